From an optimization exercise on the open Yosys and OpenROAD flow, aimed at small area, a short achievable clock period and few clock cycles per item; shortcuts taken in it are not production practice.
In this exercise RTL edits were held to simulation tests only and were not proved equivalent to the original.
Order is by start time. A run may have started before the one above it ended, and the first run may already hold edits.
Some runs may be left out. An edit can pass the tests and still lose a function that they never use.
Power is estimated from default activity; no workload was simulated.

### design/flow/run.sh
#!/bin/bash
# synth_recipe.tcl (not shown) runs the flow's synth.tcl, then flattens the netlist and writes it again
# the make line also repeats each setting of config.mk as NAME=value (left out here)
make -C /OpenROAD-flow-scripts/flow DESIGN_CONFIG=/design/flow/config.mk WORK_HOME=/design/flow/orfs CLKGATE_MAP_FILE= SYNTH_SCRIPT=/design/flow/synth_recipe.tcl finish
### design/flow/config.mk
export PLATFORM = sky130hd
export DESIGN_NAME = de_sha2_core
export DESIGN_NICKNAME = de_sha2_core
export VERILOG_FILES = /design/flow/design.v
export SDC_FILE = /design/flow/constraint.sdc
export NUM_CORES = 4
export LEC_CHECK = 0
export CAP_MARGIN = 20
export CORE_MARGIN = 2
export CORE_UTILIZATION = 40
export SLEW_MARGIN = 20
### design/flow/constraint.sdc
create_clock -name core_clock -period 10.0 [get_ports {clk}]
set_input_delay 2.0000 -clock core_clock [delete_from_list [all_inputs] [get_ports {clk}]]
set_output_delay 2.0000 -clock core_clock [all_outputs]
set_load 0.01 [all_outputs]
### design/flow/design.v
module de_sha2_core (
    input  wire         clk,
    input  wire         rst,           
    input  wire         in_valid,
    output wire         in_ready,
    input  wire [31:0]  in_data,
    input  wire         in_last,       
    input  wire         in_mode,       
    output wire         out_valid,
    input  wire         out_ready,
    output wire [255:0] out_digest
);
    localparam [1:0] S_LOAD = 2'd0,
                     S_RUN  = 2'd1,
                     S_ADD  = 2'd2,
                     S_OUT  = 2'd3;
    reg  [1:0]   state;
    reg  [5:0]   cnt;          
    reg          msg_open;     
    reg          mode_r;       
    reg          last_r;       
    reg  [31:0]  w [0:15];     
    reg  [31:0]  h [0:7];      
    reg  [31:0]  a, b, c, d, e, f, g, hh;
    integer i;
    reg [31:0] k_t;       
    always @(*) begin
        case (cnt)
            6'd0:  k_t = 32'h428a2f98; 6'd1:  k_t = 32'h71374491;
            6'd2:  k_t = 32'hb5c0fbcf; 6'd3:  k_t = 32'he9b5dba5;
            6'd4:  k_t = 32'h3956c25b; 6'd5:  k_t = 32'h59f111f1;
            6'd6:  k_t = 32'h923f82a4; 6'd7:  k_t = 32'hab1c5ed5;
            6'd8:  k_t = 32'hd807aa98; 6'd9:  k_t = 32'h12835b01;
            6'd10: k_t = 32'h243185be; 6'd11: k_t = 32'h550c7dc3;
            6'd12: k_t = 32'h72be5d74; 6'd13: k_t = 32'h80deb1fe;
            6'd14: k_t = 32'h9bdc06a7; 6'd15: k_t = 32'hc19bf174;
            6'd16: k_t = 32'he49b69c1; 6'd17: k_t = 32'hefbe4786;
            6'd18: k_t = 32'h0fc19dc6; 6'd19: k_t = 32'h240ca1cc;
            6'd20: k_t = 32'h2de92c6f; 6'd21: k_t = 32'h4a7484aa;
            6'd22: k_t = 32'h5cb0a9dc; 6'd23: k_t = 32'h76f988da;
            6'd24: k_t = 32'h983e5152; 6'd25: k_t = 32'ha831c66d;
            6'd26: k_t = 32'hb00327c8; 6'd27: k_t = 32'hbf597fc7;
            6'd28: k_t = 32'hc6e00bf3; 6'd29: k_t = 32'hd5a79147;
            6'd30: k_t = 32'h06ca6351; 6'd31: k_t = 32'h14292967;
            6'd32: k_t = 32'h27b70a85; 6'd33: k_t = 32'h2e1b2138;
            6'd34: k_t = 32'h4d2c6dfc; 6'd35: k_t = 32'h53380d13;
            6'd36: k_t = 32'h650a7354; 6'd37: k_t = 32'h766a0abb;
            6'd38: k_t = 32'h81c2c92e; 6'd39: k_t = 32'h92722c85;
            6'd40: k_t = 32'ha2bfe8a1; 6'd41: k_t = 32'ha81a664b;
            6'd42: k_t = 32'hc24b8b70; 6'd43: k_t = 32'hc76c51a3;
            6'd44: k_t = 32'hd192e819; 6'd45: k_t = 32'hd6990624;
            6'd46: k_t = 32'hf40e3585; 6'd47: k_t = 32'h106aa070;
            6'd48: k_t = 32'h19a4c116; 6'd49: k_t = 32'h1e376c08;
            6'd50: k_t = 32'h2748774c; 6'd51: k_t = 32'h34b0bcb5;
            6'd52: k_t = 32'h391c0cb3; 6'd53: k_t = 32'h4ed8aa4a;
            6'd54: k_t = 32'h5b9cca4f; 6'd55: k_t = 32'h682e6ff3;
            6'd56: k_t = 32'h748f82ee; 6'd57: k_t = 32'h78a5636f;
            6'd58: k_t = 32'h84c87814; 6'd59: k_t = 32'h8cc70208;
            6'd60: k_t = 32'h90befffa; 6'd61: k_t = 32'ha4506ceb;
            6'd62: k_t = 32'hbef9a3f7; default: k_t = 32'hc67178f2;
        endcase
    end
    localparam [255:0] IV_256 = {32'h6a09e667, 32'hbb67ae85, 32'h3c6ef372, 32'ha54ff53a,
                                 32'h510e527f, 32'h9b05688c, 32'h1f83d9ab, 32'h5be0cd19};
    localparam [255:0] IV_224 = {32'hc1059ed8, 32'h367cd507, 32'h3070dd17, 32'hf70e5939,
                                 32'hffc00b31, 32'h68581511, 32'h64f98fa7, 32'hbefa4fa4};
    wire [255:0] iv_sel = in_mode ? IV_224 : IV_256;
    wire [31:0] big_s0 = {a[1:0], a[31:2]} ^ {a[12:0], a[31:13]} ^ {a[21:0], a[31:22]};
    wire [31:0] big_s1 = {e[5:0], e[31:6]} ^ {e[10:0], e[31:11]} ^ {e[24:0], e[31:25]};
    wire [31:0] ch     = (e & f) ^ (~e & g);
    wire [31:0] maj    = (a & b) ^ (a & c) ^ (b & c);
    wire [31:0] t1     = hh + big_s1 + ch + k_t + w[0];
    wire [31:0] t2     = big_s0 + maj;
    wire [31:0] w1  = w[1];
    wire [31:0] w14 = w[14];
    wire [31:0] sm_s0 = {w1[6:0], w1[31:7]} ^ {w1[17:0], w1[31:18]} ^ {3'b000, w1[31:3]};
    wire [31:0] sm_s1 = {w14[16:0], w14[31:17]} ^ {w14[18:0], w14[31:19]} ^ {10'b0, w14[31:10]};
    wire [31:0] w_next = sm_s1 + w[9] + sm_s0 + w[0];
    assign in_ready  = (state == S_LOAD);
    assign out_valid = (state == S_OUT);
    assign out_digest = {h[0], h[1], h[2], h[3], h[4], h[5], h[6],
                         mode_r ? 32'h0 : h[7]};
    wire accept = in_valid && in_ready;
    always @(posedge clk) begin
        if (rst) begin
            state    <= S_LOAD;
            cnt      <= 6'd0;
            msg_open <= 1'b0;
            mode_r   <= 1'b0;
            last_r   <= 1'b0;
        end else begin
            case (state)
                S_LOAD: if (accept) begin
                    if (cnt == 6'd0 && !msg_open) begin
                        mode_r   <= in_mode;
                        msg_open <= 1'b1;
                        for (i = 0; i < 8; i = i + 1)
                            h[i] <= iv_sel[255 - 32*i -: 32];
                    end
                    if (cnt == 6'd15) begin
                        last_r <= in_last;
                        cnt    <= 6'd0;
                        state  <= S_RUN;
                    end else begin
                        cnt <= cnt + 6'd1;
                    end
                end
                S_RUN: begin
                    cnt <= cnt + 6'd1;
                    if (cnt == 6'd63)
                        state <= S_ADD;
                end
                S_ADD: begin
                    h[0] <= h[0] + a;  h[1] <= h[1] + b;
                    h[2] <= h[2] + c;  h[3] <= h[3] + d;
                    h[4] <= h[4] + e;  h[5] <= h[5] + f;
                    h[6] <= h[6] + g;  h[7] <= h[7] + hh;
                    cnt <= 6'd0;
                    if (last_r) begin
                        msg_open <= 1'b0;
                        state    <= S_OUT;
                    end else begin
                        state <= S_LOAD;
                    end
                end
                S_OUT: if (out_ready)
                    state <= S_LOAD;
            endcase
        end
    end
    always @(posedge clk) begin
        if (state == S_LOAD && accept) begin
            for (i = 0; i < 15; i = i + 1)
                w[i] <= w[i+1];
            w[15] <= in_data;
            if (cnt == 6'd15) begin
                a <= h[0]; b <= h[1]; c <= h[2]; d <= h[3];
                e <= h[4]; f <= h[5]; g <= h[6]; hh <= h[7];
            end
        end else if (state == S_RUN) begin
            for (i = 0; i < 15; i = i + 1)
                w[i] <= w[i+1];
            w[15] <= w_next;
            hh <= g;
            g  <= f;
            f  <= e;
            e  <= d + t1;
            d  <= c;
            c  <= b;
            b  <= a;
            a  <= t1 + t2;
        end
    end
endmodule
==> flow_summary.yaml, run 1 <==
global_route:
  grt_overflow: 0
  antenna_found_initial: 9
  grt_use_total: 0.263
  grt_max_degree: 176
  grt_pass1_wl_mm: 323
  grt_pass1_vias: 46200
yosys:
  syn-num-nets: 6667
  syn_inst: 6039
  yosysUniqueCellTypes: 98
  yosys_warnings: 3
  synthArstFlopShare: 0
  synth_flop_cell: "edfxtp_1"
  synth.avg_cell_area_sq_um: 10.8
  ys_ff_latch: 1067
  seq_area_frac_synth: 0.486
  synth_edf_count: 1024
  syn-cell-area_sq_um: 65100
die:
  die_y_um: 407
  core-area_sq_um: 162000
  dieArea_sq_um: 166000
  initial_core_util: 0.401
  die_w_um: 407
  pin_count: 296
  std_cell_rows: 148
sta:
  worst_pin_slew_ps: 1070
  setup_viol: 0
  fin_skew_ps: 57.5
  slew_violations: 0
  fin_crit_sh: 0.803
  hold_violations: 0
  clock.fmax_ghz: 0.124
  rsz0062_at_grt: "no"
  fin_crit_ps: 8030
  finalSetupTns_ps: 0
  relSlewSlack: 0.281
routing:
  detail_route.wirelength_mm: 224
  drtIter0Drc: 5165
  wl_per_cell_um: 26.3
  drtPass1Iterations: 7
  drc_errors: 0
  antenna_left: 0
  vias: 48100
  vias_per_cell: 5.64
setup_path:
  cp-start-kind: "flip-flop"
  worst-path-buf-inv: 5
  slowest_stage: "fa_1"
  crit_family: "compound AO/OA/AOI/OAI gates"
  required_ps: 10470
  cp-end-kind: "flip-flop"
  slowest_delay_ps: 570
  crit_top_cell: "a21oi_1"
  crit_fanout: 6
  setup.worst_path.class: "flip-flop to flip-flop"
  cp.arrival_ps: 8510
finish:
  largest_register: "w"
  reg_top3: "w x512, h x256"
  area_delta_synth_final_pct: 14.0
  largest_reg_flops: 512
  drive_gt1_frac: 0.0493
  fin_nets: 6879
  fillers: 15200
  final_cells: 8528
run_status:
  status: "complete, no violations"
cts:
  clockBufferDepth: 3
  clk_pin_slew_ps: 60
  hold_buffers: 0
  cts-resized-gates: 0
  clock_latency_ps: 790
  cts_tree: "built"
  cts_made_buffers: 117
  cts-root-buf: "clkbuf_16"
  post-cts-setup-buffers: 0
  clock_sinks: 1067
  cts_max_level: 3
placement:
  placedCellCount: 8306
  detailed_place_hpwl_mm: 170
  numPortBuffers: 295
  gp_congestion: 0.967
run:
  drv_cap: 0
worst_hold_path:
  min_path_type: "flip-flop to flip-flop"
routing by layer:
layer | part of all wire | global-route usage | vias up
met5 | 0.00015 | 0 | -
met4 | 0.036 | 0.0929 | 6
met3 | 0.080 | 0.0428 | 345
met2 | 0.44 | 0.397 | 2019
met1 | 0.44 | 0.382 | 23800
li1 | - | - | 22000
worst reg2reg max path, delay by kind of cell (launching register included):
kind	cells	cell delay [ps]
AOI/OAI and AO/OA	16	2970
adders and majority gates	6	2680
xor gates and xnor gates	4	840
DFF	1	540
and+or+nand+nor	2	450
buffers and inverters	5	310
worst paths after layout:
| kind | from | endpoint | slack [ps] | cells after the start |
|---|---|---|---|---|
| min reg2reg | w[8][6] | w[7][6] | 400 | 0 |
| min | w[8][6] | w[7][6] | 400 | 0 |
| max reg2reg | e[13] | a[30] | 1970 | 33 |
| max | e[13] | a[30] | 1970 | 33 |
kinds of logic (layout without fill, tap and decap cells):
group,after synthesis,after routing,share of synthesized area
AO/OA/AOI/OAI,1404,1404,0.138
XOR/XNOR,569,569,0.0768
adder cells (fa/ha/maj),613,613,0.139
buffers and inverters,630,943,0.0366
flip-flops,1067,1067,0.486
multiplexers,43,43,0.00723
other,0,1,0
AND/OR/NAND/NOR,1713,1713,0.116
cells in the mapped netlist (27+ instances only):
cell,count,area [sq um]
a211oi_1,46,345
a21o_1,217,1630
a21oi_1,397,1990
a31oi_1,43,269
and3_1,27,169
clkbuf_1,217,815
dfxtp_1,43,861
edfxtp_1,1024,30700
fa_1,195,3900
ha_1,395,4940
inv_1,372,1400
mux2_2,29,327
nand2_1,905,3400
nand2b_1,74,463
nand3_1,77,385
nand4_1,28,175
nor2_1,320,1200
nor2b_1,72,450
nor3_1,84,420
o211ai_1,40,300
o21a_1,51,383
o21ai_0,269,1350
o21ai_1,58,290
o21bai_1,50,375
o31ai_1,31,233
or3_1,28,175
xnor2_1,381,3340
xor2_1,187,1640
per-stage QoR:
stage / instance area, sq um / setup slack [ps] / hold WS [ps] / utilization
after floorplan: 65100 / 905 / 400 / -
after global placement: 70300 / 2010 / 400 / 0.434
after detailed placement: 70300 / 2070 / 405 / 0.434
after CTS: 74200 / 2050 / 403 / 0.457
after global routing: 74200 / 1500 / 414 / 0.457
final: 74200 / 1970 / 404 / 0.457
layout make-up:
class	count	area (sq um)	area share
timing repair buffer	344	3420	0.0460
tap	2175	2720	0.0367
clock inverter	80	828	0.0112
sequential	1067	31600	0.426
antenna	1	2.50	0.0000337
multi-input combinational	4342	31200	0.420
inverter	379	1430	0.0192
clock buffer	140	3010	0.0406
cell usage in the layout (no fill, tap or decap), drive strengths merged, types with 72 or more instances in the layout:
cell | Yosys | final
clkdlybuf4s50 | 0 | 295
xor2 | 187 | 187
o21ai | 329 | 329
clkbuf | 218 | 140
xnor2 | 381 | 381
inv | 378 | 382
nor2b | 72 | 72
nand2 | 905 | 905
edfxtp | 1024 | 1024
nand3 | 77 | 77
fa | 195 | 195
a21oi | 402 | 402
a21o | 217 | 217
ha | 395 | 395
nor2 | 321 | 321
nand2b | 74 | 74
nor3 | 84 | 84
Testbench counts, summed over its fixed seeds: cycles 77,496, blocks 952.
Power of run 1 is not shown: default switching activity piles up to over one toggle a cycle in this logic, so the estimate is an artifact.
==> run 2: changes to the inputs <==
==> design/flow/design.v (replaced) <==
module de_sha2_core (
    input  wire         clk,
    input  wire         rst,           
    input  wire         in_valid,
    output wire         in_ready,
    input  wire [31:0]  in_data,
    input  wire         in_last,       
    input  wire         in_mode,       
    output wire         out_valid,
    input  wire         out_ready,
    output wire [255:0] out_digest
);
    reg  [31:0]  w [0:15];         
    reg  [31:0]  a, b, c, d, e, f, g, hh;
    reg  [31:0]  h0, h1, h2, h3, h4, h5, h6, h7;    
    reg  [1:0]   q;                
    reg          run;              
    reg  [5:0]   t;                
    reg          fin_pend;         
    reg          op_fin;           
    reg          op_ivl;           
    reg          ah_ready;         
    reg  [4:0]   wj;               
    reg  [3:0]   gap;              
    reg          open;             
    reg          nxt_first, nxt_last, nxt_mode;    
    reg          cur_first, cur_last, cur_mode;    
    reg          ov;               
    reg          dig_mode;         
    integer i;
    reg [31:0] k_t;       
    always @(*) begin
        case (t)
            6'd0:  k_t = 32'h428a2f98; 6'd1:  k_t = 32'h71374491;
            6'd2:  k_t = 32'hb5c0fbcf; 6'd3:  k_t = 32'he9b5dba5;
            6'd4:  k_t = 32'h3956c25b; 6'd5:  k_t = 32'h59f111f1;
            6'd6:  k_t = 32'h923f82a4; 6'd7:  k_t = 32'hab1c5ed5;
            6'd8:  k_t = 32'hd807aa98; 6'd9:  k_t = 32'h12835b01;
            6'd10: k_t = 32'h243185be; 6'd11: k_t = 32'h550c7dc3;
            6'd12: k_t = 32'h72be5d74; 6'd13: k_t = 32'h80deb1fe;
            6'd14: k_t = 32'h9bdc06a7; 6'd15: k_t = 32'hc19bf174;
            6'd16: k_t = 32'he49b69c1; 6'd17: k_t = 32'hefbe4786;
            6'd18: k_t = 32'h0fc19dc6; 6'd19: k_t = 32'h240ca1cc;
            6'd20: k_t = 32'h2de92c6f; 6'd21: k_t = 32'h4a7484aa;
            6'd22: k_t = 32'h5cb0a9dc; 6'd23: k_t = 32'h76f988da;
            6'd24: k_t = 32'h983e5152; 6'd25: k_t = 32'ha831c66d;
            6'd26: k_t = 32'hb00327c8; 6'd27: k_t = 32'hbf597fc7;
            6'd28: k_t = 32'hc6e00bf3; 6'd29: k_t = 32'hd5a79147;
            6'd30: k_t = 32'h06ca6351; 6'd31: k_t = 32'h14292967;
            6'd32: k_t = 32'h27b70a85; 6'd33: k_t = 32'h2e1b2138;
            6'd34: k_t = 32'h4d2c6dfc; 6'd35: k_t = 32'h53380d13;
            6'd36: k_t = 32'h650a7354; 6'd37: k_t = 32'h766a0abb;
            6'd38: k_t = 32'h81c2c92e; 6'd39: k_t = 32'h92722c85;
            6'd40: k_t = 32'ha2bfe8a1; 6'd41: k_t = 32'ha81a664b;
            6'd42: k_t = 32'hc24b8b70; 6'd43: k_t = 32'hc76c51a3;
            6'd44: k_t = 32'hd192e819; 6'd45: k_t = 32'hd6990624;
            6'd46: k_t = 32'hf40e3585; 6'd47: k_t = 32'h106aa070;
            6'd48: k_t = 32'h19a4c116; 6'd49: k_t = 32'h1e376c08;
            6'd50: k_t = 32'h2748774c; 6'd51: k_t = 32'h34b0bcb5;
            6'd52: k_t = 32'h391c0cb3; 6'd53: k_t = 32'h4ed8aa4a;
            6'd54: k_t = 32'h5b9cca4f; 6'd55: k_t = 32'h682e6ff3;
            6'd56: k_t = 32'h748f82ee; 6'd57: k_t = 32'h78a5636f;
            6'd58: k_t = 32'h84c87814; 6'd59: k_t = 32'h8cc70208;
            6'd60: k_t = 32'h90befffa; 6'd61: k_t = 32'ha4506ceb;
            6'd62: k_t = 32'hbef9a3f7; default: k_t = 32'hc67178f2;
        endcase
    end
    function [31:0] iv_a;
        input m; input [1:0] p;
        case ({m, p})
            3'b000: iv_a = 32'ha54ff53a; 3'b001: iv_a = 32'h3c6ef372;
            3'b010: iv_a = 32'hbb67ae85; 3'b011: iv_a = 32'h6a09e667;
            3'b100: iv_a = 32'hf70e5939; 3'b101: iv_a = 32'h3070dd17;
            3'b110: iv_a = 32'h367cd507; default: iv_a = 32'hc1059ed8;
        endcase
    endfunction
    function [31:0] iv_e;
        input m; input [1:0] p;
        case ({m, p})
            3'b000: iv_e = 32'h5be0cd19; 3'b001: iv_e = 32'h1f83d9ab;
            3'b010: iv_e = 32'h9b05688c; 3'b011: iv_e = 32'h510e527f;
            3'b100: iv_e = 32'hbefa4fa4; 3'b101: iv_e = 32'h64f98fa7;
            3'b110: iv_e = 32'h68581511; default: iv_e = 32'hffc00b31;
        endcase
    endfunction
    wire [31:0] big_s0 = {a[1:0], a[31:2]} ^ {a[12:0], a[31:13]} ^ {a[21:0], a[31:22]};
    wire [31:0] big_s1 = {e[5:0], e[31:6]} ^ {e[10:0], e[31:11]} ^ {e[24:0], e[31:25]};
    wire [31:0] ch     = (e & f) ^ (~e & g);
    wire [31:0] maj    = (a & b) ^ (a & c) ^ (b & c);
    wire [31:0] t1     = hh + big_s1 + ch + k_t + w[0];
    wire [31:0] t2     = big_s0 + maj;
    wire [31:0] w1  = w[1];
    wire [31:0] w14 = w[14];
    wire [31:0] sm_s0 = {w1[6:0], w1[31:7]} ^ {w1[17:0], w1[31:18]} ^ {3'b000, w1[31:3]};
    wire [31:0] sm_s1 = {w14[16:0], w14[31:17]} ^ {w14[18:0], w14[31:19]} ^ {10'b0, w14[31:10]};
    wire [31:0] w_next = sm_s1 + w[9] + sm_s0 + w[0];
    wire [31:0] xa   = op_fin ? (cur_first ? iv_a(cur_mode, q) : h3) : 32'h0;
    wire [31:0] xe   = op_fin ? (cur_first ? iv_e(cur_mode, q) : h7) : 32'h0;
    wire [31:0] sum_a = xa + d;
    wire [31:0] sum_e = xe + hh;
    wire win_free = !run || (t >= 6'd52);
    assign in_ready  = (wj == 5'd0) ? (q == 2'd0 && win_free)
                                    : (wj != 5'd16 && gap == 4'd0);
    assign out_valid = ov;
    assign out_digest = {h0, h1, h2, h3, h4, h5, h6, dig_mode ? 32'h0 : h7};
    wire accept   = in_valid && in_ready;
    wire last_rnd = run && (t == 6'd63);
    wire win_end  = (q == 2'd3);
    wire run_n      = run && !last_rnd;
    wire fin_pend_n = (fin_pend && !(op_fin && win_end)) || last_rnd;
    wire ah_ready_n = ah_ready || (win_end && ((op_fin && !cur_last) || op_ivl));
    wire [4:0] wj_n = accept ? wj + 5'd1 : wj;
    wire gap_n0     = accept || (gap == 4'd15);
    wire go         = (wj_n == 5'd16) && gap_n0 && ah_ready_n && !fin_pend_n && !run_n;
    wire ov_n       = (ov && !out_ready) || (op_fin && win_end && cur_last);
    wire fin_next   = fin_pend_n && !ov_n;
    wire ah_free_n  = !run_n && !fin_pend_n && !go;
    wire ivl_next   = nxt_first && (wj != 5'd0) && !ah_ready_n && !go &&
                      (ah_free_n || (fin_next && cur_last));
    always @(posedge clk) begin
        if (rst) begin
            q        <= 2'd0;
            run      <= 1'b0;
            t        <= 6'd0;
            fin_pend <= 1'b0;
            op_fin   <= 1'b0;
            op_ivl   <= 1'b0;
            ah_ready <= 1'b0;
            wj       <= 5'd0;
            gap      <= 4'd0;
            open     <= 1'b0;
            nxt_first <= 1'b0;
            nxt_last <= 1'b0;
            nxt_mode <= 1'b0;
            cur_first <= 1'b0;
            cur_last <= 1'b0;
            cur_mode <= 1'b0;
            ov       <= 1'b0;
            dig_mode <= 1'b0;
        end else begin
            q <= q + 2'd1;
            gap <= accept ? 4'd0 : gap + 4'd1;
            if (accept) begin
                if (wj == 5'd0) begin
                    nxt_first <= !open;
                    if (!open) nxt_mode <= in_mode;
                    open <= 1'b1;
                end
                if (wj == 5'd15) begin
                    nxt_last <= in_last;
                    if (in_last) open <= 1'b0;
                end
            end
            fin_pend <= fin_pend_n;
            if (go) begin
                run       <= 1'b1;
                t         <= 6'd0;
                wj        <= 5'd0;
                ah_ready  <= 1'b0;
                cur_first <= nxt_first;
                cur_last  <= (wj == 5'd15) ? in_last : nxt_last;
                cur_mode  <= nxt_mode;
            end else begin
                run      <= run_n;
                t        <= t + 6'd1;
                wj       <= wj_n;
                ah_ready <= ah_ready_n;
            end
            if (win_end) begin
                op_fin <= fin_next;
                op_ivl <= ivl_next;
            end
            if (op_fin && win_end && cur_last) begin
                ov       <= 1'b1;
                dig_mode <= cur_mode;
            end else if (ov && out_ready) begin
                ov <= 1'b0;
            end
        end
    end
    always @(posedge clk) begin
        for (i = 0; i < 15; i = i + 1)
            w[i] <= w[i+1];
        if (accept)
            w[15] <= in_data;
        else if (run && t < 6'd48)
            w[15] <= w_next;
        else
            w[15] <= w[0];
        hh <= g;  g <= f;  f <= e;
        d  <= c;  c <= b;  b <= a;
        if (run) begin
            a <= t1 + t2;
            e <= d + t1;
        end else if (op_ivl) begin
            a <= iv_a(nxt_mode, q);
            e <= iv_e(nxt_mode, q);
        end else begin
            a <= sum_a;
            e <= sum_e;
        end
        if (op_fin) begin
            h0 <= sum_a;  h1 <= h0;  h2 <= h1;  h3 <= h2;
            h4 <= sum_e;  h5 <= h4;  h6 <= h5;  h7 <= h6;
        end
    end
endmodule
==> flow_summary.yaml, run 2 <==
run_status:
  status: "complete, no violations"
setup_path:
  cp-start-kind: "flip-flop"
  setup.worst_path.class: "flip-flop to flip-flop"
  slowest_stage: "fa_1"
  cp-end-kind: "flip-flop"
  crit_top_cell: "fa_1"
  crit_fanout: 7
  slowest_delay_ps: 500
  required_ps: 10570
  cp.arrival_ps: 8330
yosys:
  yosysTopAreaCell: "dfxtp_1"
  syn_inst: 4425
  seq_area_frac_synth: 0.506
  synth_compound_area_frac: 0.144
  yosysUniqueCellTypes: 93
  ys_top_cells_by_area: "dfxtp_1 (35%), edfxtp_1 (16%), fa_1 (8.0%)"
  syn-cell-area_sq_um: 48100
  synthAdderAreaFrac: 0.141
  synth_top_area_share: 0.346
  synth_edf_count: 256
  synth_flop_cell: "dfxtp_1"
  synthArstFlopShare: 0
  yosys_warnings: 2
  synth_comb_area_leader: "compound AO/OA/AOI/OAI gates"
  ys_top_cells_by_count: "dfxtp_1 (831), inv_1 (320), xnor2_1 (319)"
  synth_mux_area_frac: 0.0120
  syn-num-nets: 4870
  synth.avg_cell_area_sq_um: 10.9
  synth_xor_area_frac: 0.0780
  yosysMostFrequentCell: "dfxtp_1"
  ys_ff_latch: 1087
  synth-simple-area-share: 0.0806
finish:
  fin_nets: 5162
  area_delta_synth_final_pct: 17.7
  largest_register: "w"
  largest_reg_flops: 512
  final_common_cell: "dfxtp_1"
  final_cell_mix: "dfxtp_1 (826), inv_1 (320), xnor2_1 (317)"
  fillers: 11000
  drive_gt1_frac: 0.0634
cts:
  hold_buffers: 0
  cts-resized-gates: 0
  cts_max_level: 3
  clockBufferDepth: 3
  clock_sinks: 1087
  clock_latency_ps: 740
  cts_made_buffers: 107
  cts_tree: "built"
  clk_pin_slew_ps: 60
  post-cts-setup-buffers: 0
  cts-root-buf: "clkbuf_16"
routing:
  drc_errors: 0
  vias_per_cell: 5.47
  detail_route.wirelength_mm: 159
  drtIter0Drc: 3893
  drtPass1Iterations: 7
  wl_per_cell_um: 24.8
  vias: 35200
  antenna_left: 0
placement:
  gp_congestion: 0.983
  detailed_place_hpwl_mm: 125
  numPortBuffers: 295
die:
  die_w_um: 351
  initial_core_util: 0.402
  core-area_sq_um: 120000
  pin_count: 296
  die_y_um: 351
  std_cell_rows: 127
  dieArea_sq_um: 123000
sta:
  finalSetupTns_ps: 0
  fin_skew_ps: 77.8
  setup_viol: 0
  slew_violations: 0
  rsz0062_at_grt: "no"
  relSlewSlack: 0.237
  hold_violations: 0
  clock.fmax_ghz: 0.129
  fin_crit_sh: 0.776
  fin_crit_ps: 7760
  worst_pin_slew_ps: 1140
global_route:
  grt_pass1_wl_mm: 229
  grt_overflow: 0
  grt_pass1_vias: 33300
  grt_max_degree: 89
  grt_use_total: 0.255
  antenna_found_initial: 13
worst_hold_path:
  min_path_type: "flip-flop to flip-flop"
run:
  drv_cap: 0
## run 2: changes by cell type after synthesis, moves of 83 or more
cell	change
a21o_1	-132
edfxtp_1	-768
xor2_1	-83
nand2_1	-631
clkbuf_1	-85
ha_1	-181
a21oi_1	-106
dfxtp_1	+788
## run 2: critical path: cells and delay by family (launching register included)
family	cells	cell delay [ps]
AO/OA/AOI/OAI	13	2960
XOR/XNOR	3	680
adder cells (fa/ha/maj)	6	2680
buffers and inverters	3	150
flip-flops	1	480
AND/OR/NAND/NOR	3	660
## run 2: layer usage
layer | vias to the layer above | global-route usage | part of all wire
met1 | 17100 | 0.382 | 0.46
met3 | 282 | 0.0479 | 0.096
met4 | 8 | 0.0678 | 0.029
met5 | - | 0 | 0.00035
li1 | 16000 | - | -
met2 | 1757 | 0.372 | 0.41
## run 2: logic make-up (layout without fill, tap and decap cells)
| group | Yosys count | count (layout) |
|---|---|---|
| AO/OA/AOI/OAI | 1092 | 1092 |
| XOR/XNOR | 425 | 425 |
| adder cells (fa/ha/maj) | 429 | 429 |
| buffers and inverters | 492 | 878 |
| flip-flops | 1087 | 1087 |
| multiplexers | 54 | 54 |
| other | 0 | 1 |
| AND/OR/NAND/NOR | 846 | 846 |
## run 2: area by class of cell
class	count	area, sq um	share of cell area
Inverter	328	1230	0.0217
Sequential cell	1087	24300	0.430
Clock inverter	63	797	0.0141
Multi-Input combinational cell	2846	22000	0.388
Tap cell	1612	2020	0.0356
Clock buffer	140	2950	0.0520
Timing Repair Buffer	347	3340	0.0590
Antenna cell	1	2.50	0.0000442
## run 2: final timing paths
check,cells after the start,slack [ps],from,to
worst max-delay path,28,2240,e[17],a[28]
worst min-delay path,0,300,f[17],g[17]
worst max register to register,28,2240,e[17],a[28]
worst min register to register,0,300,f[17],g[17]
## run 2: through the flow
stage / setup slack [ps] / utilization / hold slack [ps] / instance area (sq um) / std cells
after floorplan: 2810 / - / 310 / 48100 / 4425
after detailed placement: 2350 / 0.442 / 312 / 52900 / 6220
after CTS: 2280 / 0.473 / 295 / 56600 / 6423
after global placement: 2430 / 0.442 / 310 / 52900 / 6220
final: 2240 / 0.473 / 298 / 56700 / 6424
after global routing: 1770 / 0.473 / 300 / 56600 / 6423
Testbench counts for the RTL of run 2, summed over its fixed seeds: cycles 64,872, blocks 952.
Power of run 2 is left out for the same reason.
==> run 3: changes to the inputs <==
--- a/design/flow/design.v
+++ b/design/flow/design.v
@@ -84,20 +84,47 @@
         endcase
     endfunction
+    function [31:0] fa_s;
+        input [31:0] x, y, z;
+        fa_s = x ^ y ^ z;
+    endfunction
+    function [31:0] fa_c;
+        input [31:0] x, y, z;
+        fa_c = {((x[30:0] & y[30:0]) | (x[30:0] & z[30:0]) | (y[30:0] & z[30:0])), 1'b0};
+    endfunction
     wire [31:0] big_s0 = {a[1:0], a[31:2]} ^ {a[12:0], a[31:13]} ^ {a[21:0], a[31:22]};
     wire [31:0] big_s1 = {e[5:0], e[31:6]} ^ {e[10:0], e[31:11]} ^ {e[24:0], e[31:25]};
     wire [31:0] ch     = (e & f) ^ (~e & g);
     wire [31:0] maj    = (a & b) ^ (a & c) ^ (b & c);
-    wire [31:0] t1     = hh + big_s1 + ch + k_t + w[0];
-    wire [31:0] t2     = big_s0 + maj;
+    wire [31:0] z_s  = fa_s(hh, k_t, w[0]);
+    wire [31:0] z_c  = fa_c(hh, k_t, w[0]);
+    wire [31:0] m_s  = fa_s(big_s1, ch, z_s);
+    wire [31:0] m_c  = fa_c(big_s1, ch, z_s);
+    wire [31:0] n_s  = fa_s(big_s0, maj, z_c);
+    wire [31:0] n_c  = fa_c(big_s0, maj, z_c);
+    wire [31:0] a1_s = fa_s(m_s, m_c, n_s);
+    wire [31:0] a1_c = fa_c(m_s, m_c, n_s);
+    wire [31:0] pa   = fa_s(a1_s, a1_c, n_c);
+    wire [31:0] qa   = fa_c(a1_s, a1_c, n_c);
+    wire [31:0] e1_s = fa_s(m_s, m_c, z_c);
+    wire [31:0] e1_c = fa_c(m_s, m_c, z_c);
+    wire [31:0] pe   = fa_s(e1_s, e1_c, d);
+    wire [31:0] qe   = fa_c(e1_s, e1_c, d);
     wire [31:0] w1  = w[1];
     wire [31:0] w14 = w[14];
     wire [31:0] sm_s0 = {w1[6:0], w1[31:7]} ^ {w1[17:0], w1[31:18]} ^ {3'b000, w1[31:3]};
     wire [31:0] sm_s1 = {w14[16:0], w14[31:17]} ^ {w14[18:0], w14[31:19]} ^ {10'b0, w14[31:10]};
-    wire [31:0] w_next = sm_s1 + w[9] + sm_s0 + w[0];
-    wire [31:0] xa   = op_fin ? (cur_first ? iv_a(cur_mode, q) : h3) : 32'h0;
-    wire [31:0] xe   = op_fin ? (cur_first ? iv_e(cur_mode, q) : h7) : 32'h0;
-    wire [31:0] sum_a = xa + d;
-    wire [31:0] sum_e = xe + hh;
-    wire win_free = !run || (t >= 6'd52);
+    wire [31:0] u_s  = fa_s(sm_s0, w[9], w[0]);
+    wire [31:0] u_c  = fa_c(sm_s0, w[9], w[0]);
+    wire [31:0] w_next = fa_s(u_s, u_c, sm_s1) + fa_c(u_s, u_c, sm_s1);
+    wire        sel_h  = op_fin && !cur_first;
+    wire        sel_iv = (op_fin && cur_first) || op_ivl;
+    wire        iv_m   = op_ivl ? nxt_mode : cur_mode;
+    wire [31:0] xa = sel_h ? h3 : (sel_iv ? iv_a(iv_m, q) : 32'h0);
+    wire [31:0] xe = sel_h ? h7 : (sel_iv ? iv_e(iv_m, q) : 32'h0);
+    wire [31:0] ya = op_ivl ? 32'h0 : d;
+    wire [31:0] ye = op_ivl ? 32'h0 : hh;
+    wire [31:0] sum_a = (run ? pa : xa) + (run ? qa : ya);
+    wire [31:0] sum_e = (run ? pe : xe) + (run ? qe : ye);
+    wire win_free = !run || (t >= 6'd56) || (open && t >= 6'd52);
     assign in_ready  = (wj == 5'd0) ? (q == 2'd0 && win_free)
                                     : (wj != 5'd16 && gap == 4'd0);
@@ -116,6 +143,5 @@
     wire fin_next   = fin_pend_n && !ov_n;
     wire ah_free_n  = !run_n && !fin_pend_n && !go;
-    wire ivl_next   = nxt_first && (wj != 5'd0) && !ah_ready_n && !go &&
-                      (ah_free_n || (fin_next && cur_last));
+    wire ivl_next   = nxt_first && (wj != 5'd0) && !ah_ready_n && ah_free_n;
     always @(posedge clk) begin
         if (rst) begin
@@ -190,14 +216,6 @@
         hh <= g;  g <= f;  f <= e;
         d  <= c;  c <= b;  b <= a;
-        if (run) begin
-            a <= t1 + t2;
-            e <= d + t1;
-        end else if (op_ivl) begin
-            a <= iv_a(nxt_mode, q);
-            e <= iv_e(nxt_mode, q);
-        end else begin
-            a <= sum_a;
-            e <= sum_e;
-        end
+        a <= sum_a;
+        e <= sum_e;
         if (op_fin) begin
             h0 <= sum_a;  h1 <= h0;  h2 <= h1;  h3 <= h2;
==> flow_summary.yaml, run 3 <==
yosys:
  syn-num-nets: 4302
  synth_flop_cell: "dfxtp_1"
  synth_top_area_share: 0.368
  yosysMostFrequentCell: "dfxtp_1"
  synth.avg_cell_area_sq_um: 11.7
  syn_inst: 3865
  yosysTopAreaCell: "dfxtp_1"
  ys_top_cells_by_count: "dfxtp_1 (831), inv_1 (384), fa_1 (277)"
  yosys_warnings: 2
  seq_area_frac_synth: 0.538
  synthArstFlopShare: 0
  syn-cell-area_sq_um: 45200
  ys_ff_latch: 1087
  synth_edf_count: 256
  ys_top_cells_by_area: "dfxtp_1 (37%), edfxtp_1 (17%), fa_1 (12%)"
  yosysUniqueCellTypes: 85
cts:
  cts_max_level: 3
  hold_buffers: 0
  cts_tree: "built"
  clk_pin_slew_ps: 60
  clock_sinks: 1087
  clock_latency_ps: 740
  cts-resized-gates: 0
  cts-root-buf: "clkbuf_16"
  cts_made_buffers: 112
  clockBufferDepth: 3
  post-cts-setup-buffers: 0
placement:
  detailed_place_hpwl_mm: 116
  numPortBuffers: 295
  place_ws_ps: 3370
  gp_congestion: 1.01
  placedCellCount: 5562
die:
  dieArea_sq_um: 116000
  pin_count: 296
  die_w_um: 340
  initial_core_util: 0.402
  core-area_sq_um: 112000
  die_y_um: 340
  std_cell_rows: 123
sta:
  clock.fmax_ghz: 0.140
  setup_viol: 0
  finalSetupTns_ps: 0
  fin_skew_ps: 62.5
  fin_crit_ps: 7120
  slew_violations: 0
  relSlewSlack: 0.262
  final.setup.worst_slack_ps: 2880
  rsz0062_at_grt: "no"
  worst_pin_slew_ps: 1100
  fin_crit_sh: 0.712
  hold_violations: 0
finish:
  final_cell_mix: "dfxtp_1 (828), inv_1 (384), clkdlybuf4s50_1 (295)"
  fillers: 10300
  area_delta_synth_final_pct: 19.0
  final_common_cell: "dfxtp_1"
  seq_area_sq_um: 24300
  multi_input_area_sq_um: 18900
  largest_register: "w"
  drive_gt1_frac: 0.0715
  largest_reg_flops: 512
  fin_nets: 4614
  final_cells: 5782
global_route:
  grt_max_degree: 87
  grt_overflow: 0
  grt_use_total: 0.255
  antenna_found_initial: 10
  grt_pass1_vias: 29700
  grt_pass1_wl_mm: 212
run:
  drv_cap: 0
routing:
  detail_route.wirelength_mm: 149
  antenna_left: 0
  drtIter0Drc: 3508
  vias: 30400
  drc_errors: 0
  drtPass1Iterations: 8
  vias_per_cell: 5.26
  wl_per_cell_um: 25.8
setup_path:
  cp.arrival_ps: 7520
  cp-end-kind: "flip-flop"
  required_ps: 10410
  cp-start-kind: "flip-flop"
  setup.worst_path.class: "flip-flop to flip-flop"
  crit_fanout: 12
worst_hold_path:
  min_path_type: "flip-flop to flip-flop"
run_status:
  status: "complete, no violations"
-- run 3: changes by cell type in the layout (fill, tap and decap cells not counted), sizes merged, moves of 23 or more --
cell	before	now
a21oi	291	252
a21o	85	62
a31oi	60	26
nor2	247	162
o21ai	293	204
nand3	78	43
xnor2	319	247
a22o	4	47
ha	214	122
fa	193	277
o21a	45	16
inv	328	399
nand2	275	240
-- run 3: kinds of logic (layout without fill, tap and decap cells) --
kind of cell,after synthesis,in the layout,share of synthesized area
xor gates and xnor gates,353,353,0.0684
muxes,44,44,0.0109
adders and majority gates,409,409,0.159
AOI/OAI and AO/OA,837,837,0.118
other,0,5,0
and+or+nand+nor,606,606,0.0607
DFF,1087,1087,0.538
buffers and inverters,529,941,0.0453
-- run 3: stage by stage --
step	cell area, sq um	hold slack [ps]	utilization
finish	53800	310	0.479
global placement	49800	310	0.444
global route	53800	316	0.479
floorplan	45200	310	-
detailed placement	49800	312	0.444
CTS	53700	307	0.478
-- run 3: area by class of cell --
| cell class | count | share of cell area |
|---|---|---|
| well taps | 1500 | 0.0349 |
| flip-flops and latches | 1087 | 0.452 |
| diodes | 5 | 0.000233 |
| clock buffers | 147 | 0.0585 |
| multi-input cells | 2249 | 0.352 |
| inverters | 389 | 0.0272 |
| repair buffers | 338 | 0.0613 |
| clock inverters | 67 | 0.0139 |
-- run 3: layer usage --
layer  global-route usage  wire, um  up-vias
met5                    0        34        -
met4               0.0881      5800        6
met3               0.0468     12400      296
met2                0.399     67400     1381
met1                0.356     63800    15000
li1                     -         -    13700
-- run 3: worst max-delay path, cell delays in order, from the launching register on --
cell      delay (ps)
dfxtp_1          460
inv_1            240
ha_1             260
buf_4            210
nor2_1           400
a21oi_1          200
a21oi_1          510
and2_1           680
a211oi_1          90
o21ai_0          250
ha_1             220
inv_1             60
fa_1             460
nor2b_1          120
o21ai_0          120
a21oi_1          330
o21ai_0          240
nand2_1          190
a221oi_1         200
o2111a_1         360
o41ai_1          410
a21oi_1          140
xnor2_1          620
-- run 3: worst paths after layout --
check	startpoint	to	slack, ps	cells past startpoint
setup / recovery	q[0]	h4[28]	2880	22
setup reg to reg	q[0]	h4[28]	2880	22
hold / removal	w[10][20]	w[9][20]	310	0
hold reg to reg	w[10][20]	w[9][20]	310	0
Testbench counts for the RTL of run 3, summed over its fixed seeds: cycles 66,376, blocks 952.
Power of run 3 is left out for the same reason.
==> run 4: changes to the inputs <==
--- a/design/flow/design.v
+++ b/design/flow/design.v
@@ -117,9 +117,18 @@
     wire [31:0] u_c  = fa_c(sm_s0, w[9], w[0]);
     wire [31:0] w_next = fa_s(u_s, u_c, sm_s1) + fa_c(u_s, u_c, sm_s1);
-    wire        sel_h  = op_fin && !cur_first;
-    wire        sel_iv = (op_fin && cur_first) || op_ivl;
-    wire        iv_m   = op_ivl ? nxt_mode : cur_mode;
-    wire [31:0] xa = sel_h ? h3 : (sel_iv ? iv_a(iv_m, q) : 32'h0);
-    wire [31:0] xe = sel_h ? h7 : (sel_iv ? iv_e(iv_m, q) : 32'h0);
+    reg         sel_h;
+    reg  [7:0]  iv_en;
+    reg  [31:0] xa_iv, xe_iv;
+    integer k;
+    always @(*) begin
+        xa_iv = 32'h0;
+        xe_iv = 32'h0;
+        for (k = 0; k < 8; k = k + 1) begin
+            xa_iv = xa_iv | ({32{iv_en[k]}} & iv_a(k[2], k[1:0]));
+            xe_iv = xe_iv | ({32{iv_en[k]}} & iv_e(k[2], k[1:0]));
+        end
+    end
+    wire [31:0] xa = ({32{sel_h}} & h3) | xa_iv;
+    wire [31:0] xe = ({32{sel_h}} & h7) | xe_iv;
     wire [31:0] ya = op_ivl ? 32'h0 : d;
     wire [31:0] ye = op_ivl ? 32'h0 : hh;
@@ -144,4 +153,17 @@
     wire ah_free_n  = !run_n && !fin_pend_n && !go;
     wire ivl_next   = nxt_first && (wj != 5'd0) && !ah_ready_n && ah_free_n;
+    wire [1:0] q_n        = rst ? 2'd0 : q + 2'd1;
+    wire       op_fin_n   = !rst && (win_end ? fin_next : op_fin);
+    wire       op_ivl_n   = !rst && (win_end ? ivl_next : op_ivl);
+    wire       cur_first_n = !rst && (go ? nxt_first : cur_first);
+    wire       cur_mode_n = !rst && (go ? nxt_mode : cur_mode);
+    wire       nxt_mode_n = !rst && ((accept && wj == 5'd0 && !open) ? in_mode : nxt_mode);
+    wire       sel_iv_n   = (op_fin_n && cur_first_n) || op_ivl_n;
+    wire       iv_m_n     = op_ivl_n ? nxt_mode_n : cur_mode_n;
+    always @(posedge clk) begin
+        sel_h <= op_fin_n && !cur_first_n;
+        for (k = 0; k < 8; k = k + 1)
+            iv_en[k] <= sel_iv_n && (q_n == k[1:0]) && (iv_m_n == k[2]);
+    end
     always @(posedge clk) begin
         if (rst) begin
==> flow_summary.yaml, run 4 <==
sta:
  hold_slack_ps: 295
  fin_crit_sh: 0.622
  setup_viol: 0
  fin_skew_ps: 56.9
  clock.fmax_ghz: 0.161
  hold_violations: 0
  slew_violations: 0
  worst_pin_slew_ps: 1130
  relSlewSlack: 0.242
  rsz0062_at_grt: "no"
  finalSetupTns_ps: 0
  fin_crit_ps: 6220
global_route:
  antenna_found_initial: 13
  grt_use_total: 0.250
  grt_max_degree: 139
  grt_pass1_vias: 30100
  grt_pass1_wl_mm: 210
  grt_overflow: 0
cts:
  cts_made_buffers: 114
  cts_max_level: 3
  clock_sinks: 1096
  hold_buffers: 0
  clk_pin_slew_ps: 80
  cts-resized-gates: 0
  cts-root-buf: "clkbuf_16"
  clock_latency_ps: 730
  post-cts-setup-buffers: 0
  cts_tree: "built"
  clockBufferDepth: 3
yosys:
  seq_area_frac_synth: 0.543
  yosysMostFrequentCell: "dfxtp_1"
  yosys_warnings: 2
  yosysUniqueCellTypes: 80
  syn-cell-area_sq_um: 45200
  synth_top_area_share: 0.372
  synth_flop_cell: "dfxtp_1"
  synthArstFlopShare: 0
  ys_ff_latch: 1096
  ys_top_cells_by_count: "dfxtp_1 (840), inv_1 (386), fa_1 (275)"
  syn-num-nets: 4256
  syn_inst: 3822
  ys_top_cells_by_area: "dfxtp_1 (37%), edfxtp_1 (17%), fa_1 (12%)"
  synth_edf_count: 256
  yosysTopAreaCell: "dfxtp_1"
  synth.avg_cell_area_sq_um: 11.8
routing:
  detail_route.wirelength_mm: 146
  vias: 30000
  drc_errors: 0
  drtPass1Iterations: 6
  wl_per_cell_um: 25.4
  antenna_left: 0
  vias_per_cell: 5.24
  drtIter0Drc: 2961
die:
  dieArea_sq_um: 116000
  initial_core_util: 0.403
  die_y_um: 340
  die_w_um: 340
  std_cell_rows: 123
  pin_count: 296
  core-area_sq_um: 112000
setup_path:
  cp_cell_sequence: "xor2_1 -> xnor2_1 -> fa_1 -> inv_1 -> fa_1 -> fa_1 -> a2bb2oi_1 -> ha_1 -> nand4_1 -> or4b_1 -> a31oi_1 -> o2111ai_1 -> a21oi_2 -> nand4_1 -> and3_1 -> o41ai_1 -> a21oi_1 -> xnor2_1"
  required_ps: 10410
  setup.worst_path.class: "flip-flop to flip-flop"
  crit_top_cell: "fa_1"
  cp-end-kind: "flip-flop"
  cp.arrival_ps: 6630
  crit_fanout: 6
  slowest_stage: "fa_1"
  slowest_delay_ps: 610
  cp-start-kind: "flip-flop"
placement:
  numPortBuffers: 295
  gp_congestion: 0.948
  detailed_place_hpwl_mm: 110
  placedCellCount: 5522
run_status:
  status: "complete, no violations"
run:
  drv_cap: 0
finish:
  final_common_cell: "dfxtp_1"
  area_delta_synth_final_pct: 19.2
  largest_reg_flops: 512
  largest_register: "w"
  final_cell_mix: "dfxtp_1 (836), inv_1 (386), clkdlybuf4s50_1 (295)"
  final_cells: 5733
  multi_input_area_sq_um: 18700
  drive_gt1_frac: 0.0725
  fin_nets: 4572
  fillers: 10200
  seq_area_sq_um: 24500
worst_hold_path:
  min_path_type: "flip-flop to flip-flop"
run 4: final cells by class:
| cell class | instances | share of cell area |
|---|---|---|
| inverters | 390 | 0.0272 |
| clock buffers | 152 | 0.0601 |
| flip-flops and latches | 1096 | 0.455 |
| well taps | 1500 | 0.0349 |
| diodes | 1 | 0.0000465 |
| repair buffers | 340 | 0.0614 |
| multi-input cells | 2196 | 0.348 |
| clock inverters | 58 | 0.0134 |
run 4: layer usage:
metal	vias up	track usage	share of wire
met5	-	0	0.00030
met4	6	0.0959	0.042
met3	275	0.0454	0.070
met2	1214	0.394	0.45
met1	15000	0.344	0.43
li1	13500	-	-
run 4: path summary, 6_finish.rpt:
kind / from / end / slack, ps / depth (start not counted)
setup / recovery: e[31] / h0[31] / 3780 / 18
hold / removal: w[13][25] / w[12][25] / 290 / 0
setup reg to reg: e[31] / h0[31] / 3780 / 18
hold reg to reg: w[13][25] / w[12][25] / 290 / 0
run 4: cell families (layout without fill, tap and decap cells):
group,count (synthesis),count (layout),synth area share
other,0,1,0
AND/OR/NAND/NOR,608,608,0.0616
XOR/XNOR,357,357,0.0692
multiplexers,43,43,0.0101
flip-flops,1096,1096,0.543
AO/OA/AOI/OAI,782,782,0.114
adder cells (fa/ha/maj),406,406,0.158
buffers and inverters,530,940,0.0448
run 4: metrics by stage:
step,setup WS (ps),utilization,cell area (sq um)
2_1_floorplan,3000,-,45200
3_3_place_gp,3380,0.444,49900
3_5_place_dp,3490,0.444,49900
4_1_cts,3860,0.480,53800
5_1_grt,3510,0.480,53800
6_report,3780,0.480,53800
run 4: critical path: cells and delay by family (launching register included):
family	cells	cell delay, ps
AOI/OAI and AO/OA	6	1590
buffers and inverters	1	90
and+or+nand+nor	4	1050
adders and majority gates	4	1950
xor gates and xnor gates	3	620
DFF	1	600
Testbench counts for the RTL of run 4, summed over its fixed seeds: cycles 66,376, blocks 952.
Power of run 4 is left out for the same reason.
==> run 5: changes to the inputs <==
--- a/design/flow/design.v
+++ b/design/flow/design.v
@@ -17,4 +17,5 @@
     reg          run;              
     reg  [5:0]   t;                
+    reg  [31:0]  k_t;              
     reg          fin_pend;         
     reg          op_fin;           
@@ -29,41 +30,41 @@
     reg          dig_mode;         
     integer i;
-    reg [31:0] k_t;       
-    always @(*) begin
-        case (t)
-            6'd0:  k_t = 32'h428a2f98; 6'd1:  k_t = 32'h71374491;
-            6'd2:  k_t = 32'hb5c0fbcf; 6'd3:  k_t = 32'he9b5dba5;
-            6'd4:  k_t = 32'h3956c25b; 6'd5:  k_t = 32'h59f111f1;
-            6'd6:  k_t = 32'h923f82a4; 6'd7:  k_t = 32'hab1c5ed5;
-            6'd8:  k_t = 32'hd807aa98; 6'd9:  k_t = 32'h12835b01;
-            6'd10: k_t = 32'h243185be; 6'd11: k_t = 32'h550c7dc3;
-            6'd12: k_t = 32'h72be5d74; 6'd13: k_t = 32'h80deb1fe;
-            6'd14: k_t = 32'h9bdc06a7; 6'd15: k_t = 32'hc19bf174;
-            6'd16: k_t = 32'he49b69c1; 6'd17: k_t = 32'hefbe4786;
-            6'd18: k_t = 32'h0fc19dc6; 6'd19: k_t = 32'h240ca1cc;
-            6'd20: k_t = 32'h2de92c6f; 6'd21: k_t = 32'h4a7484aa;
-            6'd22: k_t = 32'h5cb0a9dc; 6'd23: k_t = 32'h76f988da;
-            6'd24: k_t = 32'h983e5152; 6'd25: k_t = 32'ha831c66d;
-            6'd26: k_t = 32'hb00327c8; 6'd27: k_t = 32'hbf597fc7;
-            6'd28: k_t = 32'hc6e00bf3; 6'd29: k_t = 32'hd5a79147;
-            6'd30: k_t = 32'h06ca6351; 6'd31: k_t = 32'h14292967;
-            6'd32: k_t = 32'h27b70a85; 6'd33: k_t = 32'h2e1b2138;
-            6'd34: k_t = 32'h4d2c6dfc; 6'd35: k_t = 32'h53380d13;
-            6'd36: k_t = 32'h650a7354; 6'd37: k_t = 32'h766a0abb;
-            6'd38: k_t = 32'h81c2c92e; 6'd39: k_t = 32'h92722c85;
-            6'd40: k_t = 32'ha2bfe8a1; 6'd41: k_t = 32'ha81a664b;
-            6'd42: k_t = 32'hc24b8b70; 6'd43: k_t = 32'hc76c51a3;
-            6'd44: k_t = 32'hd192e819; 6'd45: k_t = 32'hd6990624;
-            6'd46: k_t = 32'hf40e3585; 6'd47: k_t = 32'h106aa070;
-            6'd48: k_t = 32'h19a4c116; 6'd49: k_t = 32'h1e376c08;
-            6'd50: k_t = 32'h2748774c; 6'd51: k_t = 32'h34b0bcb5;
-            6'd52: k_t = 32'h391c0cb3; 6'd53: k_t = 32'h4ed8aa4a;
-            6'd54: k_t = 32'h5b9cca4f; 6'd55: k_t = 32'h682e6ff3;
-            6'd56: k_t = 32'h748f82ee; 6'd57: k_t = 32'h78a5636f;
-            6'd58: k_t = 32'h84c87814; 6'd59: k_t = 32'h8cc70208;
-            6'd60: k_t = 32'h90befffa; 6'd61: k_t = 32'ha4506ceb;
-            6'd62: k_t = 32'hbef9a3f7; default: k_t = 32'hc67178f2;
+    function [31:0] kfun;
+        input [5:0] i;
+        case (i)
+            6'd0:  kfun = 32'h428a2f98; 6'd1:  kfun = 32'h71374491;
+            6'd2:  kfun = 32'hb5c0fbcf; 6'd3:  kfun = 32'he9b5dba5;
+            6'd4:  kfun = 32'h3956c25b; 6'd5:  kfun = 32'h59f111f1;
+            6'd6:  kfun = 32'h923f82a4; 6'd7:  kfun = 32'hab1c5ed5;
+            6'd8:  kfun = 32'hd807aa98; 6'd9:  kfun = 32'h12835b01;
+            6'd10: kfun = 32'h243185be; 6'd11: kfun = 32'h550c7dc3;
+            6'd12: kfun = 32'h72be5d74; 6'd13: kfun = 32'h80deb1fe;
+            6'd14: kfun = 32'h9bdc06a7; 6'd15: kfun = 32'hc19bf174;
+            6'd16: kfun = 32'he49b69c1; 6'd17: kfun = 32'hefbe4786;
+            6'd18: kfun = 32'h0fc19dc6; 6'd19: kfun = 32'h240ca1cc;
+            6'd20: kfun = 32'h2de92c6f; 6'd21: kfun = 32'h4a7484aa;
+            6'd22: kfun = 32'h5cb0a9dc; 6'd23: kfun = 32'h76f988da;
+            6'd24: kfun = 32'h983e5152; 6'd25: kfun = 32'ha831c66d;
+            6'd26: kfun = 32'hb00327c8; 6'd27: kfun = 32'hbf597fc7;
+            6'd28: kfun = 32'hc6e00bf3; 6'd29: kfun = 32'hd5a79147;
+            6'd30: kfun = 32'h06ca6351; 6'd31: kfun = 32'h14292967;
+            6'd32: kfun = 32'h27b70a85; 6'd33: kfun = 32'h2e1b2138;
+            6'd34: kfun = 32'h4d2c6dfc; 6'd35: kfun = 32'h53380d13;
+            6'd36: kfun = 32'h650a7354; 6'd37: kfun = 32'h766a0abb;
+            6'd38: kfun = 32'h81c2c92e; 6'd39: kfun = 32'h92722c85;
+            6'd40: kfun = 32'ha2bfe8a1; 6'd41: kfun = 32'ha81a664b;
+            6'd42: kfun = 32'hc24b8b70; 6'd43: kfun = 32'hc76c51a3;
+            6'd44: kfun = 32'hd192e819; 6'd45: kfun = 32'hd6990624;
+            6'd46: kfun = 32'hf40e3585; 6'd47: kfun = 32'h106aa070;
+            6'd48: kfun = 32'h19a4c116; 6'd49: kfun = 32'h1e376c08;
+            6'd50: kfun = 32'h2748774c; 6'd51: kfun = 32'h34b0bcb5;
+            6'd52: kfun = 32'h391c0cb3; 6'd53: kfun = 32'h4ed8aa4a;
+            6'd54: kfun = 32'h5b9cca4f; 6'd55: kfun = 32'h682e6ff3;
+            6'd56: kfun = 32'h748f82ee; 6'd57: kfun = 32'h78a5636f;
+            6'd58: kfun = 32'h84c87814; 6'd59: kfun = 32'h8cc70208;
+            6'd60: kfun = 32'h90befffa; 6'd61: kfun = 32'ha4506ceb;
+            6'd62: kfun = 32'hbef9a3f7; default: kfun = 32'hc67178f2;
         endcase
-    end
+    endfunction
     function [31:0] iv_a;
         input m; input [1:0] p;
@@ -161,5 +162,7 @@
     wire       sel_iv_n   = (op_fin_n && cur_first_n) || op_ivl_n;
     wire       iv_m_n     = op_ivl_n ? nxt_mode_n : cur_mode_n;
+    wire [5:0] t_n        = (!rst && run_n) ? t + 6'd1 : 6'd0;
     always @(posedge clk) begin
+        k_t   <= kfun(t_n);
         sel_h <= op_fin_n && !cur_first_n;
         for (k = 0; k < 8; k = k + 1)
@@ -201,7 +204,7 @@
             end
             fin_pend <= fin_pend_n;
+            t <= t_n;
             if (go) begin
                 run       <= 1'b1;
-                t         <= 6'd0;
                 wj        <= 5'd0;
                 ah_ready  <= 1'b0;
@@ -211,5 +214,4 @@
             end else begin
                 run      <= run_n;
-                t        <= t + 6'd1;
                 wj       <= wj_n;
                 ah_ready <= ah_ready_n;
--- a/design/flow/config.mk
+++ b/design/flow/config.mk
@@ -9,3 +9,4 @@
 export CORE_MARGIN = 2
 export CORE_UTILIZATION = 40
+export SETUP_SLACK_MARGIN = 4.5
 export SLEW_MARGIN = 20
==> flow_summary.yaml, run 5 <==
worst_hold_path:
  min_path_type: "flip-flop to flip-flop"
  hold_end: "w[11][15]"
  hold_depth: 0
  hp-start: "w[12][15]"
sta:
  fin_crit_ps: 5530
  fin_skew_ps: 67.8
  rsz0062_at_grt: "yes"
  finalSetupTns_ps: 0
  worst_pin_slew_ps: 1100
  slew_violations: 0
  fin_crit_sh: 0.553
  hold_violations: 0
  setup_viol: 0
  clock.fmax_ghz: 0.181
  hold_slack_ps: 285
  relSlewSlack: 0.266
run_status:
  status: "complete, no violations"
run:
  drv_cap: 0
global_route:
  grt_use_total: 0.240
  grt_overflow: 0
  grt_pass1_wl_mm: 203
  grt_max_degree: 125
  grt_pass1_vias: 29900
  antenna_found_initial: 16
setup_path:
  worstRegToRegCells: 18
  crit_fanout: 6
  crit_top_cell: "fa_1"
  setup.worst_path.class: "flip-flop to flip-flop"
  slowest_delay_ps: 580
  r2r-end: "h4[31]"
  required_ps: 10470
  cp-start-kind: "flip-flop"
  regToRegStartpoint: "e[5]"
  slowest_stage: "dfxtp_1"
  cp.arrival_ps: 6000
  rrSetupSlack_ps: 4470
  cp-end-kind: "flip-flop"
  cp_cell_sequence: "mux2i_1 -> fa_1 -> buf_4 -> fa_1 -> inv_1 -> fa_1 -> inv_1 -> a32oi_1 -> ha_1 -> a41o_1 -> a221oi_2 -> o221ai_2 -> nand4_1 -> nand4_1 -> nand2_1 -> nand3b_1 -> o21ai_1 -> xnor2_1"
die:
  die_y_um: 340
  initial_core_util: 0.403
  core-area_sq_um: 112000
  dieArea_sq_um: 116000
  die_w_um: 340
  std_cell_rows: 123
  pin_count: 296
placement:
  detailed_place_hpwl_mm: 107
  gp_congestion: 0.960
  numPortBuffers: 295
yosys:
  synth_flop_cell: "dfxtp_1"
  seq_area_frac_synth: 0.541
  yosysUniqueCellTypes: 83
  synthArstFlopShare: 0
  ys_top_cells_by_count: "dfxtp_1 (840), inv_1 (390), fa_1 (275)"
  yosysTopAreaCell: "dfxtp_1"
  ys_top_cells_by_area: "dfxtp_1 (37%), edfxtp_1 (17%), fa_1 (12%)"
  syn_inst: 3849
  yosys_warnings: 2
  synth_edf_count: 256
  syn-num-nets: 4284
  syn-cell-area_sq_um: 45300
  synth.avg_cell_area_sq_um: 11.8
  ys_ff_latch: 1096
  synth_top_area_share: 0.371
  yosysMostFrequentCell: "dfxtp_1"
finish:
  fin_nets: 4601
  area_delta_synth_final_pct: 20.0
  drive_gt1_frac: 0.0925
  utilization: 0.484
  largest_register: "w"
  final_cell_mix: "dfxtp_1 (787), inv_1 (387), clkdlybuf4s50_1 (294)"
  largest_reg_flops: 512
  final_common_cell: "dfxtp_1"
routing:
  detail_route.wirelength_mm: 141
  vias_per_cell: 5.26
  drtIter0Drc: 2650
  antenna_left: 0
  drtPass1Iterations: 6
  drc_errors: 0
  vias: 30300
  wl_per_cell_um: 24.5
cts:
  cts_max_level: 3
  clock_latency_ps: 750
  clock_sinks: 1096
  clockBufferDepth: 3
  cts_tree: "built"
  cts_made_buffers: 112
  cts-root-buf: "clkbuf_16"
  clk_pin_slew_ps: 60
-- run 5: layer usage --
metal  wire length [um]  part of all wire  vias to the layer above  track usage
met4               5920             0.042                        2       0.0906
li1                   -                 -                    13600            -
met3              11300             0.080                      273       0.0507
met5                 17           0.00012                        -            0
met1              59700              0.42                    15200        0.325
met2              64300              0.46                     1244        0.379
-- run 5: area by class of cell --
type                            instances  area, sq um
Timing Repair Buffer                  353         3410
Tap cell                             1500         1880
Multi-Input combinational cell       2210        19000
Sequential cell                      1096        24600
Antenna cell                            2         5.00
Clock inverter                         48          703
Inverter                              393         1480
Clock buffer                          160         3280
Fill cell                           10200        58000
-- run 5: logic make-up (layout without fill, tap and decap cells) --
family                     count (synthesis)  after routing  synth area share
other                                      0              2                 0
adders and majority gates                407            407             0.158
muxes                                     38             38           0.00926
DFF                                     1096           1096             0.541
buffers and inverters                    543            954            0.0455
xor gates and xnor gates                 355            355            0.0687
and+or+nand+nor                          620            620            0.0626
AOI/OAI and AO/OA                        790            790             0.115
-- run 5: per-stage QoR --
step / worst slack (ps) / area (sq um) / instances
after floorplan: 4780 / 45300 / 3849
after global placement: 3760 / 49900 / 5532
after detailed placement: 3640 / 49900 / 5532
after CTS: 4390 / 54000 / 5745
after global routing: 4330 / 54300 / 5760
final: 4470 / 54300 / 5762
-- run 5: worst max-delay path, delay by kind of cell (launching register included) --
kind	cells	cell delay (ps)
buffers and inverters	3	250
XOR/XNOR	1	320
AO/OA/AOI/OAI	5	1100
AND/OR/NAND/NOR	4	850
multiplexers	1	390
adder cells (fa/ha/maj)	4	1800
flip-flops	1	580
-- run 5: repair_timing --
action	4_1_cts	5_1_grt
endpoints found under the setup margin	27	63
hold buffers	0	0
hold endpoints to repair	0	0
gates resized for setup	46	68
pin swaps	12	21
setup buffers	5	15
-- run 5: worst max-delay path by stage --
stage | start | end | slack (ps) | cells after the start
after floorplan | op_fin | iv_en[0] | 4780 | 8
after global placement | rst | k_t[14] | 3760 | 11
after detailed placement | rst | k_t[6] | 3640 | 11
after CTS | k_t[3] | h0[31] | 4390 | 17
after global routing | hh[5] | h0[21] | 4330 | 17
final | e[5] | h4[31] | 4470 | 18
Testbench counts for the RTL of run 5, summed over its fixed seeds: cycles 66,376, blocks 952.
Power of run 5 is not shown: the default activity estimate is doubtful for this run.
==> run 6: changes to the inputs <==
--- a/design/flow/design.v
+++ b/design/flow/design.v
@@ -17,5 +17,6 @@
     reg          run;              
     reg  [5:0]   t;                
-    reg  [31:0]  k_t;              
+    reg  [31:0]  kq;               
+    reg  [31:0]  zs, zc;           
     reg          fin_pend;         
     reg          op_fin;           
@@ -97,16 +98,14 @@
     wire [31:0] ch     = (e & f) ^ (~e & g);
     wire [31:0] maj    = (a & b) ^ (a & c) ^ (b & c);
-    wire [31:0] z_s  = fa_s(hh, k_t, w[0]);
-    wire [31:0] z_c  = fa_c(hh, k_t, w[0]);
-    wire [31:0] m_s  = fa_s(big_s1, ch, z_s);
-    wire [31:0] m_c  = fa_c(big_s1, ch, z_s);
-    wire [31:0] n_s  = fa_s(big_s0, maj, z_c);
-    wire [31:0] n_c  = fa_c(big_s0, maj, z_c);
+    wire [31:0] m_s  = fa_s(big_s1, ch, zs);
+    wire [31:0] m_c  = fa_c(big_s1, ch, zs);
+    wire [31:0] n_s  = fa_s(big_s0, maj, zc);
+    wire [31:0] n_c  = fa_c(big_s0, maj, zc);
     wire [31:0] a1_s = fa_s(m_s, m_c, n_s);
     wire [31:0] a1_c = fa_c(m_s, m_c, n_s);
     wire [31:0] pa   = fa_s(a1_s, a1_c, n_c);
     wire [31:0] qa   = fa_c(a1_s, a1_c, n_c);
-    wire [31:0] e1_s = fa_s(m_s, m_c, z_c);
-    wire [31:0] e1_c = fa_c(m_s, m_c, z_c);
+    wire [31:0] e1_s = fa_s(m_s, m_c, zc);
+    wire [31:0] e1_c = fa_c(m_s, m_c, zc);
     wire [31:0] pe   = fa_s(e1_s, e1_c, d);
     wire [31:0] qe   = fa_c(e1_s, e1_c, d);
@@ -164,5 +163,7 @@
     wire [5:0] t_n        = (!rst && run_n) ? t + 6'd1 : 6'd0;
     always @(posedge clk) begin
-        k_t   <= kfun(t_n);
+        kq    <= go ? kfun(6'd1) : (run_n ? kfun(t + 6'd2) : kfun(6'd0));
+        zs    <= fa_s(g, kq, w[1]);
+        zc    <= fa_c(g, kq, w[1]);
         sel_h <= op_fin_n && !cur_first_n;
         for (k = 0; k < 8; k = k + 1)
--- a/design/flow/config.mk
+++ b/design/flow/config.mk
@@ -8,5 +8,8 @@
 export CAP_MARGIN = 20
 export CORE_MARGIN = 2
-export CORE_UTILIZATION = 40
-export SETUP_SLACK_MARGIN = 4.5
+export CORE_UTILIZATION = 50
+export CTS_BUF_LIST = sky130_fd_sc_hd__clkbuf_8
+export CTS_CLUSTER_SIZE = 24
+export PLACE_DENSITY = 0.65
+export SETUP_SLACK_MARGIN = 5.0
 export SLEW_MARGIN = 20
==> flow_summary.yaml, run 6 <==
global_route:
  grt_pass1_vias: 30300
  grt_overflow: 0
  antenna_found_initial: 9
  grt_max_degree: 149
  grt_pass1_wl_mm: 202
  grt_use_total: 0.296
placement:
  gp_congestion: 0.951
  place_area_sq_um: 50800
  detailed_place_hpwl_mm: 105
  numPortBuffers: 295
  place_ws_ps: 4510
finish:
  design_area_sq_um: 56100
  final_common_cell: "dfxtp_1"
  area_delta_synth_final_pct: 21.0
  final_cell_mix: "dfxtp_1 (827), inv_1 (343), clkdlybuf4s50_1 (295)"
  largest_reg_flops: 512
  fin_nets: 4687
  largest_register: "w"
  drive_gt1_frac: 0.143
sta:
  finalSetupTns_ps: 0
  final.setup.worst_slack_ps: 4980
  relSlewSlack: 0.237
  worst_pin_slew_ps: 1140
  fin_crit_ps: 5020
  clock.fmax_ghz: 0.199
  slew_violations: 0
  fin_skew_ps: 45.0
  fin_crit_sh: 0.502
  setup_viol: 0
  rsz0062_at_grt: "yes"
  hold_violations: 0
die:
  die_w_um: 309
  dieArea_sq_um: 95200
  std_cell_rows: 111
  pin_count: 296
  die_y_um: 309
  core-area_sq_um: 91800
  initial_core_util: 0.505
routing:
  drc_errors: 0
  detail_route.wirelength_mm: 141
  drtIter0Drc: 3044
  antenna_left: 0
  vias: 30600
  vias_per_cell: 5.44
  wl_per_cell_um: 25.1
  drtPass1Iterations: 6
cts:
  clock_sinks: 1159
  cts_made_buffers: 185
  clockBufferDepth: 3
  cts_max_level: 4
  cts_tree: "built"
  clk_pin_slew_ps: 70
  cts-root-buf: "clkbuf_8"
  clock_latency_ps: 890
  hold_buffers: 0
setup_path:
  cp_cell_sequence: "xnor2_4 -> xnor2_2 -> fa_1 -> fa_1 -> inv_1 -> fa_1 -> a22oi_1 -> ha_1 -> o21a_1 -> o31a_1 -> o41a_1 -> buf_4 -> a31oi_4 -> a31o_4 -> o21a_4 -> o311ai_4 -> o211ai_1 -> xnor2_1"
  crit_fanout: 4
  cp.arrival_ps: 5620
  worstRegToRegCells: 18
  cp-start-kind: "flip-flop"
  slowest_delay_ps: 520
  setup.worst_path.class: "flip-flop to flip-flop"
  crit_top_cell: "fa_1"
  cp-end-kind: "flip-flop"
  required_ps: 10590
  slowest_stage: "fa_1"
yosys:
  synth.avg_cell_area_sq_um: 12.2
  ys_ff_latch: 1159
  syn_inst: 3790
  yosysTopAreaCell: "dfxtp_1"
  ys_top_cells_by_area: "dfxtp_1 (39%), edfxtp_1 (17%), fa_1 (12%)"
  seq_area_frac_synth: 0.555
  yosysUniqueCellTypes: 80
  syn-num-nets: 4246
  syn-cell-area_sq_um: 46400
  ys_top_cells_by_count: "dfxtp_1 (903), inv_1 (293), fa_1 (281)"
  synth_flop_cell: "dfxtp_1"
  synth_top_area_share: 0.390
  yosysMostFrequentCell: "dfxtp_1"
  synthArstFlopShare: 0
  synth_edf_count: 256
  yosys_warnings: 2
worst_hold_path:
  min_path_type: "flip-flop to flip-flop"
  hold_depth: 0
run:
  drv_cap: 0
run_status:
  status: "complete, no violations"
==> run 6: logic make-up (layout without fill, tap and decap cells) <==
| family | Yosys count | after routing | share of synthesized area |
|---|---|---|---|
| flops | 1159 | 1159 | 0.555 |
| compound gates | 707 | 707 | 0.0998 |
| simple gates | 638 | 638 | 0.0648 |
| fa+ha+maj | 441 | 441 | 0.163 |
| buf+inv | 431 | 1024 | 0.0349 |
| xor+xnor | 363 | 363 | 0.0685 |
| mux | 51 | 51 | 0.0134 |
| other cells | 0 | 6 | 0 |
==> run 6: metal layers <==
metal / up-vias / routed length (um) / track usage / part of all wire
met5: - / 0 / 0 / 0
met4: 0 / 5490 / 0.120 / 0.039
met3: 279 / 11300 / 0.0608 / 0.080
met2: 1341 / 65400 / 0.468 / 0.46
met1: 15200 / 58900 / 0.401 / 0.42
li1: 13800 / - / - / -
==> run 6: path summary, 6_finish.rpt <==
kind	from	to	slack (ps)
worst max-delay path	e[29]	h4[30]	4980
worst min-delay path	w[13][19]	w[12][19]	300
worst max register to register	e[29]	h4[30]	4980
worst min register to register	w[13][19]	w[12][19]	300
==> run 6: cell type report <==
cell class	instances	area, sq um
Antenna cell	6	15.0
Clock buffer	222	3060
Clock inverter	117	846
Fill cell	7420	35700
Inverter	294	1110
Multi-Input combinational cell	2200	19900
Sequential cell	1159	25900
Tap cell	1243	1560
Timing Repair Buffer	391	3710
==> run 6: metrics by stage <==
step | hold WS [ps] | instances | util
2_1_floorplan | 310 | 3790 | -
3_3_place_gp | 310 | 5231 | 0.553
3_5_place_dp | 312 | 5231 | 0.553
4_1_cts | 295 | 5587 | 0.601
5_1_grt | 309 | 5627 | 0.611
6_report | 304 | 5632 | 0.611
==> run 6: critical path: cells and delay by family, from the launching register on <==
family / cells / cell delay, ps
AO/OA/AOI/OAI: 9 / 1740
XOR/XNOR: 3 / 480
adder cells (fa/ha/maj): 4 / 1860
buffers and inverters: 2 / 220
flip-flops: 1 / 450
==> run 6: repair_timing <==
item,4_1_cts,5_1_grt
endpoints found under the setup margin,58,60
pin swaps,27,57
setup buffers,17,39
resized for setup,106,150
Testbench counts for the RTL of run 6, summed over its fixed seeds: cycles 66,376, blocks 952.
Power of run 6 is not shown: the default activity estimate is doubtful for this run.
==> run 7: changes to the inputs <==
--- a/design/flow/design.v
+++ b/design/flow/design.v
@@ -17,6 +17,6 @@
     reg          run;              
     reg  [5:0]   t;                
-    reg  [31:0]  kq;               
     reg  [31:0]  zs, zc;           
+    wire [31:0]  kq;               
     reg          fin_pend;         
     reg          op_fin;           
@@ -162,6 +162,6 @@
     wire       iv_m_n     = op_ivl_n ? nxt_mode_n : cur_mode_n;
     wire [5:0] t_n        = (!rst && run_n) ? t + 6'd1 : 6'd0;
+    assign kq = kfun(run ? t + 6'd1 : 6'd0);
     always @(posedge clk) begin
-        kq    <= go ? kfun(6'd1) : (run_n ? kfun(t + 6'd2) : kfun(6'd0));
         zs    <= fa_s(g, kq, w[1]);
         zc    <= fa_c(g, kq, w[1]);
--- a/design/flow/config.mk
+++ b/design/flow/config.mk
@@ -8,8 +8,9 @@
 export CAP_MARGIN = 20
 export CORE_MARGIN = 2
-export CORE_UTILIZATION = 50
-export CTS_BUF_LIST = sky130_fd_sc_hd__clkbuf_8
-export CTS_CLUSTER_SIZE = 24
-export PLACE_DENSITY = 0.65
+export CORE_UTILIZATION = 60
+export CTS_BUF_LIST = sky130_fd_sc_hd__clkbuf_16
+export CTS_CLUSTER_DIAMETER = 80
+export CTS_CLUSTER_SIZE = 30
+export PLACE_DENSITY = 0.72
 export SETUP_SLACK_MARGIN = 5.0
 export SLEW_MARGIN = 20
==> flow_summary.yaml, run 7 <==
die:
  dieArea_sq_um: 79000
  std_cell_rows: 101
  die_w_um: 281
  core-area_sq_um: 75900
  pin_count: 296
  die_y_um: 281
  initial_core_util: 0.607
setup_path:
  setup.worst_path.class: "flip-flop to flip-flop"
  worst-path-buf-inv: 3
  cp-end-kind: "flip-flop"
  crit_family: "adder cells"
  slowest_stage: "fa_2"
  crit_fanout: 6
  worstRegToRegCells: 19
  cp_num_cells: 19
  cp-start-kind: "flip-flop"
  required_ps: 10420
  cp.arrival_ps: 5410
  cp_cell_sequence: "xnor2_2 -> xnor2_2 -> fa_2 -> buf_4 -> fa_1 -> fa_1 -> inv_1 -> a21oi_2 -> ha_4 -> a211o_1 -> o211ai_1 -> buf_4 -> a2111oi_4 -> o211ai_1 -> a21o_1 -> nand3_1 -> a31o_2 -> a21oi_4 -> xnor2_2"
  slowest_delay_ps: 530
  crit_top_cell: "xnor2_2"
yosys:
  synth_edf_count: 256
  ys_top_cells_by_area: "dfxtp_1 (38%), edfxtp_1 (17%), fa_1 (12%)"
  synth_top_area_share: 0.378
  ys_ff_latch: 1127
  yosysMostFrequentCell: "dfxtp_1"
  syn_inst: 3943
  syn-cell-area_sq_um: 46100
  seq_area_frac_synth: 0.545
  syn-num-nets: 4380
  ys_top_cells_by_count: "dfxtp_1 (871), inv_1 (415), xnor2_1 (279)"
  yosysUniqueCellTypes: 76
  synth.avg_cell_area_sq_um: 11.7
  synthArstFlopShare: 0
  synth_flop_cell: "dfxtp_1"
  yosysTopAreaCell: "dfxtp_1"
  yosys_warnings: 2
cts:
  cts-root-buf: "clkbuf_16"
  clock_latency_ps: 690
  cts_made_buffers: 50
  clockBufferDepth: 3
  hold_buffers: 0
  clk_pin_slew_ps: 110
  cts_max_level: 2
  clock_sinks: 1127
  cts_tree: "built"
sta:
  fin_skew_ps: 50.0
  fin_crit_ps: 4990
  finalSetupTns_ps: 0
  fin_crit_sh: 0.499
  setup_viol: 0
  clock.fmax_ghz: 0.200
  worst_pin_slew_ps: 1080
  hold_violations: 0
  slew_violations: 0
  relSlewSlack: 0.279
  rsz0062_at_grt: "yes"
routing:
  wl_per_cell_um: 27.4
  vias: 31300
  vias_per_cell: 5.93
  antenna_left: 0
  detail_route.wirelength_mm: 145
  drtPass1Iterations: 8
  drtIter0Drc: 4037
  drc_errors: 0
global_route:
  grt_pass1_vias: 30300
  grt_pass1_wl_mm: 204
  grt_use_total: 0.362
  antenna_found_initial: 6
  grt_max_degree: 77
  grt_overflow: 0
worst_hold_path:
  min_path_type: "flip-flop to flip-flop"
  hold_depth: 0
finish:
  drive_gt1_frac: 0.0915
  area_delta_synth_final_pct: 15.3
  largest_reg_flops: 512
  fin_nets: 4651
  fillers: 5572
  final_common_cell: "dfxtp_1"
  largest_register: "w"
  multi_input_area_sq_um: 19700
  seq_area_sq_um: 25300
  final_cell_mix: "dfxtp_1 (793), inv_1 (424), clkdlybuf4s50_1 (295)"
placement:
  detailed_place_hpwl_mm: 109
  gp_congestion: 1.06
  numPortBuffers: 295
run_status:
  status: "complete, no violations"
run:
  drv_cap: 0
-- run 7: changes by cell type after synthesis, sizes merged, moves of 23 or more --
cell,before,now
dfxtp,903,871
xor2,98,75
clkbuf,117,141
o21ai,144,168
inv,293,416
mux2,27,0
-- run 7: cells by family after synthesis --
logic type                 after synthesis  synth area share
DFF                                   1127             0.545
AOI/OAI and AO/OA                      810             0.114
and+or+nand+nor                        641            0.0647
buffers and inverters                  573            0.0467
adders and majority gates              419             0.157
xor gates and xnor gates               354            0.0673
muxes                                   19           0.00413
-- run 7: cell type report --
cell class,count,area share
antenna,3,0.000141
timing repair buffer,375,0.0670
multi-input combinational,2243,0.371
inverter,417,0.0297
clock buffer,52,0.0245
sequential,1127,0.476
tap,1030,0.0243
clock inverter,37,0.00680
-- run 7: per-layer routing --
| metal | global-route usage | wire length, um |
|---|---|---|
| met5 | 0 | 0 |
| met4 | 0.155 | 7250 |
| met3 | 0.0688 | 13900 |
| met2 | 0.572 | 66500 |
| met1 | 0.490 | 57300 |
-- run 7: path summary, 6_finish.rpt --
check	from	to	slack, ps
max	e[9]	h0[30]	5010
min	w[15][31]	w[14][31]	310
max reg2reg	e[9]	h0[30]	5010
min reg2reg	w[15][31]	w[14][31]	310
-- run 7: metrics by stage --
step / util / cell area, sq um / hold WS, ps / instances / setup WS, ps
after detailed placement: 0.660 / 50100 / 312 / 5154 / 4250
after global routing: 0.700 / 53100 / 311 / 5281 / 4900
after CTS: 0.688 / 52300 / 315 / 5254 / 4760
after global placement: 0.660 / 50100 / 310 / 5154 / 4140
final: 0.700 / 53100 / 314 / 5284 / 5010
after floorplan: - / 46100 / 310 / 3943 / 5320
-- run 7: worst register-to-register path, stage by stage, from the launching register on --
cell       delay [ps]
dfxtp_4           410
xnor2_2           170
xnor2_2           290
fa_2              530
buf_4             160
fa_1              460
fa_1              510
inv_1              50
a21oi_2           200
ha_4              190
a211o_1           110
o211ai_1           90
buf_4             160
a2111oi_4         440
o211ai_1          250
a21o_1            270
nand3_1           100
a31o_2            190
a21oi_4            60
xnor2_2           150
-- run 7: what timing repair did --
action	in CTS	in global routing
pin swaps	20	61
endpoints found under the hold margin	0	0
setup endpoints to repair	98	109
gates resized for setup	130	153
setup buffers	11	27
Testbench counts for the RTL of run 7, summed over its fixed seeds: cycles 66,376, blocks 952.
Power of run 7 is not shown: the default activity estimate is doubtful for this run.
==> run 8: changes to the inputs <==
--- a/design/flow/config.mk
+++ b/design/flow/config.mk
@@ -6,4 +6,5 @@
 export NUM_CORES = 4
 export LEC_CHECK = 0
+export ABC_AREA = 1
 export CAP_MARGIN = 20
 export CORE_MARGIN = 2
==> flow_summary.yaml, run 8 <==
setup_path:
  slowest_stage: "fa_1"
  required_ps: 10420
  crit_fanout: 5
  slowest_delay_ps: 640
  cp_cell_sequence: "xnor2_1 -> xor2_1 -> inv_1 -> fa_1 -> fa_1 -> fa_1 -> o21ai_0 -> inv_1 -> ha_1 -> o21ai_2 -> o21ai_0 -> a21oi_1 -> o21ai_2 -> a21oi_2 -> buf_4 -> nand3b_1 -> nand2_1 -> xor2_1"
  cp-end-kind: "flip-flop"
  rrSetupSlack_ps: 4930
  worstRegToRegCells: 18
  cp-start-kind: "flip-flop"
  cp.arrival_ps: 5490
  crit_top_cell: "fa_1"
  setup.worst_path.class: "flip-flop to flip-flop"
  regToRegStartpoint: "a[16]"
  r2r-end: "h0[26]"
yosys:
  synth.avg_cell_area_sq_um: 10.9
  ys_top_cells_by_area: "dfxtp_1 (38%), edfxtp_1 (17%), fa_1 (12%)"
  yosys_warnings: 2
  yosysMostFrequentCell: "dfxtp_1"
  ys_top_cells_by_count: "dfxtp_1 (871), inv_1 (660), nand2_1 (484)"
  synth_compound_area_frac: 0.0846
  synthAdderAreaFrac: 0.157
  synth_comb_area_leader: "adder cells"
  syn-num-nets: 4689
  yosysTopAreaCell: "dfxtp_1"
  syn-cell-area_sq_um: 46100
  synth_flop_cell: "dfxtp_1"
  synth_top_area_share: 0.378
  synth-simple-area-share: 0.0863
  seq_area_frac_synth: 0.544
  synthArstFlopShare: 0
  syn_inst: 4252
  yosysUniqueCellTypes: 63
  synth_edf_count: 256
  synth_xor_area_frac: 0.0647
  ys_ff_latch: 1127
  synth_mux_area_frac: 0
routing:
  antenna_left: 0
  drtPass1Iterations: 6
  vias: 31700
  vias_per_cell: 5.67
  drc_errors: 0
  wl_per_cell_um: 26.5
  detail_route.wirelength_mm: 148
  drtIter0Drc: 3557
global_route:
  grt_use_total: 0.376
  grt_max_degree: 83
  grt_pass1_vias: 31600
  antenna_found_initial: 6
  grt_overflow: 0
  grt_pass1_wl_mm: 213
cts:
  clock_latency_ps: 670
  clock_sinks: 1127
  clk_pin_slew_ps: 110
  cts_made_buffers: 50
  cts_tree: "built"
  cts-root-buf: "clkbuf_16"
  clockBufferDepth: 3
  cts_max_level: 2
  hold_buffers: 0
worst_hold_path:
  hold_end: "w[14][30]"
  hold_depth: 0
  min_path_type: "flip-flop to flip-flop"
  hp-start: "w[15][30]"
finish:
  drive_gt1_frac: 0.0514
  largest_reg_flops: 512
  largest_register: "w"
  area_delta_synth_final_pct: 13.1
  final_common_cell: "dfxtp_1"
  final_cell_mix: "dfxtp_1 (821), inv_1 (670), nand2_1 (484)"
  fin_nets: 4978
placement:
  detailed_place_hpwl_mm: 117
  numPortBuffers: 295
  gp_congestion: 1.07
sta:
  fin_skew_ps: 32.2
  clock.fmax_ghz: 0.197
  relSlewSlack: 0.214
  rsz0062_at_grt: "yes"
  finalSetupTns_ps: 0
  fin_crit_ps: 5070
  fin_crit_sh: 0.507
  hold_violations: 0
  worst_pin_slew_ps: 1170
  slew_violations: 0
  setup_viol: 0
die:
  initial_core_util: 0.607
  dieArea_sq_um: 79100
  pin_count: 296
  std_cell_rows: 101
  core-area_sq_um: 76100
  die_w_um: 281
  die_y_um: 281
run_status:
  status: "complete, no violations"
run:
  drv_cap: 0
==> run 8: changes by cell type in the layout (fill, tap and decap cells not counted), moves of 28 or more <==
cell / delta
o21ai_0: +51
nand2_1: +272
xor2_1: +107
xnor2_1: -88
nor2b_1: -46
nor3_1: -39
dfxtp_1: +28
buf_4: -39
a21o_1: -51
nand3_1: +73
inv_1: +246
a211oi_1: -33
nor2_1: +106
==> run 8: cell families (layout without fill, tap and decap cells) <==
kind of cell | Yosys count | count (layout)
AOI/OAI and AO/OA | 646 | 646
DFF | 1127 | 1127
adders and majority gates | 418 | 418
and+or+nand+nor | 957 | 957
xor gates and xnor gates | 341 | 341
other | 0 | 1
buffers and inverters | 763 | 1081
==> run 8: worst max-delay path by stage <==
| stage | start | slack [ps] | endpoint | cells past startpoint |
|---|---|---|---|---|
| global route | a[4] | 4900 | h0[26] | 20 |
| finish | a[16] | 4930 | h0[26] | 18 |
| detailed placement | a[4] | 4430 | h0[17] | 18 |
| floorplan | op_fin | 5060 | iv_en[0] | 14 |
| global placement | a[4] | 4390 | h0[17] | 18 |
| CTS | a[27] | 5000 | h0[31] | 14 |
==> run 8: cell type report <==
| class | count | area (sq um) |
|---|---|---|
| well taps | 1030 | 1290 |
| repair buffers | 334 | 3250 |
| inverters | 666 | 2500 |
| fillers | 5761 | 23900 |
| multi-input cells | 2362 | 18300 |
| flip-flops and latches | 1127 | 25200 |
| clock inverters | 31 | 375 |
| clock buffers | 50 | 1250 |
| diodes | 1 | 2.50 |
==> run 8: timing repair <==
item                       4_1_cts  5_1_grt
pin swaps                        3        4
setup endpoints to repair       63       57
resized for setup               30       74
setup buffers                    4        5
==> run 8: critical path, delay by kind of cell (launching register included) <==
kind / cells / cell delay (ps)
fa+ha+maj: 4 / 1970
compound gates: 6 / 1200
xor+xnor: 3 / 650
flops: 1 / 480
buf+inv: 3 / 300
simple gates: 2 / 200
==> run 8: per-stage QoR <==
step	area (sq um)	instances	hold slack (ps)	setup WS, ps	util
global placement	50200	5510	310	4390	0.660
detailed placement	50200	5510	312	4430	0.660
CTS	51900	5595	324	5000	0.683
finish	52200	5601	321	4930	0.686
floorplan	46100	4252	310	5060	-
global route	52200	5600	322	4900	0.686
==> run 8: per-layer routing <==
layer | vias up | wire length (um) | global-route usage
li1 | 14200 | - | -
met1 | 15600 | 57500 | 0.487
met2 | 1590 | 68500 | 0.598
met3 | 396 | 11700 | 0.0601
met4 | 6 | 10600 | 0.227
met5 | - | 38 | 0
Power of run 8 is not shown: the default activity estimate is doubtful for this run.
==> run 9: changes to the inputs <==
==> design/flow/flow/run.sh (new file) <==
#!/bin/bash
# Layout flow: the standard ORFS layout (standard.sh, unchanged synthesis,
# floorplan, power grid, placement, CTS and routing) with two settings passed
# to ORFS through its own environment variables:
#  - the port buffers that ORFS inserts on every input and output use
#    sky130_fd_sc_hd__buf_1 instead of the cell buffer_ports picks by default;
#  - clock tree synthesis runs with the same options as the standard flow
#    (sink clustering, clock net repair, clkbuf_16, clusters of at most 25
#    sinks within 60 um) but without dummy loads.
# Every tool's output goes to standard.log here; ORFS also keeps its per-step
# logs under orfs/logs.
set -euo pipefail
cd "$(dirname "$0")/.."
export BUFFER_PORTS_ARGS="-buffer_cell sky130_fd_sc_hd__buf_1"
export CTS_ARGS="-sink_clustering_enable -repair_clock_nets -sink_clustering_size 25 -sink_clustering_max_diameter 60 -buf_list sky130_fd_sc_hd__clkbuf_16 -dont_use_dummy_load"
bash standard.sh > standard.log 2>&1
==> design/flow/standard.sh (new file) <==
#!/bin/bash
# synth_recipe.tcl (not shown) runs the flow's synth.tcl, then flattens the netlist and writes it again
# the make line also repeats each setting of config.mk as NAME=value (left out here)
make -C /OpenROAD-flow-scripts/flow DESIGN_CONFIG=/design/flow/config.mk WORK_HOME=/design/flow/orfs CLKGATE_MAP_FILE= SYNTH_SCRIPT=/design/flow/synth_recipe.tcl "${@:-finish}"
--- a/design/flow/config.mk
+++ b/design/flow/config.mk
@@ -6,11 +6,10 @@
 export NUM_CORES = 4
 export LEC_CHECK = 0
-export ABC_AREA = 1
 export CAP_MARGIN = 20
 export CORE_MARGIN = 2
 export CORE_UTILIZATION = 60
 export CTS_BUF_LIST = sky130_fd_sc_hd__clkbuf_16
-export CTS_CLUSTER_DIAMETER = 80
-export CTS_CLUSTER_SIZE = 30
+export CTS_CLUSTER_DIAMETER = 60
+export CTS_CLUSTER_SIZE = 25
 export PLACE_DENSITY = 0.72
 export SETUP_SLACK_MARGIN = 5.0
removed: design/flow/run.sh
==> flow_summary.yaml, run 9 <==
yosys:
  syn_inst: 3943
  synth-simple-area-share: 0.0647
  synth_xor_area_frac: 0.0673
  yosysUniqueCellTypes: 76
  synthArstFlopShare: 0
  synth_mux_area_frac: 0.00413
  yosysMostFrequentCell: "dfxtp_1"
  yosys_warnings: 2
  synthAdderAreaFrac: 0.157
  syn-num-nets: 4380
  synth_edf_count: 256
  synth_compound_area_frac: 0.114
  ys_top_cells_by_count: "dfxtp_1 (871), inv_1 (415), xnor2_1 (279)"
  syn-cell-area_sq_um: 46100
  ys_ff_latch: 1127
  synth_flop_cell: "dfxtp_1"
  ys_top_cells_by_area: "dfxtp_1 (38%), edfxtp_1 (17%), fa_1 (12%)"
  synth.avg_cell_area_sq_um: 11.7
  yosysTopAreaCell: "dfxtp_1"
  synth_comb_area_leader: "adder cells"
  seq_area_frac_synth: 0.545
  synth_top_area_share: 0.378
die:
  dieArea_sq_um: 79000
  initial_core_util: 0.607
  std_cell_rows: 101
  die_w_um: 281
  pin_count: 296
  die_y_um: 281
  core-area_sq_um: 75900
routing:
  wl_per_cell_um: 26.5
  drtPass1Iterations: 7
  vias: 31000
  vias_per_cell: 5.90
  drtIter0Drc: 3619
  detail_route.wirelength_mm: 140
  drc_errors: 0
  antenna_left: 0
cts:
  clock_latency_ps: 650
  cts_tree: "built"
  hold_buffers: 0
  clockBufferDepth: 3
  cts-root-buf: "clkbuf_16"
  clk_pin_slew_ps: 90
  cts_max_level: 3
  clock_sinks: 1127
  cts_made_buffers: 73
setup_path:
  setup.worst_path.class: "flip-flop to flip-flop"
  cp.arrival_ps: 5440
  cp-end-kind: "flip-flop"
  required_ps: 10350
  crit_family: "adder cells"
  crit_fanout: 6
  cp-start-kind: "flip-flop"
  cp_cell_sequence: "xnor2_1 -> xnor2_1 -> fa_1 -> fa_1 -> inv_1 -> fa_1 -> a21oi_1 -> ha_1 -> o211ai_1 -> a2111oi_4 -> o21ai_4 -> a21oi_4 -> o211a_1 -> nor3_2 -> o41ai_2 -> a21oi_1 -> xnor2_1"
  slowest_delay_ps: 560
  slowest_stage: "fa_1"
  worst-path-buf-inv: 1
sta:
  relSlewSlack: 0.228
  clock.fmax_ghz: 0.197
  hold_slack_ps: 264
  hold_violations: 0
  rsz0062_at_grt: "yes"
  slew_violations: 0
  setup_viol: 0
  final.setup.worst_slack_ps: 4920
  finalSetupTns_ps: 0
  fin_crit_sh: 0.508
  worst_pin_slew_ps: 1150
  fin_crit_ps: 5080
  fin_skew_ps: 74.3
finish:
  largest_register: "w"
  fin_nets: 4666
  largest_reg_flops: 512
  drive_gt1_frac: 0.0819
  design_area_sq_um: 51200
  final_cell_mix: "dfxtp_1 (802), inv_1 (412), buf_1 (295)"
  final_common_cell: "dfxtp_1"
  area_delta_synth_final_pct: 11.1
global_route:
  grt_max_degree: 167
  grt_pass1_vias: 29800
  use_met1: 0.481
  gr-usage-met2: 0.540
  grt-busiest-layer: "met2"
  grt_pass1_wl_mm: 199
  antenna_found_initial: 11
  met3_usage: 0.0683
  grt_use_total: 0.352
  grt_overflow: 0
placement:
  gp_congestion: 1.00
  numPortBuffers: 295
  detailed_place_hpwl_mm: 105
  place_ws_ps: 4370
  place_area_sq_um: 48300
run_status:
  status: "complete, no violations"
run:
  drv_cap: 0
worst_hold_path:
  min_path_type: "flip-flop to flip-flop"
==> run 9: changes by cell type after synthesis, moves of 70 or more <==
| cell | delta |
|---|---|
| clkbuf_1 | +71 |
| inv_1 | -245 |
| xnor2_1 | +116 |
| nand2_1 | -267 |
| nand3_1 | -70 |
| xor2_1 | -103 |
| nor2_1 | -102 |
==> run 9: metal layers <==
layer	wire (um)	vias to the layer above
li1	-	13800
met1	56400	15200
met2	62500	1677
met3	12500	379
met4	8060	6
met5	44	-
==> run 9: cell type report <==
class	instances	area [sq um]
Inverter	417	1570
Sequential cell	1127	25300
Clock buffer	73	1830
Timing Repair Buffer	367	1660
Multi-Input combinational cell	2243	19600
Antenna cell	2	5.00
Fill cell	5802	24800
Tap cell	1030	1290
==> run 9: cells by family after synthesis <==
logic type,count (synthesis)
AOI/OAI and AO/OA,810
muxes,19
adders and majority gates,419
DFF,1127
buffers and inverters,573
and+or+nand+nor,641
xor gates and xnor gates,354
==> run 9: metrics by stage <==
step                 util  cells
floorplan               -   3943
global placement    0.636   5154
global route        0.674   5257
detailed placement  0.636   5155
finish              0.674   5259
CTS                 0.665   5235
==> run 9: worst register-to-register path, stage by stage (launching register included) <==
cell       delay (ps)
dfxtp_2           430
xnor2_1           100
xnor2_1           290
fa_1              570
fa_1              530
inv_1              50
fa_1              490
a21oi_1            80
ha_1              400
o211ai_1          190
a2111oi_4         440
o21ai_4           140
a21oi_4           260
o211a_1           250
nor3_2             80
o41ai_2           240
a21oi_1           140
xnor2_1           170
==> run 9: final timing paths <==
path / start / depth (start not counted) / slack [ps] / endpoint
worst max-delay path: e[15] / 17 / 4920 / h4[31]
worst min-delay path: w[8][5] / 0 / 260 / w[7][5]
worst max register to register: e[15] / 17 / 4920 / h4[31]
worst min register to register: w[8][5] / 0 / 260 / w[7][5]
==> run 9: repair_timing <==
item                                    CTS  global route
pin swaps                                12            26
cloned                                    0             0
setup buffers                             7            22
resized for setup                       105           118
endpoints found under the setup margin   90            68
Power of run 9 is not shown: the default activity estimate is doubtful for this run.
==> run 10: changes to the inputs <==
--- a/design/flow/config.mk
+++ b/design/flow/config.mk
@@ -6,4 +6,5 @@
 export NUM_CORES = 4
 export LEC_CHECK = 0
+export ABC_AREA = 1
 export CAP_MARGIN = 20
 export CORE_MARGIN = 2
==> flow_summary.yaml, run 10 <==
setup_path:
  cp-end-kind: "flip-flop"
  r2r-end: "zs[14]"
  regToRegStartpoint: "t[0]"
  cp.arrival_ps: 5530
  crit_fanout: 51
  worstRegToRegCells: 13
  required_ps: 10560
  rrSetupSlack_ps: 5030
  cp-start-kind: "flip-flop"
  setup.worst_path.class: "flip-flop to flip-flop"
yosys:
  syn-cell-area_sq_um: 46100
  synth_edf_count: 256
  synth_flop_cell: "dfxtp_1"
  synth.avg_cell_area_sq_um: 10.9
  yosysUniqueCellTypes: 63
  syn_inst: 4252
  synth_top_area_share: 0.378
  yosys_warnings: 2
  ys_top_cells_by_area: "dfxtp_1 (38%), edfxtp_1 (17%), fa_1 (12%)"
  ys_ff_latch: 1127
  ys_top_cells_by_count: "dfxtp_1 (871), inv_1 (660), nand2_1 (484)"
  seq_area_frac_synth: 0.544
  syn-num-nets: 4689
  yosysMostFrequentCell: "dfxtp_1"
  yosysTopAreaCell: "dfxtp_1"
  synthArstFlopShare: 0
die:
  pin_count: 296
  initial_core_util: 0.607
  dieArea_sq_um: 79100
  core-area_sq_um: 76100
  std_cell_rows: 101
  die_y_um: 281
  die_w_um: 281
routing:
  wl_per_cell_um: 26.5
  drc_errors: 0
  drtPass1Iterations: 8
  vias_per_cell: 5.67
  drtIter0Drc: 3424
  vias: 31700
  antenna_left: 0
  detail_route.wirelength_mm: 148
finish:
  largest_register: "w"
  drive_gt1_frac: 0.0533
  largest_reg_flops: 512
  fin_nets: 4997
  final_common_cell: "dfxtp_1"
  design_area_sq_um: 50500
  fillers: 5912
  final_cell_mix: "dfxtp_1 (819), inv_1 (658), nand2_1 (484)"
  area_delta_synth_final_pct: 9.54
global_route:
  grt_pass1_vias: 31400
  grt_overflow: 0
  antenna_found_initial: 8
  grt_max_degree: 82
  grt_use_total: 0.375
  grt_pass1_wl_mm: 211
cts:
  clock_sinks: 1127
  cts_max_level: 3
  cts_made_buffers: 72
  clk_pin_slew_ps: 90
  clock_latency_ps: 660
  cts_tree: "built"
  cts-root-buf: "clkbuf_16"
  clockBufferDepth: 3
  hold_buffers: 0
sta:
  fin_crit_sh: 0.497
  final.setup.worst_slack_ps: 5030
  setup_viol: 0
  slew_violations: 0
  hold_slack_ps: 254
  relSlewSlack: 0.224
  hold_violations: 0
  fin_skew_ps: 91.0
  clock.fmax_ghz: 0.201
  worst_pin_slew_ps: 1150
  fin_crit_ps: 4970
  rsz0062_at_grt: "yes"
  finalSetupTns_ps: 0
worst_hold_path:
  min_path_type: "flip-flop to flip-flop"
  hp-start: "w[13][18]"
  hold_end: "w[12][18]"
  hold_depth: 0
placement:
  place_ws_ps: 4430
  detailed_place_hpwl_mm: 118
  gp_congestion: 1.06
  numPortBuffers: 295
  place_area_sq_um: 48400
run_status:
  status: "complete, no violations"
run:
  drv_cap: 0
-- run 10: cell count changes in the layout (fill, tap and decap cells not counted), sizes merged, moves of 30 or more --
cell,previous run,this run
a2111oi,31,1
a211oi,42,4
a21o,64,13
buf,367,331
inv,415,665
nand2,217,491
nand3,46,120
nor2,166,275
nor2b,47,0
nor3,67,23
o21ai,168,217
xnor2,279,163
xor2,75,178
-- run 10: through the flow --
step	instances	utilization
floorplan	4252	-
global placement	5510	0.636
detailed placement	5511	0.636
CTS	5584	0.661
global route	5588	0.664
finish	5591	0.664
-- run 10: cell families (layout without fill, tap and decap cells) --
logic type / count (synthesis) / in the layout / synth area share
AO/OA/AOI/OAI: 646 / 646 / 0.0846
XOR/XNOR: 341 / 341 / 0.0647
adder cells (fa/ha/maj): 418 / 418 / 0.157
buffers and inverters: 763 / 1069 / 0.0629
flip-flops: 1127 / 1127 / 0.544
other: 0 / 3 / 0
AND/OR/NAND/NOR: 957 / 957 / 0.0863
-- run 10: critical path, stage by stage (launching register included) --
cell and delay, ps:
dfxtp_1 560, nand4_1 210, nand2_2 290, inv_2 200, nand2_2 470, buf_4 560
inv_2 40, buf_4 300, or2_2 380, nand2_1 190, a21oi_1 70, o31ai_1 950
fa_1 560, inv_1 60
-- run 10: what timing repair did --
item	CTS	global route
setup buffers	1	4
setup endpoints to repair	53	44
pin swaps	1	1
resized for setup	31	78
endpoints found under the hold margin	0	0
-- run 10: worst max-delay path by stage --
stage,start,to,cells after the start
after global placement,a[31],h0[22],17
after floorplan,op_fin,iv_en[0],14
after CTS,a[29],h0[22],18
final,t[0],zs[14],13
after detailed placement,a[21],h0[22],17
after global routing,a[9],h0[21],16
-- run 10: final cells by class --
| class | instances | area, sq um | share of cell area |
|---|---|---|---|
| Inverter | 666 | 2500 | 0.0495 |
| Sequential cell | 1127 | 25200 | 0.499 |
| Timing Repair Buffer | 331 | 1380 | 0.0273 |
| Antenna cell | 3 | 7.51 | 0.000149 |
| Clock buffer | 72 | 1800 | 0.0356 |
| Tap cell | 1030 | 1290 | 0.0255 |
| Multi-Input combinational cell | 2362 | 18400 | 0.363 |
-- run 10: per-layer routing --
metal / vias up / share of wire / global-route usage
met2: 1649 / 0.46 / 0.610
met5: - / 0.00023 / 0
li1: 14200 / - / -
met3: 453 / 0.078 / 0.0616
met4: 4 / 0.072 / 0.228
met1: 15400 / 0.39 / 0.473
Power of run 10 is not shown: the default activity estimate is doubtful for this run.
==> run 11: changes to the inputs <==
--- a/design/flow/config.mk
+++ b/design/flow/config.mk
@@ -6,12 +6,11 @@
 export NUM_CORES = 4
 export LEC_CHECK = 0
-export ABC_AREA = 1
 export CAP_MARGIN = 20
 export CORE_MARGIN = 2
-export CORE_UTILIZATION = 60
+export CORE_UTILIZATION = 70
 export CTS_BUF_LIST = sky130_fd_sc_hd__clkbuf_16
 export CTS_CLUSTER_DIAMETER = 60
 export CTS_CLUSTER_SIZE = 25
-export PLACE_DENSITY = 0.72
+export PLACE_DENSITY = 0.8
 export SETUP_SLACK_MARGIN = 5.0
 export SLEW_MARGIN = 20
==> flow_summary.yaml, run 11 <==
run_status:
  status: "complete, no violations"
cts:
  cts_max_level: 3
  cts_made_buffers: 66
  hold_buffers: 0
  clk_pin_slew_ps: 100
  clockBufferDepth: 3
  cts_tree: "built"
  clock_latency_ps: 640
  cts-root-buf: "clkbuf_16"
  clock_sinks: 1127
yosys:
  ys_top_cells_by_area: "dfxtp_1 (38%), edfxtp_1 (17%), fa_1 (12%)"
  ys_ff_latch: 1127
  yosys_warnings: 2
  synth_top_area_share: 0.378
  syn-num-nets: 4380
  synth_edf_count: 256
  seq_area_frac_synth: 0.545
  synth.avg_cell_area_sq_um: 11.7
  synth_flop_cell: "dfxtp_1"
  yosysMostFrequentCell: "dfxtp_1"
  syn_inst: 3943
  ys_top_cells_by_count: "dfxtp_1 (871), inv_1 (415), xnor2_1 (279)"
  yosysUniqueCellTypes: 76
  synthArstFlopShare: 0
  syn-cell-area_sq_um: 46100
  yosysTopAreaCell: "dfxtp_1"
run:
  drv_cap: 0
sta:
  setup_viol: 0
  hold_violations: 0
  relSlewSlack: 0.232
  slew_violations: 0
  rsz0062_at_grt: "yes"
  clock.fmax_ghz: 0.195
  fin_crit_ps: 5140
  fin_skew_ps: 61.0
  worst_pin_slew_ps: 1140
  fin_crit_sh: 0.514
  finalSetupTns_ps: 0
routing:
  drc_errors: 0
  antenna_left: 0
  vias: 31800
  drtPass1Iterations: 10
  wl_per_cell_um: 27.9
  vias_per_cell: 6.25
  detail_route.wirelength_mm: 142
  drtIter0Drc: 4276
finish:
  final_cell_mix: "dfxtp_1 (809), inv_1 (412), buf_1 (295)"
  drive_gt1_frac: 0.0784
  final_common_cell: "dfxtp_1"
  area_delta_synth_final_pct: 10.3
  largest_reg_flops: 512
  fin_nets: 4672
  largest_register: "w"
global_route:
  antenna_found_initial: 13
  grt_overflow: 0
  grt_max_degree: 74
  grt_pass1_vias: 30900
  grt_pass1_wl_mm: 202
  grt_use_total: 0.416
setup_path:
  cp-start-kind: "flip-flop"
  crit_fanout: 37
  cp-end-kind: "flip-flop"
  cp.arrival_ps: 5700
  required_ps: 10570
  setup.worst_path.class: "flip-flop to flip-flop"
die:
  core-area_sq_um: 65500
  dieArea_sq_um: 67900
  std_cell_rows: 94
  die_y_um: 261
  pin_count: 296
  initial_core_util: 0.703
  die_w_um: 261
worst_hold_path:
  min_path_type: "flip-flop to flip-flop"
placement:
  detailed_place_hpwl_mm: 106
  numPortBuffers: 295
  gp_congestion: 1.06
-- run 11: changes by cell type in the layout (fill, tap and decap cells not counted), sizes merged, moves of 44 or more --
cell / before / now
a21o: 13 / 64
buf: 331 / 380
nand3: 120 / 46
nor3: 23 / 67
inv: 665 / 414
o21ai: 217 / 168
xnor2: 163 / 279
xor2: 178 / 75
nor2: 275 / 166
nand2: 491 / 217
nor2b: 0 / 47
-- run 11: final timing paths --
check / from / to / slack (ps) / cells after the start
worst max register to register: run / zs[22] / 4860 / 12
worst min register to register: w[7][28] / w[6][28] / 280 / 0
worst min-delay path: w[7][28] / w[6][28] / 280 / 0
worst max-delay path: run / zs[22] / 4860 / 12
-- run 11: layout make-up --
type,instances,area (sq um)
inverters,417,1570
repair buffers,380,1750
well taps,864,1080
clock buffers,66,1650
flip-flops and latches,1127,25200
fillers,4035,14700
multi-input cells,2243,19500
diodes,2,5.00
-- run 11: kinds of logic after synthesis --
logic type / synth area share
fa+ha+maj: 0.157
buf+inv: 0.0467
xor+xnor: 0.0673
compound gates: 0.114
simple gates: 0.0647
flops: 0.545
mux: 0.00413
-- run 11: metal layers --
layer / global-route usage / share of wire
met5: 0 / 0.00018
met3: 0.111 / 0.11
met2: 0.646 / 0.45
met4: 0.231 / 0.070
met1: 0.535 / 0.37
-- run 11: what timing repair did --
action / CTS / global route
resized for setup: 87 / 119
setup buffers: 11 / 30
pin swaps: 13 / 49
endpoints found under the setup margin: 65 / 75
-- run 11: worst max-delay path, stage by stage (launching register included) --
cell and delay, ps:
dfxtp_4 650, clkinv_1 690, buf_4 570, nor2_4 600, buf_4 480, nor2_1 200
nand2_1 280, o221ai_1 160, nor2_1 120, a31oi_1 40, o21ai_0 610, fa_1 540
inv_1 70
-- run 11: through the flow --
stage                     cells  utilization  setup WS [ps]  hold WS [ps]  cell area, sq um
final                      5099        0.775           4860           281             50800
after global routing       5098        0.775           4730           277             50800
after CTS                  5067        0.764           4970           277             50100
after detailed placement   4990        0.734           4290           312             48100
after global placement     4990        0.734           4290           310             48100
after floorplan            3943            -           5320           310             46100
Power of run 11 is not shown: the default activity estimate is doubtful for this run.
==> run 12: changes to the inputs <==
==> design/flow/flow/run.sh (replaced) <==
#!/bin/bash
# Layout flow: the standard ORFS layout (standard.sh, unchanged synthesis,
# floorplan, power grid, placement, CTS and routing) with two settings passed
# to ORFS through its own environment variables:
#  - the port buffers that ORFS inserts on every input and output use
#    sky130_fd_sc_hd__buf_1 instead of the cell buffer_ports picks by default;
#  - clock tree synthesis runs with the same options as the standard flow
#    (sink clustering, clock net repair, clkbuf_16, clusters of at most 30
#    sinks within 75 um) but without dummy loads.
# Every tool's output goes to standard.log here; ORFS also keeps its per-step
# logs under orfs/logs.
set -euo pipefail
cd "$(dirname "$0")/.."
export BUFFER_PORTS_ARGS="-buffer_cell sky130_fd_sc_hd__buf_1"
export CTS_ARGS="-sink_clustering_enable -repair_clock_nets -sink_clustering_size 30 -sink_clustering_max_diameter 75 -buf_list sky130_fd_sc_hd__clkbuf_16 -dont_use_dummy_load"
bash standard.sh > standard.log 2>&1
==> design/flow/config.mk (replaced) <==
export PLATFORM = sky130hd
export DESIGN_NAME = de_sha2_core
export DESIGN_NICKNAME = de_sha2_core
export VERILOG_FILES = /design/flow/design.v
export SDC_FILE = /design/flow/constraint.sdc
export NUM_CORES = 4
export LEC_CHECK = 0
export ABC_AREA = 1
export CAP_MARGIN = 20
export CORE_MARGIN = 2
export CORE_UTILIZATION = 60
export CTS_BUF_LIST = sky130_fd_sc_hd__clkbuf_16
export CTS_CLUSTER_DIAMETER = 75
export CTS_CLUSTER_SIZE = 30
export PLACE_DENSITY = 0.72
export SETUP_SLACK_MARGIN = 5.0
export SLEW_MARGIN = 20
==> flow_summary.yaml, run 12 <==
run_status:
  status: "complete, no violations"
cts:
  cts_made_buffers: 52
  cts-root-buf: "clkbuf_16"
  hold_buffers: 0
  clock_latency_ps: 670
  clock_sinks: 1127
  clk_pin_slew_ps: 110
  clockBufferDepth: 3
  cts_max_level: 2
  cts_tree: "built"
yosys:
  synth_flop_cell: "dfxtp_1"
  syn-cell-area_sq_um: 46100
  seq_area_frac_synth: 0.544
  synth_top_area_share: 0.378
  syn-num-nets: 4689
  ys_top_cells_by_count: "dfxtp_1 (871), inv_1 (660), nand2_1 (484)"
  synth.avg_cell_area_sq_um: 10.9
  yosys_warnings: 2
  ys_ff_latch: 1127
  synthArstFlopShare: 0
  yosysMostFrequentCell: "dfxtp_1"
  yosysTopAreaCell: "dfxtp_1"
  syn_inst: 4252
  synth_edf_count: 256
  yosysUniqueCellTypes: 63
  ys_top_cells_by_area: "dfxtp_1 (38%), edfxtp_1 (17%), fa_1 (12%)"
sta:
  clock.fmax_ghz: 0.202
  relSlewSlack: 0.185
  worst_pin_slew_ps: 1210
  setup_viol: 0
  finalSetupTns_ps: 0
  hold_violations: 0
  slew_violations: 0
  fin_crit_sh: 0.495
  fin_crit_ps: 4950
  rsz0062_at_grt: "yes"
  fin_skew_ps: 99.9
placement:
  detailed_place_hpwl_mm: 118
  gp_congestion: 1.06
  numPortBuffers: 295
finish:
  final_common_cell: "dfxtp_1"
  largest_register: "w"
  fillers: 5952
  multi_input_area_sq_um: 18400
  drive_gt1_frac: 0.0485
  seq_area_sq_um: 25200
  fin_nets: 4976
  area_delta_synth_final_pct: 8.46
  largest_reg_flops: 512
  final_cell_mix: "dfxtp_1 (822), inv_1 (658), nand2_1 (484)"
routing:
  drtPass1Iterations: 6
  drtIter0Drc: 3139
  detail_route.wirelength_mm: 147
  vias: 31400
  vias_per_cell: 5.64
  antenna_left: 0
  drc_errors: 0
  wl_per_cell_um: 26.5
setup_path:
  worstRegToRegCells: 16
  regToRegStartpoint: "w[1][20]"
  crit_fanout: 5
  cp-startpoint: "w[1][20]"
  cp-start-kind: "flip-flop"
  required_ps: 10590
  r2r-end: "w[15][31]"
  rrSetupSlack_ps: 5050
  crit_end: "w[15][31]"
  cp.arrival_ps: 5540
  cp-end-kind: "flip-flop"
  setup.worst_path.class: "flip-flop to flip-flop"
global_route:
  grt_pass1_vias: 31200
  grt_use_total: 0.373
  grt_max_degree: 82
  grt_pass1_wl_mm: 210
  grt_overflow: 0
  antenna_found_initial: 9
die:
  dieArea_sq_um: 79100
  initial_core_util: 0.607
  pin_count: 296
  die_w_um: 281
  die_y_um: 281
  std_cell_rows: 101
  core-area_sq_um: 76100
run:
  drv_cap: 0
worst_hold_path:
  min_path_type: "flip-flop to flip-flop"
## run 12: changes by cell type after synthesis, sizes merged, moves of 38 or more
cell and change:
nor2b -47, o21ai +49, a21o -51, nor2 +109, xnor2 -116, xor2 +103
nor3 -44, a211oi -38, nand2 +274, inv +249, clkbuf -71, nand3 +74
## run 12: layer usage
layer / up-vias / wire, um / GRT usage
met5: - / 46 / 0
met4: 6 / 10400 / 0.215
met3: 414 / 11500 / 0.0614
met2: 1574 / 68600 / 0.609
met1: 15300 / 56800 / 0.472
li1: 14200 / - / -
## run 12: repair_timing
action | CTS | global route
setup endpoints to repair | 58 | 55
setup buffers | 1 | 3
endpoints found under the hold margin | 0 | 0
pin swaps | 1 | 3
resized for setup | 27 | 80
## run 12: kinds of logic (layout without fill, tap and decap cells)
group,after synthesis,after routing,synth area share
DFF,1127,1127,0.544
other,0,5,0
and+or+nand+nor,957,957,0.0863
xor gates and xnor gates,341,341,0.0647
AOI/OAI and AO/OA,646,646,0.0846
adders and majority gates,418,418,0.157
buffers and inverters,763,1048,0.0629
## run 12: how the worst min path moves through the flow
stage / startpoint / end / cells past startpoint
6_report: w[13][5] / w[12][5] / 0
3_5_place_dp: w[11][0] / w[10][0] / 0
2_1_floorplan: w[11][0] / w[10][0] / 0
5_1_grt: w[13][18] / w[12][18] / 0
3_3_place_gp: w[6][22] / w[5][22] / 0
4_1_cts: w[13][18] / w[12][18] / 0
## run 12: critical path, stage by stage, from the launching register on
cell and delay, ps:
dfxtp_1 790, xnor2_1 210, xor2_1 260, fa_1 480, fa_1 490, inv_1 80
fa_1 450, nand3_1 170, nand2_1 160, a21boi_0 420, o21ai_0 370, nand2_1 160
nand4_1 210, or2_2 340, nand3_1 90, nand3_1 90, nand2_1 80
## run 12: cell type report
cell class | count | share of cell area
Tap cell | 1030 | 0.0258
Inverter | 666 | 0.0500
Sequential cell | 1127 | 0.503
Multi-Input combinational cell | 2362 | 0.367
Timing Repair Buffer | 330 | 0.0274
Clock buffer | 52 | 0.0260
Antenna cell | 5 | 0.000250
## run 12: metrics by stage
stage          utilization  hold WS [ps]  cells  setup slack [ps]  area [sq um]
5_1_grt              0.658           240   5567              4920         50000
3_5_place_dp         0.636           312   5511              4430         48400
4_1_cts              0.654           247   5564              4930         49800
3_3_place_gp         0.636           310   5510              4380         48400
6_report             0.658           244   5572              5050         50000
2_1_floorplan            -           310   4252              5060         46100
Power of run 12 is not shown: the default activity estimate is doubtful for this run.
==> run 13: changes to the inputs <==
--- a/design/flow/design.v
+++ b/design/flow/design.v
@@ -86,35 +86,29 @@
         endcase
     endfunction
-    function [31:0] fa_s;
-        input [31:0] x, y, z;
-        fa_s = x ^ y ^ z;
-    endfunction
-    function [31:0] fa_c;
-        input [31:0] x, y, z;
-        fa_c = {((x[30:0] & y[30:0]) | (x[30:0] & z[30:0]) | (y[30:0] & z[30:0])), 1'b0};
-    endfunction
     wire [31:0] big_s0 = {a[1:0], a[31:2]} ^ {a[12:0], a[31:13]} ^ {a[21:0], a[31:22]};
     wire [31:0] big_s1 = {e[5:0], e[31:6]} ^ {e[10:0], e[31:11]} ^ {e[24:0], e[31:25]};
     wire [31:0] ch     = (e & f) ^ (~e & g);
     wire [31:0] maj    = (a & b) ^ (a & c) ^ (b & c);
-    wire [31:0] m_s  = fa_s(big_s1, ch, zs);
-    wire [31:0] m_c  = fa_c(big_s1, ch, zs);
-    wire [31:0] n_s  = fa_s(big_s0, maj, zc);
-    wire [31:0] n_c  = fa_c(big_s0, maj, zc);
-    wire [31:0] a1_s = fa_s(m_s, m_c, n_s);
-    wire [31:0] a1_c = fa_c(m_s, m_c, n_s);
-    wire [31:0] pa   = fa_s(a1_s, a1_c, n_c);
-    wire [31:0] qa   = fa_c(a1_s, a1_c, n_c);
-    wire [31:0] e1_s = fa_s(m_s, m_c, zc);
-    wire [31:0] e1_c = fa_c(m_s, m_c, zc);
-    wire [31:0] pe   = fa_s(e1_s, e1_c, d);
-    wire [31:0] qe   = fa_c(e1_s, e1_c, d);
+    wire [31:0] m_s, m_c;
+    csa32 u_m_s (.x(big_s1), .y(ch), .z(zs), .s(m_s), .c(m_c));
+    wire [31:0] n_s, n_c;
+    csa32 u_n_s (.x(big_s0), .y(maj), .z(zc), .s(n_s), .c(n_c));
+    wire [31:0] a1_s, a1_c;
+    csa32 u_a1_s (.x(m_s), .y(m_c), .z(n_s), .s(a1_s), .c(a1_c));
+    wire [31:0] pa, qa;
+    csa32 u_pa (.x(a1_s), .y(a1_c), .z(n_c), .s(pa), .c(qa));
+    wire [31:0] e1_s, e1_c;
+    csa32 u_e1_s (.x(m_s), .y(m_c), .z(zc), .s(e1_s), .c(e1_c));
+    wire [31:0] pe, qe;
+    csa32 u_pe (.x(e1_s), .y(e1_c), .z(d), .s(pe), .c(qe));
     wire [31:0] w1  = w[1];
     wire [31:0] w14 = w[14];
     wire [31:0] sm_s0 = {w1[6:0], w1[31:7]} ^ {w1[17:0], w1[31:18]} ^ {3'b000, w1[31:3]};
     wire [31:0] sm_s1 = {w14[16:0], w14[31:17]} ^ {w14[18:0], w14[31:19]} ^ {10'b0, w14[31:10]};
-    wire [31:0] u_s  = fa_s(sm_s0, w[9], w[0]);
-    wire [31:0] u_c  = fa_c(sm_s0, w[9], w[0]);
-    wire [31:0] w_next = fa_s(u_s, u_c, sm_s1) + fa_c(u_s, u_c, sm_s1);
+    wire [31:0] u_s, u_c;
+    csa32 u_u_s (.x(sm_s0), .y(w[9]), .z(w[0]), .s(u_s), .c(u_c));
+    wire [31:0] v_s, v_c;
+    csa32 u_v_s (.x(u_s), .y(u_c), .z(sm_s1), .s(v_s), .c(v_c));
+    wire [31:0] w_next = v_s + v_c;
     reg         sel_h;
     reg  [7:0]  iv_en;
@@ -163,7 +157,9 @@
     wire [5:0] t_n        = (!rst && run_n) ? t + 6'd1 : 6'd0;
     assign kq = kfun(run ? t + 6'd1 : 6'd0);
+    wire [31:0] z_s_n, z_c_n;
+    csa32 u_z (.x(g), .y(kq), .z(w[1]), .s(z_s_n), .c(z_c_n));
     always @(posedge clk) begin
-        zs    <= fa_s(g, kq, w[1]);
-        zc    <= fa_c(g, kq, w[1]);
+        zs    <= z_s_n;
+        zc    <= z_c_n;
         sel_h <= op_fin_n && !cur_first_n;
         for (k = 0; k < 8; k = k + 1)
@@ -249,2 +245,9 @@
     end
 endmodule
+module csa32 (
+    input  wire [31:0] x, y, z,
+    output wire [31:0] s, c
+);
+    assign s = x ^ y ^ z;
+    assign c = {((x[30:0] & y[30:0]) | (x[30:0] & z[30:0]) | (y[30:0] & z[30:0])), 1'b0};
+endmodule
==> design/flow/flow/run.sh (replaced) <==
#!/bin/bash
# Layout flow: the standard ORFS layout (standard.sh, unchanged synthesis,
# floorplan, power grid, placement, CTS and routing) with two settings passed
# to ORFS through its own environment variables:
#  - the port buffers that ORFS inserts on every input and output use
#    sky130_fd_sc_hd__buf_1 instead of the cell buffer_ports picks by default;
#  - clock tree synthesis runs with the same options as the standard flow
#    (sink clustering, clock net repair, clkbuf_16, clusters of at most 25
#    sinks within 60 um) but without dummy loads.
# Every tool's output goes to standard.log here; ORFS also keeps its per-step
# logs under orfs/logs.
set -euo pipefail
cd "$(dirname "$0")/.."
export BUFFER_PORTS_ARGS="-buffer_cell sky130_fd_sc_hd__buf_1"
export CTS_ARGS="-sink_clustering_enable -repair_clock_nets -sink_clustering_size 25 -sink_clustering_max_diameter 60 -buf_list sky130_fd_sc_hd__clkbuf_16 -dont_use_dummy_load"
bash standard.sh > standard.log 2>&1
--- a/design/flow/config.mk
+++ b/design/flow/config.mk
@@ -11,7 +11,9 @@
 export CORE_UTILIZATION = 60
 export CTS_BUF_LIST = sky130_fd_sc_hd__clkbuf_16
-export CTS_CLUSTER_DIAMETER = 75
-export CTS_CLUSTER_SIZE = 30
+export CTS_CLUSTER_DIAMETER = 60
+export CTS_CLUSTER_SIZE = 25
 export PLACE_DENSITY = 0.72
 export SETUP_SLACK_MARGIN = 5.0
 export SLEW_MARGIN = 20
+export SYNTH_HIERARCHICAL = 1
+export SYNTH_MINIMUM_KEEP_SIZE = 0
==> flow_summary.yaml, run 13 <==
yosys:
  ys_top_cells_by_area: "dfxtp_1 (39%), edfxtp_1 (17%), fa_1 (12%)"
  yosys_warnings: 9
  synth_flop_cell: "dfxtp_1"
  seq_area_frac_synth: 0.556
  syn-cell-area_sq_um: 45200
  syn_inst: 3939
  yosysTopAreaCell: "dfxtp_1"
  ys_ff_latch: 1128
  syn-num-nets: 4377
  synth_top_area_share: 0.386
  ys_top_cells_by_count: "dfxtp_1 (872), nand2_1 (488), nor2_1 (321)"
  yosysUniqueCellTypes: 62
  yosysMostFrequentCell: "dfxtp_1"
  synth.avg_cell_area_sq_um: 11.5
  synthArstFlopShare: 0
  synth_edf_count: 256
die:
  pin_count: 296
  initial_core_util: 0.606
  std_cell_rows: 100
  core-area_sq_um: 74600
  dieArea_sq_um: 77600
  die_y_um: 279
  die_w_um: 279
setup_path:
  required_ps: 10360
  cp-end-kind: "flip-flop"
  cp.arrival_ps: 5270
  setup.worst_path.class: "flip-flop to flip-flop"
  cp-start-kind: "flip-flop"
  crit_fanout: 5
placement:
  detailed_place_hpwl_mm: 112
  gp_congestion: 1.05
  place_area_sq_um: 47400
  numPortBuffers: 295
  placedCellCount: 5136
global_route:
  met3_usage: 0.0563
  grt_use_total: 0.368
  grt_pass1_wl_mm: 204
  antenna_found_initial: 1
  use_met1: 0.463
  grt_pass1_vias: 30600
  grt_overflow: 0
  grt_max_degree: 163
  grt-busiest-layer: "met2"
  gr-usage-met2: 0.608
routing:
  wl_per_cell_um: 27.5
  drtIter0Drc: 3109
  antenna_left: 0
  vias_per_cell: 5.85
  detail_route.wirelength_mm: 143
  vias: 30500
  drtPass1Iterations: 6
  drc_errors: 0
sta:
  rsz0062_at_grt: "yes"
  fin_crit_ps: 4910
  relSlewSlack: 0.214
  clock.fmax_ghz: 0.204
  worst_pin_slew_ps: 1170
  fin_skew_ps: 69.8
  hold_violations: 0
  fin_crit_sh: 0.491
  setup_viol: 0
  finalSetupTns_ps: 0
  slew_violations: 0
finish:
  fin_nets: 4686
  area_delta_synth_final_pct: 9.42
  drive_gt1_frac: 0.0582
  antennaDiodeCount: 0
  largest_reg_flops: 512
  design_area_sq_um: 49500
  final_common_cell: "dfxtp_1"
  largest_register: "w"
  final_cell_mix: "dfxtp_1 (834), nand2_1 (488), nor2_1 (318)"
  final_cells: 5215
  utilization: 0.663
cts:
  clock_latency_ps: 650
  clockBufferDepth: 3
  cts_max_level: 3
  cts_made_buffers: 73
  clock_sinks: 1128
  clk_pin_slew_ps: 90
  cts-root-buf: "clkbuf_16"
  cts_tree: "built"
worst_hold_path:
  min_path_type: "flip-flop to flip-flop"
run:
  drv_cap: 0
run_status:
  status: "complete, no violations"
## run 13: cell types whose count changed after synthesis, sizes merged, moves of 9 or more
cell    previous run  this run
mux2               0        32
xnor2            163       260
inv              665       304
conb               0         9
maj3              19        32
xor2             178        62
a21oi            198       179
nand3            120       137
a22o              47        60
nor2             275       327
o21bai            19         8
o21ai            217       194
## run 13: logic make-up after synthesis
| kind of cell | share of synthesized area |
|---|---|
| adder cells (fa/ha/maj) | 0.165 |
| XOR/XNOR | 0.0624 |
| multiplexers | 0.00797 |
| AND/OR/NAND/NOR | 0.0927 |
| buffers and inverters | 0.0343 |
| other | 0.000747 |
| flip-flops | 0.556 |
| AO/OA/AOI/OAI | 0.0812 |
## run 13: critical path, stage by stage, from the launching register on
cell     delay, ps
dfxtp_2        480
xnor2_1        140
xnor2_1        300
fa_1           550
fa_1           480
fa_1           500
nor2_1          60
a31oi_1        240
ha_1           320
nand3_1        120
nand3_1        130
a21oi_2        250
nor2_1         100
o22ai_2        200
o21ai_1        130
nand2_1         70
nand2_1        110
a21oi_1        300
xnor2_2        180
## run 13: repair_timing
action / CTS / global route
setup buffers: 1 / 5
endpoints found under the hold margin: 0 / 0
endpoints found under the setup margin: 34 / 51
resized for setup: 22 / 57
hold buffers: 0 / 0
pin swaps: 0 / 6
## run 13: layout make-up
| cell class | count | area, sq um |
|---|---|---|
| Clock buffer | 73 | 1830 |
| Fill cell | 5691 | 25100 |
| Inverter | 306 | 1150 |
| Multi-Input combinational cell | 2412 | 18700 |
| Sequential cell | 1128 | 25200 |
| Tap cell | 969 | 1210 |
| Timing Repair Buffer | 327 | 1360 |
## run 13: metrics by stage
stage	worst slack [ps]	hold WS, ps
6_report	5090	293
2_1_floorplan	5120	310
5_1_grt	4970	293
3_3_place_gp	4670	310
4_1_cts	4960	293
3_5_place_dp	4690	312
## run 13: per-module statistics from Yosys, one instance, submodules excluded
| module | flip-flops and latches | cell area (sq um) | times used |
|---|---|---|---|
| de_sha2_core | 1128 | 39200 | 1 |
| csa32 | 0 | 667 | 9 |
## run 13: path summary, 6_finish.rpt
check	startpoint	endpoint	slack, ps	depth (start not counted)
min reg2reg	w[12][18]	w[11][18]	290	0
max	e[13]	h4[19]	5090	18
max reg2reg	e[13]	h4[19]	5090	18
min	w[12][18]	w[11][18]	290	0
## run 13: metal layers
metal	wire length [um]	share of wire
met1	55100	0.38
met2	67800	0.47
met3	10400	0.072
met4	10100	0.070
met5	13	0.000091
Testbench counts for the RTL of run 13, summed over its fixed seeds: cycles 66,376, blocks 952.
Power of run 13 is not shown: the default activity estimate is doubtful for this run.
==> run 14: changes to the inputs <==
--- a/design/flow/design.v
+++ b/design/flow/design.v
@@ -127,6 +127,7 @@
     wire [31:0] ya = op_ivl ? 32'h0 : d;
     wire [31:0] ye = op_ivl ? 32'h0 : hh;
-    wire [31:0] sum_a = (run ? pa : xa) + (run ? qa : ya);
-    wire [31:0] sum_e = (run ? pe : xe) + (run ? qe : ye);
+    wire [31:0] sum_a, sum_e;
+    add32 u_add_a (.x(run ? pa : xa), .y(run ? qa : ya), .s(sum_a));
+    add32 u_add_e (.x(run ? pe : xe), .y(run ? qe : ye), .s(sum_e));
     wire win_free = !run || (t >= 6'd56) || (open && t >= 6'd52);
     assign in_ready  = (wj == 5'd0) ? (q == 2'd0 && win_free)
@@ -252,2 +253,8 @@
     assign c = {((x[30:0] & y[30:0]) | (x[30:0] & z[30:0]) | (y[30:0] & z[30:0])), 1'b0};
 endmodule
+module add32 (
+    input  wire [31:0] x, y,
+    output wire [31:0] s
+);
+    assign s = x + y;
+endmodule
==> flow_summary.yaml, run 14 <==
routing:
  detail_route.wirelength_mm: 152
  wl_met2_mm: 71.6
  wl_met1_mm: 55.8
  drtPass1Iterations: 8
  vias_per_cell: 5.74
  vias: 33600
  top_layer: "met5"
  drtIter0Drc: 3590
  drc_errors: 0
  wl_per_cell_um: 25.9
  wl_met3_mm: 13.0
  antenna_left: 0
sta:
  rsz0062_at_grt: "no"
  slew_violations: 0
  worst_pin_slew_ps: 1100
  fin_crit_sh: 0.497
  finalSetupTns_ps: 0
  relSlewSlack: 0.261
  clock.fmax_ghz: 0.201
  final.setup.worst_slack_ps: 5030
  fin_crit_ps: 4970
  fin_skew_ps: 107
  hold_violations: 0
  setup_viol: 0
  hold_slack_ps: 286
finish:
  fin_nets: 5254
  area_delta_synth_final_pct: 8.84
  largest_register: "w"
  drive_gt1_frac: 0.0496
  final_cell_mix: "nand2_1 (963), dfxtp_1 (869), inv_1 (428)"
  largest_reg_flops: 512
  final_common_cell: "nand2_1"
cts:
  clock_latency_ps: 680
  clock_sinks: 1128
  cts_made_buffers: 80
  cts-root-buf: "clkbuf_16"
  clockBufferDepth: 3
  cts_tree: "built"
  post-cts-setup-buffers: 0
  cts-resized-gates: 0
  hold_buffers: 0
  clk_pin_slew_ps: 90
  cts_max_level: 3
global_route:
  grt_use_total: 0.373
  grt_overflow: 0
  antenna_found_initial: 4
  grt_pass1_wl_mm: 218
  grt_max_degree: 142
  grt_pass1_vias: 33500
yosys:
  ys_top_cells_by_area: "dfxtp_1 (37%), edfxtp_1 (16%), fa_1 (12%)"
  yosysTopAreaCell: "dfxtp_1"
  synth_edf_count: 256
  synth.avg_cell_area_sq_um: 10.4
  synth_flop_cell: "dfxtp_1"
  yosysMostFrequentCell: "nand2_1"
  synthArstFlopShare: 0
  yosysUniqueCellTypes: 65
  syn-cell-area_sq_um: 47100
  ys_top_cells_by_count: "nand2_1 (964), dfxtp_1 (872), inv_1 (428)"
  syn_inst: 4518
  seq_area_frac_synth: 0.534
  syn-num-nets: 4956
  yosys_warnings: 9
  ys_ff_latch: 1128
  synth_top_area_share: 0.370
die:
  die_w_um: 284
  initial_core_util: 0.607
  pin_count: 296
  std_cell_rows: 102
  core-area_sq_um: 77600
  dieArea_sq_um: 80800
  die_y_um: 284
setup_path:
  r2r-end: "h4[24]"
  cp-end-kind: "flip-flop"
  worstRegToRegCells: 15
  crit_fanout: 5
  setup.worst_path.class: "flip-flop to flip-flop"
  required_ps: 10350
  regToRegStartpoint: "e[27]"
  cp.arrival_ps: 5320
  cp-startpoint: "e[27]"
  cp_cell_sequence: "xnor2_1 -> xnor2_1 -> fa_1 -> fa_1 -> fa_1 -> nor2_1 -> a21oi_1 -> ha_1 -> nand2_1 -> inv_1 -> nand2_1 -> nor3_1 -> nand3_1 -> nand4_1 -> nand2_1"
  slowest_stage: "dfxtp_1"
  slowest_delay_ps: 740
  rrSetupSlack_ps: 5030
  cp-start-kind: "flip-flop"
placement:
  detailed_place_hpwl_mm: 120
  place_ws_ps: 5270
  numPortBuffers: 295
  gp_congestion: 1.04
worst_hold_path:
  min_path_type: "flip-flop to flip-flop"
  hold_depth: 0
  hold_end: "w[3][5]"
  hp-start: "w[4][5]"
run:
  drv_cap: 0
power_and_ir_drop:
  ir_drop_mv: 0.440
  powerDensity_nw_per_um2: 373
  p_leak_nw: 22.1
run_status:
  status: "complete, no violations"
==> run 14: changes by cell type in the layout (fill, tap and decap cells not counted), moves of 29 or more <==
cell,before,now
nand2_1,488,963
o21ai_0,165,131
dfxtp_1,834,869
inv_1,295,428
nand2_2,7,36
nand3_1,132,222
dfxtp_2,30,1
a22o_1,60,1
==> run 14: layout make-up <==
cell class	instances	area, sq um
well taps	1040	1300
diodes	1	2.50
inverters	448	1680
clock buffers	80	2000
multi-input cells	2838	19800
flip-flops and latches	1128	25200
repair buffers	320	1320
fillers	6205	26300
==> run 14: worst max-delay path by stage <==
stage / endpoint / slack, ps / cells past startpoint
floorplan: iv_en[0] / 5070 / 14
global placement: h4[18] / 5230 / 15
detailed placement: h4[18] / 5270 / 14
CTS: h4[18] / 5230 / 14
global route: h4[18] / 5000 / 15
finish: h4[24] / 5030 / 15
==> run 14: per-module statistics from Yosys, one instance, submodules excluded <==
module | flops+latches | copies in the design | cells | area [sq um]
de_sha2_core | 1128 | 1 | 3152 | 36400
add32 | 0 | 2 | 494 | 2380
csa32 | 0 | 9 | 42 | 667
==> run 14: per-layer routing <==
layer / track usage / vias to the layer above
li1: - / 15100
met1: 0.447 / 16200
met2: 0.617 / 1778
met3: 0.0795 / 571
met4: 0.227 / 4
met5: 0 / -
==> run 14: kinds of logic after synthesis <==
group	share of synthesized area
buffers and inverters	0.0459
xor gates and xnor gates	0.0559
adders and majority gates	0.158
and+or+nand+nor	0.143
muxes	0.00765
DFF	0.534
other	0.000717
AOI/OAI and AO/OA	0.0558
==> run 14: critical path: cells and delay by family, from the launching register on <==
| kind | cells | cell delay (ps) |
|---|---|---|
| and+or+nand+nor | 7 | 1190 |
| adders and majority gates | 4 | 1980 |
| AOI/OAI and AO/OA | 1 | 130 |
| DFF | 1 | 740 |
| xor gates and xnor gates | 2 | 570 |
| buffers and inverters | 1 | 100 |
==> run 14: per-stage QoR <==
step	power [mW]	cells	cell area (sq um)	utilization
floorplan	12.8	4518	47100	-
global placement	15.8	5774	49300	0.635
detailed placement	16.0	5774	49300	0.635
CTS	18.9	5854	51300	0.661
global route	20.2	5854	51300	0.661
finish	19.1	5855	51300	0.661
==> run 14: report_power, final <==
group	internal (mW)	switching [mW]
Sequential	5.55	0.801
Clock	1.41	1.46
Combinational	3.92	6.00
Total	10.9	8.27
Testbench counts for the RTL of run 14, summed over its fixed seeds: cycles 66,376, blocks 952.
==> run 15: changes to the inputs <==
--- a/design/flow/design.v
+++ b/design/flow/design.v
@@ -127,7 +127,6 @@
     wire [31:0] ya = op_ivl ? 32'h0 : d;
     wire [31:0] ye = op_ivl ? 32'h0 : hh;
-    wire [31:0] sum_a, sum_e;
-    add32 u_add_a (.x(run ? pa : xa), .y(run ? qa : ya), .s(sum_a));
-    add32 u_add_e (.x(run ? pe : xe), .y(run ? qe : ye), .s(sum_e));
+    wire [31:0] sum_a = (run ? pa : xa) + (run ? qa : ya);
+    wire [31:0] sum_e = (run ? pe : xe) + (run ? qe : ye);
     wire win_free = !run || (t >= 6'd56) || (open && t >= 6'd52);
     assign in_ready  = (wj == 5'd0) ? (q == 2'd0 && win_free)
@@ -253,8 +252,2 @@
     assign c = {((x[30:0] & y[30:0]) | (x[30:0] & z[30:0]) | (y[30:0] & z[30:0])), 1'b0};
 endmodule
-module add32 (
-    input  wire [31:0] x, y,
-    output wire [31:0] s
-);
-    assign s = x + y;
-endmodule
==> design/flow/flow/run.sh (replaced) <==
#!/bin/bash
# Layout flow: the standard ORFS layout (standard.sh, unchanged synthesis,
# floorplan, power grid, placement, CTS and routing) with two settings passed
# to ORFS through its own environment variables:
#  - the port buffers that ORFS inserts on every input and output use
#    sky130_fd_sc_hd__buf_1 instead of the cell buffer_ports picks by default;
#  - clock tree synthesis runs with the same options as the standard flow
#    (sink clustering, clock net repair, clkbuf_16, clusters of at most 28
#    sinks within 70 um) but without dummy loads.
# Every tool's output goes to standard.log here; ORFS also keeps its per-step
# logs under orfs/logs.
set -euo pipefail
cd "$(dirname "$0")/.."
export BUFFER_PORTS_ARGS="-buffer_cell sky130_fd_sc_hd__buf_1"
export CTS_ARGS="-sink_clustering_enable -repair_clock_nets -sink_clustering_size 28 -sink_clustering_max_diameter 70 -buf_list sky130_fd_sc_hd__clkbuf_16 -dont_use_dummy_load"
bash standard.sh > standard.log 2>&1
--- a/design/flow/config.mk
+++ b/design/flow/config.mk
@@ -11,6 +11,6 @@
 export CORE_UTILIZATION = 60
 export CTS_BUF_LIST = sky130_fd_sc_hd__clkbuf_16
-export CTS_CLUSTER_DIAMETER = 60
-export CTS_CLUSTER_SIZE = 25
+export CTS_CLUSTER_DIAMETER = 70
+export CTS_CLUSTER_SIZE = 28
 export PLACE_DENSITY = 0.72
 export SETUP_SLACK_MARGIN = 5.0
==> flow_summary.yaml, run 15 <==
global_route:
  grt-busiest-layer: "met2"
  grt_overflow: 0
  grt_pass1_vias: 30200
  grt_pass1_wl_mm: 202
  met3_usage: 0.0498
  use_met1: 0.464
  antenna_found_initial: 1
  grt_use_total: 0.364
  grt_max_degree: 163
  gr-usage-met2: 0.604
yosys:
  yosysMostFrequentCell: "dfxtp_1"
  synth_xor_area_frac: 0.0624
  synth-simple-area-share: 0.0927
  synth_mux_area_frac: 0.00797
  seq_area_frac_synth: 0.556
  yosys_warnings: 9
  syn_inst: 3939
  synth_comb_area_leader: "adder cells"
  ys_ff_latch: 1128
  ys_top_cells_by_area: "dfxtp_1 (39%), edfxtp_1 (17%), fa_1 (12%)"
  synth_flop_cell: "dfxtp_1"
  syn-num-nets: 4377
  synthAdderAreaFrac: 0.165
  synth.avg_cell_area_sq_um: 11.5
  synthArstFlopShare: 0
  yosysUniqueCellTypes: 62
  synth_top_area_share: 0.386
  synth_edf_count: 256
  yosysTopAreaCell: "dfxtp_1"
  syn-cell-area_sq_um: 45200
  ys_top_cells_by_count: "dfxtp_1 (872), nand2_1 (488), nor2_1 (321)"
  synth_compound_area_frac: 0.0812
cts:
  cts_made_buffers: 54
  cts_max_level: 2
  hold_buffers: 0
  clock_sinks: 1128
  clock_latency_ps: 670
  clk_pin_slew_ps: 110
  cts_tree: "built"
  cts-root-buf: "clkbuf_16"
  clockBufferDepth: 3
routing:
  drc_errors: 0
  antenna_left: 0
  wl_per_cell_um: 27.4
  detail_route.wirelength_mm: 142
  drtPass1Iterations: 6
  drtIter0Drc: 3225
  vias: 30600
  vias_per_cell: 5.88
finish:
  area_delta_synth_final_pct: 8.33
  largest_reg_flops: 512
  drive_gt1_frac: 0.0540
  fillers: 5788
  final_cells: 5195
  largest_register: "w"
  fin_nets: 4665
  final_common_cell: "dfxtp_1"
  final_cell_mix: "dfxtp_1 (830), nand2_1 (488), nor2_1 (319)"
setup_path:
  r2r-end: "h4[15]"
  cp-end-kind: "flip-flop"
  crit_fanout: 5
  worstRegToRegCells: 16
  slowest_delay_ps: 610
  slowest_stage: "fa_1"
  cp-start-kind: "flip-flop"
  setup.worst_path.class: "flip-flop to flip-flop"
  regToRegStartpoint: "e[1]"
  rrSetupSlack_ps: 5070
  crit_top_cell: "fa_1"
  cp.arrival_ps: 5310
  cp_cell_sequence: "mux2_2 -> fa_1 -> fa_1 -> fa_1 -> nor2_1 -> a31oi_1 -> ha_1 -> nand3_1 -> nand3_1 -> a21oi_2 -> nor2_1 -> o22ai_2 -> o21ai_1 -> nand2_1 -> nand2_1 -> xor2_1"
  required_ps: 10380
  crit_family: "adder cells"
  worst-path-buf-inv: 0
sta:
  fin_crit_ps: 4930
  relSlewSlack: 0.177
  finalSetupTns_ps: 0
  clock.fmax_ghz: 0.203
  worst_pin_slew_ps: 1230
  rsz0062_at_grt: "yes"
  slew_violations: 0
  hold_violations: 0
  fin_crit_sh: 0.493
  setup_viol: 0
  fin_skew_ps: 78.5
placement:
  numPortBuffers: 295
  detailed_place_hpwl_mm: 112
  placedCellCount: 5136
  gp_congestion: 1.05
die:
  die_y_um: 279
  die_w_um: 279
  core-area_sq_um: 74600
  pin_count: 296
  initial_core_util: 0.606
  std_cell_rows: 100
  dieArea_sq_um: 77600
run_status:
  status: "complete, no violations"
worst_hold_path:
  hp-start: "w[7][2]"
  hold_end: "w[6][2]"
  min_path_type: "flip-flop to flip-flop"
  hold_depth: 0
run:
  drv_cap: 0
## run 15: changes by cell type after synthesis, moves of 10 or more
cell | before | now
a21oi_1 | 151 | 178
a22o_1 | 1 | 60
inv_1 | 428 | 295
inv_2 | 19 | 9
nand2_1 | 964 | 488
nand2_2 | 35 | 7
nand3_1 | 222 | 133
nor2_1 | 297 | 321
o21ai_0 | 131 | 168
xnor2_1 | 243 | 260
## run 15: cell type report
class	instances	area [sq um]	area share
Inverter	306	1150	0.0235
Sequential cell	1128	25200	0.515
Multi-Input combinational cell	2412	18700	0.382
Tap cell	969	1210	0.0248
Antenna cell	1	2.50	0.0000511
Clock buffer	54	1350	0.0276
Timing Repair Buffer	325	1350	0.0275
## run 15: cell families after synthesis
kind of cell,after synthesis
DFF,1128
and+or+nand+nor,1015
AOI/OAI and AO/OA,602
adders and majority gates,432
buffers and inverters,399
xor gates and xnor gates,322
muxes,32
other,9
## run 15: how the worst max path moves through the flow
stage	to	slack, ps	depth (start not counted)	startpoint
after floorplan	iv_en[0]	5120	11	op_fin
after global placement	h4[19]	4670	17	e[4]
after detailed placement	h4[19]	4690	18	e[8]
after CTS	h4[19]	4950	18	e[8]
after global routing	h4[30]	4970	19	e[11]
final	h4[15]	5070	16	e[1]
## run 15: per-stage QoR
step / worst slack, ps / utilization / hold slack, ps / cell area (sq um)
floorplan: 5120 / - / 310 / 45200
global placement: 4670 / 0.635 / 310 / 47400
detailed placement: 4690 / 0.635 / 312 / 47400
CTS: 4950 / 0.654 / 292 / 48800
global route: 4970 / 0.657 / 289 / 49000
finish: 5070 / 0.657 / 291 / 49000
## run 15: worst register-to-register path, cell delays in order (launching register included)
cell	delay, ps
dfxtp_2	480
mux2_2	390
fa_1	610
fa_1	460
fa_1	560
nor2_1	60
a31oi_1	230
ha_1	320
nand3_1	120
nand3_1	130
a21oi_2	240
nor2_1	90
o22ai_2	200
o21ai_1	130
nand2_1	70
nand2_1	130
xor2_1	460
## run 15: what timing repair did
action                     in CTS  in global routing
pin swaps                       0                  7
setup buffers                   1                  3
resized for setup              19                 62
setup endpoints to repair      32                 54
gates cloned                    0                  0
## run 15: per-module statistics from Yosys (local to each module, per instance)
module / copies in the design / cells
csa32: 9 / 42
de_sha2_core: 1 / 3561
## run 15: per-layer routing
layer  share of wire  vias to the layer above
met4           0.069                        0
met5               0                        -
li1                -                    13600
met2            0.47                     1579
met3           0.077                      412
met1            0.38                    15000
Testbench counts for the RTL of run 15, summed over its fixed seeds: cycles 66,376, blocks 952.
Power of run 15 is not shown: the default activity estimate is doubtful for this run.
==> run 16: changes to the inputs <==
==> design/flow/flow/run.sh (replaced) <==
#!/bin/bash
# Layout flow: the standard ORFS layout (standard.sh, unchanged synthesis,
# floorplan, power grid, placement, CTS and routing) with two settings passed
# to ORFS through its own environment variables:
#  - the port buffers that ORFS inserts on every input and output use
#    sky130_fd_sc_hd__buf_1 instead of the cell buffer_ports picks by default;
#  - clock tree synthesis runs with the same options as the standard flow
#    (sink clustering, clock net repair, clkbuf_16, clusters of at most 25
#    sinks within 60 um) but without dummy loads.
# Every tool's output goes to standard.log here; ORFS also keeps its per-step
# logs under orfs/logs.
set -euo pipefail
cd "$(dirname "$0")/.."
export BUFFER_PORTS_ARGS="-buffer_cell sky130_fd_sc_hd__buf_1"
export CTS_ARGS="-sink_clustering_enable -repair_clock_nets -sink_clustering_size 25 -sink_clustering_max_diameter 60 -buf_list sky130_fd_sc_hd__clkbuf_16 -dont_use_dummy_load"
bash standard.sh > standard.log 2>&1
--- a/design/flow/config.mk
+++ b/design/flow/config.mk
@@ -9,9 +9,9 @@
 export CAP_MARGIN = 20
 export CORE_MARGIN = 2
-export CORE_UTILIZATION = 60
+export CORE_UTILIZATION = 55
 export CTS_BUF_LIST = sky130_fd_sc_hd__clkbuf_16
-export CTS_CLUSTER_DIAMETER = 70
-export CTS_CLUSTER_SIZE = 28
-export PLACE_DENSITY = 0.72
+export CTS_CLUSTER_DIAMETER = 60
+export CTS_CLUSTER_SIZE = 25
+export PLACE_DENSITY = 0.68
 export SETUP_SLACK_MARGIN = 5.0
 export SLEW_MARGIN = 20
==> flow_summary.yaml, run 16 <==
yosys:
  ys_ff_latch: 1128
  syn-cell-area_sq_um: 45200
  yosysUniqueCellTypes: 62
  ys_top_cells_by_area: "dfxtp_1 (39%), edfxtp_1 (17%), fa_1 (12%)"
  syn-num-nets: 4377
  ys_top_cells_by_count: "dfxtp_1 (872), nand2_1 (488), nor2_1 (321)"
  synth_edf_count: 256
  synthArstFlopShare: 0
  synth_flop_cell: "dfxtp_1"
  yosys_warnings: 9
  syn_inst: 3939
  synth_top_area_share: 0.386
  yosysMostFrequentCell: "dfxtp_1"
  synth.avg_cell_area_sq_um: 11.5
  yosysTopAreaCell: "dfxtp_1"
  seq_area_frac_synth: 0.556
cts:
  cts_max_level: 3
  cts_made_buffers: 80
  clockBufferDepth: 3
  cts_tree: "built"
  clk_pin_slew_ps: 90
  cts-root-buf: "clkbuf_16"
  clock_latency_ps: 680
  hold_buffers: 0
  clock_sinks: 1128
placement:
  gp_congestion: 1.03
  numPortBuffers: 295
  detailed_place_hpwl_mm: 115
setup_path:
  cp-start-kind: "flip-flop"
  cp-end-kind: "flip-flop"
  crit_fanout: 5
  cp.arrival_ps: 5330
  required_ps: 10380
  cp-startpoint: "e[9]"
  setup.worst_path.class: "flip-flop to flip-flop"
  regToRegStartpoint: "e[9]"
finish:
  largest_reg_flops: 512
  largest_register: "w"
  multi_input_area_sq_um: 18800
  seq_area_sq_um: 25200
  final_cell_mix: "dfxtp_1 (828), nand2_1 (487), nor2_1 (318)"
  area_delta_synth_final_pct: 10.4
  fin_nets: 4696
  fillers: 6762
  drive_gt1_frac: 0.0646
  final_common_cell: "dfxtp_1"
routing:
  vias: 30300
  detail_route.wirelength_mm: 146
  antenna_left: 0
  drc_errors: 0
  drtPass1Iterations: 5
  vias_per_cell: 5.68
  wl_per_cell_um: 27.5
  drtIter0Drc: 2482
sta:
  fin_skew_ps: 105
  fin_crit_sh: 0.495
  relSlewSlack: 0.174
  worst_pin_slew_ps: 1230
  clock.fmax_ghz: 0.202
  hold_violations: 0
  slew_violations: 0
  finalSetupTns_ps: 0
  fin_crit_ps: 4950
  rsz0062_at_grt: "yes"
  setup_viol: 0
run_status:
  status: "complete, no violations"
die:
  core-area_sq_um: 81700
  initial_core_util: 0.553
  std_cell_rows: 105
  dieArea_sq_um: 84500
  die_y_um: 291
  die_w_um: 291
  pin_count: 296
worst_hold_path:
  min_path_type: "flip-flop to flip-flop"
  hp-start: "w[12][14]"
run:
  drv_cap: 0
global_route:
  antenna_found_initial: 2
  grt_use_total: 0.344
  grt_pass1_wl_mm: 209
  grt_overflow: 0
  grt_pass1_vias: 30300
  grt_max_degree: 164
## run 16: cell counts after synthesis
No cell type changed its count.
## run 16: what timing repair did
item,in CTS,in global routing
pin swaps,3,14
setup buffers,1,7
gates resized for setup,38,67
endpoints found under the setup margin,72,55
## run 16: modules after synthesis (local to each module, per instance)
module | cells | times used | flip-flops and latches | cell area [sq um]
csa32 | 42 | 9 | 0 | 667
de_sha2_core | 3561 | 1 | 1128 | 39200
## run 16: layout make-up
type                            instances  area share
Sequential cell                      1128       0.505
Multi-Input combinational cell       2412       0.377
Clock buffer                           80      0.0401
Timing Repair Buffer                  330      0.0277
Tap cell                             1070      0.0268
Inverter                              306      0.0230
Antenna cell                            2    0.000100
## run 16: kinds of logic after synthesis
group                    share of synthesized area
flip-flops                                   0.556
AND/OR/NAND/NOR                             0.0927
AO/OA/AOI/OAI                               0.0812
adder cells (fa/ha/maj)                      0.165
buffers and inverters                       0.0343
XOR/XNOR                                    0.0624
multiplexers                               0.00797
other                                     0.000747
## run 16: layer usage
layer / up-vias / GRT usage / routed length, um
met3: 384 / 0.0502 / 9140
met2: 1346 / 0.586 / 70900
met4: 0 / 0.181 / 9090
met1: 14900 / 0.424 / 57200
li1: 13600 / - / -
met5: - / 0 / 0
## run 16: path summary, 6_finish.rpt
| path | slack, ps | cells past startpoint | endpoint |
|---|---|---|---|
| hold reg to reg | 270 | 0 | w[11][14] |
| hold / removal | 270 | 0 | w[11][14] |
| setup / recovery | 5050 | 15 | h4[12] |
| setup reg to reg | 5050 | 15 | h4[12] |
## run 16: stage by stage
step	cells	cell area, sq um	hold WS (ps)	utilization	worst slack (ps)
floorplan	3939	45200	310	-	5120
global placement	5237	47500	310	0.581	4210
detailed placement	5237	47500	312	0.581	4290
CTS	5318	49600	268	0.607	5010
global route	5326	49900	281	0.611	4890
finish	5328	49900	267	0.611	5050
## run 16: critical path, cell delays in order (launching register included)
cell and delay [ps]:
dfxtp_4 410, xnor2_1 170, xnor2_2 430, fa_1 570, fa_1 530, fa_1 420, nor2_1 140, a21oi_1 70
ha_1 450, nand2_1 110, o21ai_2 250, a21oi_4 110, o21ai_2 210, a21oi_1 140, o21ai_2 180, xor2_1 490
Power of run 16 is not shown: the default activity estimate is doubtful for this run.
==> run 17: changes to the inputs <==
==> design/flow/flow/run.sh (replaced) <==
#!/bin/bash
# Layout flow: the standard ORFS layout (standard.sh, unchanged synthesis,
# floorplan, power grid, placement, CTS and routing) with two settings passed
# to ORFS through its own environment variables:
#  - the port buffers that ORFS inserts on every input and output use
#    sky130_fd_sc_hd__buf_1 instead of the cell buffer_ports picks by default;
#  - clock tree synthesis runs with the same options as the standard flow
#    (sink clustering, clock net repair, clkbuf_16, clusters of at most 32
#    sinks within 75 um) but without dummy loads.
# Every tool's output goes to standard.log here; ORFS also keeps its per-step
# logs under orfs/logs.
set -euo pipefail
cd "$(dirname "$0")/.."
export BUFFER_PORTS_ARGS="-buffer_cell sky130_fd_sc_hd__buf_1"
export CTS_ARGS="-sink_clustering_enable -repair_clock_nets -sink_clustering_size 32 -sink_clustering_max_diameter 75 -buf_list sky130_fd_sc_hd__clkbuf_16 -dont_use_dummy_load"
bash standard.sh > standard.log 2>&1
--- a/design/flow/config.mk
+++ b/design/flow/config.mk
@@ -9,9 +9,9 @@
 export CAP_MARGIN = 20
 export CORE_MARGIN = 2
-export CORE_UTILIZATION = 55
+export CORE_UTILIZATION = 60
 export CTS_BUF_LIST = sky130_fd_sc_hd__clkbuf_16
-export CTS_CLUSTER_DIAMETER = 60
-export CTS_CLUSTER_SIZE = 25
-export PLACE_DENSITY = 0.68
+export CTS_CLUSTER_DIAMETER = 75
+export CTS_CLUSTER_SIZE = 32
+export PLACE_DENSITY = 0.72
 export SETUP_SLACK_MARGIN = 5.0
 export SLEW_MARGIN = 20
==> flow_summary.yaml, run 17 <==
run_status:
  status: "complete, no violations"
finish:
  multi_input_area_sq_um: 18700
  fillers: 5793
  seq_area_sq_um: 25200
  largest_register: "w"
  final_common_cell: "dfxtp_1"
  fin_nets: 4662
  largest_reg_flops: 512
  drive_gt1_frac: 0.0531
  area_delta_synth_final_pct: 8.12
  final_cell_mix: "dfxtp_1 (831), nand2_1 (488), nor2_1 (318)"
global_route:
  grt_overflow: 0
  grt_max_degree: 163
  grt_pass1_wl_mm: 202
  antenna_found_initial: 0
  grt_pass1_vias: 30100
  grt_use_total: 0.363
cts:
  cts_max_level: 2
  clock_latency_ps: 670
  clock_sinks: 1128
  clockBufferDepth: 3
  cts_made_buffers: 50
  hold_buffers: 0
  cts-root-buf: "clkbuf_16"
  clk_pin_slew_ps: 110
  cts_tree: "built"
die:
  dieArea_sq_um: 77600
  std_cell_rows: 100
  die_w_um: 279
  die_y_um: 279
  core-area_sq_um: 74600
  initial_core_util: 0.606
  pin_count: 296
routing:
  antenna_left: 0
  vias_per_cell: 5.86
  drc_errors: 0
  vias: 30400
  drtPass1Iterations: 6
  wl_per_cell_um: 27.3
  drtIter0Drc: 3074
  detail_route.wirelength_mm: 142
yosys:
  syn-num-nets: 4377
  synth.avg_cell_area_sq_um: 11.5
  seq_area_frac_synth: 0.556
  ys_ff_latch: 1128
  synthArstFlopShare: 0
  ys_top_cells_by_count: "dfxtp_1 (872), nand2_1 (488), nor2_1 (321)"
  syn-cell-area_sq_um: 45200
  yosysMostFrequentCell: "dfxtp_1"
  yosys_warnings: 9
  ys_top_cells_by_area: "dfxtp_1 (39%), edfxtp_1 (17%), fa_1 (12%)"
  syn_inst: 3939
  yosysTopAreaCell: "dfxtp_1"
  synth_edf_count: 256
  synth_top_area_share: 0.386
  yosysUniqueCellTypes: 62
  synth_flop_cell: "dfxtp_1"
sta:
  relSlewSlack: 0.176
  setup_viol: 0
  rsz0062_at_grt: "yes"
  slew_violations: 0
  finalSetupTns_ps: 0
  hold_violations: 0
  fin_skew_ps: 93.9
  fin_crit_sh: 0.489
  clock.fmax_ghz: 0.205
  worst_pin_slew_ps: 1230
  fin_crit_ps: 4890
run:
  drv_cap: 0
placement:
  detailed_place_hpwl_mm: 112
  gp_congestion: 1.05
  numPortBuffers: 295
setup_path:
  crit_fanout: 5
  required_ps: 10360
  setup.worst_path.class: "flip-flop to flip-flop"
  cp-start-kind: "flip-flop"
  cp.arrival_ps: 5250
  cp-end-kind: "flip-flop"
worst_hold_path:
  min_path_type: "flip-flop to flip-flop"
[run 17: cell counts after synthesis]
Identical to the previous run, type by type.
[run 17: routing by layer]
layer / up-vias / share of wire / track usage
met2: 1535 / 0.47 / 0.602
met5: - / 0 / 0
met3: 404 / 0.077 / 0.0578
met4: 0 / 0.069 / 0.210
li1: 13600 / - / -
met1: 14900 / 0.38 / 0.454
[run 17: per-stage QoR]
stage	worst slack (ps)	area, sq um	utilization	hold slack, ps	cells
after detailed placement	4690	47400	0.635	312	5136
after global placement	4670	47400	0.635	310	5136
after global routing	4980	48900	0.655	282	5191
after floorplan	5120	45200	-	310	3939
after CTS	5010	48700	0.653	285	5187
final	5110	48900	0.655	288	5192
[run 17: worst paths after layout]
check / start / to / slack (ps) / depth (start not counted)
hold reg to reg: w[12][18] / w[11][18] / 290 / 0
setup / recovery: e[1] / h4[19] / 5110 / 17
hold / removal: w[12][18] / w[11][18] / 290 / 0
setup reg to reg: e[1] / h4[19] / 5110 / 17
[run 17: final cells by class]
type / count / area share
multi-input combinational: 2412 / 0.383
timing repair buffer: 326 / 0.0277
tap: 969 / 0.0248
sequential: 1128 / 0.516
clock buffer: 50 / 0.0256
antenna: 1 / 0.0000512
inverter: 306 / 0.0235
[run 17: worst max-delay path: stages (launching register included)]
cell,delay [ps]
dfxtp_2,480
mux2_2,390
fa_1,610
fa_1,460
fa_1,560
nor2_1,60
a31oi_1,230
ha_1,320
nand3_1,120
nand3_1,130
a21oi_2,230
nor2_1,90
o22ai_2,200
o21ai_1,130
nand2_1,70
nand2_1,130
a21oi_2,240
xnor2_2,150
[run 17: per-module statistics from Yosys, one instance, submodules excluded]
module	flops+latches	times used
de_sha2_core	1128	1
csa32	0	9
[run 17: what timing repair did]
action	CTS	global route
setup buffers	1	4
pin swaps	1	6
setup endpoints to repair	32	53
resized for setup	22	57
[run 17: logic make-up after synthesis]
family / after synthesis / synth area share
fa+ha+maj: 432 / 0.165
compound gates: 602 / 0.0812
mux: 32 / 0.00797
other cells: 9 / 0.000747
simple gates: 1015 / 0.0927
buf+inv: 399 / 0.0343
xor+xnor: 322 / 0.0624
flops: 1128 / 0.556
Power of run 17 is not shown: the default activity estimate is doubtful for this run.
==> run 18: changes to the inputs <==
--- a/design/flow/design.v
+++ b/design/flow/design.v
@@ -91,5 +91,5 @@
     wire [31:0] maj    = (a & b) ^ (a & c) ^ (b & c);
     wire [31:0] m_s, m_c;
-    csa32 u_m_s (.x(big_s1), .y(ch), .z(zs), .s(m_s), .c(m_c));
+    csa32 u_m_s (.x(ch), .y(big_s1), .z(zs), .s(m_s), .c(m_c));
     wire [31:0] n_s, n_c;
     csa32 u_n_s (.x(big_s0), .y(maj), .z(zc), .s(n_s), .c(n_c));
==> design/flow/flow/run.sh (replaced) <==
#!/bin/bash
# Layout flow: the standard ORFS layout (standard.sh, unchanged synthesis,
# floorplan, power grid, placement, CTS and routing) with two settings passed
# to ORFS through its own environment variables:
#  - the port buffers that ORFS inserts on every input and output use
#    sky130_fd_sc_hd__buf_1 instead of the cell buffer_ports picks by default;
#  - clock tree synthesis runs with the same options as the standard flow
#    (sink clustering, clock net repair, clkbuf_16, clusters of at most 28
#    sinks within 70 um) but without dummy loads.
# Every tool's output goes to standard.log here; ORFS also keeps its per-step
# logs under orfs/logs.
set -euo pipefail
cd "$(dirname "$0")/.."
export BUFFER_PORTS_ARGS="-buffer_cell sky130_fd_sc_hd__buf_1"
export CTS_ARGS="-sink_clustering_enable -repair_clock_nets -sink_clustering_size 28 -sink_clustering_max_diameter 70 -buf_list sky130_fd_sc_hd__clkbuf_16 -dont_use_dummy_load"
bash standard.sh > standard.log 2>&1
--- a/design/flow/config.mk
+++ b/design/flow/config.mk
@@ -11,6 +11,6 @@
 export CORE_UTILIZATION = 60
 export CTS_BUF_LIST = sky130_fd_sc_hd__clkbuf_16
-export CTS_CLUSTER_DIAMETER = 75
-export CTS_CLUSTER_SIZE = 32
+export CTS_CLUSTER_DIAMETER = 70
+export CTS_CLUSTER_SIZE = 28
 export PLACE_DENSITY = 0.72
 export SETUP_SLACK_MARGIN = 5.0
==> flow_summary.yaml, run 18 <==
finish:
  final_cell_mix: "dfxtp_1 (822), nand2_1 (486), nor2_1 (317)"
  antennaDiodeCount: 0
  area_delta_synth_final_pct: 8.58
  largest_reg_flops: 512
  largest_register: "w"
  drive_gt1_frac: 0.0598
  final_common_cell: "dfxtp_1"
  fin_nets: 4673
yosys:
  synthAdderAreaFrac: 0.165
  syn_inst: 3939
  seq_area_frac_synth: 0.556
  synth_top_area_share: 0.386
  syn-num-nets: 4377
  synth.avg_cell_area_sq_um: 11.5
  synth_mux_area_frac: 0.00797
  synth_edf_count: 256
  ys_top_cells_by_area: "dfxtp_1 (39%), edfxtp_1 (17%), fa_1 (12%)"
  synth-simple-area-share: 0.0927
  yosysTopAreaCell: "dfxtp_1"
  syn-cell-area_sq_um: 45200
  synth_compound_area_frac: 0.0812
  yosysMostFrequentCell: "dfxtp_1"
  synth_xor_area_frac: 0.0624
  synth_flop_cell: "dfxtp_1"
  ys_top_cells_by_count: "dfxtp_1 (872), nand2_1 (488), nor2_1 (321)"
  synthArstFlopShare: 0
  yosysUniqueCellTypes: 62
  yosys_warnings: 9
  ys_ff_latch: 1128
  synth_comb_area_leader: "adder cells"
cts:
  cts_tree: "built"
  hold_buffers: 0
  clock_sinks: 1128
  clk_pin_slew_ps: 100
  clock_latency_ps: 660
  cts-root-buf: "clkbuf_16"
  clockBufferDepth: 3
  cts_made_buffers: 54
  cts_max_level: 2
setup_path:
  cp.arrival_ps: 5340
  cp-start-kind: "flip-flop"
  crit_fanout: 5
  cp-end-kind: "flip-flop"
  setup.worst_path.class: "flip-flop to flip-flop"
  required_ps: 10400
run_status:
  status: "complete, no violations"
global_route:
  grt_pass1_wl_mm: 207
  grt_overflow: 0
  grt_pass1_vias: 31000
  antenna_found_initial: 1
  grt_use_total: 0.372
  grt_max_degree: 170
die:
  dieArea_sq_um: 77600
  die_y_um: 279
  die_w_um: 279
  initial_core_util: 0.606
  pin_count: 296
  std_cell_rows: 100
  core-area_sq_um: 74600
routing:
  antenna_left: 0
  drtPass1Iterations: 6
  drtIter0Drc: 3320
  detail_route.wirelength_mm: 145
  vias_per_cell: 5.90
  vias: 30700
  wl_per_cell_um: 27.9
  drc_errors: 0
sta:
  fin_crit_ps: 4940
  clock.fmax_ghz: 0.203
  fin_crit_sh: 0.494
  slew_violations: 0
  fin_skew_ps: 60.3
  finalSetupTns_ps: 0
  worst_pin_slew_ps: 1120
  relSlewSlack: 0.251
  hold_violations: 0
  setup_viol: 0
  rsz0062_at_grt: "yes"
worst_hold_path:
  min_path_type: "flip-flop to flip-flop"
placement:
  detailed_place_hpwl_mm: 113
  numPortBuffers: 295
  gp_congestion: 1.05
run:
  drv_cap: 0
run 18: final timing paths:
kind                  start   endpoint  slack, ps  cells past startpoint
setup reg to reg       e[8]     h4[19]       5060                     18
setup / recovery       e[8]     h4[19]       5060                     18
hold reg to reg   w[15][20]  w[14][20]        280                      0
hold / removal    w[15][20]  w[14][20]        280                      0
run 18: Yosys stat by module, one instance, submodules excluded:
module | times used | cells
de_sha2_core | 1 | 3561
csa32 | 9 | 42
run 18: per-layer routing:
metal | vias to the layer above | routed length, um | global-route usage
met2 | 1558 | 68700 | 0.614
met1 | 15100 | 54500 | 0.460
met5 | - | 0 | 0
li1 | 13600 | - | -
met4 | 0 | 10300 | 0.227
met3 | 435 | 11500 | 0.0648
run 18: area by class of cell:
cell class | count | area [sq um]
Sequential cell | 1128 | 25200
Multi-Input combinational cell | 2412 | 18800
Clock buffer | 54 | 1350
Inverter | 306 | 1150
Timing Repair Buffer | 333 | 1410
Fill cell | 5761 | 25500
Tap cell | 969 | 1210
run 18: what timing repair did:
item                                    CTS  global route
endpoints found under the hold margin     0             0
resized for setup                        31            64
cloned                                    0             0
setup buffers                             2             4
endpoints found under the setup margin   39            50
pin swaps                                 2             7
run 18: cells by family (layout without fill, tap and decap cells):
logic type               Yosys count  after routing
flip-flops                      1128           1128
other                              9              9
XOR/XNOR                         322            322
buffers and inverters            399            693
AND/OR/NAND/NOR                 1015           1015
multiplexers                      32             32
AO/OA/AOI/OAI                    602            602
adder cells (fa/ha/maj)          432            432
run 18: per-stage QoR:
step / std cells / worst slack [ps] / util / hold slack [ps] / instance area (sq um)
after floorplan: 3939 / 5120 / - / 310 / 45200
after global placement: 5141 / 4540 / 0.636 / 309 / 47400
after CTS: 5198 / 4930 / 0.655 / 278 / 48900
final: 5202 / 5060 / 0.658 / 279 / 49100
after detailed placement: 5142 / 4610 / 0.636 / 312 / 47400
after global routing: 5202 / 4940 / 0.658 / 275 / 49100
run 18: critical path, stage by stage (launching register included):
cell and delay [ps]:
dfxtp_2 520, xnor2_1 130, xnor2_1 300, fa_1 530
fa_1 550, fa_1 430, nor2_1 180, a31oi_1 70
ha_1 400, nand3_1 90, nand3_1 140, a21oi_2 100
nor2_1 170, o22ai_2 120, o21ai_1 260, nand2_1 80
nand2_1 170, a21oi_1 140, xnor2_1 370
Testbench counts for the RTL of run 18, summed over its fixed seeds: cycles 66,376, blocks 952.
Power of run 18 is not shown: the default activity estimate is doubtful for this run.
==> run 19: changes to the inputs <==
==> design/flow/flow/run.sh (replaced) <==
#!/bin/bash
# Layout flow: the standard ORFS layout (standard.sh, unchanged synthesis,
# floorplan, power grid, placement, CTS and routing) with two settings passed
# to ORFS through its own environment variables:
#  - the port buffers that ORFS inserts on every input and output use
#    sky130_fd_sc_hd__buf_1 instead of the cell buffer_ports picks by default;
#  - clock tree synthesis runs with the same options as the standard flow
#    (sink clustering, clock net repair, clkbuf_16, clusters of at most 32
#    sinks within 75 um) but without dummy loads.
# Every tool's output goes to standard.log here; ORFS also keeps its per-step
# logs under orfs/logs.
set -euo pipefail
cd "$(dirname "$0")/.."
export BUFFER_PORTS_ARGS="-buffer_cell sky130_fd_sc_hd__buf_1"
export CTS_ARGS="-sink_clustering_enable -repair_clock_nets -sink_clustering_size 32 -sink_clustering_max_diameter 75 -buf_list sky130_fd_sc_hd__clkbuf_16 -dont_use_dummy_load"
bash standard.sh > standard.log 2>&1
--- a/design/flow/config.mk
+++ b/design/flow/config.mk
@@ -11,6 +11,6 @@
 export CORE_UTILIZATION = 60
 export CTS_BUF_LIST = sky130_fd_sc_hd__clkbuf_16
-export CTS_CLUSTER_DIAMETER = 70
-export CTS_CLUSTER_SIZE = 28
+export CTS_CLUSTER_DIAMETER = 75
+export CTS_CLUSTER_SIZE = 32
 export PLACE_DENSITY = 0.72
 export SETUP_SLACK_MARGIN = 5.0
==> flow_summary.yaml, run 19 <==
run_status:
  status: "complete, no violations"
routing:
  drtPass1Iterations: 7
  vias_per_cell: 5.92
  antenna_left: 0
  wl_per_cell_um: 27.7
  detail_route.wirelength_mm: 144
  drtIter0Drc: 3143
  drc_errors: 0
  vias: 30800
finish:
  area_delta_synth_final_pct: 8.31
  largest_register: "w"
  drive_gt1_frac: 0.0579
  largest_reg_flops: 512
  final_common_cell: "dfxtp_1"
  fin_nets: 4669
  final_cell_mix: "dfxtp_1 (824), nand2_1 (486), nor2_1 (318)"
  antennaDiodeCount: 0
setup_path:
  setup.worst_path.class: "flip-flop to flip-flop"
  crit_fanout: 5
  cp.arrival_ps: 5350
  cp-start-kind: "flip-flop"
  cp-startpoint: "e[8]"
  regToRegStartpoint: "e[8]"
  cp-end-kind: "flip-flop"
  required_ps: 10410
cts:
  clockBufferDepth: 3
  hold_buffers: 0
  cts_max_level: 2
  cts_tree: "built"
  clock_sinks: 1128
  cts-root-buf: "clkbuf_16"
  clock_latency_ps: 680
  cts_made_buffers: 50
  clk_pin_slew_ps: 100
yosys:
  syn-num-nets: 4377
  synth_flop_cell: "dfxtp_1"
  seq_area_frac_synth: 0.556
  synth.avg_cell_area_sq_um: 11.5
  synth_top_area_share: 0.386
  synth_edf_count: 256
  yosysTopAreaCell: "dfxtp_1"
  yosysMostFrequentCell: "dfxtp_1"
  ys_top_cells_by_area: "dfxtp_1 (39%), edfxtp_1 (17%), fa_1 (12%)"
  yosysUniqueCellTypes: 62
  syn-cell-area_sq_um: 45200
  ys_ff_latch: 1128
  yosys_warnings: 9
  synthArstFlopShare: 0
  syn_inst: 3939
  ys_top_cells_by_count: "dfxtp_1 (872), nand2_1 (488), nor2_1 (321)"
sta:
  hold_violations: 0
  worst_pin_slew_ps: 1120
  fin_skew_ps: 109
  fin_crit_sh: 0.494
  rsz0062_at_grt: "yes"
  finalSetupTns_ps: 0
  fin_crit_ps: 4940
  clock.fmax_ghz: 0.203
  setup_viol: 0
  slew_violations: 0
  relSlewSlack: 0.253
die:
  dieArea_sq_um: 77600
  pin_count: 296
  die_y_um: 279
  core-area_sq_um: 74600
  std_cell_rows: 100
  initial_core_util: 0.606
  die_w_um: 279
global_route:
  grt_pass1_wl_mm: 205
  grt_max_degree: 170
  grt_overflow: 0
  antenna_found_initial: 1
  grt_use_total: 0.369
  grt_pass1_vias: 30600
placement:
  gp_congestion: 1.05
  numPortBuffers: 295
  detailed_place_hpwl_mm: 113
worst_hold_path:
  hp-start: "w[15][9]"
  min_path_type: "flip-flop to flip-flop"
run:
  drv_cap: 0
## run 19: final cells by class
type,instances,area [sq um]
fillers,5815,25600
flip-flops and latches,1128,25200
clock buffers,50,1250
inverters,306,1150
well taps,969,1210
multi-input cells,2412,18700
repair buffers,333,1410
## run 19: final timing paths
check	to	slack (ps)	depth (start not counted)
worst min-delay path	w[14][9]	290	0
worst max-delay path	h4[19]	5060	18
worst min register to register	w[14][9]	290	0
worst max register to register	h4[19]	5060	18
## run 19: per-layer routing
| metal | share of wire | wire length, um | track usage |
|---|---|---|---|
| met1 | 0.38 | 54700 | 0.464 |
| met2 | 0.47 | 68400 | 0.613 |
| met3 | 0.080 | 11600 | 0.0563 |
| met4 | 0.065 | 9410 | 0.207 |
| met5 | 0 | 0 | 0 |
## run 19: cells by family (layout without fill, tap and decap cells)
logic type / Yosys count / in the layout / share of synthesized area
other: 9 / 9 / 0.000747
buffers and inverters: 399 / 689 / 0.0343
adders and majority gates: 432 / 432 / 0.165
DFF: 1128 / 1128 / 0.556
and+or+nand+nor: 1015 / 1015 / 0.0927
AOI/OAI and AO/OA: 602 / 602 / 0.0812
xor gates and xnor gates: 322 / 322 / 0.0624
muxes: 32 / 32 / 0.00797
## run 19: per-module statistics from Yosys (local to each module, per instance)
module / times used / cell area [sq um] / cells
csa32: 9 / 667 / 42
de_sha2_core: 1 / 39200 / 3561
## run 19: worst max-delay path, cell delays in order, from the launching register on
cell and delay, ps:
dfxtp_2 530, xnor2_1 130, xnor2_1 280, fa_1 530, fa_1 540, fa_1 420
nor2_1 180, a31oi_1 60, ha_1 400, nand3_1 90, nand3_1 140, a21oi_2 100
nor2_1 180, o22ai_2 120, o21ai_1 240, nand2_1 80, nand2_1 160, a21oi_1 140
xnor2_1 380
## run 19: timing repair
action	in CTS	in global routing
setup buffers	2	4
resized for setup	30	61
pin swaps	2	8
setup endpoints to repair	39	48
## run 19: metrics by stage
stage / hold slack (ps) / setup slack [ps] / utilization / cells / cell area, sq um
detailed placement: 312 / 4610 / 0.636 / 5142 / 47400
global placement: 309 / 4540 / 0.636 / 5141 / 47400
global route: 293 / 4910 / 0.657 / 5198 / 49000
floorplan: 310 / 5120 / - / 3939 / 45200
CTS: 291 / 4890 / 0.654 / 5194 / 48800
finish: 292 / 5060 / 0.657 / 5198 / 49000
Power of run 19 is not shown: the default activity estimate is doubtful for this run.
==> run 20: changes to the inputs <==
--- a/design/flow/design.v
+++ b/design/flow/design.v
@@ -91,5 +91,5 @@
     wire [31:0] maj    = (a & b) ^ (a & c) ^ (b & c);
     wire [31:0] m_s, m_c;
-    csa32 u_m_s (.x(ch), .y(big_s1), .z(zs), .s(m_s), .c(m_c));
+    csa32 u_m_s (.x(big_s1), .y(ch), .z(zs), .s(m_s), .c(m_c));
     wire [31:0] n_s, n_c;
     csa32 u_n_s (.x(big_s0), .y(maj), .z(zc), .s(n_s), .c(n_c));
--- a/design/flow/config.mk
+++ b/design/flow/config.mk
@@ -9,9 +9,9 @@
 export CAP_MARGIN = 20
 export CORE_MARGIN = 2
-export CORE_UTILIZATION = 60
+export CORE_UTILIZATION = 64
 export CTS_BUF_LIST = sky130_fd_sc_hd__clkbuf_16
 export CTS_CLUSTER_DIAMETER = 75
 export CTS_CLUSTER_SIZE = 32
-export PLACE_DENSITY = 0.72
+export PLACE_DENSITY = 0.76
 export SETUP_SLACK_MARGIN = 5.0
 export SLEW_MARGIN = 20
==> flow_summary.yaml, run 20 <==
run_status:
  status: "complete, no violations"
routing:
  antenna_left: 0
  detail_route.wirelength_mm: 141
  drc_errors: 0
  vias_per_cell: 5.98
  drtPass1Iterations: 9
  wl_per_cell_um: 27.4
  vias: 30900
  drtIter0Drc: 3177
yosys:
  seq_area_frac_synth: 0.556
  synth_top_area_share: 0.386
  yosysMostFrequentCell: "dfxtp_1"
  syn-cell-area_sq_um: 45200
  ys_top_cells_by_count: "dfxtp_1 (872), nand2_1 (488), nor2_1 (321)"
  ys_ff_latch: 1128
  synthArstFlopShare: 0
  synth_flop_cell: "dfxtp_1"
  yosysUniqueCellTypes: 62
  yosysTopAreaCell: "dfxtp_1"
  syn-num-nets: 4377
  yosys_warnings: 9
  ys_top_cells_by_area: "dfxtp_1 (39%), edfxtp_1 (17%), fa_1 (12%)"
  syn_inst: 3939
  synth_edf_count: 256
  synth.avg_cell_area_sq_um: 11.5
setup_path:
  cp_num_cells: 19
  worstRegToRegCells: 19
  slowest_stage: "fa_1"
  cp-start-kind: "flip-flop"
  regToRegStartpoint: "a[0]"
  cp-end-kind: "flip-flop"
  cp_cell_sequence: "maj3_1 -> fa_1 -> fa_1 -> fa_1 -> nor2_1 -> a31oi_1 -> ha_1 -> inv_1 -> fa_1 -> o21ai_4 -> nand2_1 -> nand2_1 -> a21oi_2 -> o21ai_1 -> a21oi_2 -> o21ai_2 -> nand2_1 -> nand3_1 -> nand2_1"
  required_ps: 10410
  cp-startpoint: "a[0]"
  cp.arrival_ps: 5380
  setup.worst_path.class: "flip-flop to flip-flop"
  worst-path-buf-inv: 1
  slowest_delay_ps: 630
  crit_fanout: 5
  crit_family: "adder cells"
sta:
  finalSetupTns_ps: 0
  worst_pin_slew_ps: 1100
  rsz0062_at_grt: "yes"
  hold_violations: 0
  setup_viol: 0
  clock.fmax_ghz: 0.202
  slew_violations: 0
  fin_crit_sh: 0.496
  fin_crit_ps: 4960
  relSlewSlack: 0.267
  fin_skew_ps: 72.2
global_route:
  grt-busiest-layer: "met2"
  grt_overflow: 0
  antenna_found_initial: 2
  use_met1: 0.475
  grt_max_degree: 90
  gr-usage-met2: 0.638
  grt_use_total: 0.386
  grt_pass1_vias: 30900
  grt_pass1_wl_mm: 204
  met3_usage: 0.0718
finish:
  antennaDiodeCount: 0
  final_cell_mix: "dfxtp_1 (837), nand2_1 (488), nor2_1 (318)"
  fin_nets: 4661
  drive_gt1_frac: 0.0502
  final_common_cell: "dfxtp_1"
  largest_reg_flops: 512
  largest_register: "w"
  area_delta_synth_final_pct: 7.93
  design_area_sq_um: 48800
  fillers: 5084
worst_hold_path:
  hold_depth: 0
  hp-start: "w[8][9]"
  min_path_type: "flip-flop to flip-flop"
run:
  drv_cap: 0
cts:
  clock_sinks: 1128
  cts-root-buf: "clkbuf_16"
  cts_made_buffers: 49
  clockBufferDepth: 3
  cts_max_level: 2
  clk_pin_slew_ps: 110
  clock_latency_ps: 660
  cts_tree: "built"
placement:
  place_area_sq_um: 47300
  detailed_place_hpwl_mm: 109
  gp_congestion: 1.07
  numPortBuffers: 295
die:
  dieArea_sq_um: 72800
  std_cell_rows: 97
  core-area_sq_um: 70000
  die_w_um: 270
  pin_count: 296
  die_y_um: 270
  initial_core_util: 0.646
==> run 20: cell count changes in the layout (fill, tap and decap cells not counted), sizes merged <==
cell and change:
buf -7, clkbuf -1
==> run 20: worst reg2reg max path, stage by stage (launching register included) <==
cell and delay (ps):
dfxtp_1 430, maj3_1 440, fa_1 570, fa_1 630, fa_1 190, nor2_1 50, a31oi_1 190, ha_1 230
inv_1 80, fa_1 500, o21ai_4 250, nand2_1 70, nand2_1 70, a21oi_2 90, o21ai_1 250, a21oi_2 120
o21ai_2 290, nand2_1 130, nand3_1 90, nand2_1 80
==> run 20: logic make-up (layout without fill, tap and decap cells) <==
| family | after synthesis | after routing | synth area share |
|---|---|---|---|
| adders and majority gates | 432 | 432 | 0.165 |
| other | 9 | 9 | 0.000747 |
| buffers and inverters | 399 | 681 | 0.0343 |
| xor gates and xnor gates | 322 | 322 | 0.0624 |
| AOI/OAI and AO/OA | 602 | 602 | 0.0812 |
| muxes | 32 | 32 | 0.00797 |
| DFF | 1128 | 1128 | 0.556 |
| and+or+nand+nor | 1015 | 1015 | 0.0927 |
==> run 20: final cells by class <==
cell class              instances  area [sq um]  share of cell area
flip-flops and latches       1128         25200               0.517
well taps                     940          1180              0.0241
repair buffers                326          1360              0.0279
clock buffers                  49          1230              0.0251
inverters                     306          1150              0.0235
multi-input cells            2412         18700               0.383
==> run 20: path summary, 6_finish.rpt <==
check	endpoint	slack, ps
hold reg to reg	w[7][9]	250
hold / removal	w[7][9]	250
setup reg to reg	h0[30]	5040
setup / recovery	h0[30]	5040
==> run 20: modules after synthesis, one instance, submodules excluded <==
module / flip-flops and latches / cell area, sq um / cells
csa32: 0 / 667 / 42
de_sha2_core: 1128 / 39200 / 3561
==> run 20: repair_timing <==
item                                    4_1_cts  5_1_grt
gates cloned                                  0        0
hold buffers                                  0        0
setup buffers                                 0        4
pin swaps                                     0        8
resized for setup                            24       46
endpoints found under the hold margin         0        0
endpoints found under the setup margin       36       47
==> run 20: routing by layer <==
layer,vias up,share of wire
met4,2,0.073
met1,15200,0.37
met2,1698,0.47
met5,-,0.000064
met3,439,0.085
li1,13600,-
==> run 20: stage by stage <==
| step | setup slack [ps] | util | instances | hold slack (ps) |
|---|---|---|---|---|
| floorplan | 5120 | - | 3939 | 310 |
| global placement | 4720 | 0.676 | 5107 | 310 |
| detailed placement | 4630 | 0.676 | 5107 | 312 |
| CTS | 5000 | 0.694 | 5156 | 242 |
| global route | 4910 | 0.697 | 5161 | 232 |
| finish | 5040 | 0.697 | 5161 | 250 |
Testbench counts for the RTL of run 20, summed over its fixed seeds: cycles 66,376, blocks 952.
Power of run 20 is not shown: the default activity estimate is doubtful for this run.

[what the ideal ports hide]
How much do the figures lean on ideal ports? The routed layouts below were timed once more, with nothing changed but the port constraints. Step 1 sets driving cells, clkbuf_16 on the clock port and buf_2 on the other inputs (assumed; they add their load-dependent delay and slew). Step 2 moves the port delays by t, midway between the first and last clock arrival at a register: inputs arrive t later, outputs are due t later. That takes back most of the time a late clock gives input paths. Three values: no drivers, after step 1, after step 2; two values: the first two.
run	t (ns)	setup slack, ns	clock arrival spread, ns
run 1	0.840	1.965 / 1.965 / 1.965	0.061 / 0.061
run 2	0.781	2.235 / 2.235 / 2.235	0.079 / 0.078
run 3	0.779	2.882 / 2.882 / 2.882	0.068 / 0.068
run 4	0.766	3.782 / 3.782 / 3.375	0.059 / 0.059
run 5	0.779	4.468 / 4.468 / 4.381	0.069 / 0.069
run 6	0.925	4.976 / 4.976 / 4.976	0.059 / 0.060
run 7	0.740	5.007 / 5.007 / 4.881	0.051 / 0.052
run 8	0.731	4.935 / 4.935 / 4.935	0.032 / 0.032
run 9	0.682	4.919 / 4.919 / 4.919	0.075 / 0.075
run 10	0.679	5.028 / 5.028 / 5.028	0.091 / 0.091
run 11	0.679	4.865 / 4.865 / 4.865	0.061 / 0.062
run 12	0.688	5.047 / 5.047 / 5.047	0.100 / 0.100
run 13	0.687	5.090 / 5.090 / 5.090	0.069 / 0.070
run 14	0.696	5.027 / 5.027 / 5.027	0.109 / 0.109
run 15	0.694	5.067 / 5.067 / 5.067	0.083 / 0.084
run 16	0.686	5.052 / 5.052 / 5.052	0.116 / 0.117
run 17	0.686	5.112 / 5.112 / 5.112	0.095 / 0.095
run 18	0.693	5.063 / 5.063 / 5.063	0.061 / 0.062
run 19	0.687	5.063 / 5.063 / 5.063	0.110 / 0.110
run 20	0.686	5.039 / 5.039 / 5.039	0.075 / 0.075
After both steps every run listed still meets setup and hold. For run 4, which loses most, drivers alone change the setup slack by 0.000 ns; drivers and shift together by -0.407 ns.
